Context: an optimization exercise on an open-source flow, tuned for small area and a short achievable clock period. The choices shown serve that exercise and are no tape-out recipe.
The RTL was checked by simulation tests, not by an equivalence proof against the original design.
The runs stand in the order in which they began. Some may have run side by side, so a run need not build on the results above it, and the first need not be the original design.
The series may have gaps, and a smaller design here may also do less where the tests do not look.

--- flow/run.sh ---
#!/bin/bash
# synth_recipe.tcl (not shown) runs the flow's synth.tcl, then flattens the netlist and writes it again
# the make line also repeats each setting of config.mk as NAME=value (left out here)
make -C /OpenROAD-flow-scripts/flow DESIGN_CONFIG=/design/flow/config.mk WORK_HOME=/design/flow/orfs CLKGATE_MAP_FILE= SYNTH_SCRIPT=/design/flow/synth_recipe.tcl finish
--- flow/config.mk ---
export PLATFORM = sky130hd
export DESIGN_NAME = requant_epilogue
export DESIGN_NICKNAME = requant_epilogue
export VERILOG_FILES = /design/flow/design.v
export SDC_FILE = /design/flow/constraint.sdc
export NUM_CORES = 4
export LEC_CHECK = 0
export CAP_MARGIN = 20
export CORE_MARGIN = 2
export CORE_UTILIZATION = 40
export PLACE_DENSITY = 0.6
export SLEW_MARGIN = 20
--- flow/constraint.sdc ---
create_clock -name core_clock -period 22.0 [get_ports {clk}]
set_input_delay 4.4000 -clock core_clock [delete_from_list [all_inputs] [get_ports {clk}]]
set_output_delay 4.4000 -clock core_clock [all_outputs]
set_load 0.01 [all_outputs]
--- flow/design.v ---
module requant_lane (
    input  wire signed [31:0] acc,        
    input  wire        [30:0] mult,       
    input  wire        [5:0]  shift,      
    input  wire signed [15:0] zp,         
    input  wire        [1:0]  fmt,        
    input  wire signed [15:0] clamp_lo,
    input  wire signed [15:0] clamp_hi,
    output reg         [15:0] q,          
    output reg                sat         
);
    wire signed [32:0] m_s = {2'b00, mult};
    wire signed [63:0] p   = acc * m_s;
    wire signed [63:0] fl = p >>> shift;
    wire [63:0] below   = (64'd1 << shift) - 64'd1;        
    wire [63:0] rem     = p & below;
    wire [63:0] half    = (shift == 6'd0) ? 64'd0 : (64'd1 << (shift - 6'd1));
    wire        guard   = (shift != 6'd0) && ((rem & half) != 64'd0);
    wire        sticky  = (rem & ~half) != 64'd0;
    wire        rnd_up  = guard && (sticky || fl[0]);
    wire signed [64:0] qz = $signed({fl[63], fl}) + $signed({64'd0, rnd_up})
                          + $signed({{49{zp[15]}}, zp});
    wire signed [64:0] lo65 = $signed({{49{clamp_lo[15]}}, clamp_lo});
    wire signed [64:0] hi65 = $signed({{49{clamp_hi[15]}}, clamp_hi});
    wire signed [64:0] c1   = (qz < lo65) ? lo65 : qz;
    wire signed [64:0] c2   = (c1 > hi65) ? hi65 : c1;
    reg signed [16:0] dmin, dmax;
    always @(*) begin
        case (fmt)
            2'd0:    begin dmin = -17'sd8;     dmax = 17'sd7;     end
            2'd1:    begin dmin = -17'sd128;   dmax = 17'sd127;   end
            2'd2:    begin dmin = 17'sd0;      dmax = 17'sd255;   end
            default: begin dmin = -17'sd32768; dmax = 17'sd32767; end
        endcase
    end
    wire signed [16:0] c17 = c2[16:0];
    reg  signed [16:0] v;
    always @(*) begin
        if (c17 < dmin)      v = dmin;
        else if (c17 > dmax) v = dmax;
        else                 v = c17;
        sat = (c2 != qz) || (v != c17);
        case (fmt)
            2'd0:    q = {12'd0, v[3:0]};
            2'd1:    q = {8'd0, v[7:0]};
            2'd2:    q = {8'd0, v[7:0]};
            default: q = v[15:0];
        endcase
    end
endmodule
module requant_epilogue #(
    parameter LANES = 2
) (
    input  wire                clk,
    input  wire                rst,
    input  wire                in_valid,
    input  wire [32*LANES-1:0] acc,
    input  wire [31*LANES-1:0] mult,
    input  wire [6*LANES-1:0]  shift,
    input  wire [16*LANES-1:0] zp,
    input  wire [1:0]          fmt,
    input  wire [15:0]         clamp_lo,
    input  wire [15:0]         clamp_hi,
    output reg                 out_valid,
    output reg  [16*LANES-1:0] out_q,
    output reg  [LANES-1:0]    out_sat
);
    reg                v_r;
    reg [32*LANES-1:0] acc_r;
    reg [31*LANES-1:0] mult_r;
    reg [6*LANES-1:0]  shift_r;
    reg [16*LANES-1:0] zp_r;
    reg [1:0]          fmt_r;
    reg [15:0]         lo_r, hi_r;
    always @(posedge clk) begin
        if (rst) v_r <= 1'b0;
        else     v_r <= in_valid;
        if (in_valid) begin
            acc_r   <= acc;
            mult_r  <= mult;
            shift_r <= shift;
            zp_r    <= zp;
            fmt_r   <= fmt;
            lo_r    <= clamp_lo;
            hi_r    <= clamp_hi;
        end
    end
    wire [16*LANES-1:0] q_w;
    wire [LANES-1:0]    sat_w;
    genvar i;
    generate
        for (i = 0; i < LANES; i = i + 1) begin : lane
            requant_lane u_lane (
                .acc      (acc_r[32*i +: 32]),
                .mult     (mult_r[31*i +: 31]),
                .shift    (shift_r[6*i +: 6]),
                .zp       (zp_r[16*i +: 16]),
                .fmt      (fmt_r),
                .clamp_lo (lo_r),
                .clamp_hi (hi_r),
                .q        (q_w[16*i +: 16]),
                .sat      (sat_w[i])
            );
        end
    endgenerate
    always @(posedge clk) begin
        if (rst) out_valid <= 1'b0;
        else     out_valid <= v_r;
        if (v_r) begin
            out_q   <= q_w;
            out_sat <= sat_w;
        end
    end
endmodule
==> results of run 1 <==
[worst min path at each step]
stage,endpoint,depth (start not counted),slack [ns]
after CTS,out_q[2]$_DFFE_PP_,2,0.87
after floorplan,out_q[2]$_DFFE_PP_,2,0.67
after detailed placement,out_q[2]$_DFFE_PP_,2,0.85
after global placement,out_q[2]$_DFFE_PP_,2,0.86
final,out_q[2]$_DFFE_PP_,2,0.88
after global routing,out_q[2]$_DFFE_PP_,2,0.90
[registers in the layout, indices dropped and copies added, names as in the netlist, 2 cells and up]
signal	cells
mult_r	62
shift_r	12
fmt_r	2
out_sat	2
hi_r	16
out_q	32
zp_r	32
lo_r	16
acc_r	64
[Yosys cell counts (all sizes together) (30+ instances only)]
cell / n / area (µm²)
clkbuf: 707 / 2654
nand3: 204 / 1026
and4: 32 / 280.3
a2111oi: 42 / 451.7
nor2: 562 / 2120
or3: 44 / 285.3
o21bai: 50 / 379.1
xor2: 104 / 910.9
a211oi: 143 / 1089
o31ai: 53 / 416.7
or2: 33 / 206.5
o211ai: 113 / 848.3
mux2i: 198 / 1994
o21ai: 537 / 2699
a21boi: 33 / 255.2
o221ai: 32 / 280.3
o22ai: 52 / 331.6
a221oi: 43 / 395.4
a21oi: 657 / 3311
nor4: 60 / 430.4
xnor2: 216 / 1892
and2: 1604 / 10040
o21a: 66 / 495.5
nand4: 142 / 894.6
and3: 81 / 506.7
nor2b: 65 / 406.6
inv: 2277 / 8547
buf: 98 / 449.2
a31oi: 122 / 782.0
mux2: 59 / 679.4
nor3: 184 / 945.9
fa: 2102 / 42080
nand2: 1170 / 4392
ha: 822 / 10280
a22oi: 30 / 230.2
mux4: 49 / 1104
a21o: 182 / 1366
nand2b: 56 / 350.3
edfxtp: 238 / 7147
[what timing repair did]
action                                  4_1_cts  5_1_grt
gates resized for setup                       2       74
setup buffers                                 6       73
hold buffers                                  0        0
pin swaps                                     0        9
endpoints found under the setup margin        1       32
cloned                                        0        2
[per-layer routing]
layer  vias up  part of all wire  track usage
met4        16             0.046       0.1048
met2      3810              0.46       0.4584
met5         -           0.00026            0
li1      45100                 -            -
met1     51050              0.43       0.3765
met3       845             0.065      0.03231
[layout make-up]
class | count | area [µm²] | area share
multi-input combinational | 10370 | 98390 | 0.7645
timing repair buffer | 950 | 8292 | 0.06443
inverter | 2282 | 8582 | 0.06669
clock inverter | 28 | 364.1 | 0.002829
antenna | 5 | 12.51 | 0.00009723
clock buffer | 41 | 983.4 | 0.007642
tap | 3900 | 4880 | 0.03792
sequential | 240 | 7188 | 0.05586
[stage by stage]
stage | setup slack, ns | setup TNS (ns) | util | cells | area, µm²
2_1_floorplan | 1.433 | 0 | - | 13690 | 116900
3_3_place_gp | 0.1298 | 0 | 0.4330 | 17660 | 125900
3_5_place_dp | -0.04839 | -0.04839 | 0.4331 | 17660 | 126000
4_1_cts | 0.001139 | 0 | 0.4380 | 17730 | 127400
5_1_grt | -0.1117 | -0.1117 | 0.4424 | 17810 | 128700
6_report | 0.8331 | 0 | 0.4425 | 17810 | 128700
[worst register-to-register path: cells and delay by family, from the launching register on]
kind / cells / cell delay, ns
muxes: 3 / 0.88
adders and majority gates: 14 / 6.35
DFF: 1 / 0.65
xor gates and xnor gates: 2 / 0.37
and+or+nand+nor: 25 / 6.24
AOI/OAI and AO/OA: 26 / 5.70
buffers and inverters: 7 / 0.68
[placed cells by master (no fill, tap or decap), types with 31 or more instances in the layout]
master,count
a211oi_1,137
a21o_1,182
a21oi_1,650
a221oi_1,38
a31oi_1,119
and2_1,1598
and3_1,79
and4_1,32
buf_12,38
buf_4,657
clkbuf_16,39
clkdlybuf4s50_1,240
edfxtp_1,238
fa_1,2094
ha_1,818
inv_1,2262
mux2_2,55
mux2i_1,197
mux4_2,49
nand2_1,1170
nand2b_1,55
nand3_1,203
nand4_1,141
nor2_1,557
nor2b_1,62
nor3_1,175
nor4_1,48
o211ai_1,113
o21a_1,66
o21ai_0,505
o21bai_1,47
o221ai_1,31
o22ai_1,51
o31ai_1,48
or3_1,42
xnor2_1,211
xor2_1,99
[cells by family (layout without fill, tap and decap cells)]
| group | count (synthesis) | in the layout | synth area share |
|---|---|---|---|
| compound gates | 2496 | 2496 | 0.1412 |
| xor+xnor | 320 | 320 | 0.02398 |
| fa+ha+maj | 2924 | 2924 | 0.4480 |
| buf+inv | 3087 | 3301 | 0.09983 |
| flops | 240 | 240 | 0.06149 |
| mux | 306 | 306 | 0.03232 |
| other cells | 0 | 5 | 0 |
| simple gates | 4319 | 4321 | 0.1932 |
==> results.cfg, run 1 <==
[run_status]
status = finished clean

[placement]
routabilityCongestion = 0.9898
hpwl_um = 340100
io_buffers = 241

[synthesis]
synth_edf_count = 238
syn-num-nets = 16820
yosys_warnings = 2
synth.avg_cell_area_um2 = 8.537
synthDistinctLibCells = 127
synthArstFlopShare = 0
synth_seq_area_share = 0.06149
syn_area_mm2 = 0.1169
synth-seq-cells = 240
synth_ff_type = edfxtp_1
postSynthCellCount = 13690

[critical_path]
cp-end-kind = register
startpoint_type = register
critPathMaxFanout = 12
r2r-end = out_sat[1]$_DFFE_PP_
crit_path_max_incr_delay_ns = 0.65
crit_end = out_sat[1]$_DFFE_PP_
worst_ep_arrival_time_ns = 21.61
cp_common_cell = fa_1
r2r_slack_ns = 0.83
crit_required_ns = 22.44
crit_start = acc_r[48]$_DFFE_PP_
worstSetupPathDepth = 77
criticalPathCategory = register to register
reg2reg_depth = 77
timing.rr.start = acc_r[48]$_DFFE_PP_
crit_family = adder cells
crit_buf_inv = 7
slowest_stage = edfxtp_1

[timing]
slew_viol_final = 0
slew_headroom = 0.2545
hold_viol = 0
finalCriticalPeriod_ns = 21.17
fmax_mhz = 47.24
rsz0062_at_grt = true
fin_crit_sh = 0.9621
finalSetupViolations = 0
skew_ns = 0.05661
worstMarginPinSlew_ns = 1.112
finalHoldWorstSlack_ns = 0.8830

[floorplan]
dieArea_mm2 = 0.2965
fp.dieH_um = 544.6
fp.coreArea_mm2 = 0.2908
start_util = 0.4019
io_pins = 242
rows = 198
die_w_um = 544.6

[global_routing]
grt_usage = 0.2789
antenna_found_initial = 21
grt_pass1_vias = 104300
grt_max_degree = 72
grt-ovfl-total = 0
grt_first_pass_wirelength_um = 638500

[cts]
clock_path_buffers = 3
clk_pin_slew_ns = 0.07
clock-root-buffer = clkbuf_16
clkLatencyLatePin_ns = 0.75
htree_levels = 2
clock_sinks = 240
cts_tree = done
numCtsBuffers = 38

[finish]
drive_above_1_share = 0.07945
fillers = 29070
fin_nets = 17010
area_growth_pct = 10.10

[routing]
wl_per_cell_um = 23.21
drc_errors = 0
first_iter_violations = 9205
drt-vias-per-instance = 5.660
wl_um = 413400
drt_pass1_iterations = 9
vias = 100800
drtAntennaViolNets = 0

[min_path]
hold_start = hi_r[2]$_DFFE_PP_
min_path_type = register to register

[flow_run]
cap_violations = 0
Power of run 1 is left out: the tool's default activity adds up to more than one toggle a clock period on the data nets, which glitch-free logic cannot reach.
==> run 2: too many edits to list; what changed since run 1 <==
flow/design.v: 114 -> 2286 lines; modules unchanged: 0
  requant_window: new, 25 lines
  requant_lane: edited, 50 -> 41 lines
  requant_mul: new, 2126 lines, shown in part
  requant_epilogue: edited, 64 -> 94 lines
==> module requant_window as of run 2 <==
module requant_window (
    input  wire        [1:0]  fmt,
    input  wire signed [15:0] clamp_lo,
    input  wire signed [15:0] clamp_hi,
    output wire        [15:0] slo,
    output wire        [15:0] shi,
    output wire               empty
);
    reg signed [15:0] dmin, dmax;
    always @(*) begin
        case (fmt)
            2'd0:    begin dmin = -16'sd8;     dmax = 16'sd7;     end
            2'd1:    begin dmin = -16'sd128;   dmax = 16'sd127;   end
            2'd2:    begin dmin = 16'sd0;      dmax = 16'sd255;   end
            default: begin dmin = -16'sd32768; dmax = 16'sd32767; end
        endcase
    end
    wire signed [15:0] l1 = (clamp_lo > clamp_hi) ? clamp_hi : clamp_lo;
    wire signed [15:0] sl = (l1 < dmin) ? dmin : l1;
    wire signed [15:0] sh = (clamp_hi > dmax) ? dmax : clamp_hi;
    wire signed [15:0] k  = (l1 > dmax) ? dmax : dmin;
    assign empty = sl > sh;
    assign slo   = empty ? k : sl;
    assign shi   = empty ? k : sh;
endmodule
==> module requant_lane as of run 2 <==
module requant_lane (
    input  wire        [62:0] p,          
    input  wire        [5:0]  shift,      
    input  wire signed [15:0] zp,         
    input  wire        [1:0]  fmt,        
    input  wire signed [15:0] slo,
    input  wire signed [15:0] shi,
    input  wire               empty,
    output wire        [15:0] q,          
    output wire               sat         
);
    wire        s  = p[62];
    wire [63:0] x0 = {p, 1'b0};
    wire [47:0] y5  = shift[5] ? {{16{s}}, x0[63:32]} : x0[47:0];
    wire        b5  = ~shift[5] & (|(x0[62:48] ^ {15{s}}));
    wire        st5 = shift[5] & (|x0[31:0]);
    wire [31:0] y4  = shift[4] ? y5[47:16] : y5[31:0];
    wire        b4  = b5 | (~shift[4] & (|(y5[47:32] ^ {16{s}})));
    wire        st4 = st5 | (shift[4] & (|y5[15:0]));
    wire [23:0] y3  = shift[3] ? y4[31:8] : y4[23:0];
    wire        b3  = b4 | (~shift[3] & (|(y4[31:24] ^ {8{s}})));
    wire        st3 = st4 | (shift[3] & (|y4[7:0]));
    wire [19:0] y2  = shift[2] ? y3[23:4] : y3[19:0];
    wire        b2  = b3 | (~shift[2] & (|(y3[23:20] ^ {4{s}})));
    wire        st2 = st3 | (shift[2] & (|y3[3:0]));
    wire [17:0] y1  = shift[1] ? y2[19:2] : y2[17:0];
    wire        b1  = b2 | (~shift[1] & (|(y2[19:18] ^ {2{s}})));
    wire        st1 = st2 | (shift[1] & (|y2[1:0]));
    wire [16:0] w   = shift[0] ? y1[17:1] : y1[16:0];
    wire        big = b1 | (~shift[0] & (y1[17] ^ s));
    wire        st  = st1 | (shift[0] & y1[0]);
    wire        rnd = w[0] & (st | w[1]);
    wire signed [17:0] qz = $signed({s, s, w[16:1]}) + $signed({{2{zp[15]}}, zp})
                          + $signed({17'd0, rnd});
    wire lt = big ? s  : (qz < $signed({{2{slo[15]}}, slo}));
    wire gt = big ? ~s : (qz > $signed({{2{shi[15]}}, shi}));
    wire [15:0] v = lt ? slo : gt ? shi : qz[15:0];
    assign sat = empty | lt | gt;
    assign q   = (fmt == 2'd0) ? {12'd0, v[3:0]} :
                 (fmt == 2'd3) ? v : {8'd0, v[7:0]};
endmodule
==> module requant_mul as of run 2, first 76 of 2126 lines <==
module requant_mul (
    input  wire [31:0] a,
    input  wire [30:0] m,
    output wire [62:0] p
);
    wire [62:0] ra, rb;
    wire one0, two0, neg0;
    wire op0, tp0, on0, tn0;
    wire [32:0] x0;
    wire one1, two1, neg1;
    wire op1, tp1, on1, tn1;
    wire [32:0] x1;
    wire one2, two2, neg2;
    wire op2, tp2, on2, tn2;
    wire [32:0] x2;
    wire one3, two3, neg3;
    wire op3, tp3, on3, tn3;
    wire [32:0] x3;
    wire one4, two4, neg4;
    wire op4, tp4, on4, tn4;
    wire [32:0] x4;
    wire one5, two5, neg5;
    wire op5, tp5, on5, tn5;
    wire [32:0] x5;
    wire one6, two6, neg6;
    wire op6, tp6, on6, tn6;
    wire [32:0] x6;
    wire one7, two7, neg7;
    wire op7, tp7, on7, tn7;
    wire [32:0] x7;
    wire one8, two8, neg8;
    wire op8, tp8, on8, tn8;
    wire [32:0] x8;
    wire one9, two9, neg9;
    wire op9, tp9, on9, tn9;
    wire [32:0] x9;
    wire one10, two10, neg10;
    wire op10, tp10, on10, tn10;
    wire [32:0] x10;
    wire one11, two11, neg11;
    wire op11, tp11, on11, tn11;
    wire [32:0] x11;
    wire one12, two12, neg12;
    wire op12, tp12, on12, tn12;
    wire [32:0] x12;
    wire one13, two13, neg13;
    wire op13, tp13, on13, tn13;
    wire [32:0] x13;
    wire one14, two14, neg14;
    wire op14, tp14, on14, tn14;
    wire [32:0] x14;
    wire one15, two15, neg15;
    wire op15, tp15, on15, tn15;
    wire [32:0] x15;
    wire s1, c2;
    wire s3, c4;
    wire s5, c6;
    wire s7, c8;
    wire s9, c10;
    wire s11, c12;
    wire s13, c14;
    wire s15, c16;
    wire s17, c18;
    wire s19, c20;
    wire s21, c22;
    wire s23, c24;
    wire s25, c26;
    wire s27, c28;
    wire s29, c30;
    wire s31, c32;
    wire s33, c34;
    wire s35, c36;
    wire s37, c38;
    wire s39, c40;
    wire s41, c42;
    wire s43, c44;
==> module requant_epilogue as of run 2 <==
module requant_epilogue #(
    parameter LANES = 2
) (
    input  wire                clk,
    input  wire                rst,
    input  wire                in_valid,
    input  wire [32*LANES-1:0] acc,
    input  wire [31*LANES-1:0] mult,
    input  wire [6*LANES-1:0]  shift,
    input  wire [16*LANES-1:0] zp,
    input  wire [1:0]          fmt,
    input  wire [15:0]         clamp_lo,
    input  wire [15:0]         clamp_hi,
    output reg                 out_valid,
    output reg  [16*LANES-1:0] out_q,
    output reg  [LANES-1:0]    out_sat
);
    reg                v1;
    reg [32*LANES-1:0] acc1;
    reg [31*LANES-1:0] mult1;
    reg [6*LANES-1:0]  sh1;
    reg [16*LANES-1:0] zp1;
    reg [1:0]          fmt1;
    reg [15:0]         lo1, hi1;
    always @(posedge clk) begin
        if (rst) v1 <= 1'b0;
        else     v1 <= in_valid;
        acc1  <= acc;
        mult1 <= mult;
        sh1   <= shift;
        zp1   <= zp;
        fmt1  <= fmt;
        lo1   <= clamp_lo;
        hi1   <= clamp_hi;
    end
    wire [15:0] slo_w, shi_w;
    wire        emp_w;
    requant_window u_win (
        .fmt(fmt1), .clamp_lo(lo1), .clamp_hi(hi1),
        .slo(slo_w), .shi(shi_w), .empty(emp_w)
    );
    wire [63*LANES-1:0] p_w;
    genvar i;
    generate
        for (i = 0; i < LANES; i = i + 1) begin : mul
            requant_mul u_mul (
                .a (acc1[32*i +: 32]),
                .m (mult1[31*i +: 31]),
                .p (p_w[63*i +: 63])
            );
        end
    endgenerate
    reg                v2;
    reg [63*LANES-1:0] p2;
    reg [6*LANES-1:0]  sh2;
    reg [16*LANES-1:0] zp2;
    reg [1:0]          fmt2;
    reg [15:0]         slo2, shi2;
    reg                emp2;
    always @(posedge clk) begin
        if (rst) v2 <= 1'b0;
        else     v2 <= v1;
        p2   <= p_w;
        sh2  <= sh1;
        zp2  <= zp1;
        fmt2 <= fmt1;
        slo2 <= slo_w;
        shi2 <= shi_w;
        emp2 <= emp_w;
    end
    wire [16*LANES-1:0] q_w;
    wire [LANES-1:0]    sat_w;
    generate
        for (i = 0; i < LANES; i = i + 1) begin : lane
            requant_lane u_lane (
                .p     (p2[63*i +: 63]),
                .shift (sh2[6*i +: 6]),
                .zp    (zp2[16*i +: 16]),
                .fmt   (fmt2),
                .slo   (slo2),
                .shi   (shi2),
                .empty (emp2),
                .q     (q_w[16*i +: 16]),
                .sat   (sat_w[i])
            );
        end
    endgenerate
    always @(posedge clk) begin
        if (rst) out_valid <= 1'b0;
        else     out_valid <= v2;
        out_q   <= q_w;
        out_sat <= sat_w;
    end
endmodule
==> run 2 against run 1 <==
Still clean on timing, DRC and antenna. Fmax grew 120%. Worst hold slack lost 0.56 ns. Register-to-register slack gained 12 ns. First-iteration DRC count grew 1.7%. Sequential cell count grew 206. Worst setup slack gained 12 ns. Count of clock-buffer cells in the layout grew 29. Die area shrank 30%. Via count shrank 23%. Design area shrank 32%. Routed wire length shrank 25%. Critical path type unchanged. Highest routed layer unchanged.
==> results.cfg, run 2 <==
[synthesis]
synth_edf_count = 0
synthTopCellsByArea = fa_1 21%, dfxtp_1 11%, xnor2_1 8.1%
synth-seq-cells = 446
synth_xor_area_frac = 0.09016
syn_area_mm2 = 0.08170
synthAdderAreaFrac = 0.2735
synthMuxAreaShare = 0.04141
synth_ff_type = dfxtp_1
yosysTopAreaCell = fa_1
synth_seq_area_share = 0.1093
synth_common_cells = 1079 x inv_1, 936 x clkbuf_1, 850 x fa_1, 826 x nand2_1, 815 x nor2_1
synth_top_area_frac = 0.2083
yosysMostFrequentCell = inv_1
postSynthCellCount = 10570
yosys_warnings = 2
synthArstFlopShare = 0
synth_comb_area_leader = adder cells
synthDistinctLibCells = 94
synth.avg_cell_area_um2 = 7.732
yosys.area_share.simple = 0.1146
syn-num-nets = 12050
synth_compound_area_frac = 0.2664

[finish]
final_cell_mix = 1079 x inv_1, 850 x fa_1, 826 x nand2_1
fin_nets = 11390
largest_register_ff_count = 126
layout_commonest_cell = inv_1
top_regs = p2 (126), acc1 (64), mult1 (62)
final_area_mm2 = 0.08693
drive_above_1_share = 0.06027
area_growth_pct = 6.400
top_register = p2

[placement]
io_buffers = 241
routabilityCongestion = 0.9490
post_dp_cell_area_mm2 = 0.08482
hpwl_um = 221600

[global_routing]
grt_first_pass_wirelength_um = 470600
antenna_found_initial = 4
grt-ovfl-total = 0
grt_pass1_vias = 73430
grt_max_degree = 80
grt_usage = 0.2896

[cts]
numCtsBuffers = 56
clkLatencyLatePin_ns = 0.77
clock-root-buffer = clkbuf_16
postCtsSetupBuffers = 0
clk_pin_slew_ns = 0.06
clock_path_buffers = 3
cts_tree = done
cts-resized-gates = 0
cts_hold_buf = 0
htree_levels = 2
clock_sinks = 446

[timing]
slew_viol_final = 0
skew_ns = 0.1265
slew_headroom = 0.1968
fmax_mhz = 105.7
finalSetupViolations = 0
tns_ns = 0
finalCriticalPeriod_ns = 9.462
hold_viol = 0
fin_crit_sh = 0.4301
rsz0062_at_grt = false
worstMarginPinSlew_ns = 1.197

[floorplan]
start_util = 0.4034
io_pins = 242
die_w_um = 455.9
dieArea_mm2 = 0.2079
fp.coreArea_mm2 = 0.2025
fp.dieH_um = 455.9
rows = 165

[routing]
drc_errors = 0
met2WireLength_um = 139500
vias = 77220
dr_wl_met3_um = 29650
drt-vias-per-instance = 6.114
wl_um = 311100
routed.top_layer = met5
wl_per_cell_um = 24.63
first_iter_violations = 9362
wl_met1_um = 125000
drtAntennaViolNets = 0
drt_pass1_iterations = 8

[min_path]
min_path_type = register to register

[critical_path]
cp_common_cell = fa_1
worst_ep_arrival_time_ns = 10.13
cp-end-kind = register
crit_buf_inv = 3
critPathMaxFanout = 65
crit_required_ns = 22.67
startpoint_type = register
crit_path_max_incr_delay_ns = 1.11
criticalPathCategory = register to register
slowest_stage = ha_2
crit_family = adder cells

[flow_run]
cap_violations = 0

[run_status]
status = finished clean
-- run 2: changes by cell type after synthesis, sizes merged, moves of 230 or more --
cell	previous run	this run
and2	1604	22
fa	2102	850
inv	2277	1083
xnor2	216	753
dfxtp	2	446
ha	822	426
nand2	1170	827
a22oi	30	337
o21ai	537	816
nor2	562	816
a211oi	143	383
edfxtp	238	0
a22o	9	239
-- run 2: cells by family after synthesis --
kind of cell,after synthesis
compound gates,3316
xor+xnor,841
fa+ha+maj,1276
buf+inv,2241
flops,446
mux,280
simple gates,2166
-- run 2: worst register-to-register path, stage by stage, from the launching register on --
cell      delay, ns
dfxtp_1        0.29
buf_4          0.21
ha_2           1.11
or2_2          0.54
nor2_1         0.28
buf_4          0.25
a22o_1         0.18
a221oi_1       0.45
fa_1           0.58
fa_1           0.60
fa_1           0.44
fa_1           0.52
fa_1           0.53
fa_1           0.57
inv_1          0.06
ha_1           0.38
a21o_1         0.21
a21o_1         0.18
a221oi_1       0.31
o21ai_0        0.19
a31o_2         0.29
a221o_1        0.34
a22oi_1        0.31
a311oi_1       0.19
nor4b_1        0.28
a311o_1        0.17
-- run 2: cell type report --
type                    instances  area (µm²)
flip-flops and latches        446        9024
diodes                          3       7.507
well taps                    2672        3343
repair buffers                433        3854
fillers                     20160      115600
multi-input cells            7879       64520
clock buffers                  70        1544
clock inverters                35       533.0
inverters                    1092        4099
-- run 2: path summary, 6_finish.rpt --
| path | from | endpoint | slack [ns] | cells past startpoint |
|---|---|---|---|---|
| hold / removal | zp1[4]$_DFF_P_ | zp2[4]$_DFF_P_ | 0.32 | 0 |
| setup / recovery | mult1[42]$_DFF_P_ | p2[124]$_DFF_P_ | 12.54 | 25 |
| hold reg to reg | zp1[4]$_DFF_P_ | zp2[4]$_DFF_P_ | 0.32 | 0 |
| setup reg to reg | mult1[42]$_DFF_P_ | p2[124]$_DFF_P_ | 12.54 | 25 |
-- run 2: metal layers --
layer,GRT usage,vias up
met5,0,-
met4,0.1371,2
met3,0.05325,712
met2,0.4566,4168
met1,0.3823,37420
li1,-,34910
-- run 2: stage by stage --
step           setup WS (ns)    util  cells  hold WS (ns)
2_1_floorplan          14.23       -  10570        0.3096
3_3_place_gp           12.68  0.4187  12520        0.3111
3_5_place_dp           12.51  0.4188  12520        0.3121
4_1_cts                12.55  0.4291  12630        0.3260
5_1_grt                11.86  0.4292  12630        0.3294
6_report               12.54  0.4292  12630        0.3223
Power of run 2 is left out for the same reason.
==> run 3: too many edits to list; what changed since run 2 <==
flow/design.v: 2286 -> 2270 lines; modules unchanged: 0
  requant_window: edited, 25 -> 30 lines
  requant_shift_hi: new, 22 lines
  requant_lane: edited, 41 -> 35 lines
  requant_mul: edited, 2126 -> 2045 lines, shown in part
  requant_epilogue: edited, 94 -> 138 lines
==> module requant_window as of run 3 <==
module requant_window (
    input  wire        [1:0]  fmt,
    input  wire signed [15:0] clamp_lo,
    input  wire signed [15:0] clamp_hi,
    output wire        [15:0] slo,
    output wire        [15:0] shi,
    output wire               empty
);
    reg signed [15:0] dmin, dmax;
    always @(*) begin
        case (fmt)
            2'd0:    begin dmin = -16'sd8;     dmax = 16'sd7;     end
            2'd1:    begin dmin = -16'sd128;   dmax = 16'sd127;   end
            2'd2:    begin dmin = 16'sd0;      dmax = 16'sd255;   end
            default: begin dmin = -16'sd32768; dmax = 16'sd32767; end
        endcase
    end
    wire lo_gt_hi   = clamp_lo > clamp_hi;
    wire lo_lt_dmin = clamp_lo < dmin;
    wire hi_lt_dmin = clamp_hi < dmin;
    wire lo_gt_dmax = clamp_lo > dmax;
    wire hi_gt_dmax = clamp_hi > dmax;
    wire [15:0] l1       = lo_gt_hi ? clamp_hi : clamp_lo;
    wire        l1_lt    = lo_gt_hi ? hi_lt_dmin : lo_lt_dmin;
    wire        l1_gt    = lo_gt_dmax & hi_gt_dmax;       
    assign empty = l1_gt | hi_lt_dmin;
    wire [15:0] k = l1_gt ? dmax : dmin;
    assign slo = empty ? k : l1_lt ? dmin : l1;
    assign shi = empty ? k : hi_gt_dmax ? dmax : clamp_hi;
endmodule
==> module requant_shift_hi as of run 3 <==
module requant_shift_hi (
    input  wire [62:0] ra,
    input  wire [62:0] rb,
    input  wire [2:0]  shift,      
    output wire [23:0] y,          
    output wire        s,          
    output wire        big,
    output wire        st
);
    wire [62:0] p  = ra + rb;
    assign s = p[62];
    wire [63:0] x0 = {p, 1'b0};
    wire [47:0] y5  = shift[2] ? {{16{s}}, x0[63:32]} : x0[47:0];
    wire        b5  = ~shift[2] & (|(x0[62:48] ^ {15{s}}));
    wire        st5 = shift[2] & (|x0[31:0]);
    wire [31:0] y4  = shift[1] ? y5[47:16] : y5[31:0];
    wire        b4  = b5 | (~shift[1] & (|(y5[47:32] ^ {16{s}})));
    wire        st4 = st5 | (shift[1] & (|y5[15:0]));
    assign y   = shift[0] ? y4[31:8] : y4[23:0];
    assign big = b4 | (~shift[0] & (|(y4[31:24] ^ {8{s}})));
    assign st  = st4 | (shift[0] & (|y4[7:0]));
endmodule
==> module requant_lane as of run 3 <==
module requant_lane (
    input  wire        [23:0] y,
    input  wire               s,
    input  wire               big,
    input  wire               st,
    input  wire        [2:0]  shift,      
    input  wire signed [15:0] zp,         
    input  wire        [1:0]  fmt,        
    input  wire signed [15:0] slo,
    input  wire signed [15:0] shi,
    input  wire               empty,
    output wire        [15:0] q,          
    output wire               sat         
);
    wire [19:0] y2  = shift[2] ? y[23:4] : y[19:0];
    wire        b2  = big | (~shift[2] & (|(y[23:20] ^ {4{s}})));
    wire        st2 = st | (shift[2] & (|y[3:0]));
    wire [17:0] y1  = shift[1] ? y2[19:2] : y2[17:0];
    wire        b1  = b2 | (~shift[1] & (|(y2[19:18] ^ {2{s}})));
    wire        st1 = st2 | (shift[1] & (|y2[1:0]));
    wire [16:0] w   = shift[0] ? y1[17:1] : y1[16:0];
    wire        bg  = b1 | (~shift[0] & (y1[17] ^ s));
    wire        stk = st1 | (shift[0] & y1[0]);
    wire        rnd = w[0] & (stk | w[1]);
    wire signed [17:0] r  = $signed({s, w[16:1]}) + $signed({17'd0, rnd});
    wire signed [17:0] lz = $signed({{2{slo[15]}}, slo}) - $signed({{2{zp[15]}}, zp});
    wire signed [17:0] hz = $signed({{2{shi[15]}}, shi}) - $signed({{2{zp[15]}}, zp});
    wire [15:0] qz = r[15:0] + zp;
    wire lt = bg ? s  : (r < lz);
    wire gt = bg ? ~s : (r > hz);
    wire [15:0] v = lt ? slo : gt ? shi : qz;
    assign sat = empty | lt | gt;
    assign q   = (fmt == 2'd0) ? {12'd0, v[3:0]} :
                 (fmt == 2'd3) ? v : {8'd0, v[7:0]};
endmodule
==> module requant_mul as of run 3, first 85 of 2045 lines <==
module requant_mul (
    input  wire [31:0] a,
    input  wire [30:0] m,
    output wire [62:0] ra,
    output wire [62:0] rb
);
    wire one0, two0, neg0;
    wire [32:0] x0;
    wire one1, two1, neg1;
    wire [32:0] x1;
    wire one2, two2, neg2;
    wire [32:0] x2;
    wire one3, two3, neg3;
    wire [32:0] x3;
    wire one4, two4, neg4;
    wire [32:0] x4;
    wire one5, two5, neg5;
    wire [32:0] x5;
    wire one6, two6, neg6;
    wire [32:0] x6;
    wire one7, two7, neg7;
    wire [32:0] x7;
    wire one8, two8, neg8;
    wire [32:0] x8;
    wire one9, two9, neg9;
    wire [32:0] x9;
    wire one10, two10, neg10;
    wire [32:0] x10;
    wire one11, two11, neg11;
    wire [32:0] x11;
    wire one12, two12, neg12;
    wire [32:0] x12;
    wire one13, two13, neg13;
    wire [32:0] x13;
    wire one14, two14, neg14;
    wire [32:0] x14;
    wire one15, two15, neg15;
    wire [32:0] x15;
    wire s1, c2;
    wire s3, c4;
    wire s5, c6;
    wire s7, c8;
    wire s9, c10;
    wire s11, c12;
    wire s13, c14;
    wire s15, c16;
    wire s17, c18;
    wire s19, c20;
    wire s21, c22;
    wire s23, c24;
    wire s25, c26;
    wire s27, c28;
    wire s29, c30;
    wire s31, c32;
    wire s33, c34;
    wire s35, c36;
    wire s37, c38;
    wire s39, c40;
    wire s41, c42;
    wire s43, c44;
    wire s45, c46;
    wire s47, c48;
    wire s49, c50;
    wire s51, c52;
    wire s53, c54;
    wire s55, c56;
    wire s57, c58;
    wire s59, c60;
    wire s61, c62;
    wire s63, c64;
    wire s65, c66;
    wire s67, c68;
    wire s69, c70;
    wire s71, c72;
    wire s73, c74;
    wire s75, c76;
    wire s77, c78;
    wire s79, c80;
    wire s81, c82;
    wire s83, c84;
    wire s85, c86;
    wire s87, c88;
    wire s89, c90;
    wire s91, c92;
    wire s93, c94;
==> module requant_epilogue as of run 3 <==
module requant_epilogue #(
    parameter LANES = 2
) (
    input  wire                clk,
    input  wire                rst,
    input  wire                in_valid,
    input  wire [32*LANES-1:0] acc,
    input  wire [31*LANES-1:0] mult,
    input  wire [6*LANES-1:0]  shift,
    input  wire [16*LANES-1:0] zp,
    input  wire [1:0]          fmt,
    input  wire [15:0]         clamp_lo,
    input  wire [15:0]         clamp_hi,
    output reg                 out_valid,
    output reg  [16*LANES-1:0] out_q,
    output reg  [LANES-1:0]    out_sat
);
    genvar i;
    reg                v1;
    reg [32*LANES-1:0] acc1;
    reg [31*LANES-1:0] mult1;
    reg [6*LANES-1:0]  sh1;
    reg [16*LANES-1:0] zp1;
    reg [1:0]          fmt1;
    reg [15:0]         lo1, hi1;
    always @(posedge clk) begin
        if (rst) v1 <= 1'b0;
        else     v1 <= in_valid;
        acc1  <= acc;
        mult1 <= mult;
        sh1   <= shift;
        zp1   <= zp;
        fmt1  <= fmt;
        lo1   <= clamp_lo;
        hi1   <= clamp_hi;
    end
    wire [15:0] slo_w, shi_w;
    wire        emp_w;
    requant_window u_win (
        .fmt(fmt1), .clamp_lo(lo1), .clamp_hi(hi1),
        .slo(slo_w), .shi(shi_w), .empty(emp_w)
    );
    wire [63*LANES-1:0] ra_w, rb_w;
    generate
        for (i = 0; i < LANES; i = i + 1) begin : mul
            requant_mul u_mul (
                .a  (acc1[32*i +: 32]),
                .m  (mult1[31*i +: 31]),
                .ra (ra_w[63*i +: 63]),
                .rb (rb_w[63*i +: 63])
            );
        end
    endgenerate
    reg                v2;
    reg [63*LANES-1:0] ra2, rb2;
    reg [6*LANES-1:0]  sh2;
    reg [16*LANES-1:0] zp2;
    reg [1:0]          fmt2;
    reg [15:0]         slo2, shi2;
    reg                emp2;
    always @(posedge clk) begin
        if (rst) v2 <= 1'b0;
        else     v2 <= v1;
        ra2  <= ra_w;
        rb2  <= rb_w;
        sh2  <= sh1;
        zp2  <= zp1;
        fmt2 <= fmt1;
        slo2 <= slo_w;
        shi2 <= shi_w;
        emp2 <= emp_w;
    end
    wire [24*LANES-1:0] y3_w;
    wire [LANES-1:0]    s_w, big_w, st_w;
    generate
        for (i = 0; i < LANES; i = i + 1) begin : sha
            requant_shift_hi u_sh (
                .ra    (ra2[63*i +: 63]),
                .rb    (rb2[63*i +: 63]),
                .shift (sh2[6*i+3 +: 3]),
                .y     (y3_w[24*i +: 24]),
                .s     (s_w[i]),
                .big   (big_w[i]),
                .st    (st_w[i])
            );
        end
    endgenerate
    reg                v3;
    reg [24*LANES-1:0] y3;
    reg [LANES-1:0]    s3, big3, st3;
    reg [3*LANES-1:0]  sh3;
    reg [16*LANES-1:0] zp3;
    reg [1:0]          fmt3;
    reg [15:0]         slo3, shi3;
    reg                emp3;
    integer k;
    always @(posedge clk) begin
        if (rst) v3 <= 1'b0;
        else     v3 <= v2;
        y3   <= y3_w;
        s3   <= s_w;
        big3 <= big_w;
        st3  <= st_w;
        for (k = 0; k < LANES; k = k + 1)
            sh3[3*k +: 3] <= sh2[6*k +: 3];
        zp3  <= zp2;
        fmt3 <= fmt2;
        slo3 <= slo2;
        shi3 <= shi2;
        emp3 <= emp2;
    end
    wire [16*LANES-1:0] q_w;
    wire [LANES-1:0]    sat_w;
    generate
        for (i = 0; i < LANES; i = i + 1) begin : lane
            requant_lane u_lane (
                .y     (y3[24*i +: 24]),
                .s     (s3[i]),
                .big   (big3[i]),
                .st    (st3[i]),
                .shift (sh3[3*i +: 3]),
                .zp    (zp3[16*i +: 16]),
                .fmt   (fmt3),
                .slo   (slo3),
                .shi   (shi3),
                .empty (emp3),
                .q     (q_w[16*i +: 16]),
                .sat   (sat_w[i])
            );
        end
    endgenerate
    always @(posedge clk) begin
        if (rst) out_valid <= 1'b0;
        else     out_valid <= v3;
        out_q   <= q_w;
        out_sat <= sat_w;
    end
endmodule
--- a/flow/config.mk
+++ b/flow/config.mk
@@ -7,2 +7,3 @@
 export LEC_CHECK = 0
+export ABC_AREA = 1
 export CAP_MARGIN = 20
==> run 3 against run 2 <==
Critical path depth down 11. Sequential share of layout area is 5.7 points higher. Global-route usage grew 0.086 points. Still clean on timing, DRC and antenna. Final cell count is 3.0% higher. Worst hold slack worse by 0.023 ns. Design area about the same. Die area decreased by 3.3%. Largest cell class unchanged. Core utilization up 1.2 points.
==> results.cfg, run 3 <==
[critical_path]
crit_buf_inv = 5
crit_path_cell_trace = buf_4, clkinv_1, o21ai_4, o22ai_1, xor2_1, fa_1, fa_1, inv_1, fa_1, inv_1, fa_1, fa_1, inv_1, fa_1
crit_path_max_incr_delay_ns = 1.15
slowest_stage = o21ai_4
worstSetupPathDepth = 14
critPathMaxFanout = 31
startpoint_type = register
worst_ep_arrival_time_ns = 7.15
crit_family = adder cells
reg2reg_depth = 14
cp_common_cell = fa_1
crit_required_ns = 22.62
cp-end-kind = register
criticalPathCategory = register to register

[min_path]
hold_depth = 0
min_path_type = register to register

[global_routing]
grt_max_degree = 57
grt_pass1_vias = 72810
antenna_found_initial = 9
grt_usage = 0.2905
grt-ovfl-total = 0
grt_first_pass_wirelength_um = 444600

[finish]
layout_commonest_cell = nand2_1
area_growth_pct = 10.11
largest_register_ff_count = 126
top_regs = ra2 (126), rb2 (124), acc1 (64)
drive_above_1_share = 0.04659
fin_nets = 11800
top_register = ra2
fillers = 19860
final_cell_mix = 2029 x nand2_1, 1654 x inv_1, 1033 x xor2_1

[synthesis]
syn-num-nets = 11890
synth_xor_area_frac = 0.1275
synth_seq_area_share = 0.1770
synthArstFlopShare = 0
synth_common_cells = 2033 x nand2_1, 1669 x inv_1, 1033 x xor2_1, 992 x o22ai_1, 834 x fa_1
synth_edf_count = 0
synth_top_area_frac = 0.2115
synth-seq-cells = 698
synth_ff_type = dfxtp_1
synthMuxAreaShare = 0.002567
synthDistinctLibCells = 63
synthTopCellsByArea = fa_1 21%, dfxtp_1 18%, xor2_1 11%
synth.avg_cell_area_um2 = 7.601
synthAdderAreaFrac = 0.2850
yosys.area_share.simple = 0.1637
syn_area_mm2 = 0.07895
synth_comb_area_leader = adder cells
yosysMostFrequentCell = nand2_1
yosys_warnings = 2
yosysTopAreaCell = fa_1
synth_compound_area_frac = 0.1332
postSynthCellCount = 10390

[floorplan]
rows = 163
fp.coreArea_mm2 = 0.1968
start_util = 0.4011
fp.dieH_um = 448.3
io_pins = 242
die_w_um = 448.3
dieArea_mm2 = 0.2009

[routing]
wl_per_cell_um = 22.82
drt_pass1_iterations = 6
vias = 72440
drt-vias-per-instance = 5.568
first_iter_violations = 7710
wl_um = 296900
drc_errors = 0
drtAntennaViolNets = 0

[timing]
tns_ns = 0
worstMarginPinSlew_ns = 1.208
slew_headroom = 0.1935
finalCriticalPeriod_ns = 6.525
rsz0062_at_grt = false
fin_crit_sh = 0.2966
slew_viol_final = 0
fmax_mhz = 153.3
hold_viol = 0
finalSetupViolations = 0
skew_ns = 0.08770

[cts]
clock_sinks = 698
clk_pin_slew_ns = 0.06
numCtsBuffers = 89
cts-resized-gates = 0
clock_path_buffers = 3
htree_levels = 3
cts_hold_buf = 0
clkLatencyLatePin_ns = 0.78
clock-root-buffer = clkbuf_16
cts_tree = done
postCtsSetupBuffers = 0

[placement]
routabilityCongestion = 0.9843
hpwl_um = 217000
io_buffers = 241

[flow_run]
cap_violations = 0

[run_status]
status = finished clean
-- run 3: worst paths after layout --
| path | start | to | slack (ns) |
|---|---|---|---|
| setup reg to reg | mult1[40]$_DFF_P_ | ra2[100]$_DFF_P_ | 15.47 |
| hold reg to reg | slo2[9]$_DFF_P_ | slo3[9]$_DFF_P_ | 0.30 |
| setup / recovery | mult1[40]$_DFF_P_ | ra2[100]$_DFF_P_ | 15.47 |
| hold / removal | slo2[9]$_DFF_P_ | slo3[9]$_DFF_P_ | 0.30 |
-- run 3: layer usage --
layer,global-route usage,routed length (µm),up-vias
li1,-,-,32920
met1,0.3812,122100,34450
met2,0.4432,126100,4095
met3,0.07558,32440,973
met4,0.1403,16160,6
met5,0,36,-
-- run 3: area by class of cell --
type	instances	area, µm²	share of cell area
Timing Repair Buffer	395	3588	0.04128
Antenna cell	4	10.01	0.0001151
Multi-Input combinational cell	7400	56480	0.6497
Clock buffer	110	2426	0.02791
Inverter	1708	6416	0.07381
Clock inverter	56	725.7	0.008348
Sequential cell	698	13980	0.1608
Tap cell	2640	3303	0.03800
-- run 3: stage by stage --
| step | cells | setup WS [ns] | utilization | hold slack (ns) | area [µm²] |
|---|---|---|---|---|---|
| 2_1_floorplan | 10390 | 16.92 | - | 0.3096 | 78950 |
| 3_3_place_gp | 12840 | 16.18 | 0.4255 | 0.3114 | 83740 |
| 3_5_place_dp | 12840 | 16.06 | 0.4255 | 0.3121 | 83740 |
| 4_1_cts | 13010 | 15.87 | 0.4415 | 0.2978 | 86890 |
| 5_1_grt | 13010 | 15.28 | 0.4417 | 0.2930 | 86920 |
| 6_report | 13010 | 15.47 | 0.4417 | 0.2997 | 86930 |
-- run 3: cells by family after synthesis --
group,after synthesis
simple gates,3145
buf+inv,2288
compound gates,1789
fa+ha+maj,1298
xor+xnor,1149
flops,698
mux,19
Power of run 3 is not shown: the default activity estimate is doubtful for this run.
==> run 4, diff against run 3 <==
--- a/flow/design.v
+++ b/flow/design.v
@@ -39,3 +39,4 @@
 );
-    wire [62:0] p  = ra + rb;
+    wire [62:0] p;
+    requant_add_bk #(.W(63)) u_add (.a(ra), .b(rb), .s(p));
     assign s = p[62];
@@ -87,2 +88,45 @@
 endmodule
+module requant_add_bk #(
+    parameter W = 63
+) (
+    input  wire [W-1:0] a,
+    input  wire [W-1:0] b,
+    output wire [W-1:0] s
+);
+    localparam L = 6;                  
+    wire [W-1:0] g0 = a & b;
+    wire [W-1:0] p0 = a ^ b;
+    wire [W-1:0] gu [0:L];
+    wire [W-1:0] pu [0:L];
+    assign gu[0] = g0;
+    assign pu[0] = p0;
+    genvar k, i;
+    generate
+        for (k = 0; k < L; k = k + 1) begin : up
+            for (i = 0; i < W; i = i + 1) begin : n
+                if ((i + 1) % (2 << k) == 0) begin : c
+                    assign gu[k+1][i] = gu[k][i] | (pu[k][i] & gu[k][i - (1 << k)]);
+                    assign pu[k+1][i] = pu[k][i] & pu[k][i - (1 << k)];
+                end else begin : t
+                    assign gu[k+1][i] = gu[k][i];
+                    assign pu[k+1][i] = pu[k][i];
+                end
+            end
+        end
+    endgenerate
+    wire [W-1:0] gd [0:L];
+    assign gd[L] = gu[L];
+    generate
+        for (k = L - 1; k >= 1; k = k - 1) begin : dn
+            for (i = 0; i < W; i = i + 1) begin : n
+                if ((i + 1) % (1 << k) == (1 << (k - 1)) && i >= (1 << k)) begin : c
+                    assign gd[k][i] = gd[k+1][i] | (pu[k-1][i] & gd[k+1][i - (1 << (k - 1))]);
+                end else begin : t
+                    assign gd[k][i] = gd[k+1][i];
+                end
+            end
+        end
+    endgenerate
+    assign s = p0 ^ {gd[1][W-2:0], 1'b0};
+endmodule
 module requant_mul (
==> run 4 against run 3 <==
Critical path depth is 13 lower. Clock skew is 0.021 ns lower. Core utilization is 0.41 points higher. Synthesized area is 9.0% lower. Via count is 15% lower. Worst hold slack better by 0.014 ns. First-iteration DRC count is 16% lower. Sequential share of layout area is 1.5 points higher. Count of clock-buffer cells in the layout is 4 higher.
==> results.cfg, run 4 <==
[run_status]
status = finished clean

[placement]
hpwl_um = 176900
routabilityCongestion = 0.9552
io_buffers = 241

[critical_path]
crit_path_cell_trace = clkdlybuf4s50_1
critPathMaxFanout = 1
cp-end-kind = output port
slowest_stage = clkdlybuf4s50_1
criticalPathCategory = register to output port
crit_required_ns = 17.60
crit_buf_inv = 1
worst_ep_arrival_time_ns = 1.76
crit_family = buffers and inverters
startpoint_type = register
crit_path_max_incr_delay_ns = 0.59

[floorplan]
rows = 155
start_util = 0.4027
die_w_um = 427.8
fp.dieH_um = 427.8
io_pins = 242
fp.coreArea_mm2 = 0.1784
dieArea_mm2 = 0.1830

[cts]
cts-resized-gates = 0
clk_pin_slew_ns = 0.07
cts_tree = done
clock_path_buffers = 3
postCtsSetupBuffers = 0
clock-root-buffer = clkbuf_16
clock_sinks = 698
clkLatencyLatePin_ns = 0.77
numCtsBuffers = 89
cts_hold_buf = 0
htree_levels = 3

[synthesis]
syn_area_mm2 = 0.07185
synth_edf_count = 0
yosys_warnings = 3
synthTopCellsByArea = fa_1 25%, dfxtp_1 19%, xor2_1 12%
synth_top_area_frac = 0.2491
synthArstFlopShare = 0
synth_common_cells = 1267 x inv_1, 1023 x xor2_1, 1002 x o22ai_1, 929 x nand2_1, 894 x fa_1
synth_seq_area_share = 0.1945
synth-seq-cells = 698
postSynthCellCount = 8374
synthDistinctLibCells = 63
synth_ff_type = dfxtp_1
yosysMostFrequentCell = inv_1
syn-num-nets = 9939
yosysTopAreaCell = fa_1
synth.avg_cell_area_um2 = 8.580

[global_routing]
grt_max_degree = 61
antenna_found_initial = 1
grt-ovfl-total = 0
grt_usage = 0.2700
grt_pass1_vias = 62870
grt_first_pass_wirelength_um = 380800

[finish]
multiInputGateArea_mm2 = 0.05097
largest_register_ff_count = 126
fillers = 17450
top_register = ra2
fin_nets = 9857
final_cell_mix = 1247 x inv_1, 1023 x xor2_1, 1002 x o22ai_1
area_growth_pct = 10.69
seqCellArea_mm2 = 0.01398
top_regs = ra2 (126), rb2 (124), acc1 (64)
layout_commonest_cell = inv_1
drive_above_1_share = 0.05297

[min_path]
min_path_type = register to register

[timing]
hold_viol = 0
fmax_mhz = 162.2
slew_viol_final = 0
finalSetupViolations = 0
tns_ns = 0
skew_ns = 0.06633
rsz0062_at_grt = false
worstMarginPinSlew_ns = 1.253
fin_crit_sh = 0.2802
finalCriticalPeriod_ns = 6.165
slew_headroom = 0.1617

[routing]
wl_per_cell_um = 23.50
vias = 61380
drt_pass1_iterations = 9
drtAntennaViolNets = 0
drt-vias-per-instance = 5.726
first_iter_violations = 6447
drc_errors = 0
wl_um = 251900

[flow_run]
cap_violations = 0
## run 4: cell types whose count changed after synthesis, moves of 27 or more
cell      previous run  this run
nor2_1             500       242
a21oi_1            308       236
inv_1             1669      1267
nand3_1            409       187
nand2_1           2033       929
fa_1               834       894
o21bai_1            32         5
## run 4: layout make-up
cell class / count / share of cell area
Inverter: 1303 / 0.06151
Timing Repair Buffer: 401 / 0.04619
Clock inverter: 48 / 0.007583
Multi-Input combinational cell: 5799 / 0.6408
Clock buffer: 114 / 0.03109
Tap cell: 2355 / 0.03705
Sequential cell: 698 / 0.1757
Antenna cell: 1 / 0.00003146
## run 4: cells by family (layout without fill, tap and decap cells)
| family | Yosys count | count (layout) | share of synthesized area |
|---|---|---|---|
| buf+inv | 1877 | 1866 | 0.1003 |
| compound gates | 1773 | 1773 | 0.1463 |
| simple gates | 1523 | 1523 | 0.08893 |
| fa+ha+maj | 1358 | 1358 | 0.3299 |
| xor+xnor | 1121 | 1121 | 0.1366 |
| flops | 698 | 698 | 0.1945 |
| mux | 24 | 24 | 0.003448 |
| other cells | 0 | 1 | 0 |
## run 4: metal layers
metal / track usage / share of wire
met5: 0 / 0
met4: 0.1271 / 0.054
met3: 0.08229 / 0.12
met2: 0.4123 / 0.43
met1: 0.3486 / 0.40
## run 4: worst paths after layout
check,start,end,slack [ns],cells past startpoint
worst max register to register,mult1[38]$_DFF_P_,ra2[93]$_DFF_P_,15.85,14
worst min register to register,sh1[6]$_DFF_P_,sh2[6]$_DFF_P_,0.31,0
worst min-delay path,sh1[6]$_DFF_P_,sh2[6]$_DFF_P_,0.31,0
worst max-delay path,out_q[24]$_SDFF_PP0_,out_q[24],15.84,1
## run 4: metrics by stage
| stage | setup slack (ns) | instances | hold slack, ns | cell area (µm²) | utilization |
|---|---|---|---|---|---|
| 2_1_floorplan | 17.00 | 8374 | 0.3096 | 71850 | - |
| 3_3_place_gp | 16.17 | 10550 | 0.3100 | 76370 | 0.4280 |
| 3_5_place_dp | 16.05 | 10550 | 0.3121 | 76390 | 0.4282 |
| 4_1_cts | 15.75 | 10720 | 0.3074 | 79470 | 0.4454 |
| 5_1_grt | 15.46 | 10720 | 0.3136 | 79540 | 0.4458 |
| 6_report | 15.84 | 10720 | 0.3140 | 79540 | 0.4458 |
Power of run 4 is not shown: the default activity estimate is doubtful for this run.
==> run 5, diff against run 4 <==
--- a/flow/config.mk
+++ b/flow/config.mk
@@ -8,3 +8,3 @@
 export ABC_AREA = 1
-export CAP_MARGIN = 20
+export CAP_MARGIN = 50
 export CORE_MARGIN = 2
@@ -12,2 +12,2 @@
 export PLACE_DENSITY = 0.6
-export SLEW_MARGIN = 20
+export SLEW_MARGIN = 70
==> run 5 against run 4 <==
Routed wire length up 0.14%. Core utilization is 0.85 points higher. Register-to-register slack better by 0.79 ns. Count of clock-buffer cells in the layout unchanged. Sequential share of layout area fell by 0.29 points.
==> results.cfg, run 5 <==
[run_status]
status = finished clean

[synthesis]
synth_edf_count = 0
yosys_warnings = 3
synth-seq-cells = 698
yosysMostFrequentCell = inv_1
synth_ff_type = dfxtp_1
postSynthCellCount = 8374
synth_common_cells = 1267 x inv_1, 1023 x xor2_1, 1002 x o22ai_1, 929 x nand2_1, 894 x fa_1
synthDistinctLibCells = 63
synthArstFlopShare = 0
synth.avg_cell_area_um2 = 8.580
syn_area_mm2 = 0.07185
yosysTopAreaCell = fa_1
synth_top_area_frac = 0.2491
syn-num-nets = 9939
synth_seq_area_share = 0.1945
synthTopCellsByArea = fa_1 25%, dfxtp_1 19%, xor2_1 12%

[routing]
vias = 61680
drc_errors = 0
wl_um = 252300
wl_per_cell_um = 23.43
drtAntennaViolNets = 0
drt_pass1_iterations = 7
first_iter_violations = 6646
drt-vias-per-instance = 5.728

[finish]
top_register = ra2
final_cell_mix = 1235 x inv_1, 1003 x xor2_1, 1000 x o22ai_1
top_regs = ra2 (126), rb2 (124), acc1 (64)
area_growth_pct = 12.80
drive_above_1_share = 0.06992
layout_commonest_cell = inv_1
fin_nets = 9905
largest_register_ff_count = 126

[critical_path]
criticalPathCategory = register to output port
crit_buf_inv = 1
crit_path_cell_trace = clkdlybuf4s50_1
critPathMaxFanout = 1
startpoint_type = register
crit_required_ns = 17.60
slowest_stage = clkdlybuf4s50_1
crit_family = buffers and inverters
worst_ep_arrival_time_ns = 1.78
crit_path_max_incr_delay_ns = 0.59
cp-end-kind = output port

[cts]
postCtsSetupBuffers = 0
numCtsBuffers = 86
htree_levels = 3
clock_sinks = 698
cts_hold_buf = 0
clkLatencyLatePin_ns = 0.75
clock-root-buffer = clkbuf_16
clk_pin_slew_ns = 0.06
cts_tree = done
cts-resized-gates = 0
clock_path_buffers = 3

[global_routing]
grt-ovfl-total = 0
grt_max_degree = 61
grt_pass1_vias = 63250
grt_usage = 0.2707
grt_first_pass_wirelength_um = 382100
antenna_found_initial = 2

[timing]
fmax_mhz = 161.7
finalHoldWorstSlack_ns = 0.3095
worstMarginPinSlew_ns = 0.4870
rsz0062_at_grt = false
tns_ns = 0
slew_headroom = 0.6748
finalSetupViolations = 0
finalCriticalPeriod_ns = 6.184
hold_viol = 0
fin_crit_sh = 0.2811
skew_ns = 0.03466
slew_viol_final = 0

[floorplan]
rows = 155
fp.dieH_um = 427.8
die_w_um = 427.8
start_util = 0.4027
fp.coreArea_mm2 = 0.1784
io_pins = 242
dieArea_mm2 = 0.1830

[placement]
hpwl_um = 179700
io_buffers = 241
routabilityCongestion = 0.9552

[min_path]
min_path_type = register to register

[flow_run]
cap_violations = 0
==> run 5: final timing paths <==
check / from / to / slack (ns) / cells past startpoint
min reg2reg: sh1[6]$_DFF_P_ / sh2[6]$_DFF_P_ / 0.31 / 0
max reg2reg: mult1[38]$_DFF_P_ / ra2[93]$_DFF_P_ / 16.64 / 16
min: sh1[6]$_DFF_P_ / sh2[6]$_DFF_P_ / 0.31 / 0
max: out_q[23]$_SDFF_PN0_ / out_q[23] / 15.82 / 1
==> run 5: routing by layer <==
metal / up-vias / routed length [µm] / global-route usage
met1: 29810 / 99910 / 0.3485
met4: 2 / 13750 / 0.1297
met2: 3763 / 108800 / 0.4130
li1: 27260 / - / -
met5: - / 58 / 0.002342
met3: 846 / 29740 / 0.08303
==> run 5: cell type report <==
| class | instances | area (µm²) |
|---|---|---|
| fill | 17360 | 97370 |
| tap | 2355 | 2947 |
| clock inverter | 44 | 601.8 |
| inverter | 1303 | 5009 |
| clock buffer | 114 | 2450 |
| timing repair buffer | 452 | 4408 |
| multi-input combinational | 5799 | 51620 |
| antenna | 2 | 5.005 |
| sequential | 698 | 14000 |
==> run 5: cell families after synthesis <==
logic type,synth area share
adders and majority gates,0.3299
xor gates and xnor gates,0.1366
DFF,0.1945
AOI/OAI and AO/OA,0.1463
and+or+nand+nor,0.08893
buffers and inverters,0.1003
muxes,0.003448
==> run 5: metrics by stage <==
step / instances / instance area [µm²] / utilization / worst slack, ns
floorplan: 8374 / 71850 / - / 17.00
global placement: 10550 / 76370 / 0.4280 / 16.17
detailed placement: 10600 / 77780 / 0.4359 / 16.56
CTS: 10760 / 80830 / 0.4530 / 15.77
global route: 10770 / 81050 / 0.4542 / 15.78
finish: 10770 / 81050 / 0.4543 / 15.82
Power of run 5 is not shown: the default activity estimate is doubtful for this run.
==> run 6, diff against run 5 <==
--- a/flow/design.v
+++ b/flow/design.v
@@ -33,4 +33,4 @@
     input  wire [62:0] rb,
-    input  wire [2:0]  shift,      
-    output wire [23:0] y,          
+    input  wire [4:0]  shift,      
+    output wire [17:0] y,          
     output wire        s,          
@@ -43,14 +43,20 @@
     wire [63:0] x0 = {p, 1'b0};
-    wire [47:0] y5  = shift[2] ? {{16{s}}, x0[63:32]} : x0[47:0];
-    wire        b5  = ~shift[2] & (|(x0[62:48] ^ {15{s}}));
-    wire        st5 = shift[2] & (|x0[31:0]);
-    wire [31:0] y4  = shift[1] ? y5[47:16] : y5[31:0];
-    wire        b4  = b5 | (~shift[1] & (|(y5[47:32] ^ {16{s}})));
-    wire        st4 = st5 | (shift[1] & (|y5[15:0]));
-    assign y   = shift[0] ? y4[31:8] : y4[23:0];
-    assign big = b4 | (~shift[0] & (|(y4[31:24] ^ {8{s}})));
-    assign st  = st4 | (shift[0] & (|y4[7:0]));
+    wire [47:0] y5  = shift[4] ? {{16{s}}, x0[63:32]} : x0[47:0];
+    wire        b5  = ~shift[4] & (|(x0[62:48] ^ {15{s}}));
+    wire        st5 = shift[4] & (|x0[31:0]);
+    wire [31:0] y4  = shift[3] ? y5[47:16] : y5[31:0];
+    wire        b4  = b5 | (~shift[3] & (|(y5[47:32] ^ {16{s}})));
+    wire        st4 = st5 | (shift[3] & (|y5[15:0]));
+    wire [23:0] y3  = shift[2] ? y4[31:8] : y4[23:0];
+    wire        b3  = b4 | (~shift[2] & (|(y4[31:24] ^ {8{s}})));
+    wire        st3 = st4 | (shift[2] & (|y4[7:0]));
+    wire [19:0] y2  = shift[1] ? y3[23:4] : y3[19:0];
+    wire        b2  = b3 | (~shift[1] & (|(y3[23:20] ^ {4{s}})));
+    wire        st2 = st3 | (shift[1] & (|y3[3:0]));
+    assign y   = shift[0] ? y2[19:2] : y2[17:0];
+    assign big = b2 | (~shift[0] & (|(y2[19:18] ^ {2{s}})));
+    assign st  = st2 | (shift[0] & (|y2[1:0]));
 endmodule
 module requant_lane (
-    input  wire        [23:0] y,
+    input  wire        [17:0] y,
     input  wire               s,
@@ -58,3 +64,3 @@
     input  wire               st,
-    input  wire        [2:0]  shift,      
+    input  wire               shift,      
     input  wire signed [15:0] zp,         
@@ -67,11 +73,5 @@
 );
-    wire [19:0] y2  = shift[2] ? y[23:4] : y[19:0];
-    wire        b2  = big | (~shift[2] & (|(y[23:20] ^ {4{s}})));
-    wire        st2 = st | (shift[2] & (|y[3:0]));
-    wire [17:0] y1  = shift[1] ? y2[19:2] : y2[17:0];
-    wire        b1  = b2 | (~shift[1] & (|(y2[19:18] ^ {2{s}})));
-    wire        st1 = st2 | (shift[1] & (|y2[1:0]));
-    wire [16:0] w   = shift[0] ? y1[17:1] : y1[16:0];
-    wire        bg  = b1 | (~shift[0] & (y1[17] ^ s));
-    wire        stk = st1 | (shift[0] & y1[0]);
+    wire [16:0] w   = shift ? y[17:1] : y[16:0];
+    wire        bg  = big | (~shift & (y[17] ^ s));
+    wire        stk = st | (shift & y[0]);
     wire        rnd = w[0] & (stk | w[1]);
@@ -131,5 +131,61 @@
 endmodule
+module requant_booth (
+    input  wire [30:0] m,
+    output wire [15:0] one,
+    output wire [15:0] two,
+    output wire [14:0] neg
+);
+    assign one[0] = m[0] ^ 1'b0;
+    assign two[0] = (m[1] ^ m[0]) & ~(m[0] ^ 1'b0);
+    assign neg[0] = m[1];
+    assign one[1] = m[2] ^ m[1];
+    assign two[1] = (m[3] ^ m[2]) & ~(m[2] ^ m[1]);
+    assign neg[1] = m[3];
+    assign one[2] = m[4] ^ m[3];
+    assign two[2] = (m[5] ^ m[4]) & ~(m[4] ^ m[3]);
+    assign neg[2] = m[5];
+    assign one[3] = m[6] ^ m[5];
+    assign two[3] = (m[7] ^ m[6]) & ~(m[6] ^ m[5]);
+    assign neg[3] = m[7];
+    assign one[4] = m[8] ^ m[7];
+    assign two[4] = (m[9] ^ m[8]) & ~(m[8] ^ m[7]);
+    assign neg[4] = m[9];
+    assign one[5] = m[10] ^ m[9];
+    assign two[5] = (m[11] ^ m[10]) & ~(m[10] ^ m[9]);
+    assign neg[5] = m[11];
+    assign one[6] = m[12] ^ m[11];
+    assign two[6] = (m[13] ^ m[12]) & ~(m[12] ^ m[11]);
+    assign neg[6] = m[13];
+    assign one[7] = m[14] ^ m[13];
+    assign two[7] = (m[15] ^ m[14]) & ~(m[14] ^ m[13]);
+    assign neg[7] = m[15];
+    assign one[8] = m[16] ^ m[15];
+    assign two[8] = (m[17] ^ m[16]) & ~(m[16] ^ m[15]);
+    assign neg[8] = m[17];
+    assign one[9] = m[18] ^ m[17];
+    assign two[9] = (m[19] ^ m[18]) & ~(m[18] ^ m[17]);
+    assign neg[9] = m[19];
+    assign one[10] = m[20] ^ m[19];
+    assign two[10] = (m[21] ^ m[20]) & ~(m[20] ^ m[19]);
+    assign neg[10] = m[21];
+    assign one[11] = m[22] ^ m[21];
+    assign two[11] = (m[23] ^ m[22]) & ~(m[22] ^ m[21]);
+    assign neg[11] = m[23];
+    assign one[12] = m[24] ^ m[23];
+    assign two[12] = (m[25] ^ m[24]) & ~(m[24] ^ m[23]);
+    assign neg[12] = m[25];
+    assign one[13] = m[26] ^ m[25];
+    assign two[13] = (m[27] ^ m[26]) & ~(m[26] ^ m[25]);
+    assign neg[13] = m[27];
+    assign one[14] = m[28] ^ m[27];
+    assign two[14] = (m[29] ^ m[28]) & ~(m[28] ^ m[27]);
+    assign neg[14] = m[29];
+    assign one[15] = m[30] ^ m[29];
+    assign two[15] = (1'b0 ^ m[30]) & ~(m[30] ^ m[29]);
+endmodule
 module requant_mul (
     input  wire [31:0] a,
-    input  wire [30:0] m,
+    input  wire [15:0] one,
+    input  wire [15:0] two,
+    input  wire [14:0] neg,
     output wire [62:0] ra,
@@ -645,5 +701,5 @@
     wire s951, c952;
-    assign one0 = m[0] ^ 1'b0;
-    assign two0 = (m[1] ^ m[0]) & ~(m[0] ^ 1'b0);
-    assign neg0 = m[1];
+    assign one0 = one[0];
+    assign two0 = two[0];
+    assign neg0 = neg[0];
     assign x0[0] = ((one0 & a[0]) | (two0 & 1'b0)) ^ neg0;
@@ -681,5 +737,5 @@
     assign x0[32] = ((one0 & a[31]) | (two0 & a[31])) ^ neg0;
-    assign one1 = m[2] ^ m[1];
-    assign two1 = (m[3] ^ m[2]) & ~(m[2] ^ m[1]);
-    assign neg1 = m[3];
+    assign one1 = one[1];
+    assign two1 = two[1];
+    assign neg1 = neg[1];
     assign x1[0] = ((one1 & a[0]) | (two1 & 1'b0)) ^ neg1;
@@ -717,5 +773,5 @@
     assign x1[32] = ((one1 & a[31]) | (two1 & a[31])) ^ neg1;
-    assign one2 = m[4] ^ m[3];
-    assign two2 = (m[5] ^ m[4]) & ~(m[4] ^ m[3]);
-    assign neg2 = m[5];
+    assign one2 = one[2];
+    assign two2 = two[2];
+    assign neg2 = neg[2];
     assign x2[0] = ((one2 & a[0]) | (two2 & 1'b0)) ^ neg2;
@@ -753,5 +809,5 @@
     assign x2[32] = ((one2 & a[31]) | (two2 & a[31])) ^ neg2;
-    assign one3 = m[6] ^ m[5];
-    assign two3 = (m[7] ^ m[6]) & ~(m[6] ^ m[5]);
-    assign neg3 = m[7];
+    assign one3 = one[3];
+    assign two3 = two[3];
+    assign neg3 = neg[3];
     assign x3[0] = ((one3 & a[0]) | (two3 & 1'b0)) ^ neg3;
@@ -789,5 +845,5 @@
     assign x3[32] = ((one3 & a[31]) | (two3 & a[31])) ^ neg3;
-    assign one4 = m[8] ^ m[7];
-    assign two4 = (m[9] ^ m[8]) & ~(m[8] ^ m[7]);
-    assign neg4 = m[9];
+    assign one4 = one[4];
+    assign two4 = two[4];
+    assign neg4 = neg[4];
     assign x4[0] = ((one4 & a[0]) | (two4 & 1'b0)) ^ neg4;
@@ -825,5 +881,5 @@
     assign x4[32] = ((one4 & a[31]) | (two4 & a[31])) ^ neg4;
-    assign one5 = m[10] ^ m[9];
-    assign two5 = (m[11] ^ m[10]) & ~(m[10] ^ m[9]);
-    assign neg5 = m[11];
+    assign one5 = one[5];
+    assign two5 = two[5];
+    assign neg5 = neg[5];
     assign x5[0] = ((one5 & a[0]) | (two5 & 1'b0)) ^ neg5;
@@ -861,5 +917,5 @@
     assign x5[32] = ((one5 & a[31]) | (two5 & a[31])) ^ neg5;
-    assign one6 = m[12] ^ m[11];
-    assign two6 = (m[13] ^ m[12]) & ~(m[12] ^ m[11]);
-    assign neg6 = m[13];
+    assign one6 = one[6];
+    assign two6 = two[6];
+    assign neg6 = neg[6];
     assign x6[0] = ((one6 & a[0]) | (two6 & 1'b0)) ^ neg6;
@@ -897,5 +953,5 @@
     assign x6[32] = ((one6 & a[31]) | (two6 & a[31])) ^ neg6;
-    assign one7 = m[14] ^ m[13];
-    assign two7 = (m[15] ^ m[14]) & ~(m[14] ^ m[13]);
-    assign neg7 = m[15];
+    assign one7 = one[7];
+    assign two7 = two[7];
+    assign neg7 = neg[7];
     assign x7[0] = ((one7 & a[0]) | (two7 & 1'b0)) ^ neg7;
@@ -933,5 +989,5 @@
     assign x7[32] = ((one7 & a[31]) | (two7 & a[31])) ^ neg7;
-    assign one8 = m[16] ^ m[15];
-    assign two8 = (m[17] ^ m[16]) & ~(m[16] ^ m[15]);
-    assign neg8 = m[17];
+    assign one8 = one[8];
+    assign two8 = two[8];
+    assign neg8 = neg[8];
     assign x8[0] = ((one8 & a[0]) | (two8 & 1'b0)) ^ neg8;
@@ -969,5 +1025,5 @@
     assign x8[32] = ((one8 & a[31]) | (two8 & a[31])) ^ neg8;
-    assign one9 = m[18] ^ m[17];
-    assign two9 = (m[19] ^ m[18]) & ~(m[18] ^ m[17]);
-    assign neg9 = m[19];
+    assign one9 = one[9];
+    assign two9 = two[9];
+    assign neg9 = neg[9];
     assign x9[0] = ((one9 & a[0]) | (two9 & 1'b0)) ^ neg9;
@@ -1005,5 +1061,5 @@
     assign x9[32] = ((one9 & a[31]) | (two9 & a[31])) ^ neg9;
-    assign one10 = m[20] ^ m[19];
-    assign two10 = (m[21] ^ m[20]) & ~(m[20] ^ m[19]);
-    assign neg10 = m[21];
+    assign one10 = one[10];
+    assign two10 = two[10];
+    assign neg10 = neg[10];
     assign x10[0] = ((one10 & a[0]) | (two10 & 1'b0)) ^ neg10;
@@ -1041,5 +1097,5 @@
     assign x10[32] = ((one10 & a[31]) | (two10 & a[31])) ^ neg10;
-    assign one11 = m[22] ^ m[21];
-    assign two11 = (m[23] ^ m[22]) & ~(m[22] ^ m[21]);
-    assign neg11 = m[23];
+    assign one11 = one[11];
+    assign two11 = two[11];
+    assign neg11 = neg[11];
     assign x11[0] = ((one11 & a[0]) | (two11 & 1'b0)) ^ neg11;
@@ -1077,5 +1133,5 @@
     assign x11[32] = ((one11 & a[31]) | (two11 & a[31])) ^ neg11;
-    assign one12 = m[24] ^ m[23];
-    assign two12 = (m[25] ^ m[24]) & ~(m[24] ^ m[23]);
-    assign neg12 = m[25];
+    assign one12 = one[12];
+    assign two12 = two[12];
+    assign neg12 = neg[12];
     assign x12[0] = ((one12 & a[0]) | (two12 & 1'b0)) ^ neg12;
@@ -1113,5 +1169,5 @@
     assign x12[32] = ((one12 & a[31]) | (two12 & a[31])) ^ neg12;
-    assign one13 = m[26] ^ m[25];
-    assign two13 = (m[27] ^ m[26]) & ~(m[26] ^ m[25]);
-    assign neg13 = m[27];
+    assign one13 = one[13];
+    assign two13 = two[13];
+    assign neg13 = neg[13];
     assign x13[0] = ((one13 & a[0]) | (two13 & 1'b0)) ^ neg13;
@@ -1149,5 +1205,5 @@
     assign x13[32] = ((one13 & a[31]) | (two13 & a[31])) ^ neg13;
-    assign one14 = m[28] ^ m[27];
-    assign two14 = (m[29] ^ m[28]) & ~(m[28] ^ m[27]);
-    assign neg14 = m[29];
+    assign one14 = one[14];
+    assign two14 = two[14];
+    assign neg14 = neg[14];
     assign x14[0] = ((one14 & a[0]) | (two14 & 1'b0)) ^ neg14;
@@ -1185,4 +1241,4 @@
     assign x14[32] = ((one14 & a[31]) | (two14 & a[31])) ^ neg14;
-    assign one15 = m[30] ^ m[29];
-    assign two15 = (1'b0 ^ m[30]) & ~(m[30] ^ m[29]);
+    assign one15 = one[15];
+    assign two15 = two[15];
     assign neg15 = 1'b0;
@@ -2196,3 +2252,4 @@
     reg [32*LANES-1:0] acc1;
-    reg [31*LANES-1:0] mult1;
+    reg [16*LANES-1:0] one1, two1;
+    reg [15*LANES-1:0] neg1;
     reg [6*LANES-1:0]  sh1;
@@ -2201,2 +2258,14 @@
     reg [15:0]         lo1, hi1;
+    wire [16*LANES-1:0] one_w, two_w;
+    wire [15*LANES-1:0] neg_w;
+    generate
+        for (i = 0; i < LANES; i = i + 1) begin : enc
+            requant_booth u_enc (
+                .m   (mult[31*i +: 31]),
+                .one (one_w[16*i +: 16]),
+                .two (two_w[16*i +: 16]),
+                .neg (neg_w[15*i +: 15])
+            );
+        end
+    endgenerate
     always @(posedge clk) begin
@@ -2205,3 +2274,5 @@
         acc1  <= acc;
-        mult1 <= mult;
+        one1  <= one_w;
+        two1  <= two_w;
+        neg1  <= neg_w;
         sh1   <= shift;
@@ -2222,6 +2293,8 @@
             requant_mul u_mul (
-                .a  (acc1[32*i +: 32]),
-                .m  (mult1[31*i +: 31]),
-                .ra (ra_w[63*i +: 63]),
-                .rb (rb_w[63*i +: 63])
+                .a   (acc1[32*i +: 32]),
+                .one (one1[16*i +: 16]),
+                .two (two1[16*i +: 16]),
+                .neg (neg1[15*i +: 15]),
+                .ra  (ra_w[63*i +: 63]),
+                .rb  (rb_w[63*i +: 63])
             );
@@ -2248,3 +2321,3 @@
     end
-    wire [24*LANES-1:0] y3_w;
+    wire [18*LANES-1:0] y3_w;
     wire [LANES-1:0]    s_w, big_w, st_w;
@@ -2255,4 +2328,4 @@
                 .rb    (rb2[63*i +: 63]),
-                .shift (sh2[6*i+3 +: 3]),
-                .y     (y3_w[24*i +: 24]),
+                .shift (sh2[6*i+1 +: 5]),
+                .y     (y3_w[18*i +: 18]),
                 .s     (s_w[i]),
@@ -2264,5 +2337,5 @@
     reg                v3;
-    reg [24*LANES-1:0] y3;
+    reg [18*LANES-1:0] y3;
     reg [LANES-1:0]    s3, big3, st3;
-    reg [3*LANES-1:0]  sh3;
+    reg [LANES-1:0]    sh3;
     reg [16*LANES-1:0] zp3;
@@ -2280,3 +2353,3 @@
         for (k = 0; k < LANES; k = k + 1)
-            sh3[3*k +: 3] <= sh2[6*k +: 3];
+            sh3[k] <= sh2[6*k];
         zp3  <= zp2;
@@ -2292,3 +2365,3 @@
             requant_lane u_lane (
-                .y     (y3[24*i +: 24]),
+                .y     (y3[18*i +: 18]),
                 .s     (s3[i]),
@@ -2296,3 +2369,3 @@
                 .st    (st3[i]),
-                .shift (sh3[3*i +: 3]),
+                .shift (sh3[i]),
                 .zp    (zp3[16*i +: 16]),
--- a/flow/config.mk
+++ b/flow/config.mk
@@ -8,3 +8,3 @@
 export ABC_AREA = 1
-export CAP_MARGIN = 50
+export CAP_MARGIN = 20
 export CORE_MARGIN = 2
@@ -12,2 +12,2 @@
 export PLACE_DENSITY = 0.6
-export SLEW_MARGIN = 70
+export SLEW_MARGIN = 20
==> run 6 against run 5 <==
Still clean on timing, DRC and antenna. Sequential share of layout area rose by 0.58 points. Core utilization shrank 1.0 points. Synthesized cell count fell by 1.2%. Global-route usage is 0.38 points higher. Count of clock-buffer cells in the layout shrank 5. Via count decreased by 0.25%. Design area is 1.2% lower. Largest cell class unchanged.
==> results.cfg, run 6 <==
[run_status]
status = finished clean

[finish]
drive_above_1_share = 0.05574
fin_nets = 9779
layout_commonest_cell = inv_1
area_growth_pct = 10.60
final_cell_mix = 1279 x inv_1, 1109 x xor2_1, 995 x o22ai_1
top_register = ra2
largest_register_ff_count = 126
top_regs = ra2 (126), rb2 (124), acc1 (64)

[critical_path]
worst_ep_arrival_time_ns = 1.74
reg2reg_depth = 29
slowest_stage = clkdlybuf4s50_1
crit_required_ns = 17.60
crit_family = buffers and inverters
critPathMaxFanout = 1
crit_path_cell_trace = clkdlybuf4s50_1
cp-end-kind = output port
r2r_slack_ns = 16.06
crit_path_max_incr_delay_ns = 0.57
r2r-end = out_q[19]$_DFF_P_
criticalPathCategory = register to output port
crit_buf_inv = 1
startpoint_type = register
timing.rr.start = shi3[0]$_DFF_P_

[routing]
wl_met1_um = 98530
dr_wl_met3_um = 29790
drtAntennaViolNets = 0
wl_per_cell_um = 24.05
met2WireLength_um = 112200
drc_errors = 0
vias = 61530
wl_um = 256600
first_iter_violations = 6327
drt_pass1_iterations = 6
drt-vias-per-instance = 5.766
routed.top_layer = met5

[synthesis]
yosysTopAreaCell = fa_1
syn-num-nets = 9839
synth.avg_cell_area_um2 = 8.747
synth_seq_area_share = 0.1975
postSynthCellCount = 8274
yosys_warnings = 3
synth_common_cells = 1298 x inv_1, 1109 x xor2_1, 995 x o22ai_1, 894 x fa_1, 779 x nand2_1
synth_edf_count = 0
synth-seq-cells = 714
yosysMostFrequentCell = inv_1
synth_ff_type = dfxtp_1
synthTopCellsByArea = fa_1 25%, dfxtp_1 20%, xor2_1 13%
synthArstFlopShare = 0
synthDistinctLibCells = 67
synth_top_area_frac = 0.2473
syn_area_mm2 = 0.07237

[cts]
cts_hold_buf = 0
clock_sinks = 714
clkLatencyLatePin_ns = 0.77
htree_levels = 3
postCtsSetupBuffers = 0
clk_pin_slew_ns = 0.07
clock_path_buffers = 3
numCtsBuffers = 88
clock-root-buffer = clkbuf_16
cts-resized-gates = 0
cts_tree = done

[floorplan]
rows = 156
fp.dieH_um = 429.4
fp.coreArea_mm2 = 0.1804
io_pins = 242
dieArea_mm2 = 0.1844
start_util = 0.4013
die_w_um = 429.4

[timing]
finalWorstSetupSlack_ns = 15.86
tns_ns = 0
hold_viol = 0
rsz0062_at_grt = false
worstMarginPinSlew_ns = 1.192
fmax_mhz = 162.9
slew_viol_final = 0
skew_ns = 0.07159
slew_headroom = 0.2025
fin_crit_sh = 0.2790
finalSetupViolations = 0
finalCriticalPeriod_ns = 6.138

[global_routing]
grt_first_pass_wirelength_um = 387900
antenna_found_initial = 11
grt_max_degree = 51
grt_usage = 0.2746
grt-ovfl-total = 0
grt_pass1_vias = 64290

[min_path]
hold_start = zp2[6]$_DFF_P_
hold_depth = 0
min_path_type = register to register
hold_end = zp3[6]$_DFF_P_

[placement]
post-place-ws_ns = 16.13
routabilityCongestion = 0.9527
io_buffers = 241
hpwl_um = 177700

[flow_run]
cap_violations = 0
-- run 6: changes by cell type in the layout (fill, tap and decap cells not counted), sizes merged, moves of 14 or more --
cell	previous run	this run
nor2	246	214
inv	1296	1320
buf	206	169
clkinv	34	56
nand3	190	212
a31oi	32	53
o21ai	390	282
nand2	943	805
dfxtp	698	714
xor2	1023	1110
a211oi	25	11
a21oi	238	210
-- run 6: area by class of cell --
type | instances | area (µm²)
fillers | 17670 | 100300
flip-flops and latches | 714 | 14300
multi-input cells | 5661 | 50860
well taps | 2370 | 2965
repair buffers | 410 | 3681
diodes | 12 | 30.03
clock buffers | 109 | 2391
inverters | 1339 | 5029
clock inverters | 56 | 793.3
-- run 6: worst max path at each step --
stage	end	slack (ns)	cells after the start	from
after floorplan	one1[15]$_DFF_P_	17.22	1	mult[29]
after global placement	out_q[16]$_DFF_P_	16.21	26	slo3[0]$_DFF_P_
after detailed placement	out_q[19]$_DFF_P_	16.13	29	shi3[0]$_DFF_P_
after CTS	out_q[24]	15.79	1	out_q[24]$_SDFF_PP0_
after global routing	out_q[19]$_DFF_P_	15.45	29	shi3[0]$_DFF_P_
final	out_q[24]	15.86	1	out_q[24]$_SDFF_PP0_
-- run 6: routing by layer --
metal,global-route usage,vias up
met5,0,-
met4,0.1514,8
met3,0.07822,1006
met2,0.4283,3777
met1,0.3417,29890
li1,-,26840
-- run 6: through the flow --
stage / hold WS, ns / cell area (µm²) / utilization / instances
global route: 0.3179 / 80040 / 0.4438 / 10670
floorplan: 0.3096 / 72370 / - / 8274
global placement: 0.3101 / 76830 / 0.4260 / 10490
detailed placement: 0.3121 / 76830 / 0.4260 / 10490
CTS: 0.3032 / 80020 / 0.4437 / 10660
finish: 0.3034 / 80050 / 0.4438 / 10670
-- run 6: kinds of logic after synthesis --
logic type / Yosys count / synth area share
buf+inv: 1899 / 0.09991
compound gates: 1651 / 0.1372
simple gates: 1394 / 0.08462
fa+ha+maj: 1358 / 0.3275
xor+xnor: 1213 / 0.1469
flops: 714 / 0.1975
mux: 45 / 0.006379
Power of run 6 is not shown: the default activity estimate is doubtful for this run.
==> run 7, diff against run 6 <==
--- a/flow/config.mk
+++ b/flow/config.mk
@@ -10,4 +10,4 @@
 export CORE_MARGIN = 2
-export CORE_UTILIZATION = 40
-export PLACE_DENSITY = 0.6
+export CORE_UTILIZATION = 60
+export PLACE_DENSITY = 0.75
 export SLEW_MARGIN = 20
==> run 7 against run 6 <==
Still clean on timing, DRC and antenna. Sequential share of layout area is 0.32 points higher. Worst setup slack better by 0.056 ns. Core utilization is 21 points higher. Final cell count is 7.4% lower. Largest cell class unchanged.
==> results.cfg, run 7 <==
[placement]
io_buffers = 241
hpwl_um = 172200
post-place-ws_ns = 16.23
routabilityCongestion = 0.9981
post_dp_cell_area_mm2 = 0.07585

[cts]
numCtsBuffers = 81
htree_levels = 3
cts_tree = done
clock-root-buffer = clkbuf_16
clk_pin_slew_ns = 0.06
cts_hold_buf = 0
clock_sinks = 714
cts-resized-gates = 0
postCtsSetupBuffers = 0
clock_path_buffers = 3
clkLatencyLatePin_ns = 0.73

[synthesis]
yosys_warnings = 3
synth-seq-cells = 714
synth_ff_type = dfxtp_1
synthDistinctLibCells = 67
synth_seq_area_share = 0.1975
synth_common_cells = 1298 x inv_1, 1109 x xor2_1, 995 x o22ai_1, 894 x fa_1, 779 x nand2_1
yosysMostFrequentCell = inv_1
synthArstFlopShare = 0
syn-num-nets = 9839
synth.avg_cell_area_um2 = 8.747
postSynthCellCount = 8274
yosysTopAreaCell = fa_1
synth_top_area_frac = 0.2473
syn_area_mm2 = 0.07237
synthTopCellsByArea = fa_1 25%, dfxtp_1 20%, xor2_1 13%
synth_edf_count = 0

[min_path]
hold_end = zp3[9]$_DFF_P_
hold_depth = 0
hold_start = zp2[9]$_DFF_P_
min_path_type = register to register

[critical_path]
r2r_slack_ns = 16.05
crit_path_max_incr_delay_ns = 0.57
cp-end-kind = output port
criticalPathCategory = register to output port
worst_ep_arrival_time_ns = 1.68
timing.rr.start = sh3[0]$_DFF_P_
reg2reg_depth = 31
r2r-end = out_q[3]$_DFF_P_
critPathMaxFanout = 1
crit_required_ns = 17.60
startpoint_type = register
worstSetupPathDepth = 1
crit_buf_inv = 1
crit_family = buffers and inverters
slowest_stage = clkdlybuf4s50_1
crit_path_cell_trace = clkdlybuf4s50_1

[routing]
drt_pass1_iterations = 11
wl_um = 245300
first_iter_violations = 8432
vias = 62310
wl_per_cell_um = 24.82
drt-vias-per-instance = 6.304
drc_errors = 0
drtAntennaViolNets = 0

[finish]
drive_above_1_share = 0.05226
fin_nets = 9768
final_area_mm2 = 0.07864
top_register = ra2
layout_commonest_cell = inv_1
fillers = 9919
final_cell_mix = 1287 x inv_1, 1109 x xor2_1, 995 x o22ai_1
largest_register_ff_count = 126
top_regs = ra2 (126), rb2 (124), acc1 (64)
area_growth_pct = 8.663

[floorplan]
fp.dieH_um = 351.3
dieArea_mm2 = 0.1234
rows = 127
fp.coreArea_mm2 = 0.1198
io_pins = 242
die_w_um = 351.3
start_util = 0.6041

[global_routing]
antenna_found_initial = 17
grt_max_degree = 51
grt_first_pass_wirelength_um = 367500
grt_usage = 0.3925
grt_pass1_vias = 62800
grt-ovfl-total = 0

[timing]
finalCriticalPeriod_ns = 6.082
hold_viol = 0
rsz0062_at_grt = false
fin_crit_sh = 0.2765
finalSetupViolations = 0
fmax_mhz = 164.4
skew_ns = 0.03028
worstMarginPinSlew_ns = 1.067
tns_ns = 0
finalWorstSetupSlack_ns = 15.92
slew_headroom = 0.2841
slew_viol_final = 0

[flow_run]
cap_violations = 0

[run_status]
status = finished clean
[run 7: changes by cell type in the layout (fill, tap and decap cells not counted), moves of 2 or more]
cell        change
buf_4           -4
clkinv_4        +2
diode_2         -6
inv_1           +8
bufinv_16       -4
clkinvlp_4      -4
clkbuf_8        -5
clkinv_1        -4
inv_2           -4
clkinv_2        -4
inv_6           +7
clkbuf_16       -7
inv_8           -4
[run 7: kinds of logic (layout without fill, tap and decap cells)]
logic type      Yosys count  count (layout)  synth area share
buf+inv                1899            1891           0.09991
compound gates         1651            1651            0.1372
mux                      45              45          0.006379
xor+xnor               1213            1213            0.1469
flops                   714             714            0.1975
simple gates           1394            1394           0.08462
fa+ha+maj              1358            1358            0.3275
other cells               0               6                 0
[run 7: worst max path at each step]
stage	start	to	slack, ns
after floorplan	mult[29]	one1[15]$_DFF_P_	17.22
after global placement	sh3[1]$_DFF_P_	out_q[19]$_DFF_P_	16.31
after detailed placement	sh3[1]$_DFF_P_	out_q[19]$_DFF_P_	16.23
after CTS	out_q[16]$_DFF_P_	out_q[16]	15.89
after global routing	sh3[0]$_DFF_P_	out_q[3]$_DFF_P_	15.30
final	out_q[16]$_DFF_P_	out_q[16]	15.92
[run 7: cell type report]
cell class / count / area, µm² / area share
flip-flops and latches: 714 / 14290 / 0.1818
clock buffers: 98 / 2151 / 0.02735
well taps: 1612 / 2017 / 0.02565
repair buffers: 406 / 3651 / 0.04642
inverters: 1339 / 5029 / 0.06394
multi-input cells: 5661 / 50860 / 0.6467
clock inverters: 48 / 626.9 / 0.007971
diodes: 6 / 15.01 / 0.0001909
[run 7: metal layers]
| metal | share of wire | global-route usage | vias up |
|---|---|---|---|
| met3 | 0.17 | 0.1926 | 1259 |
| met5 | 0.0016 | 0.01295 | - |
| met4 | 0.058 | 0.1811 | 22 |
| met2 | 0.41 | 0.5666 | 4867 |
| li1 | - | - | 26770 |
| met1 | 0.36 | 0.4903 | 29390 |
[run 7: through the flow]
stage	hold WS [ns]	utilization	std cells
2_1_floorplan	0.3096	-	8274
3_3_place_gp	0.3109	0.6331	9732
3_5_place_dp	0.3121	0.6331	9732
4_1_cts	0.3212	0.6563	9878
5_1_grt	0.3237	0.6563	9878
6_report	0.3214	0.6564	9884
Power of run 7 is not shown: the default activity estimate is doubtful for this run.
==> run 8, diff against run 7 <==
==> flow/flow/run.sh (new file) <==
#!/bin/bash
# The standard layout (standard.sh, all ORFS steps from synthesis
# to finish), except that the ports are buffered with a plain buffer
# rather than the delay buffer that buffer_ports picks by default.
set -e
export BUFFER_PORTS_ARGS="-buffer_cell sky130_fd_sc_hd__buf_2"
bash standard.sh > standard.log 2>&1
==> flow/standard.sh (new file) <==
#!/bin/bash
# synth_recipe.tcl (not shown) runs the flow's synth.tcl, then flattens the netlist and writes it again
# the make line also repeats each setting of config.mk as NAME=value (left out here)
make -C /OpenROAD-flow-scripts/flow DESIGN_CONFIG=/design/flow/config.mk WORK_HOME=/design/flow/orfs CLKGATE_MAP_FILE= SYNTH_SCRIPT=/design/flow/synth_recipe.tcl "${@:-finish}"
--- a/flow/config.mk
+++ b/flow/config.mk
@@ -10,4 +10,4 @@
 export CORE_MARGIN = 2
-export CORE_UTILIZATION = 60
-export PLACE_DENSITY = 0.75
+export CORE_UTILIZATION = 40
+export PLACE_DENSITY = 0.6
 export SLEW_MARGIN = 20
removed: flow/run.sh
==> run 8 against run 7 <==
Still clean. Via count is 1.7% lower. Count of clock-buffer cells in the layout rose by 17. Non-clock buffer count unchanged. Register-to-register slack worse by 0.04 ns. Core utilization down 22 points. Synthesized area did not move. Global-route usage fell by 12 points. Die area is 49% higher. Critical path type is now register to register. Highest routed layer unchanged.
==> results.cfg, run 8 <==
[run_status]
status = finished clean

[global_routing]
grt_busiest_layer = met2
grt_usage = 0.2744
grt_first_pass_wirelength_um = 387300
grt-ovfl-total = 0
met3_usage = 0.08393
grt_max_degree = 51
antenna_found_initial = 12
grt_pass1_vias = 64050
use_met2 = 0.4273
use_met1 = 0.3388

[cts]
clock-root-buffer = clkbuf_16
clkLatencyLatePin_ns = 0.77
clock_path_buffers = 3
htree_levels = 3
numCtsBuffers = 89
clk_pin_slew_ns = 0.06
cts_hold_buf = 0
clock_sinks = 714
postCtsSetupBuffers = 0
cts-resized-gates = 0
cts_tree = done

[routing]
vias = 61240
drt_pass1_iterations = 7
drtAntennaViolNets = 0
wl_per_cell_um = 24.04
drc_errors = 0
drt-vias-per-instance = 5.745
wl_um = 256300
first_iter_violations = 6372

[timing]
fin_crit_sh = 0.2723
finalWorstSetupSlack_ns = 16.01
slew_viol_final = 0
tns_ns = 0
rsz0062_at_grt = false
hold_viol = 0
worstMarginPinSlew_ns = 1.146
fmax_mhz = 167.0
skew_ns = 0.06960
slew_headroom = 0.2277
finalCriticalPeriod_ns = 5.990
finalSetupViolations = 0

[finish]
top_regs = ra2 (126), rb2 (124), acc1 (64)
final_cell_mix = 1278 x inv_1, 1109 x xor2_1, 995 x o22ai_1
fillers = 17770
area_growth_pct = 9.126
largest_register_ff_count = 126
top_register = ra2
drive_above_1_share = 0.08449
fin_nets = 9776
final_cell_count_no_fill = 10660
layout_commonest_cell = inv_1

[critical_path]
crit_family = simple AND/OR/NAND/NOR gates
crit_buf_inv = 6
crit_path_max_incr_delay_ns = 0.77
crit_required_ns = 22.60
worst_ep_arrival_time_ns = 6.59
r2r_slack_ns = 16.01
criticalPathCategory = register to register
critPathMaxFanout = 20
cp_common_cell = nand2_1
slowest_stage = dfxtp_1
cp-end-kind = register
startpoint_type = register

[placement]
routabilityCongestion = 0.9444
post-place-ws_ns = 16.02
io_buffers = 241
hpwl_um = 176500
dp.cells = 10490

[min_path]
min_path_type = register to register

[synthesis]
synth-seq-cells = 714
synthDistinctLibCells = 67
synth_common_cells = 1298 x inv_1, 1109 x xor2_1, 995 x o22ai_1, 894 x fa_1, 779 x nand2_1
synthTopCellsByArea = fa_1 25%, dfxtp_1 20%, xor2_1 13%
synth_top_area_frac = 0.2473
yosysTopAreaCell = fa_1
syn_area_mm2 = 0.07237
postSynthCellCount = 8274
syn-num-nets = 9839
synth_edf_count = 0
synth_seq_area_share = 0.1975
synth_ff_type = dfxtp_1
yosysMostFrequentCell = inv_1
synthArstFlopShare = 0
yosys_warnings = 3
synth.avg_cell_area_um2 = 8.747

[floorplan]
die_w_um = 429.4
fp.dieH_um = 429.4
fp.coreArea_mm2 = 0.1804
start_util = 0.4013
dieArea_mm2 = 0.1844
io_pins = 242
rows = 156

[flow_run]
cap_violations = 0
==> run 8: cell counts after synthesis <==
No cell type changed its count.
==> run 8: kinds of logic (layout without fill, tap and decap cells) <==
logic type | count (synthesis) | count (layout) | synth area share
simple gates | 1394 | 1394 | 0.08462
flops | 714 | 714 | 0.1975
compound gates | 1651 | 1651 | 0.1372
fa+ha+maj | 1358 | 1358 | 0.3275
xor+xnor | 1213 | 1213 | 0.1469
mux | 45 | 45 | 0.006379
buf+inv | 1899 | 1910 | 0.09991
other cells | 0 | 5 | 0
==> run 8: final cells by class <==
| type | count | area (µm²) | share of cell area |
|---|---|---|---|
| clock inverters | 50 | 875.8 | 0.01109 |
| diodes | 5 | 12.51 | 0.0001584 |
| clock buffers | 115 | 2486 | 0.03148 |
| inverters | 1339 | 5029 | 0.06367 |
| repair buffers | 406 | 2445 | 0.03096 |
| flip-flops and latches | 714 | 14300 | 0.1810 |
| well taps | 2370 | 2965 | 0.03755 |
| multi-input cells | 5661 | 50870 | 0.6441 |
==> run 8: worst paths after layout <==
check                                    start               end  depth (start not counted)
worst max-delay path            sh3[0]$_DFF_P_  out_q[3]$_DFF_P_                         31
worst min-delay path            zp1[0]$_DFF_P_    zp2[0]$_DFF_P_                          0
worst min register to register  zp1[0]$_DFF_P_    zp2[0]$_DFF_P_                          0
worst max register to register  sh3[0]$_DFF_P_  out_q[3]$_DFF_P_                         31
==> run 8: metrics by stage <==
step	hold WS, ns	cell area [µm²]	util
2_1_floorplan	0.3096	72370	-
3_3_place_gp	0.3105	75600	0.4192
3_5_place_dp	0.3121	75600	0.4192
4_1_cts	0.2980	78960	0.4378
5_1_grt	0.3120	78970	0.4379
6_report	0.2985	78980	0.4379
==> run 8: worst register-to-register path, delay by kind of cell (launching register included) <==
family                     cells  cell delay (ns)
AOI/OAI and AO/OA              5             0.71
xor gates and xnor gates       2             0.25
adders and majority gates      2             0.47
buffers and inverters          6             0.96
DFF                            1             0.77
and+or+nand+nor               16             2.71
==> run 8: metal layers <==
metal / wire [µm] / share of wire
met1: 96900 / 0.38
met2: 111600 / 0.44
met3: 30790 / 0.12
met4: 16810 / 0.066
met5: 141 / 0.00055
Power of run 8 is not shown: the default activity estimate is doubtful for this run.
==> run 9, diff against run 8 <==
--- a/flow/design.v
+++ b/flow/design.v
@@ -33,7 +33,7 @@
     input  wire [62:0] rb,
-    input  wire [4:0]  shift,      
-    output wire [17:0] y,          
+    input  wire [5:0]  shift,      
+    output wire [15:0] fl,         
     output wire        s,          
     output wire        big,
-    output wire        st
+    output wire        rnd         
 );
@@ -43,24 +43,28 @@
     wire [63:0] x0 = {p, 1'b0};
-    wire [47:0] y5  = shift[4] ? {{16{s}}, x0[63:32]} : x0[47:0];
-    wire        b5  = ~shift[4] & (|(x0[62:48] ^ {15{s}}));
-    wire        st5 = shift[4] & (|x0[31:0]);
-    wire [31:0] y4  = shift[3] ? y5[47:16] : y5[31:0];
-    wire        b4  = b5 | (~shift[3] & (|(y5[47:32] ^ {16{s}})));
-    wire        st4 = st5 | (shift[3] & (|y5[15:0]));
-    wire [23:0] y3  = shift[2] ? y4[31:8] : y4[23:0];
-    wire        b3  = b4 | (~shift[2] & (|(y4[31:24] ^ {8{s}})));
-    wire        st3 = st4 | (shift[2] & (|y4[7:0]));
-    wire [19:0] y2  = shift[1] ? y3[23:4] : y3[19:0];
-    wire        b2  = b3 | (~shift[1] & (|(y3[23:20] ^ {4{s}})));
-    wire        st2 = st3 | (shift[1] & (|y3[3:0]));
-    assign y   = shift[0] ? y2[19:2] : y2[17:0];
-    assign big = b2 | (~shift[0] & (|(y2[19:18] ^ {2{s}})));
-    assign st  = st2 | (shift[0] & (|y2[1:0]));
+    wire [47:0] y5  = shift[5] ? {{16{s}}, x0[63:32]} : x0[47:0];
+    wire        b5  = ~shift[5] & (|(x0[62:48] ^ {15{s}}));
+    wire        st5 = shift[5] & (|x0[31:0]);
+    wire [31:0] y4  = shift[4] ? y5[47:16] : y5[31:0];
+    wire        b4  = b5 | (~shift[4] & (|(y5[47:32] ^ {16{s}})));
+    wire        st4 = st5 | (shift[4] & (|y5[15:0]));
+    wire [23:0] y3  = shift[3] ? y4[31:8] : y4[23:0];
+    wire        b3  = b4 | (~shift[3] & (|(y4[31:24] ^ {8{s}})));
+    wire        st3 = st4 | (shift[3] & (|y4[7:0]));
+    wire [19:0] y2  = shift[2] ? y3[23:4] : y3[19:0];
+    wire        b2  = b3 | (~shift[2] & (|(y3[23:20] ^ {4{s}})));
+    wire        st2 = st3 | (shift[2] & (|y3[3:0]));
+    wire [17:0] y1  = shift[1] ? y2[19:2] : y2[17:0];
+    wire        b1  = b2 | (~shift[1] & (|(y2[19:18] ^ {2{s}})));
+    wire        st1 = st2 | (shift[1] & (|y2[1:0]));
+    wire [16:0] w   = shift[0] ? y1[17:1] : y1[16:0];
+    wire        stk = st1 | (shift[0] & y1[0]);
+    assign big = b1 | (~shift[0] & (y1[17] ^ s));
+    assign fl  = w[16:1];
+    assign rnd = w[0] & (stk | w[1]);
 endmodule
 module requant_lane (
-    input  wire        [17:0] y,
-    input  wire               s,
-    input  wire               big,
-    input  wire               st,
-    input  wire               shift,      
+    input  wire        [15:0] fl,         
+    input  wire               s,          
+    input  wire               big,        
+    input  wire               rnd,        
     input  wire signed [15:0] zp,         
@@ -73,7 +77,3 @@
 );
-    wire [16:0] w   = shift ? y[17:1] : y[16:0];
-    wire        bg  = big | (~shift & (y[17] ^ s));
-    wire        stk = st | (shift & y[0]);
-    wire        rnd = w[0] & (stk | w[1]);
-    wire signed [17:0] r  = $signed({s, w[16:1]}) + $signed({17'd0, rnd});
+    wire signed [17:0] r  = $signed({s, fl}) + $signed({17'd0, rnd});
     wire signed [17:0] lz = $signed({{2{slo[15]}}, slo}) - $signed({{2{zp[15]}}, zp});
@@ -81,4 +81,4 @@
     wire [15:0] qz = r[15:0] + zp;
-    wire lt = bg ? s  : (r < lz);
-    wire gt = bg ? ~s : (r > hz);
+    wire lt = big ? s  : (r < lz);
+    wire gt = big ? ~s : (r > hz);
     wire [15:0] v = lt ? slo : gt ? shi : qz;
@@ -2321,4 +2321,4 @@
     end
-    wire [18*LANES-1:0] y3_w;
-    wire [LANES-1:0]    s_w, big_w, st_w;
+    wire [16*LANES-1:0] fl_w;
+    wire [LANES-1:0]    s_w, big_w, rnd_w;
     generate
@@ -2328,7 +2328,7 @@
                 .rb    (rb2[63*i +: 63]),
-                .shift (sh2[6*i+1 +: 5]),
-                .y     (y3_w[18*i +: 18]),
+                .shift (sh2[6*i +: 6]),
+                .fl    (fl_w[16*i +: 16]),
                 .s     (s_w[i]),
                 .big   (big_w[i]),
-                .st    (st_w[i])
+                .rnd   (rnd_w[i])
             );
@@ -2337,5 +2337,4 @@
     reg                v3;
-    reg [18*LANES-1:0] y3;
-    reg [LANES-1:0]    s3, big3, st3;
-    reg [LANES-1:0]    sh3;
+    reg [16*LANES-1:0] fl3;
+    reg [LANES-1:0]    s3, big3, rnd3;
     reg [16*LANES-1:0] zp3;
@@ -2344,3 +2343,2 @@
     reg                emp3;
-    integer k;
     always @(posedge clk) begin
@@ -2348,8 +2346,6 @@
         else     v3 <= v2;
-        y3   <= y3_w;
+        fl3  <= fl_w;
         s3   <= s_w;
         big3 <= big_w;
-        st3  <= st_w;
-        for (k = 0; k < LANES; k = k + 1)
-            sh3[k] <= sh2[6*k];
+        rnd3 <= rnd_w;
         zp3  <= zp2;
@@ -2365,7 +2361,6 @@
             requant_lane u_lane (
-                .y     (y3[18*i +: 18]),
+                .fl    (fl3[16*i +: 16]),
                 .s     (s3[i]),
                 .big   (big3[i]),
-                .st    (st3[i]),
-                .shift (sh3[i]),
+                .rnd   (rnd3[i]),
                 .zp    (zp3[16*i +: 16]),
==> flow/flow/run.sh (replaced) <==
#!/bin/bash
# Layout flow: standard.sh (ORFS from synthesis to finish) with two
# changes, each one setting:
#  - synthesis runs flow/synth_noabc.tcl, which is synth_recipe.tcl with
#    Yosys's synth told -noabc, so that extract_fa maps the RTL's full adders
#    as written (ORFS's own abc mapping still runs after it);
#  - the ports are buffered with buf_2 instead of the delay buffer that
#    buffer_ports picks by default.
# standard.sh's output goes to flow_standard.log; ORFS keeps each step's
# log under orfs/logs.
set -euo pipefail
here=$(pwd)
sed "s#SYNTH_SCRIPT=[^ ]*synth_recipe.tcl#SYNTH_SCRIPT=$here/flow/synth_noabc.tcl#" standard.sh > flow_standard.sh
grep -q "SYNTH_SCRIPT=$here/flow/synth_noabc.tcl" flow_standard.sh
export BUFFER_PORTS_ARGS="-buffer_cell sky130_fd_sc_hd__buf_2"
bash flow_standard.sh > flow_standard.log 2>&1
==> flow/flow/synth_noabc.tcl (new file) <==
# synth_recipe.tcl with one change: Yosys's synth skips its abc -fast pass
# (-noabc), so extract_fa sees the full adders as the RTL writes them rather
# than after abc has re-mapped them (which leaves inverters between them).
# ORFS's own abc mapping, after the adders are extracted, still runs.
proc synth {args} { yosys synth -nofsm -noshare -noabc {*}$args }
source $::env(SCRIPTS_DIR)/synth.tcl
# left out here: clear keep_hierarchy, flatten, clean up, hide names made inside functions, write 1_2_yosys.v
==> run 9 against run 8 <==
Synthesized area shrank 3.0%. Largest cell class unchanged. Synthesized cell count decreased by 7.6%. Non-clock buffer count is 2 lower. Worst hold slack better by 0.020 ns. Register-to-register slack better by 0.24 ns. Fmax up 4.1%. Critical endpoint is now out_q[20]$_SDFF_PN0_. Global-route usage rose by 0.18 points. Count of clock-buffer cells in the layout is 2 lower. First-iteration DRC count is 1.8% higher. Critical path depth down 3. Worst setup slack improved by 0.24 ns. Core utilization increased by 0.10 points.
==> results.cfg, run 9 <==
[run_status]
status = finished clean

[floorplan]
fp.coreArea_mm2 = 0.1740
io_pins = 242
dieArea_mm2 = 0.1788
fp.dieH_um = 422.9
rows = 153
start_util = 0.4033
die_w_um = 422.9

[routing]
drt_pass1_iterations = 8
drtAntennaViolNets = 0
first_iter_violations = 6485
vias = 59020
drc_errors = 0
wl_per_cell_um = 25.21
wl_um = 251100
drt-vias-per-instance = 5.925

[placement]
routabilityCongestion = 0.9428
post_dp_cell_area_mm2 = 0.07331
io_buffers = 241
hpwl_um = 170800
post-place-ws_ns = 16.38

[timing]
worstMarginPinSlew_ns = 1.096
hold_viol = 0
fin_crit_sh = 0.2615
fmax_mhz = 173.8
tns_ns = 0
finalWorstSetupSlack_ns = 16.25
finalSetupViolations = 0
rsz0062_at_grt = false
slew_headroom = 0.2615
slew_viol_final = 0
finalCriticalPeriod_ns = 5.753
skew_ns = 0.03062

[synthesis]
yosysMostFrequentCell = xor2_1
yosysTopAreaCell = fa_1
synthTopCellsByArea = fa_1 26%, dfxtp_1 20%, xor2_1 14%
synth_seq_area_share = 0.2020
synth_edf_count = 0
synthArstFlopShare = 0
syn-num-nets = 9251
synth_common_cells = 1115 x xor2_1, 998 x o22ai_1, 912 x fa_1, 817 x nand2_1, 708 x dfxtp_1
postSynthCellCount = 7645
synth_top_area_frac = 0.2602
synth_ff_type = dfxtp_1
synth-seq-cells = 708
yosys_warnings = 3
synth.avg_cell_area_um2 = 9.179
synthDistinctLibCells = 62
syn_area_mm2 = 0.07017

[finish]
drive_above_1_share = 0.09212
fin_nets = 9164
layout_commonest_cell = xor2_1
area_growth_pct = 8.851
top_register = ra2
finish.utilization = 0.4390
final_area_mm2 = 0.07639
final_cell_mix = 1115 x xor2_1, 998 x o22ai_1, 912 x fa_1
largest_register_ff_count = 126
top_regs = ra2 (126), rb2 (124), acc1 (64)

[global_routing]
grt-ovfl-total = 0
grt_usage = 0.2762
grt_pass1_vias = 61280
antenna_found_initial = 8
grt_first_pass_wirelength_um = 378100
grt_max_degree = 49

[critical_path]
cp-end-kind = register
crit_required_ns = 22.59
worst_ep_arrival_time_ns = 6.34
cp_common_cell = o21ai_0
crit_path_max_incr_delay_ns = 0.56
criticalPathCategory = register to register
startpoint_type = register
slowest_stage = clkinv_1
critPathMaxFanout = 27

[cts]
numCtsBuffers = 89
clk_pin_slew_ns = 0.06
cts_tree = done
clock_path_buffers = 3
cts_hold_buf = 0
cts-resized-gates = 0
clock-root-buffer = clkbuf_16
clock_sinks = 708
postCtsSetupBuffers = 0
clkLatencyLatePin_ns = 0.75
htree_levels = 3

[min_path]
min_path_type = register to register

[flow_run]
cap_violations = 0
[run 9: cell types whose count changed after synthesis, sizes merged, moves of 24 or more]
cell / delta
o21ai: -40
nand3: +54
a31o: +24
nand2: +48
clkbuf: +41
inv: -666
nor2: -45
[run 9: area by class of cell]
class / instances / area, µm²
Clock buffer: 113 / 2439
Multi-Input combinational cell: 5689 / 51260
Tap cell: 2325 / 2909
Timing Repair Buffer: 404 / 2430
Clock inverter: 51 / 625.6
Antenna cell: 5 / 12.51
Fill cell: 16770 / 97630
Inverter: 666 / 2500
Sequential cell: 708 / 14210
[run 9: worst max-delay path, delay by kind of cell (launching register included)]
family | cells | cell delay, ns
simple gates | 7 | 0.73
flops | 1 | 0.31
compound gates | 15 | 2.84
fa+ha+maj | 3 | 0.97
buf+inv | 3 | 0.74
[run 9: per-layer routing]
layer  global-route usage  part of all wire  vias to the layer above
li1                     -                 -                    25550
met1               0.3594              0.40                    28660
met2               0.4089              0.42                     3946
met3               0.1006              0.13                      852
met4               0.1232             0.051                        6
met5            0.0005376           0.00016                        -
[run 9: through the flow]
step / hold WS [ns] / cells
floorplan: 0.3096 / 7645
global route: 0.3104 / 9956
CTS: 0.3050 / 9956
finish: 0.3181 / 9961
global placement: 0.3107 / 9792
detailed placement: 0.3121 / 9792
[run 9: cells by family (layout without fill, tap and decap cells)]
family          after synthesis  in the layout  synth area share
compound gates             1624           1624            0.1404
simple gates               1453           1453           0.09140
fa+ha+maj                  1399           1399            0.3470
buf+inv                    1248           1234           0.06757
xor+xnor                   1198           1198            0.1495
flops                       708            708            0.2020
mux                          15             15          0.002140
other cells                   0              5                 0
[run 9: worst paths after layout]
path / depth (start not counted) / to / slack [ns] / from
hold reg to reg: 0 / shi3[10]$_DFF_P_ / 0.32 / shi2[10]$_DFF_P_
hold / removal: 0 / shi3[10]$_DFF_P_ / 0.32 / shi2[10]$_DFF_P_
setup reg to reg: 28 / out_q[20]$_SDFF_PN0_ / 16.25 / slo3[0]$_DFF_P_
setup / recovery: 28 / out_q[20]$_SDFF_PN0_ / 16.25 / slo3[0]$_DFF_P_
Power of run 9 is not shown: the default activity estimate is doubtful for this run.
==> run 10, diff against run 9 <==
--- a/flow/config.mk
+++ b/flow/config.mk
@@ -10,4 +10,6 @@
 export CORE_MARGIN = 2
-export CORE_UTILIZATION = 40
-export PLACE_DENSITY = 0.6
+export CORE_UTILIZATION = 55
+export CTS_CLUSTER_DIAMETER = 120
+export CTS_CLUSTER_SIZE = 20
+export PLACE_DENSITY = 0.7
 export SLEW_MARGIN = 20
==> run 10 against run 9 <==
Sequential cell count is the same. Fmax grew 0.23%. Die area shrank 27%. Routed wire length shrank 7.1%. Sequential share of layout area grew 0.63 points. First-iteration DRC count grew 11%. Clock skew grew 0.0040 ns. Worst hold slack lost 0.0020 ns. Register-to-register slack is essentially flat. Critical path type unchanged. Largest cell class unchanged. Highest routed layer unchanged.
==> results.cfg, run 10 <==
[routing]
vias = 59280
drtAntennaViolNets = 0
wl_um = 233400
wl_per_cell_um = 25.37
first_iter_violations = 7230
drt-vias-per-instance = 6.445
drt_pass1_iterations = 10
drc_errors = 0

[finish]
drive_above_1_share = 0.08149
largest_register_ff_count = 126
area_growth_pct = 5.283
final_cell_mix = 1115 x xor2_1, 998 x o22ai_1, 912 x fa_1
layout_commonest_cell = xor2_1
fin_nets = 9127
top_register = ra2
top_regs = ra2 (126), rb2 (124), acc1 (64)

[cts]
clock-root-buffer = clkbuf_16
clock_sinks = 708
clkLatencyLatePin_ns = 0.69
htree_levels = 2
clk_pin_slew_ns = 0.09
cts_hold_buf = 0
cts_tree = done
clock_path_buffers = 3
numCtsBuffers = 46
postCtsSetupBuffers = 0
cts-resized-gates = 0

[critical_path]
critPathMaxFanout = 27
crit_path_max_incr_delay_ns = 0.57
cp_common_cell = o21ai_0
crit_required_ns = 22.56
reg2reg_depth = 28
worst_ep_arrival_time_ns = 6.30
cp-end-kind = register
startpoint_type = register
criticalPathCategory = register to register
slowest_stage = clkinv_1

[synthesis]
yosysTopAreaCell = fa_1
yosys_warnings = 3
syn_area_mm2 = 0.07017
postSynthCellCount = 7645
synth_ff_type = dfxtp_1
synth-seq-cells = 708
synthDistinctLibCells = 62
synthTopCellsByArea = fa_1 26%, dfxtp_1 20%, xor2_1 14%
synth.avg_cell_area_um2 = 9.179
synth_edf_count = 0
yosysMostFrequentCell = xor2_1
synthArstFlopShare = 0
syn-num-nets = 9251
synth_seq_area_share = 0.2020
synth_common_cells = 1115 x xor2_1, 998 x o22ai_1, 912 x fa_1, 817 x nand2_1, 708 x dfxtp_1
synth_top_area_frac = 0.2602

[floorplan]
start_util = 0.5524
rows = 131
fp.dieH_um = 361.2
io_pins = 242
die_w_um = 361.2
dieArea_mm2 = 0.1305
fp.coreArea_mm2 = 0.1270

[global_routing]
grt_pass1_vias = 61290
grt_max_degree = 49
grt_usage = 0.3517
antenna_found_initial = 9
grt_first_pass_wirelength_um = 355000
grt-ovfl-total = 0

[timing]
tns_ns = 0
finalSetupViolations = 0
rsz0062_at_grt = false
skew_ns = 0.03463
hold_viol = 0
finalCriticalPeriod_ns = 5.739
slew_headroom = 0.3012
worstMarginPinSlew_ns = 1.047
fmax_mhz = 174.2
slew_viol_final = 0
fin_crit_sh = 0.2609

[run_status]
status = finished clean

[placement]
routabilityCongestion = 0.9485
io_buffers = 241
hpwl_um = 157900

[min_path]
hold_depth = 0
min_path_type = register to register

[flow_run]
cap_violations = 0
-- run 10: cell counts after synthesis --
Identical to the previous run, type by type.
-- run 10: layer usage --
metal / track usage / up-vias / wire [µm]
met5: 0.002220 / - / 161
met4: 0.1540 / 10 / 12240
met3: 0.1389 / 1105 / 34580
met2: 0.5220 / 4500 / 97550
met1: 0.4531 / 28260 / 88840
li1: - / 25400 / -
-- run 10: final timing paths --
path | from | endpoint | slack, ns
max reg2reg | slo3[0]$_DFF_P_ | out_q[25]$_SDFF_PP0_ | 16.26
max | slo3[0]$_DFF_P_ | out_q[25]$_SDFF_PP0_ | 16.26
min | zp1[17]$_DFF_P_ | zp2[17]$_DFF_P_ | 0.32
min reg2reg | zp1[17]$_DFF_P_ | zp2[17]$_DFF_P_ | 0.32
-- run 10: worst max-delay path, delay by kind of cell, from the launching register on --
kind	cells	cell delay (ns)
DFF	1	0.32
and+or+nand+nor	7	0.77
AOI/OAI and AO/OA	15	2.78
adders and majority gates	3	0.97
buffers and inverters	3	0.75
-- run 10: final cells by class --
| class | count | area (µm²) |
|---|---|---|
| inverter | 666 | 2500 |
| fill | 11170 | 53150 |
| antenna | 1 | 2.502 |
| multi-input combinational | 5689 | 51260 |
| clock buffer | 46 | 1151 |
| sequential | 708 | 14210 |
| clock inverter | 16 | 203.9 |
| timing repair buffer | 410 | 2475 |
| tap | 1662 | 2079 |
-- run 10: kinds of logic (layout without fill, tap and decap cells) --
family / count (synthesis) / in the layout / synth area share
other cells: 0 / 1 / 0
xor+xnor: 1198 / 1198 / 0.1495
mux: 15 / 15 / 0.002140
buf+inv: 1248 / 1138 / 0.06757
flops: 708 / 708 / 0.2020
compound gates: 1624 / 1624 / 0.1404
simple gates: 1453 / 1453 / 0.09140
fa+ha+maj: 1399 / 1399 / 0.3470
-- run 10: metrics by stage --
step	worst slack, ns	hold WS, ns	cell area, µm²	utilization	cells
2_1_floorplan	17.22	0.3096	70170	-	7645
3_3_place_gp	16.43	0.3123	72520	0.5709	9135
3_5_place_dp	16.37	0.3121	72520	0.5709	9135
4_1_cts	16.33	0.3044	73880	0.5816	9197
5_1_grt	15.59	0.3120	73880	0.5816	9197
6_report	16.26	0.3161	73880	0.5816	9198
Power of run 10 is not shown: the default activity estimate is doubtful for this run.
==> run 11, diff against run 10 <==
--- a/flow/design.v
+++ b/flow/design.v
@@ -77,9 +77,23 @@
 );
-    wire signed [17:0] r  = $signed({s, fl}) + $signed({17'd0, rnd});
-    wire signed [17:0] lz = $signed({{2{slo[15]}}, slo}) - $signed({{2{zp[15]}}, zp});
-    wire signed [17:0] hz = $signed({{2{shi[15]}}, shi}) - $signed({{2{zp[15]}}, zp});
-    wire [15:0] qz = r[15:0] + zp;
-    wire lt = big ? s  : (r < lz);
-    wire gt = big ? ~s : (r > hz);
-    wire [15:0] v = lt ? slo : gt ? shi : qz;
+    wire [18:0] qc;
+    requant_add_bk #(.W(19)) u_q (
+        .a ({s, s, fl, rnd}),
+        .b ({{2{zp[15]}}, zp, rnd}),
+        .s (qc)
+    );
+    wire [17:0] qz = qc[18:1];
+    wire [17:0] dlo, dhi;
+    requant_add_bk #(.W(18)) u_lo (
+        .a ({{2{slo[15]}}, slo}),
+        .b (~qz),
+        .s (dlo)
+    );
+    requant_add_bk #(.W(18)) u_hi (
+        .a (qz),
+        .b (~{{2{shi[15]}}, shi}),
+        .s (dhi)
+    );
+    wire lt = big ? s  : ~dlo[17];
+    wire gt = big ? ~s : ~dhi[17];
+    wire [15:0] v = lt ? slo : gt ? shi : qz[15:0];
     assign sat = empty | lt | gt;
==> run 11 against run 10 <==
Count of clock-buffer cells in the layout increased by 3. Sequential cell count unchanged. Final cell count is 4.7% lower. Non-clock buffer count shrank 9. Worst setup slack improved by 0.20 ns. Design area is 3.7% lower. Critical path type is now register to output port. Worst hold slack gained 0.0076 ns. Still clean on timing, DRC and antenna. Critical endpoint is now out_q[5]. Synthesized cell count shrank 5.2%. Register-to-register slack better by 0.77 ns. Synthesized area is 3.7% lower. Fmax grew 3.7%. Clock skew grew 0.041 ns.
==> results.cfg, run 11 <==
[run_status]
status = finished clean

[cts]
cts_hold_buf = 0
postCtsSetupBuffers = 0
clkLatencyLatePin_ns = 0.73
clock-root-buffer = clkbuf_16
clock_path_buffers = 3
cts-resized-gates = 0
clk_pin_slew_ns = 0.09
htree_levels = 2
cts_tree = done
clock_sinks = 708
numCtsBuffers = 46

[synthesis]
synth_edf_count = 0
synth-seq-cells = 708
syn-num-nets = 8793
synth_ff_type = dfxtp_1
synth_top_area_frac = 0.2736
synthArstFlopShare = 0
synth.avg_cell_area_um2 = 9.326
synthTopCellsByArea = fa_1 27%, dfxtp_1 21%, xor2_1 13%
yosysTopAreaCell = fa_1
postSynthCellCount = 7249
synthDistinctLibCells = 62
synth_seq_area_share = 0.2097
syn_area_mm2 = 0.06760
synth_common_cells = 1042 x xor2_1, 993 x o22ai_1, 924 x fa_1, 804 x nand2_1, 708 x dfxtp_1
yosys_warnings = 5
yosysMostFrequentCell = xor2_1

[critical_path]
crit_buf_inv = 1
slowest_stage = dfxtp_1
timing.rr.start = one1[3]$_DFF_P_
worst_ep_arrival_time_ns = 1.14
critPathMaxFanout = 1
startpoint_type = register
crit_path_max_incr_delay_ns = 0.32
criticalPathCategory = register to output port
r2r-end = ra2[37]$_DFF_P_
r2r_slack_ns = 17.03
crit_path_cell_trace = buf_2
reg2reg_depth = 12
crit_required_ns = 17.60
crit_family = flip-flops
cp-end-kind = output port

[min_path]
min_path_type = register to register
hold_depth = 0
hold_start = zp1[5]$_DFF_P_
hold_end = zp2[5]$_DFF_P_

[floorplan]
rows = 128
dieArea_mm2 = 0.1257
fp.coreArea_mm2 = 0.1219
start_util = 0.5547
die_w_um = 354.6
fp.dieH_um = 354.6
io_pins = 242

[routing]
first_iter_violations = 6988
drt-vias-per-instance = 6.443
vias = 56450
drc_errors = 0
drtAntennaViolNets = 0
drt_pass1_iterations = 10
wl_per_cell_um = 25.82
wl_um = 226200

[finish]
top_register = ra2
largest_register_ff_count = 126
area_growth_pct = 5.252
drive_above_1_share = 0.09037
fillers = 10580
fin_nets = 8667
layout_commonest_cell = xor2_1
top_regs = ra2 (126), rb2 (124), acc1 (64)
final_cell_mix = 1042 x xor2_1, 993 x o22ai_1, 924 x fa_1
n_antenna_cell = 0

[global_routing]
grt_busiest_layer = met2
met3_usage = 0.1249
grt_pass1_vias = 58980
grt_first_pass_wirelength_um = 344200
grt-ovfl-total = 0
grt_max_degree = 53
antenna_found_initial = 1
grt_usage = 0.3559
use_met1 = 0.4482
use_met2 = 0.5325

[timing]
finalHoldWorstSlack_ns = 0.3236
rsz0062_at_grt = false
slew_viol_final = 0
worstMarginPinSlew_ns = 1.016
tns_ns = 0
skew_ns = 0.07523
finalCriticalPeriod_ns = 5.536
fmax_mhz = 180.6
hold_viol = 0
fin_crit_sh = 0.2516
slew_headroom = 0.3202
finalSetupViolations = 0

[placement]
routabilityCongestion = 0.9575
io_buffers = 241
hpwl_um = 152900

[flow_run]
cap_violations = 0
-- run 11: layer usage --
layer / share of wire / routed length (µm)
met2: 0.43 / 96290
met1: 0.37 / 82990
met4: 0.068 / 15370
met5: 0.00044 / 99
met3: 0.14 / 31430
-- run 11: worst register-to-register path, cell delays in order (launching register included) --
cell,delay [ns]
dfxtp_1,0.43
inv_1,0.48
buf_4,0.45
o22ai_1,0.14
xor2_1,0.17
fa_1,0.50
fa_1,0.52
inv_1,0.05
fa_1,0.50
inv_1,0.05
fa_1,0.55
fa_1,0.47
fa_1,0.50
-- run 11: how the worst max path moves through the flow --
stage / depth (start not counted) / end / slack (ns) / start
4_1_cts: 1 / out_q[5] / 16.42 / out_q[5]$_SDFF_PN0_
5_1_grt: 1 / out_q[5] / 16.40 / out_q[5]$_SDFF_PN0_
2_1_floorplan: 3 / two1[10]$_DFF_P_ / 17.16 / mult[19]
3_5_place_dp: 3 / two1[3]$_DFF_P_ / 16.91 / mult[5]
3_3_place_gp: 2 / two1[2]$_DFF_P_ / 16.92 / mult[5]
6_report: 1 / out_q[5] / 16.46 / out_q[5]$_SDFF_PN0_
-- run 11: layout make-up --
class | instances | area [µm²] | share of cell area
inverters | 644 | 2417 | 0.03397
clock inverters | 13 | 182.7 | 0.002567
flip-flops and latches | 708 | 14210 | 0.1997
repair buffers | 401 | 2407 | 0.03383
well taps | 1625 | 2033 | 0.02857
clock buffers | 49 | 1172 | 0.01648
multi-input cells | 5322 | 48730 | 0.6849
-- run 11: logic make-up after synthesis --
group / count (synthesis) / synth area share
AOI/OAI and AO/OA: 1461 / 0.1327
xor gates and xnor gates: 1066 / 0.1381
adders and majority gates: 1337 / 0.3501
buffers and inverters: 1219 / 0.06951
DFF: 708 / 0.2097
muxes: 44 / 0.006922
and+or+nand+nor: 1414 / 0.09307
-- run 11: per-stage QoR --
stage / cell area (µm²) / worst slack [ns] / cells / utilization
floorplan: 67600 / 17.16 / 7249 / -
finish: 71160 / 16.46 / 8762 / 0.5838
global placement: 69800 / 16.92 / 8700 / 0.5727
CTS: 71150 / 16.42 / 8762 / 0.5838
global route: 71160 / 16.40 / 8762 / 0.5838
detailed placement: 69800 / 16.91 / 8700 / 0.5727
Power of run 11 is not shown: the default activity estimate is doubtful for this run.
==> run 12, diff against run 11 <==
==> flow/flow/run.sh (replaced) <==
#!/bin/bash
# Layout flow: standard.sh (ORFS from synthesis to finish) with
# these changes:
#  - synthesis runs flow/synth_noabc.tcl, which is synth_recipe.tcl with
#    Yosys's synth told -noabc, so that extract_fa maps the RTL's full adders
#    as written (ORFS's own abc mapping still runs after it);
#  - the ports are buffered with buf_1 instead of the delay buffer that
#    buffer_ports picks by default, and flow/post_gp.tcl (run after global
#    placement) makes the output ports' buffers buf_4 and the output
#    registers dfxtp_2.
# standard.sh's output goes to flow_standard.log; ORFS keeps each step's
# log under orfs/logs.
set -euo pipefail
here=$(pwd)
sed "s#SYNTH_SCRIPT=[^ ]*synth_recipe.tcl#SYNTH_SCRIPT=$here/flow/synth_noabc.tcl#" standard.sh > flow_standard.sh
grep -q "SYNTH_SCRIPT=$here/flow/synth_noabc.tcl" flow_standard.sh
export BUFFER_PORTS_ARGS="-buffer_cell sky130_fd_sc_hd__buf_1"
export POST_GLOBAL_PLACE_TCL="$here/flow/post_gp.tcl"
bash flow_standard.sh > flow_standard.log 2>&1
==> flow/flow/post_gp.tcl (new file) <==
# Run after global placement (POST_GLOBAL_PLACE_TCL). buffer_ports gave
# every port a buf_1; the outputs, which the output registers drive to the
# die edge, get a buf_4 instead, and the output registers drive strength 2.
foreach inst [get_cells output*] {
  replace_cell $inst sky130_fd_sc_hd__buf_4
}
foreach inst [get_cells {out_q* out_sat* out_valid*}] {
  if {[get_property [get_lib_cells -of_objects $inst] name] == "sky130_fd_sc_hd__dfxtp_1"} {
    replace_cell $inst sky130_fd_sc_hd__dfxtp_2
  }
}
==> run 12 against run 11 <==
Worst setup slack better by 0.0055 ns. Design area fell by 0.15%. Die area is the same. Critical path depth is the same. Synthesized cell count unchanged. Critical path type unchanged. Largest cell class unchanged.
==> results.cfg, run 12 <==
[global_routing]
grt_usage = 0.3575
grt_first_pass_wirelength_um = 346000
grt-ovfl-total = 0
grt_busiest_layer = met2
grt_max_degree = 53
antenna_found_initial = 6
met3_usage = 0.1323
grt_pass1_vias = 58990
use_met1 = 0.4426
use_met2 = 0.5372

[critical_path]
cp-end-kind = output port
crit_family = flip-flops
crit_start = out_valid$_SDFF_PP0_
slowest_stage = dfxtp_2
startpoint_type = register
critPathMaxFanout = 1
criticalPathCategory = register to output port
timing.rr.start = one1[4]$_DFF_P_
crit_buf_inv = 1
crit_path_max_incr_delay_ns = 0.32
crit_required_ns = 17.60
crit_path_cell_trace = buf_4
worst_ep_arrival_time_ns = 1.13

[cts]
clock-root-buffer = clkbuf_16
clk_pin_slew_ns = 0.09
numCtsBuffers = 45
clock_sinks = 708
clkLatencyLatePin_ns = 0.69
cts_hold_buf = 0
clock_path_buffers = 3
cts-resized-gates = 0
htree_levels = 2
postCtsSetupBuffers = 0
cts_tree = done

[finish]
layout_commonest_cell = xor2_1
top_regs = ra2 (126), rb2 (124), acc1 (64)
largest_register_ff_count = 126
fin_nets = 8670
final_cell_mix = 1042 x xor2_1, 993 x o22ai_1, 924 x fa_1
top_register = ra2
drive_above_1_share = 0.06710
area_growth_pct = 5.099

[floorplan]
rows = 128
fp.coreArea_mm2 = 0.1219
fp.dieH_um = 354.6
die_w_um = 354.6
dieArea_mm2 = 0.1257
start_util = 0.5547
io_pins = 242

[timing]
fmax_mhz = 180.8
slew_headroom = 0.2420
tns_ns = 0
slew_viol_final = 0
hold_viol = 0
rsz0062_at_grt = false
finalSetupViolations = 0
worstMarginPinSlew_ns = 1.133
finalHoldWorstSlack_ns = 0.3265
fin_crit_sh = 0.2514
skew_ns = 0.04792
finalCriticalPeriod_ns = 5.530

[synthesis]
yosysTopAreaCell = fa_1
yosys_warnings = 5
synth_edf_count = 0
synthArstFlopShare = 0
synth-seq-cells = 708
synth_top_area_frac = 0.2736
postSynthCellCount = 7249
yosysMostFrequentCell = xor2_1
syn_area_mm2 = 0.06760
synth_seq_area_share = 0.2097
syn-num-nets = 8793
synthTopCellsByArea = fa_1 27%, dfxtp_1 21%, xor2_1 13%
synth_ff_type = dfxtp_1
synthDistinctLibCells = 62
synth_common_cells = 1042 x xor2_1, 993 x o22ai_1, 924 x fa_1, 804 x nand2_1, 708 x dfxtp_1
synth.avg_cell_area_um2 = 9.326

[routing]
drt-vias-per-instance = 6.444
drc_errors = 0
drt_pass1_iterations = 9
wl_per_cell_um = 25.81
vias = 56510
drtAntennaViolNets = 0
wl_um = 226300
first_iter_violations = 7040

[run_status]
status = finished clean

[placement]
io_buffers = 241
hpwl_um = 151700

[min_path]
min_path_type = register to register
hold_start = zp2[21]$_DFF_P_

[flow_run]
cap_violations = 0
## run 12: area by class of cell
class                      instances  area, µm²
sequential                       708      14260
tap                             1625       2033
timing repair buffer             405       2267
inverter                         644       2417
clock buffer                      47       1154
antenna                            4      10.01
multi-input combinational       5322      48730
clock inverter                    13      182.7
fill                           10590      50830
## run 12: per-stage QoR
stage          setup WS, ns  cells  cell area, µm²    util
2_1_floorplan         17.16   7249           67600       -
3_3_place_gp          16.71   8704           69530  0.5705
3_5_place_dp          16.70   8704           69710  0.5719
4_1_cts               16.43   8764           71040  0.5829
5_1_grt               16.44   8764           71040  0.5829
6_report              16.47   8768           71050  0.5830
## run 12: kinds of logic (layout without fill, tap and decap cells)
kind of cell / after synthesis / in the layout / synth area share
buf+inv: 1219 / 1109 / 0.06951
xor+xnor: 1066 / 1066 / 0.1381
other cells: 0 / 4 / 0
simple gates: 1414 / 1414 / 0.09307
fa+ha+maj: 1337 / 1337 / 0.3501
mux: 44 / 44 / 0.006922
flops: 708 / 708 / 0.2097
compound gates: 1461 / 1461 / 0.1327
## run 12: path summary, 6_finish.rpt
| path | end | slack, ns | cells past startpoint |
|---|---|---|---|
| worst max-delay path | out_valid | 16.47 | 1 |
| worst min-delay path | zp3[21]$_DFF_P_ | 0.33 | 0 |
| worst max register to register | ra2[39]$_DFF_P_ | 17.07 | 11 |
| worst min register to register | zp3[21]$_DFF_P_ | 0.33 | 0 |
## run 12: per-layer routing
metal	part of all wire	routed length, µm
met3	0.14	31570
met5	0.0010	227
met2	0.43	96680
met4	0.070	15730
met1	0.36	82060
Power of run 12 is not shown: the default activity estimate is doubtful for this run.
==> run 13, diff against run 12 <==
--- a/flow/flow/run.sh
+++ b/flow/flow/run.sh
@@ -9,3 +9,6 @@
 #    placement) makes the output ports' buffers buf_4 and the output
-#    registers dfxtp_2.
+#    registers dfxtp_2;
+#  - clock tree synthesis (CTS_ARGS) clusters up to 20 sinks within 120 um
+#    per leaf buffer, as config.mk's CTS_CLUSTER_SIZE and
+#    CTS_CLUSTER_DIAMETER ask, and adds no dummy loads.
 # standard.sh's output goes to flow_standard.log; ORFS keeps each step's
@@ -18,2 +21,3 @@
 export POST_GLOBAL_PLACE_TCL="$here/flow/post_gp.tcl"
+export CTS_ARGS="-sink_clustering_enable -repair_clock_nets -sink_clustering_size 20 -sink_clustering_max_diameter 120 -dont_use_dummy_load"
 bash flow_standard.sh > flow_standard.log 2>&1
==> run 13 against run 12 <==
Still clean. Synthesized cell count stayed put. Clock skew is 0.023 ns higher. Final cell count is 0.18% lower. Register-to-register slack worse by 0.04 ns. Worst setup slack better by 0.016 ns. Core utilization is 0.17 points lower. Critical endpoint is now out_q[15].
==> results.cfg, run 13 <==
[min_path]
hold_depth = 0
hold_start = shi2[3]$_DFF_P_
min_path_type = register to register
hold_end = shi3[3]$_DFF_P_

[critical_path]
crit_required_ns = 17.60
crit_buf_inv = 1
startpoint_type = register
cp-end-kind = output port
worstSetupPathDepth = 1
critPathMaxFanout = 1
crit_family = flip-flops
r2r-end = ra2[38]$_DFF_P_
slowest_stage = dfxtp_2
r2r_slack_ns = 17.03
crit_path_max_incr_delay_ns = 0.33
worst_ep_arrival_time_ns = 1.11
timing.rr.start = one1[4]$_DFF_P_
crit_path_cell_trace = buf_4
criticalPathCategory = register to output port
crit_start = out_q[15]$_SDFF_PP0_
reg2reg_depth = 11

[timing]
rsz0062_at_grt = false
tns_ns = 0
hold_viol = 0
worstMarginPinSlew_ns = 1.061
slew_headroom = 0.2919
fin_crit_sh = 0.2506
finalCriticalPeriod_ns = 5.514
finalSetupViolations = 0
fmax_mhz = 181.4
slew_viol_final = 0
skew_ns = 0.07054

[global_routing]
grt_usage = 0.3571
grt_first_pass_wirelength_um = 345600
grt_pass1_vias = 58930
grt_max_degree = 53
antenna_found_initial = 4
grt-ovfl-total = 0

[floorplan]
start_util = 0.5547
rows = 128
die_w_um = 354.6
io_pins = 242
dieArea_mm2 = 0.1257
fp.dieH_um = 354.6
fp.coreArea_mm2 = 0.1219

[cts]
clkLatencyLatePin_ns = 0.66
clk_pin_slew_ns = 0.09
cts-resized-gates = 0
numCtsBuffers = 45
cts_tree = done
clock-root-buffer = clkbuf_16
htree_levels = 2
postCtsSetupBuffers = 0
clock_path_buffers = 3
cts_hold_buf = 0
clock_sinks = 708

[synthesis]
synthTopCellsByArea = fa_1 27%, dfxtp_1 21%, xor2_1 13%
syn_area_mm2 = 0.06760
synth_ff_type = dfxtp_1
yosys_warnings = 5
synth_top_area_frac = 0.2736
synth_common_cells = 1042 x xor2_1, 993 x o22ai_1, 924 x fa_1, 804 x nand2_1, 708 x dfxtp_1
synth_edf_count = 0
syn-num-nets = 8793
synth_seq_area_share = 0.2097
yosysMostFrequentCell = xor2_1
postSynthCellCount = 7249
synthArstFlopShare = 0
synth.avg_cell_area_um2 = 9.326
synth-seq-cells = 708
synthDistinctLibCells = 62
yosysTopAreaCell = fa_1

[finish]
top_register = ra2
area_growth_pct = 4.784
top_regs = ra2 (126), rb2 (124), acc1 (64)
fin_nets = 8670
fillers = 10600
largest_register_ff_count = 126
layout_commonest_cell = xor2_1
drive_above_1_share = 0.06513
final_cell_mix = 1042 x xor2_1, 993 x o22ai_1, 924 x fa_1

[routing]
drt_pass1_iterations = 8
wl_per_cell_um = 25.84
drc_errors = 0
first_iter_violations = 7106
wl_um = 226100
drt-vias-per-instance = 6.446
vias = 56420
drtAntennaViolNets = 0

[flow_run]
cap_violations = 0

[run_status]
status = finished clean

[placement]
hpwl_um = 151700
io_buffers = 241
==> run 13: cell counts after synthesis <==
Identical to the previous run, type by type.
==> run 13: per-layer routing <==
layer / share of wire / vias up / global-route usage
li1: - / 23940 / -
met1: 0.36 / 26890 / 0.4445
met2: 0.43 / 4318 / 0.5369
met3: 0.14 / 1266 / 0.1267
met4: 0.071 / 10 / 0.2031
met5: 0.0013 / - / 0.01623
==> run 13: how the worst max path moves through the flow <==
stage | endpoint | slack, ns
2_1_floorplan | two1[10]$_DFF_P_ | 17.16
3_3_place_gp | two1[3]$_DFF_P_ | 16.71
3_5_place_dp | two1[3]$_DFF_P_ | 16.70
4_1_cts | out_q[15] | 16.44
5_1_grt | out_q[15] | 16.44
6_report | out_q[15] | 16.49
==> run 13: logic make-up after synthesis <==
kind of cell	synth area share
AO/OA/AOI/OAI	0.1327
XOR/XNOR	0.1381
adder cells (fa/ha/maj)	0.3501
buffers and inverters	0.06951
flip-flops	0.2097
multiplexers	0.006922
AND/OR/NAND/NOR	0.09307
==> run 13: layout make-up <==
cell class              count  area, µm²  area share
repair buffers            405       2267     0.03200
diodes                      3      7.507   0.0001060
well taps                1625       2033     0.02870
inverters                 644       2417     0.03412
clock buffers              45       1126     0.01590
multi-input cells        5322      48730      0.6879
flip-flops and latches    708      14260      0.2012
==> run 13: stage by stage <==
| step | cell area, µm² | setup slack, ns | hold slack, ns | cells | util |
|---|---|---|---|---|---|
| floorplan | 67600 | 17.16 | 0.3096 | 7249 | - |
| global placement | 69530 | 16.71 | 0.3110 | 8704 | 0.5705 |
| detailed placement | 69710 | 16.70 | 0.3121 | 8704 | 0.5719 |
| CTS | 70830 | 16.44 | 0.3277 | 8749 | 0.5812 |
| global route | 70830 | 16.44 | 0.3303 | 8749 | 0.5812 |
| finish | 70840 | 16.49 | 0.3252 | 8752 | 0.5812 |
Power of run 13 is not shown: the default activity estimate is doubtful for this run.
==> run 14, diff against run 13 <==
--- a/flow/design.v
+++ b/flow/design.v
@@ -2266,4 +2266,3 @@
     reg [32*LANES-1:0] acc1;
-    reg [16*LANES-1:0] one1, two1;
-    reg [15*LANES-1:0] neg1;
+    reg [31*LANES-1:0] mult1;
     reg [6*LANES-1:0]  sh1;
@@ -2272,14 +2271,2 @@
     reg [15:0]         lo1, hi1;
-    wire [16*LANES-1:0] one_w, two_w;
-    wire [15*LANES-1:0] neg_w;
-    generate
-        for (i = 0; i < LANES; i = i + 1) begin : enc
-            requant_booth u_enc (
-                .m   (mult[31*i +: 31]),
-                .one (one_w[16*i +: 16]),
-                .two (two_w[16*i +: 16]),
-                .neg (neg_w[15*i +: 15])
-            );
-        end
-    endgenerate
     always @(posedge clk) begin
@@ -2288,5 +2275,3 @@
         acc1  <= acc;
-        one1  <= one_w;
-        two1  <= two_w;
-        neg1  <= neg_w;
+        mult1 <= mult;
         sh1   <= shift;
@@ -2303,2 +2288,4 @@
     );
+    wire [16*LANES-1:0] one_w, two_w;
+    wire [15*LANES-1:0] neg_w;
     wire [63*LANES-1:0] ra_w, rb_w;
@@ -2306,7 +2293,13 @@
         for (i = 0; i < LANES; i = i + 1) begin : mul
+            requant_booth u_enc (
+                .m   (mult1[31*i +: 31]),
+                .one (one_w[16*i +: 16]),
+                .two (two_w[16*i +: 16]),
+                .neg (neg_w[15*i +: 15])
+            );
             requant_mul u_mul (
                 .a   (acc1[32*i +: 32]),
-                .one (one1[16*i +: 16]),
-                .two (two1[16*i +: 16]),
-                .neg (neg1[15*i +: 15]),
+                .one (one_w[16*i +: 16]),
+                .two (two_w[16*i +: 16]),
+                .neg (neg_w[15*i +: 15]),
                 .ra  (ra_w[63*i +: 63]),
==> run 14 against run 13 <==
Still clean on timing, DRC and antenna. Fmax decreased by 9.7%. Count of clock-buffer cells in the layout decreased by 1. Design area decreased by 1.2%. Critical path type is now register to register. Largest cell class unchanged.
==> results.cfg, run 14 <==
[cts]
clock-root-buffer = clkbuf_16
clkLatencyLatePin_ns = 0.66
clock_path_buffers = 3
clock_sinks = 676
htree_levels = 2
cts_tree = done
cts_hold_buf = 0
postCtsSetupBuffers = 0
numCtsBuffers = 44
clk_pin_slew_ns = 0.09
cts-resized-gates = 0

[critical_path]
cp-end-kind = register
crit_path_max_incr_delay_ns = 0.66
criticalPathCategory = register to register
worst_ep_arrival_time_ns = 6.60
crit_buf_inv = 3
crit_family = adder cells
crit_required_ns = 22.50
slowest_stage = nand2_2
crit_path_cell_trace = buf_4, nand2_1, inv_1, nor2_1, inv_2, nand2_2, o22ai_1, xor2_1, fa_1, fa_1, fa_1, fa_1, fa_1, fa_1
critPathMaxFanout = 37
startpoint_type = register
cp_common_cell = fa_1

[placement]
io_buffers = 241
hpwl_um = 149600

[synthesis]
synth_edf_count = 0
synth_ff_type = dfxtp_1
synth_top_area_frac = 0.2771
syn_area_mm2 = 0.06674
synthTopCellsByArea = fa_1 28%, dfxtp_1 20%, xor2_1 14%
synth.avg_cell_area_um2 = 9.229
synth-seq-cells = 676
yosysMostFrequentCell = xor2_1
synth_common_cells = 1046 x xor2_1, 992 x o22ai_1, 924 x fa_1, 856 x nand2_1, 676 x dfxtp_1
synthDistinctLibCells = 55
postSynthCellCount = 7232
synthArstFlopShare = 0
yosys_warnings = 5
syn-num-nets = 8776
synth_seq_area_share = 0.2028
yosysTopAreaCell = fa_1

[flow_run]
cap_violations = 0

[global_routing]
grt_first_pass_wirelength_um = 333200
antenna_found_initial = 9
grt_max_degree = 51
grt-ovfl-total = 0
grt_pass1_vias = 57430
grt_usage = 0.3446

[timing]
rsz0062_at_grt = false
finalCriticalPeriod_ns = 6.105
fmax_mhz = 163.8
tns_ns = 0
finalSetupViolations = 0
slew_headroom = 0.2441
fin_crit_sh = 0.2775
hold_viol = 0
worstMarginPinSlew_ns = 1.133
slew_viol_final = 0
skew_ns = 0.06687

[floorplan]
fp.dieH_um = 352.4
dieArea_mm2 = 0.1242
io_pins = 242
start_util = 0.5556
fp.coreArea_mm2 = 0.1201
rows = 127
die_w_um = 352.4

[min_path]
min_path_type = register to register

[run_status]
status = finished clean

[finish]
top_regs = ra2 (126), rb2 (124), acc1 (64)
area_growth_pct = 4.912
fillers = 10530
finish.utilization = 0.5829
fin_nets = 8639
final_cell_mix = 1046 x xor2_1, 992 x o22ai_1, 924 x fa_1
drive_above_1_share = 0.06330
largest_register_ff_count = 126
layout_commonest_cell = xor2_1
top_register = ra2

[routing]
drt-vias-per-instance = 6.403
wl_per_cell_um = 24.98
drtAntennaViolNets = 0
drt_pass1_iterations = 7
vias = 55750
wl_um = 217500
drc_errors = 0
first_iter_violations = 6790
==> run 14: cell types whose count changed after synthesis, moves of 7 or more <==
cell / change
xnor2_1: -8
mux2_2: -22
nor2_1: -13
o21ai_0: +12
inv_1: -45
nand2_4: -7
clkbuf_1: +19
o211ai_1: +9
nand2_1: +52
dfxtp_1: -32
nand3_1: +23
buf_2: -10
==> run 14: cell families (layout without fill, tap and decap cells) <==
kind of cell | count (synthesis) | in the layout | synth area share
AOI/OAI and AO/OA | 1487 | 1487 | 0.1368
and+or+nand+nor | 1467 | 1467 | 0.09666
adders and majority gates | 1337 | 1337 | 0.3546
buffers and inverters | 1187 | 1048 | 0.06749
xor gates and xnor gates | 1062 | 1062 | 0.1394
DFF | 676 | 676 | 0.2028
muxes | 16 | 16 | 0.002399
other | 0 | 2 | 0
==> run 14: stage by stage <==
| stage | cell area, µm² | std cells | setup slack (ns) | hold slack (ns) |
|---|---|---|---|---|
| global placement | 68730 | 8661 | 15.04 | 0.3101 |
| finish | 70020 | 8707 | 15.90 | 0.3189 |
| CTS | 70010 | 8705 | 15.97 | 0.3218 |
| global route | 70020 | 8705 | 15.66 | 0.3255 |
| detailed placement | 68910 | 8661 | 15.97 | 0.3121 |
| floorplan | 66740 | 7232 | 17.24 | 0.3096 |
==> run 14: path summary, 6_finish.rpt <==
check | from | end | slack [ns] | cells after the start
hold / removal | emp2$_DFF_P_ | emp3$_DFF_P_ | 0.32 | 0
hold reg to reg | emp2$_DFF_P_ | emp3$_DFF_P_ | 0.32 | 0
setup reg to reg | mult1[34]$_DFF_P_ | ra2[93]$_DFF_P_ | 15.90 | 14
setup / recovery | mult1[34]$_DFF_P_ | ra2[93]$_DFF_P_ | 15.90 | 14
==> run 14: metal layers <==
| layer | part of all wire | global-route usage |
|---|---|---|
| met1 | 0.38 | 0.4480 |
| met2 | 0.43 | 0.5248 |
| met3 | 0.13 | 0.1016 |
| met4 | 0.058 | 0.1702 |
| met5 | 0.00041 | 0 |
==> run 14: final cells by class <==
class / count / area (µm²) / area share
inverter: 603 / 2263 / 0.03232
antenna: 2 / 5.005 / 0.00007147
multi-input combinational: 5369 / 48780 / 0.6967
sequential: 676 / 13610 / 0.1944
timing repair buffer: 401 / 2237 / 0.03195
clock buffer: 44 / 1101 / 0.01572
tap: 1612 / 2017 / 0.02880
Power of run 14 is not shown: the default activity estimate is doubtful for this run.
==> run 15, diff against run 14 <==
--- a/flow/design.v
+++ b/flow/design.v
@@ -31,4 +31,6 @@
 module requant_shift_hi (
-    input  wire [62:0] ra,
-    input  wire [62:0] rb,
+    input  wire [62:16] ra,        
+    input  wire [62:16] rb,
+    input  wire        cin,        
+    input  wire [15:0] lo,         
     input  wire [5:0]  shift,      
@@ -39,4 +41,5 @@
 );
-    wire [62:0] p;
-    requant_add_bk #(.W(63)) u_add (.a(ra), .b(rb), .s(p));
+    wire [47:0] hc;
+    requant_add_bk #(.W(48)) u_add (.a({ra, cin}), .b({rb, cin}), .s(hc));
+    wire [62:0] p = {hc[47:1], lo};
     assign s = p[62];
@@ -2266,3 +2269,4 @@
     reg [32*LANES-1:0] acc1;
-    reg [31*LANES-1:0] mult1;
+    reg [16*LANES-1:0] one1, two1;
+    reg [15*LANES-1:0] neg1;
     reg [6*LANES-1:0]  sh1;
@@ -2271,2 +2275,14 @@
     reg [15:0]         lo1, hi1;
+    wire [16*LANES-1:0] one_w, two_w;
+    wire [15*LANES-1:0] neg_w;
+    generate
+        for (i = 0; i < LANES; i = i + 1) begin : enc
+            requant_booth u_enc (
+                .m   (mult[31*i +: 31]),
+                .one (one_w[16*i +: 16]),
+                .two (two_w[16*i +: 16]),
+                .neg (neg_w[15*i +: 15])
+            );
+        end
+    endgenerate
     always @(posedge clk) begin
@@ -2275,3 +2291,5 @@
         acc1  <= acc;
-        mult1 <= mult;
+        one1  <= one_w;
+        two1  <= two_w;
+        neg1  <= neg_w;
         sh1   <= shift;
@@ -2288,18 +2306,11 @@
     );
-    wire [16*LANES-1:0] one_w, two_w;
-    wire [15*LANES-1:0] neg_w;
     wire [63*LANES-1:0] ra_w, rb_w;
+    wire [17*LANES-1:0] lo_w;            
     generate
         for (i = 0; i < LANES; i = i + 1) begin : mul
-            requant_booth u_enc (
-                .m   (mult1[31*i +: 31]),
-                .one (one_w[16*i +: 16]),
-                .two (two_w[16*i +: 16]),
-                .neg (neg_w[15*i +: 15])
-            );
             requant_mul u_mul (
                 .a   (acc1[32*i +: 32]),
-                .one (one_w[16*i +: 16]),
-                .two (two_w[16*i +: 16]),
-                .neg (neg_w[15*i +: 15]),
+                .one (one1[16*i +: 16]),
+                .two (two1[16*i +: 16]),
+                .neg (neg1[15*i +: 15]),
                 .ra  (ra_w[63*i +: 63]),
@@ -2307,6 +2318,13 @@
             );
+            requant_add_bk #(.W(17)) u_lo (
+                .a ({1'b0, ra_w[63*i +: 16]}),
+                .b ({1'b0, rb_w[63*i +: 16]}),
+                .s (lo_w[17*i +: 17])
+            );
         end
     endgenerate
+    integer k;
     reg                v2;
-    reg [63*LANES-1:0] ra2, rb2;
+    reg [47*LANES-1:0] ra2, rb2;         
+    reg [17*LANES-1:0] lo2;
     reg [6*LANES-1:0]  sh2;
@@ -2319,4 +2337,7 @@
         else     v2 <= v1;
-        ra2  <= ra_w;
-        rb2  <= rb_w;
+        for (k = 0; k < LANES; k = k + 1) begin
+            ra2[47*k +: 47] <= ra_w[63*k+16 +: 47];
+            rb2[47*k +: 47] <= rb_w[63*k+16 +: 47];
+        end
+        lo2  <= lo_w;
         sh2  <= sh1;
@@ -2333,4 +2354,6 @@
             requant_shift_hi u_sh (
-                .ra    (ra2[63*i +: 63]),
-                .rb    (rb2[63*i +: 63]),
+                .ra    (ra2[47*i +: 47]),
+                .rb    (rb2[47*i +: 47]),
+                .cin   (lo2[17*i+16]),
+                .lo    (lo2[17*i +: 16]),
                 .shift (sh2[6*i +: 6]),
==> run 15 against run 14 <==
Still clean. Register-to-register slack better by 0.59 ns. Clock skew up 0.025 ns. Synthesized area down 0.14%. Die area is 0.14% lower. Largest cell class unchanged.
==> results.cfg, run 15 <==
[run_status]
status = finished clean

[cts]
cts_hold_buf = 0
clock_sinks = 680
cts-resized-gates = 0
clkLatencyLatePin_ns = 0.69
clock_path_buffers = 3
cts_tree = done
postCtsSetupBuffers = 0
numCtsBuffers = 46
clock-root-buffer = clkbuf_16
clk_pin_slew_ns = 0.08
htree_levels = 2

[synthesis]
yosysMostFrequentCell = xor2_1
yosys_warnings = 6
synthArstFlopShare = 0
syn_area_mm2 = 0.06665
synthDistinctLibCells = 50
postSynthCellCount = 7244
synth_common_cells = 1027 x xor2_1, 992 x o22ai_1, 926 x fa_1, 809 x nand2_1, 680 x dfxtp_1
synthTopCellsByArea = fa_1 28%, dfxtp_1 20%, xor2_1 13%
syn-num-nets = 8788
synth_edf_count = 0
synth_top_area_frac = 0.2781
synth_seq_area_share = 0.2042
synth.avg_cell_area_um2 = 9.201
synth_ff_type = dfxtp_1
yosysTopAreaCell = fa_1
synth-seq-cells = 680

[finish]
fillers = 10630
final_cell_mix = 1027 x xor2_1, 992 x o22ai_1, 926 x fa_1
layout_commonest_cell = xor2_1
drive_above_1_share = 0.05319
multiInputGateArea_mm2 = 0.04855
final_area_mm2 = 0.06989
top_regs = ra2 (94), rb2 (94), acc1 (64)
area_growth_pct = 4.854
fin_nets = 8652
seqCellArea_mm2 = 0.01369

[flow_run]
cap_violations = 0

[placement]
post_dp_cell_area_mm2 = 0.06873
io_buffers = 241
hpwl_um = 150300

[routing]
drt_pass1_iterations = 9
wl_per_cell_um = 25.65
vias = 56340
drt-vias-per-instance = 6.462
first_iter_violations = 7119
wl_um = 223700
drtAntennaViolNets = 0
drc_errors = 0

[floorplan]
fp.dieH_um = 352.1
start_util = 0.5548
dieArea_mm2 = 0.1240
die_w_um = 352.1
io_pins = 242
fp.coreArea_mm2 = 0.1201
rows = 127

[timing]
skew_ns = 0.09196
hold_viol = 0
slew_headroom = 0.1611
fin_crit_sh = 0.2521
rsz0062_at_grt = false
finalSetupViolations = 0
finalHoldWorstSlack_ns = 0.2922
tns_ns = 0
fmax_mhz = 180.3
finalCriticalPeriod_ns = 5.547
worstMarginPinSlew_ns = 1.254
slew_viol_final = 0

[global_routing]
grt_pass1_vias = 57880
grt_max_degree = 49
grt_usage = 0.3558
grt-ovfl-total = 0
grt_first_pass_wirelength_um = 341800
antenna_found_initial = 7

[critical_path]
crit_required_ns = 17.60
critPathMaxFanout = 1
startpoint_type = register
crit_family = flip-flops
crit_buf_inv = 1
slowest_stage = dfxtp_2
cp-end-kind = output port
crit_path_cell_trace = buf_4
criticalPathCategory = register to output port
worst_ep_arrival_time_ns = 1.15
crit_path_max_incr_delay_ns = 0.33

[min_path]
min_path_type = register to register
==> run 15: cell count changes in the layout (fill, tap and decap cells not counted), moves of 17 or more <==
cell	before	now
o21ai_0	175	126
a31o_2	32	12
nor2_1	145	197
nand2_2	26	2
o21ai_1	24	95
nand3_1	267	316
inv_1	584	549
xor2_1	1046	1027
nand2_1	852	809
xnor2_1	11	56
inv_2	9	27
a21oi_1	150	167
==> run 15: final timing paths <==
kind | startpoint | end | slack, ns | cells after the start
worst min-delay path | zp1[0]$_DFF_P_ | zp2[0]$_DFF_P_ | 0.29 | 0
worst max register to register | one1[1]$_DFF_P_ | lo2[15]$_DFF_P_ | 16.49 | 17
worst max-delay path | out_q[0]$_DFF_P_ | out_q[0] | 16.45 | 1
worst min register to register | zp1[0]$_DFF_P_ | zp2[0]$_DFF_P_ | 0.29 | 0
==> run 15: layer usage <==
layer  up-vias  share of wire  wire [µm]  global-route usage
li1      23890              -          -                   -
met1     26940           0.37      83490              0.4626
met2      4373           0.42      94560              0.5297
met3      1138           0.14      32030              0.1253
met4         8          0.060      13510              0.1691
met5         -        0.00024         54                   0
==> run 15: metrics by stage <==
step             util  worst slack [ns]  instances
2_1_floorplan       -             17.16       7244
3_3_place_gp   0.5707             16.76       8672
3_5_place_dp   0.5722             16.76       8672
4_1_cts        0.5817             16.42       8718
5_1_grt        0.5817             16.21       8718
6_report       0.5818             16.45       8719
==> run 15: layout make-up <==
type | count | area share
tap | 1612 | 0.02886
clock buffer | 46 | 0.01647
antenna | 1 | 0.00003581
sequential | 680 | 0.1960
timing repair buffer | 400 | 0.03190
multi-input combinational | 5382 | 0.6947
inverter | 598 | 0.03212
==> run 15: cell families (layout without fill, tap and decap cells) <==
kind of cell,Yosys count,count (layout),share of synthesized area
XOR/XNOR,1085,1085,0.1430
AND/OR/NAND/NOR,1479,1479,0.09538
multiplexers,19,19,0.003060
buffers and inverters,1182,1044,0.06737
adder cells (fa/ha/maj),1337,1337,0.3553
other,0,1,0
AO/OA/AOI/OAI,1462,1462,0.1317
flip-flops,680,680,0.2042
Power of run 15 is not shown: the default activity estimate is doubtful for this run.

==> afterwards: timing with drivers on the ports <==
The results above use ideal ports. As a check the final layouts listed here were re-extracted and re-timed, cells and wires unchanged.
Step 1 assumes that a clkbuf_16 drives the clock port and a buf_2 every other input.
Step 2 times the ports against the registers' clock, not the clock port: input delays grow and output delays shrink by t, the midpoint of the rising clock arrivals with the driver on.
a / b / c = ideal / step 1 / step 2; a / b = the first two.
run | shift t [ns] | slack for setup (ns) | worst data-port slew with drivers (ns)
run 1 | 0.819 | 0.833 / 0.833 / 0.833 | 0.12
run 2 | 0.805 | 12.538 / 12.538 / 12.538 | 0.13
run 3 | 0.829 | 15.475 / 15.475 / 15.475 | 0.06
run 4 | 0.823 | 15.835 / 15.748 / 15.850 | 0.05
run 5 | 0.815 | 15.817 / 15.730 / 16.545 | 0.06
run 6 | 0.838 | 15.862 / 15.765 / 16.060 | 0.07
run 7 | 0.798 | 15.918 / 15.832 / 16.052 | 0.06
run 8 | 0.812 | 16.010 / 16.010 / 16.010 | 0.05
run 9 | 0.817 | 16.247 / 16.247 / 16.247 | 0.11
run 10 | 0.760 | 16.261 / 16.261 / 16.261 | 0.08
run 11 | 0.774 | 16.464 / 16.382 / 16.939 | 0.05
run 12 | 0.748 | 16.470 / 16.390 / 16.802 | 0.05
run 13 | 0.706 | 16.486 / 16.407 / 16.801 | 0.05
run 14 | 0.712 | 15.895 / 15.895 / 15.895 | 0.06
run 15 | 0.722 | 16.453 / 16.374 / 16.487 | 0.07
After both steps setup and hold are still met in every run listed.
